From an optimization exercise on the open Yosys and OpenROAD flow, aimed at small area and a short achievable clock period; shortcuts taken in it are not production practice. Where RTL was checked, it was by simulation tests only, not by an equivalence proof against the original. Order is by start time. A run may have started before the one above it ended, and the first run may already hold edits. The series may have gaps, and a smaller design here may also do less where the tests do not look. The RTL of runs 2 to 6, 10, 11, 13, 18 and 23 was laid out without a check of its function. Power is estimated from default activity; no workload was simulated.

==> design.v <==
module mc_static_code (
    input  wire [1:0]  q,
    input  wire [4:0]  k,
    output reg  [3:0]  plen,
    output reg  [14:0] pcode
);
  always @* begin
    plen  = 4'd0;
    pcode = 15'h0000;
    case ({q, k})
      {2'd0, 5'd0}: begin plen = 4'd2; pcode = 15'h0000; end
      {2'd0, 5'd1}: begin plen = 4'd2; pcode = 15'h0001; end
      {2'd0, 5'd2}: begin plen = 4'd2; pcode = 15'h0002; end
      {2'd0, 5'd3}: begin plen = 4'd3; pcode = 15'h0006; end
      {2'd0, 5'd4}: begin plen = 4'd4; pcode = 15'h000E; end
      {2'd0, 5'd5}: begin plen = 4'd5; pcode = 15'h001E; end
      {2'd0, 5'd6}: begin plen = 4'd6; pcode = 15'h003E; end
      {2'd0, 5'd7}: begin plen = 4'd7; pcode = 15'h007E; end
      {2'd0, 5'd8}: begin plen = 4'd8; pcode = 15'h00FE; end
      {2'd0, 5'd9}: begin plen = 4'd9; pcode = 15'h01FE; end
      {2'd0, 5'd10}: begin plen = 4'd10; pcode = 15'h03FE; end
      {2'd0, 5'd11}: begin plen = 4'd11; pcode = 15'h07FE; end
      {2'd0, 5'd12}: begin plen = 4'd12; pcode = 15'h0FFE; end
      {2'd0, 5'd13}: begin plen = 4'd13; pcode = 15'h1FFE; end
      {2'd0, 5'd14}: begin plen = 4'd14; pcode = 15'h3FFE; end
      {2'd0, 5'd15}: begin plen = 4'd15; pcode = 15'h7FFE; end
      {2'd0, 5'd16}: begin plen = 4'd15; pcode = 15'h7FFF; end
      {2'd1, 5'd0}: begin plen = 4'd3; pcode = 15'h0006; end
      {2'd1, 5'd1}: begin plen = 4'd2; pcode = 15'h0000; end
      {2'd1, 5'd2}: begin plen = 4'd2; pcode = 15'h0001; end
      {2'd1, 5'd3}: begin plen = 4'd2; pcode = 15'h0002; end
      {2'd1, 5'd4}: begin plen = 4'd4; pcode = 15'h000E; end
      {2'd1, 5'd5}: begin plen = 4'd5; pcode = 15'h001E; end
      {2'd1, 5'd6}: begin plen = 4'd6; pcode = 15'h003E; end
      {2'd1, 5'd7}: begin plen = 4'd7; pcode = 15'h007E; end
      {2'd1, 5'd8}: begin plen = 4'd8; pcode = 15'h00FE; end
      {2'd1, 5'd9}: begin plen = 4'd9; pcode = 15'h01FE; end
      {2'd1, 5'd10}: begin plen = 4'd10; pcode = 15'h03FE; end
      {2'd1, 5'd11}: begin plen = 4'd11; pcode = 15'h07FE; end
      {2'd1, 5'd12}: begin plen = 4'd12; pcode = 15'h0FFE; end
      {2'd1, 5'd13}: begin plen = 4'd13; pcode = 15'h1FFE; end
      {2'd1, 5'd14}: begin plen = 4'd14; pcode = 15'h3FFE; end
      {2'd1, 5'd15}: begin plen = 4'd15; pcode = 15'h7FFE; end
      {2'd1, 5'd16}: begin plen = 4'd15; pcode = 15'h7FFF; end
      {2'd2, 5'd0}: begin plen = 4'd5; pcode = 15'h001E; end
      {2'd2, 5'd1}: begin plen = 4'd3; pcode = 15'h0004; end
      {2'd2, 5'd2}: begin plen = 4'd3; pcode = 15'h0005; end
      {2'd2, 5'd3}: begin plen = 4'd2; pcode = 15'h0000; end
      {2'd2, 5'd4}: begin plen = 4'd2; pcode = 15'h0001; end
      {2'd2, 5'd5}: begin plen = 4'd3; pcode = 15'h0006; end
      {2'd2, 5'd6}: begin plen = 4'd4; pcode = 15'h000E; end
      {2'd2, 5'd7}: begin plen = 4'd6; pcode = 15'h003E; end
      {2'd2, 5'd8}: begin plen = 4'd7; pcode = 15'h007E; end
      {2'd2, 5'd9}: begin plen = 4'd8; pcode = 15'h00FE; end
      {2'd2, 5'd10}: begin plen = 4'd9; pcode = 15'h01FE; end
      {2'd2, 5'd11}: begin plen = 4'd10; pcode = 15'h03FE; end
      {2'd2, 5'd12}: begin plen = 4'd11; pcode = 15'h07FE; end
      {2'd2, 5'd13}: begin plen = 4'd12; pcode = 15'h0FFE; end
      {2'd2, 5'd14}: begin plen = 4'd13; pcode = 15'h1FFE; end
      {2'd2, 5'd15}: begin plen = 4'd14; pcode = 15'h3FFE; end
      {2'd2, 5'd16}: begin plen = 4'd14; pcode = 15'h3FFF; end
      {2'd3, 5'd0}: begin plen = 4'd7; pcode = 15'h007C; end
      {2'd3, 5'd1}: begin plen = 4'd6; pcode = 15'h003C; end
      {2'd3, 5'd2}: begin plen = 4'd5; pcode = 15'h001C; end
      {2'd3, 5'd3}: begin plen = 4'd4; pcode = 15'h000C; end
      {2'd3, 5'd4}: begin plen = 4'd3; pcode = 15'h0004; end
      {2'd3, 5'd5}: begin plen = 4'd2; pcode = 15'h0000; end
      {2'd3, 5'd6}: begin plen = 4'd2; pcode = 15'h0001; end
      {2'd3, 5'd7}: begin plen = 4'd3; pcode = 15'h0005; end
      {2'd3, 5'd8}: begin plen = 4'd4; pcode = 15'h000D; end
      {2'd3, 5'd9}: begin plen = 4'd5; pcode = 15'h001D; end
      {2'd3, 5'd10}: begin plen = 4'd6; pcode = 15'h003D; end
      {2'd3, 5'd11}: begin plen = 4'd7; pcode = 15'h007D; end
      {2'd3, 5'd12}: begin plen = 4'd7; pcode = 15'h007E; end
      {2'd3, 5'd13}: begin plen = 4'd8; pcode = 15'h00FE; end
      {2'd3, 5'd14}: begin plen = 4'd9; pcode = 15'h01FE; end
      {2'd3, 5'd15}: begin plen = 4'd10; pcode = 15'h03FE; end
      {2'd3, 5'd16}: begin plen = 4'd10; pcode = 15'h03FF; end
      default: begin plen = 4'd0; pcode = 15'h0000; end
    endcase
  end
endmodule
module mc_residue (
    input  wire [3:0]  depth,
    input  wire [15:0] x,
    input  wire [15:0] xhat,
    output reg  [15:0] m,
    output reg  [4:0]  k
);
  wire [4:0]  n      = {1'b0, depth} + 5'd8;
  wire [16:0] n_pow  = 17'd1 << n;           
  wire [16:0] half   = n_pow >> 1;           
  wire [16:0] diff   = ({1'b0, x} - {1'b0, xhat}) & (n_pow - 17'd1);
  reg  [17:0] m_wide;
  integer i;
  always @* begin
    if (diff < half)
      m_wide = {diff, 1'b0};                           
    else
      m_wide = {(n_pow - diff), 1'b0} - 18'd1;         
    m = m_wide[15:0];
    k = 5'd0;
    for (i = 0; i < 16; i = i + 1)
      if (m[i]) k = i[4:0] + 5'd1;
  end
endmodule
module mc_cost (
    input  wire [3:0]  depth,
    input  wire [1:0]  q,
    input  wire [15:0] x,
    input  wire [15:0] xhat,
    output wire [15:0] m,
    output wire [4:0]  k,
    output wire [4:0]  cost
);
  wire [3:0]  plen;
  wire [14:0] pcode;
  mc_residue u_res (.depth(depth), .x(x), .xhat(xhat), .m(m), .k(k));
  mc_static_code u_tab (.q(q), .k(k), .plen(plen), .pcode(pcode));
  assign cost = {1'b0, plen} + ((k >= 5'd2) ? (k - 5'd1) : 5'd0);
endmodule
module mosaic_coder (
    input  wire        clk,
    input  wire        rst,           
    input  wire        in_valid,
    input  wire        in_first,      
    input  wire        in_last,       
    input  wire [3:0]  in_depth,      
    input  wire [2:0]  in_pred,       
    input  wire [4:0]  in_avail,      
    input  wire        in_ef_colour,  
    input  wire [15:0] in_x,
    input  wire [15:0] in_a,
    input  wire [15:0] in_b,
    input  wire [15:0] in_c,
    input  wire [15:0] in_e,
    input  wire [15:0] in_f,
    output reg         out_valid,
    output reg  [29:0] out_code,      
    output reg  [4:0]  out_len,
    output reg         blk_valid,
    output reg  [2:0]  blk_pred,
    output reg  [22:0] blk_bits
);
  wire [4:0]  n     = {1'b0, in_depth} + 5'd8;
  wire [15:0] mid   = 16'd1 << (n - 5'd1);        
  wire        a_av  = in_avail[0];
  wire        b_av  = in_avail[1];
  wire        c_av  = in_avail[2];
  wire        e_av  = in_avail[3];
  wire        f_av  = in_avail[4];
  reg  [15:0] a, b, c;
  always @* begin
    a = in_a;
    b = in_b;
    c = in_c;
    if (!a_av && !b_av) begin
      a = mid;
      b = mid;
      c = mid;
    end else if (!a_av) begin
      a = in_b;
    end else if (!b_av) begin
      b = in_a;
    end
    if (!c_av && (a_av || b_av))
      c = b;
  end
  wire [15:0] ab_min = (a < b) ? a : b;
  wire [15:0] ab_max = (a < b) ? b : a;
  wire [16:0] ab_sum = {1'b0, a} + {1'b0, b};
  wire [16:0] abc    = ab_sum - {1'b0, c};
  wire [15:0] med    = (c >= ab_max) ? ab_min :
                       (c <= ab_min) ? ab_max : abc[15:0];
  wire [16:0] ab_avg = ({1'b0, a} + {1'b0, b} + 17'd1) >> 1;
  wire [16:0] ef_avg = ({1'b0, in_e} + {1'b0, in_f} + 17'd1) >> 1;
  wire        use_ef = e_av && f_av && in_ef_colour;
  wire [15:0] pred_val [0:5];
  assign pred_val[0] = mid;
  assign pred_val[1] = a;
  assign pred_val[2] = b;
  assign pred_val[3] = med;
  assign pred_val[4] = ab_avg[15:0];
  assign pred_val[5] = use_ef ? ef_avg[15:0] : med;
  wire [15:0] d_ac = (a > c) ? (a - c) : (c - a);
  wire [15:0] d_bc = (b > c) ? (b - c) : (c - b);
  wire [16:0] s    = {1'b0, d_ac} + {1'b0, d_bc};
  wire [16:0] t1   = (n >= 5'd10) ? (17'd1 << (n - 5'd10)) : 17'd1;
  wire [16:0] t2   = (n >= 5'd9)  ? (17'd1 << (n - 5'd8))  : 17'd2;
  wire [16:0] t3   = 17'd1 << (n - 5'd6);
  wire [1:0]  q    = (s < t1) ? 2'd0 :
                     (s < t2) ? 2'd1 :
                     (s < t3) ? 2'd2 : 2'd3;
  wire [15:0] m_p    [0:5];
  wire [4:0]  k_p    [0:5];
  wire [4:0]  cost_p [0:5];
  genvar g;
  generate
    for (g = 0; g < 6; g = g + 1) begin : g_cost
      mc_cost u_cost (
        .depth (in_depth),
        .q     (q),
        .x     (in_x),
        .xhat  (pred_val[g]),
        .m     (m_p[g]),
        .k     (k_p[g]),
        .cost  (cost_p[g])
      );
    end
  endgenerate
  reg  [15:0] sel_m;
  reg  [4:0]  sel_k;
  reg  [4:0]  sel_cost;
  always @* begin
    case (in_pred)
      3'd0:    begin sel_m = m_p[0]; sel_k = k_p[0]; sel_cost = cost_p[0]; end
      3'd1:    begin sel_m = m_p[1]; sel_k = k_p[1]; sel_cost = cost_p[1]; end
      3'd2:    begin sel_m = m_p[2]; sel_k = k_p[2]; sel_cost = cost_p[2]; end
      3'd3:    begin sel_m = m_p[3]; sel_k = k_p[3]; sel_cost = cost_p[3]; end
      3'd4:    begin sel_m = m_p[4]; sel_k = k_p[4]; sel_cost = cost_p[4]; end
      default: begin sel_m = m_p[5]; sel_k = k_p[5]; sel_cost = cost_p[5]; end
    endcase
  end
  wire [3:0]  sel_plen;
  wire [14:0] sel_pcode;
  mc_static_code u_code (.q(q), .k(sel_k), .plen(sel_plen), .pcode(sel_pcode));
  wire [4:0]  sfx_len  = (sel_k >= 5'd2) ? (sel_k - 5'd1) : 5'd0;
  wire [15:0] sfx_mask = (16'd1 << sfx_len) - 16'd1;
  wire [29:0] code     = ({15'd0, sel_pcode} << sfx_len) | {14'd0, sel_m & sfx_mask};
  always @(posedge clk) begin
    if (rst) begin
      out_valid <= 1'b0;
      out_code  <= 30'd0;
      out_len   <= 5'd0;
    end else begin
      out_valid <= in_valid;
      if (in_valid) begin
        out_code <= code;
        out_len  <= sel_cost;
      end
    end
  end
  reg  [22:0] acc   [0:5];
  reg  [22:0] total [0:5];
  reg         total_pend;
  reg  [22:0] acc_next [0:5];
  integer p;
  always @* begin
    for (p = 0; p < 6; p = p + 1)
      acc_next[p] = (in_first ? 23'd0 : acc[p]) + {18'd0, cost_p[p]};
  end
  always @(posedge clk) begin
    if (in_valid) begin
      for (p = 0; p < 6; p = p + 1)
        acc[p] <= acc_next[p];
    end
    if (in_valid && in_last) begin
      for (p = 0; p < 6; p = p + 1)
        total[p] <= acc_next[p];
    end
  end
  reg  [2:0]  best_p;
  reg  [22:0] best_bits;
  always @* begin
    best_p    = 3'd0;
    best_bits = total[0];
    for (p = 1; p < 6; p = p + 1)
      if (total[p] < best_bits) begin
        best_p    = p[2:0];
        best_bits = total[p];
      end
  end
  always @(posedge clk) begin
    if (rst) begin
      total_pend <= 1'b0;
      blk_valid  <= 1'b0;
      blk_pred   <= 3'd0;
      blk_bits   <= 23'd0;
    end else begin
      total_pend <= in_valid && in_last;
      blk_valid  <= total_pend;
      if (total_pend) begin
        blk_pred <= best_p;
        blk_bits <= best_bits;
      end
    end
  end
endmodule
==> run.sh <==
#!/bin/bash
# synth_recipe.tcl (not shown) runs the flow's synth.tcl, then flattens the netlist and writes it again
# the make line also repeats each setting of config.mk as NAME=value (left out here)
make -C /OpenROAD-flow-scripts/flow DESIGN_CONFIG=/design/flow/config.mk WORK_HOME=/design/flow/orfs CLKGATE_MAP_FILE= SYNTH_SCRIPT=/design/flow/synth_recipe.tcl finish
==> config.mk <==
export PLATFORM = sky130hd
export DESIGN_NAME = mosaic_coder
export DESIGN_NICKNAME = mosaic_coder
export VERILOG_FILES = /design/flow/design.v
export SDC_FILE = /design/flow/constraint.sdc
export NUM_CORES = 4
export LEC_CHECK = 0
export CAP_MARGIN = 20
export CORE_MARGIN = 2
export CORE_UTILIZATION = 40
export SLEW_MARGIN = 20
==> constraint.sdc <==
create_clock -name core_clock -period 20.0 [get_ports {clk}]
set_input_delay 4.0000 -clock core_clock [delete_from_list [all_inputs] [get_ports {clk}]]
set_output_delay 4.0000 -clock core_clock [all_outputs]
set_load 0.01 [all_outputs]
==> results of run 1 <==
timing repair:
| action | CTS | global route |
|---|---|---|
| gates resized for setup | 0 | 45 |
| setup endpoints to repair | 0 | 59 |
| setup buffers | 0 | 6 |
cells by family (layout without fill, tap and decap cells):
logic type / count (synthesis) / in the layout / synth area share
flops: 340 / 340 / 0.1877
compound gates: 2079 / 2079 / 0.2743
buf+inv: 685 / 1001 / 0.05165
fa+ha+maj: 670 / 670 / 0.1673
xor+xnor: 386 / 386 / 0.06699
simple gates: 2149 / 2149 / 0.2061
mux: 218 / 218 / 0.04596
other cells: 1 / 39 / 0.00007354
sequential cells by signal, indices dropped and copies added (netlist names):
| name | cells |
|---|---|
| blk_valid | 1 |
| out_len | 5 |
| acc | 138 |
| blk_bits | 23 |
| out_code | 30 |
| total_pend | 1 |
| total | 138 |
| blk_pred | 3 |
| out_valid | 1 |
how the worst max path moves through the flow:
| stage | from | cells past startpoint | to | slack (ns) |
|---|---|---|---|---|
| 3_5_place_dp | in_depth[1] | 87 | acc[5][21] | 0.05 |
| 4_1_cts | in_depth[1] | 87 | total[5][21] | 0.57 |
| 5_1_grt | in_depth[1] | 93 | total[5][19] | -0.03 |
| 2_1_floorplan | in_depth[2] | 95 | acc[5][21] | 0.006 |
| 3_3_place_gp | in_depth[1] | 87 | total[5][19] | 0.22 |
| 6_report | in_depth[1] | 88 | acc[5][19] | 0.95 |
layer usage:
metal,vias to the layer above,share of wire,global-route usage
met5,-,0.000043,0
met4,2,0.049,0.1258
met3,427,0.067,0.03310
met2,2150,0.43,0.4894
met1,25040,0.45,0.4292
li1,24870,-,-
placed cells by master (no fill, tap or decap), types with 37 or more instances in the layout:
cell	count
a21o_1	201
mux2i_1	129
buf_4	359
a211o_1	40
conb_1	39
nand2b_1	101
or2_2	37
edfxtp_1	276
dfxtp_1	63
and2_1	39
o211ai_1	64
or3_1	72
nor4_1	52
o21bai_1	71
inv_1	366
nor2b_1	117
a211oi_1	111
nor3_1	151
nand4_1	90
o21a_1	106
ha_1	647
a21oi_1	547
xor2_1	142
o21ai_0	347
nand3_1	170
clkdlybuf4s50_1	170
nor2_1	602
clkbuf_16	41
and3_1	56
mux2_2	82
a31oi_1	58
xnor2_1	239
o31ai_1	45
o22ai_1	44
nand2_1	515
metrics by stage:
stage	hold slack [ns]	instance area, µm²	TNS [ns]	util	instances
5_1_grt	0.4991	58210	-0.09113	0.4582	8544
3_3_place_gp	0.4539	56630	0	0.4458	8465
2_1_floorplan	0.4900	51140	0	-	6566
6_report	0.4754	58210	0	0.4582	8544
4_1_cts	0.4770	57990	0	0.4565	8537
3_5_place_dp	0.4650	56640	0	0.4459	8466
critical path: cells and delay by family:
| family | cells | cell delay [ns] |
|---|---|---|
| buffers and inverters | 8 | 1.23 |
| AO/OA/AOI/OAI | 41 | 6.70 |
| adder cells (fa/ha/maj) | 9 | 2.51 |
| XOR/XNOR | 2 | 0.28 |
| AND/OR/NAND/NOR | 24 | 3.68 |
| multiplexers | 4 | 1.02 |
cell type report:
cell class / count / share of cell area
Sequential cell: 340 / 0.1644
Tap cell: 1662 / 0.03573
Inverter: 388 / 0.02502
Multi-Input combinational cell: 5541 / 0.6729
Clock inverter: 18 / 0.004342
Clock buffer: 53 / 0.01892
Timing Repair Buffer: 542 / 0.07870
==> summary.txt, run 1 <==
status no timing/DRC/antenna violations; slew at the pin closest to its max-slew limit 1.185 ns; WP data arrival around 19 ns; Startpoint Class input port; IO buf count 176; fin crit share 0.9523; share of the synthesized area in the top cell type 0.1625; gr ovfl total 0; Worst EP required 20.38 ns; register area 0.009570 mm²; Reg2Reg Capture Point blk_bits[15]; clk sinks 340; CTS buffer count 39; Yosys top cell by area edfxtp_1; DP HPWL 172300 µm; synth top area cells edfxtp_1 (16%), ha_1 (16%), a21oi_1 (5.5%); Routed Antenna Nets 0; Crit. End Element flop; clock transition at the registers of the reported paths around 0.06 ns; die height roughly 360 µm; Layout area overhead 14.15%; post-synthesis cell area between 0.05 and 0.06 mm²; Starting Density 0.4014; Net count, final around 7.6k; worst skew pair latency 0.58 ns; largest net degree at the start of global routing just over 70; I/O Pins 177; Pre-antenna DRT Iters 9; Die W 361.0 µm; Die Area 0.1304 mm²; Via Count roughly 52k; CP max FO 16; number of library cell types mapped by synthesis 122; Pins Over Slew Limit 0; RD Place Congestion 1.015; Worst R2R Start total[0][8]; Max Fclk around 0.053 GHz; Cells after Synth 6528; Final Skew roughly 0.034 ns; ant diodes 0; Final Hold Viols 0; # rows 131; worst slack at placement 0.04727 ns; reg2reg path depth 78; first-pass GRT wire length 310800 µm; MaxCap Viol Count 0; CP most frequent cell a21oi_1; Synth Area per Inst 7.811 µm²; via/cell ratio between 6 and 7; root buf cell clkbuf_16; sequential share of the synthesized area 0.1877; FF+latch count, synth 340; DRC Markers 0; CTS tree built; EDFF count, synth 276; core box area about 0.13 mm²; Hold Path Cell Cnt 2; Synth warnings 9; flop2flop setup slack 2.62 ns; hold crit path type flop to flop; Final setup viols 0; initial antenna violation count 4; Fill cells approximately 13k; asr flop ratio synth 0; Tmin final approximately 19 ns; hold_sp out_code[22]; final wirelength 210500 µm; H-tree Lvls 2; top post-synthesis cells by count ha_1 (649), nor2_1 (603), a21oi_1 (558); PnR worst setup slack 0.9549 ns; ys flop type edfxtp_1; WL per Instance ~25 µm; Hold-fix buffers, CTS 0; CP max stage delay 0.48 ns; clock buffer depth 3; share of layout cells above drive strength 1 0.09924; 1st-iter DRT viols 5481; Crit-path slowest cell clkdlybuf4s50_1; vias in the first global route 48.20k; multi-input logic area 0.03917 mm²; most common cell in the synthesized netlist ha_1; Worst Setup Path Type input port to flop; hold endpoint out_code[22]; GRT Total Usage 0.3096; Slew HR 0.2098
Power of run 1 is not shown: default switching activity piles up to over one toggle a cycle in this logic, so the estimate is an artifact.
==> run 2: changes to the inputs <==
==> design.v (replaced) <==
module mc_static_code (
    input  wire [1:0]  q,
    input  wire [4:0]  k,
    output reg  [29:0] tcode
);
  always @* begin
    case ({q, k})
      {2'd0, 5'd0}: tcode = 30'h00000000;
      {2'd0, 5'd1}: tcode = 30'h00000000;
      {2'd0, 5'd2}: tcode = 30'h00000006;
      {2'd0, 5'd3}: tcode = 30'h0000001C;
      {2'd0, 5'd4}: tcode = 30'h00000078;
      {2'd0, 5'd5}: tcode = 30'h000001F0;
      {2'd0, 5'd6}: tcode = 30'h000007E0;
      {2'd0, 5'd7}: tcode = 30'h00001FC0;
      {2'd0, 5'd8}: tcode = 30'h00007F80;
      {2'd0, 5'd9}: tcode = 30'h0001FF00;
      {2'd0, 5'd10}: tcode = 30'h0007FE00;
      {2'd0, 5'd11}: tcode = 30'h001FFC00;
      {2'd0, 5'd12}: tcode = 30'h007FF800;
      {2'd0, 5'd13}: tcode = 30'h01FFF000;
      {2'd0, 5'd14}: tcode = 30'h07FFE000;
      {2'd0, 5'd15}: tcode = 30'h1FFFC000;
      {2'd0, 5'd16}: tcode = 30'h3FFF0000;
      {2'd1, 5'd0}: tcode = 30'h00000006;
      {2'd1, 5'd1}: tcode = 30'h00000001;
      {2'd1, 5'd2}: tcode = 30'h00000000;
      {2'd1, 5'd3}: tcode = 30'h0000000C;
      {2'd1, 5'd4}: tcode = 30'h00000078;
      {2'd1, 5'd5}: tcode = 30'h000001F0;
      {2'd1, 5'd6}: tcode = 30'h000007E0;
      {2'd1, 5'd7}: tcode = 30'h00001FC0;
      {2'd1, 5'd8}: tcode = 30'h00007F80;
      {2'd1, 5'd9}: tcode = 30'h0001FF00;
      {2'd1, 5'd10}: tcode = 30'h0007FE00;
      {2'd1, 5'd11}: tcode = 30'h001FFC00;
      {2'd1, 5'd12}: tcode = 30'h007FF800;
      {2'd1, 5'd13}: tcode = 30'h01FFF000;
      {2'd1, 5'd14}: tcode = 30'h07FFE000;
      {2'd1, 5'd15}: tcode = 30'h1FFFC000;
      {2'd1, 5'd16}: tcode = 30'h3FFF0000;
      {2'd2, 5'd0}: tcode = 30'h0000001E;
      {2'd2, 5'd1}: tcode = 30'h00000005;
      {2'd2, 5'd2}: tcode = 30'h00000008;
      {2'd2, 5'd3}: tcode = 30'h00000004;
      {2'd2, 5'd4}: tcode = 30'h00000000;
      {2'd2, 5'd5}: tcode = 30'h00000070;
      {2'd2, 5'd6}: tcode = 30'h000001E0;
      {2'd2, 5'd7}: tcode = 30'h00000FC0;
      {2'd2, 5'd8}: tcode = 30'h00003F80;
      {2'd2, 5'd9}: tcode = 30'h0000FF00;
      {2'd2, 5'd10}: tcode = 30'h0003FE00;
      {2'd2, 5'd11}: tcode = 30'h000FFC00;
      {2'd2, 5'd12}: tcode = 30'h003FF800;
      {2'd2, 5'd13}: tcode = 30'h00FFF000;
      {2'd2, 5'd14}: tcode = 30'h03FFE000;
      {2'd2, 5'd15}: tcode = 30'h0FFFC000;
      {2'd2, 5'd16}: tcode = 30'h1FFF0000;
      {2'd3, 5'd0}: tcode = 30'h0000007C;
      {2'd3, 5'd1}: tcode = 30'h0000003D;
      {2'd3, 5'd2}: tcode = 30'h0000003A;
      {2'd3, 5'd3}: tcode = 30'h00000034;
      {2'd3, 5'd4}: tcode = 30'h00000028;
      {2'd3, 5'd5}: tcode = 30'h00000010;
      {2'd3, 5'd6}: tcode = 30'h00000000;
      {2'd3, 5'd7}: tcode = 30'h00000100;
      {2'd3, 5'd8}: tcode = 30'h00000600;
      {2'd3, 5'd9}: tcode = 30'h00001C00;
      {2'd3, 5'd10}: tcode = 30'h00007800;
      {2'd3, 5'd11}: tcode = 30'h0001F000;
      {2'd3, 5'd12}: tcode = 30'h0003F800;
      {2'd3, 5'd13}: tcode = 30'h000FF000;
      {2'd3, 5'd14}: tcode = 30'h003FE000;
      {2'd3, 5'd15}: tcode = 30'h00FFC000;
      {2'd3, 5'd16}: tcode = 30'h01FF0000;
      default: tcode = 30'd0;
    endcase
  end
endmodule
module mc_residue (
    input  wire [15:0] diff,
    input  wire [8:0]  dsel,
    input  wire [14:0] umask,
    output wire [15:0] m,
    output reg  [4:0]  k
);
  wire        sign = |(dsel & diff[15:7]);                  
  wire [14:0] u    = (diff[14:0] ^ {15{sign}}) & umask;     
  integer i;
  assign m = {u, sign};
  always @* begin
    k = 5'd0;
    for (i = 0; i < 16; i = i + 1)
      if (m[i]) k = i[4:0] + 5'd1;
  end
endmodule
module mc_cost (
    input  wire [1:0]  q,
    input  wire [4:0]  k,
    output reg  [4:0]  cost
);
  always @* begin
    case ({q, k})
      {2'd0, 5'd0}: cost = 5'd2;
      {2'd0, 5'd1}: cost = 5'd2;
      {2'd0, 5'd2}: cost = 5'd3;
      {2'd0, 5'd3}: cost = 5'd5;
      {2'd0, 5'd4}: cost = 5'd7;
      {2'd0, 5'd5}: cost = 5'd9;
      {2'd0, 5'd6}: cost = 5'd11;
      {2'd0, 5'd7}: cost = 5'd13;
      {2'd0, 5'd8}: cost = 5'd15;
      {2'd0, 5'd9}: cost = 5'd17;
      {2'd0, 5'd10}: cost = 5'd19;
      {2'd0, 5'd11}: cost = 5'd21;
      {2'd0, 5'd12}: cost = 5'd23;
      {2'd0, 5'd13}: cost = 5'd25;
      {2'd0, 5'd14}: cost = 5'd27;
      {2'd0, 5'd15}: cost = 5'd29;
      {2'd0, 5'd16}: cost = 5'd30;
      {2'd1, 5'd0}: cost = 5'd3;
      {2'd1, 5'd1}: cost = 5'd2;
      {2'd1, 5'd2}: cost = 5'd3;
      {2'd1, 5'd3}: cost = 5'd4;
      {2'd1, 5'd4}: cost = 5'd7;
      {2'd1, 5'd5}: cost = 5'd9;
      {2'd1, 5'd6}: cost = 5'd11;
      {2'd1, 5'd7}: cost = 5'd13;
      {2'd1, 5'd8}: cost = 5'd15;
      {2'd1, 5'd9}: cost = 5'd17;
      {2'd1, 5'd10}: cost = 5'd19;
      {2'd1, 5'd11}: cost = 5'd21;
      {2'd1, 5'd12}: cost = 5'd23;
      {2'd1, 5'd13}: cost = 5'd25;
      {2'd1, 5'd14}: cost = 5'd27;
      {2'd1, 5'd15}: cost = 5'd29;
      {2'd1, 5'd16}: cost = 5'd30;
      {2'd2, 5'd0}: cost = 5'd5;
      {2'd2, 5'd1}: cost = 5'd3;
      {2'd2, 5'd2}: cost = 5'd4;
      {2'd2, 5'd3}: cost = 5'd4;
      {2'd2, 5'd4}: cost = 5'd5;
      {2'd2, 5'd5}: cost = 5'd7;
      {2'd2, 5'd6}: cost = 5'd9;
      {2'd2, 5'd7}: cost = 5'd12;
      {2'd2, 5'd8}: cost = 5'd14;
      {2'd2, 5'd9}: cost = 5'd16;
      {2'd2, 5'd10}: cost = 5'd18;
      {2'd2, 5'd11}: cost = 5'd20;
      {2'd2, 5'd12}: cost = 5'd22;
      {2'd2, 5'd13}: cost = 5'd24;
      {2'd2, 5'd14}: cost = 5'd26;
      {2'd2, 5'd15}: cost = 5'd28;
      {2'd2, 5'd16}: cost = 5'd29;
      {2'd3, 5'd0}: cost = 5'd7;
      {2'd3, 5'd1}: cost = 5'd6;
      {2'd3, 5'd2}: cost = 5'd6;
      {2'd3, 5'd3}: cost = 5'd6;
      {2'd3, 5'd4}: cost = 5'd6;
      {2'd3, 5'd5}: cost = 5'd6;
      {2'd3, 5'd6}: cost = 5'd7;
      {2'd3, 5'd7}: cost = 5'd9;
      {2'd3, 5'd8}: cost = 5'd11;
      {2'd3, 5'd9}: cost = 5'd13;
      {2'd3, 5'd10}: cost = 5'd15;
      {2'd3, 5'd11}: cost = 5'd17;
      {2'd3, 5'd12}: cost = 5'd18;
      {2'd3, 5'd13}: cost = 5'd20;
      {2'd3, 5'd14}: cost = 5'd22;
      {2'd3, 5'd15}: cost = 5'd24;
      {2'd3, 5'd16}: cost = 5'd25;
      default: cost = 5'd0;
    endcase
  end
endmodule
module mosaic_coder (
    input  wire        clk,
    input  wire        rst,           
    input  wire        in_valid,
    input  wire        in_first,      
    input  wire        in_last,       
    input  wire [3:0]  in_depth,      
    input  wire [2:0]  in_pred,       
    input  wire [4:0]  in_avail,      
    input  wire        in_ef_colour,  
    input  wire [15:0] in_x,
    input  wire [15:0] in_a,
    input  wire [15:0] in_b,
    input  wire [15:0] in_c,
    input  wire [15:0] in_e,
    input  wire [15:0] in_f,
    output reg         out_valid,
    output reg  [29:0] out_code,      
    output reg  [4:0]  out_len,
    output reg         blk_valid,
    output reg  [2:0]  blk_pred,
    output reg  [22:0] blk_bits
);
  wire [8:0]  dsel;
  wire [14:0] umask;
  genvar g;
  generate
    for (g = 0; g < 9; g = g + 1) begin : g_dsel
      assign dsel[g] = (in_depth == g);
    end
    for (g = 0; g < 15; g = g + 1) begin : g_umask
      if (g <= 6) begin : g_lo
        assign umask[g] = 1'b1;
      end else begin : g_hi
        assign umask[g] = (in_depth >= g - 6);
      end
    end
  endgenerate
  wire [15:0] mid = {dsel, 7'd0};
  wire a_av = in_avail[0];
  wire b_av = in_avail[1];
  wire c_av = in_avail[2];
  wire none = !a_av && !b_av;
  wire [15:0] a = none ? mid : a_av ? in_a : in_b;
  wire [15:0] b = none ? mid : b_av ? in_b : in_a;
  wire [15:0] c = none ? mid : c_av ? in_c : b;
  wire [16:0] d_ac = {1'b0, a} - {1'b0, c};       
  wire [16:0] d_bc = {1'b0, b} - {1'b0, c};       
  wire        a_lt_c = d_ac[16];
  wire        b_lt_c = d_bc[16];
  wire        a_lt_b = a < b;
  wire [16:0] s = (d_ac ^ {17{a_lt_c}}) + (d_bc ^ {17{b_lt_c}}) + a_lt_c + b_lt_c;
  wire [17:0] s_nz;                                
  generate
    for (g = 0; g < 17; g = g + 1) begin : g_snz
      assign s_nz[g] = |s[16:g];
    end
  endgenerate
  assign s_nz[17] = 1'b0;
  reg ge1, ge2, ge3;
  always @* begin
    case (in_depth)
      4'd0, 4'd1, 4'd2: ge1 = s_nz[0];
      4'd3: ge1 = s_nz[1];
      4'd4: ge1 = s_nz[2];
      4'd5: ge1 = s_nz[3];
      4'd6: ge1 = s_nz[4];
      4'd7: ge1 = s_nz[5];
      default: ge1 = s_nz[6];
    endcase
    case (in_depth)
      4'd0, 4'd1: ge2 = s_nz[1];
      4'd2: ge2 = s_nz[2];
      4'd3: ge2 = s_nz[3];
      4'd4: ge2 = s_nz[4];
      4'd5: ge2 = s_nz[5];
      4'd6: ge2 = s_nz[6];
      4'd7: ge2 = s_nz[7];
      default: ge2 = s_nz[8];
    endcase
    case (in_depth)
      4'd0: ge3 = s_nz[2];
      4'd1: ge3 = s_nz[3];
      4'd2: ge3 = s_nz[4];
      4'd3: ge3 = s_nz[5];
      4'd4: ge3 = s_nz[6];
      4'd5: ge3 = s_nz[7];
      4'd6: ge3 = s_nz[8];
      4'd7: ge3 = s_nz[9];
      default: ge3 = s_nz[10];
    endcase
  end
  wire [1:0] q = ge3 ? 2'd3 : ge2 ? 2'd2 : ge1 ? 2'd1 : 2'd0;
  wire [15:0] diff_a  = in_x - a;
  wire [15:0] diff_b  = in_x - b;
  wire [15:0] diff_lo = a_lt_b ? diff_a : diff_b;           
  wire [15:0] diff_hi = a_lt_b ? diff_b : diff_a;           
  wire [15:0] diff_gr = in_x - a - b + c;                   
  wire [15:0] diff_med = (a_lt_c && b_lt_c)   ? diff_lo :
                         (!a_lt_c && !b_lt_c) ? diff_hi : diff_gr;
  wire [16:0] ab_avg  = ({1'b0, a} + {1'b0, b} + 17'd1) >> 1;
  wire [16:0] ef_avg  = ({1'b0, in_e} + {1'b0, in_f} + 17'd1) >> 1;
  wire        use_ef  = in_avail[3] && in_avail[4] && in_ef_colour;
  wire [15:0] diff [0:5];
  assign diff[0] = in_x ^ mid;
  assign diff[1] = diff_a;
  assign diff[2] = diff_b;
  assign diff[3] = diff_med;
  assign diff[4] = in_x - ab_avg[15:0];
  assign diff[5] = use_ef ? in_x - ef_avg[15:0] : diff_med;
  wire [15:0] m_p    [0:5];
  wire [4:0]  k_p    [0:5];
  wire [4:0]  cost_p [0:5];
  generate
    for (g = 0; g < 6; g = g + 1) begin : g_res
      mc_residue u_res (.diff(diff[g]), .dsel(dsel), .umask(umask),
                        .m(m_p[g]), .k(k_p[g]));
      mc_cost u_cost (.q(q), .k(k_p[g]), .cost(cost_p[g]));
    end
  endgenerate
  reg  [15:0] sel_m;
  reg  [4:0]  sel_k;
  reg  [4:0]  sel_cost;
  always @* begin
    case (in_pred)
      3'd0:    begin sel_m = m_p[0]; sel_k = k_p[0]; sel_cost = cost_p[0]; end
      3'd1:    begin sel_m = m_p[1]; sel_k = k_p[1]; sel_cost = cost_p[1]; end
      3'd2:    begin sel_m = m_p[2]; sel_k = k_p[2]; sel_cost = cost_p[2]; end
      3'd3:    begin sel_m = m_p[3]; sel_k = k_p[3]; sel_cost = cost_p[3]; end
      3'd4:    begin sel_m = m_p[4]; sel_k = k_p[4]; sel_cost = cost_p[4]; end
      default: begin sel_m = m_p[5]; sel_k = k_p[5]; sel_cost = cost_p[5]; end
    endcase
  end
  wire [29:0] tcode;
  mc_static_code u_code (.q(q), .k(sel_k), .tcode(tcode));
  always @(posedge clk) begin
    out_valid <= in_valid && !rst;
    out_code  <= tcode ^ {14'd0, sel_m};
    out_len   <= sel_cost;
  end
  reg  [22:0] acc [0:5];
  reg         tot_v;             
  integer p;
  always @(posedge clk) begin
    for (p = 0; p < 6; p = p + 1)
      acc[p] <= (in_first && in_valid ? 23'd0 : acc[p]) +
                (in_valid ? {18'd0, cost_p[p]} : 23'd0);
    tot_v <= in_valid && in_last && !rst;
  end
  wire        w01 = acc[1] < acc[0];
  wire        w23 = acc[3] < acc[2];
  wire        w45 = acc[5] < acc[4];
  wire [22:0] v01 = w01 ? acc[1] : acc[0];
  wire [22:0] v23 = w23 ? acc[3] : acc[2];
  wire [22:0] v45 = w45 ? acc[5] : acc[4];
  wire        wb  = v23 < v01;
  wire [22:0] v03 = wb ? v23 : v01;
  wire [2:0]  i03 = wb ? {2'b01, w23} : {2'b00, w01};
  wire        wc  = v45 < v03;
  wire [22:0] vbest = wc ? v45 : v03;
  wire [2:0]  ibest = wc ? {2'b10, w45} : i03;
  always @(posedge clk) begin
    blk_valid <= tot_v && !rst;
    blk_pred  <= ibest;
    blk_bits  <= vbest;
  end
endmodule
--- a/config.mk
+++ b/config.mk
@@ -7,2 +7,3 @@
 export LEC_CHECK = 0
+export ABC_AREA = 1
 export CAP_MARGIN = 20
==> summary.txt, run 2 <==
Crit. End Element flop; Cells after Synth 4759; Final setup viols 0; Die W 277.0 µm; first-pass GRT wire length 170600 µm; number of gates resized after cts 0; CP max stage delay ~0.70 ns; RSZ-0062 raised after global routing no; clock transition at the registers of the reported paths 0.07 ns; hold crit path type flop to flop; # rows 100; CTS buffer count 25; vias in the first global route 29.74k; Routed Antenna Nets 0; Yosys top cell by area ha_1; MaxCap Viol Count 0; Final Skew ~0.013 ns; Starting Density 0.4026; Sum Neg Setup Slack 0 ns; core box area 0.07407 mm²; via/cell ratio 5.330; Via Count 31.28k; number of library cell types mapped by synthesis 77; Layout area overhead 12.21%; asr flop ratio synth 0; final wirelength 111700 µm; CP most frequent cell nand2_1; CP max FO 37; EDFF count, synth 0; ys flop type dfxtp_1; sequential share of the synthesized area 0.1356; Hold-fix buffers, CTS 0; share of layout cells above drive strength 1 0.04572; Slew HR 0.2800; slew at the pin closest to its max-slew limit 1.069 ns; WL per Instance 19.03 µm; die height 277.0 µm; Die Area ~0.077 mm²; Startpoint Class input port; delay-heaviest family, CP simple AND/OR/NAND/NOR gates; DP HPWL 93290 µm; FF+latch count, synth 202; fin crit share 0.8278; Synth Area per Inst between 6 and 7 µm²; Pre-antenna DRT Iters 6; most common cell in the synthesized netlist nand2_1; root buf cell clkbuf_16; Max Fclk 0.06040 GHz; clock buffer depth 3; max reg flops roughly 140; commonest non-fill, non-tap cell in the layout nand2_1; top post-synthesis cells by count nand2_1 (1124), inv_1 (688), nor2_1 (477); Worst Setup Path Type input port to flop; Crit-path slowest cell clkdlybuf4s50_1; Crit path buffers/inverters 10; status no timing/DRC/antenna violations; Final Hold Viols 0; IO buf count around 180; clk sinks 202; 1st-iter DRT viols 2650; H-tree Lvls 1; Largest Register acc; I/O Pins 177; Tmin final 16.56 ns; share of the synthesized area in the top cell type 0.1662; worst skew pair latency 0.57 ns; RD Place Congestion 1.041; post-synthesis cell area ~0.03 mm²; Synth warnings 6; postcts setup bufs 0; Net count, final 5420; largest registers acc x138, out_code x30, blk_bits x23; GRT Total Usage 0.2810; largest net degree at the start of global routing between 60 and 70; Worst EP required 20.46 ns; commonest cells after routing, fill and taps aside nand2_1 (1124), inv_1 (687), nor2_1 (477), ha_1 (396), o21ai_0 (301); WP data arrival between 15 and 20 ns; initial antenna violation count 2; gr ovfl total 0; Pins Over Slew Limit 0; CTS tree built; synth top area cells ha_1 (17%), nand2_1 (14%), dfxtp_1 (14%); DRC Markers 0
[run 2: cell types whose count changed in the layout (fill, tap and decap cells not counted), sizes merged, moves of 186 or more]
| cell | before | now |
|---|---|---|
| buf | 371 | 22 |
| edfxtp | 276 | 0 |
| inv | 377 | 716 |
| ha | 649 | 396 |
| a21o | 201 | 15 |
| a21oi | 560 | 295 |
| nand2 | 522 | 1168 |
[run 2: per-layer routing]
| layer | GRT usage | routed length [µm] | vias to the layer above |
|---|---|---|---|
| met1 | 0.3608 | 48050 | 14160 |
| li1 | - | - | 15770 |
| met3 | 0.02953 | 7043 | 256 |
| met4 | 0.1380 | 6250 | 2 |
| met5 | 0 | 9 | - |
| met2 | 0.4688 | 50300 | 1087 |
[run 2: cells by family (layout without fill, tap and decap cells)]
| family | after synthesis | count (layout) | share of synthesized area |
|---|---|---|---|
| and+or+nand+nor | 2138 | 2138 | 0.3108 |
| other | 0 | 1 | 0 |
| adders and majority gates | 426 | 426 | 0.1863 |
| AOI/OAI and AO/OA | 837 | 837 | 0.1614 |
| xor gates and xnor gates | 328 | 328 | 0.09684 |
| muxes | 2 | 2 | 0.0006714 |
| buffers and inverters | 826 | 966 | 0.1084 |
| DFF | 202 | 202 | 0.1356 |
[run 2: layout make-up]
type	instances	area [µm²]
timing repair buffer	198	1927
clock buffer	27	643.1
fill	8013	40610
clock inverter	19	356.6
sequential	202	4044
multi-input combinational	3731	22550
antenna	1	2.502
inverter	722	2726
tap	969	1212
[run 2: through the flow]
step	hold slack (ns)	instance area (µm²)	std cells	utilization	worst slack, ns
floorplan	0.3883	29820	4759	-	6.739
global placement	0.3932	32460	5822	0.4382	2.907
detailed placement	0.3960	32460	5822	0.4382	3.016
CTS	0.4052	33460	5868	0.4517	3.593
global route	0.4162	33460	5868	0.4517	2.375
finish	0.4026	33460	5869	0.4517	3.444
[run 2: worst paths after layout]
check	start	endpoint	slack [ns]	cells past startpoint
min	tot_v	blk_valid	0.40	2
max	in_depth[3]	acc[5][18]	3.44	65
max reg2reg	acc[0][16]	blk_bits[10]	11.78	27
min reg2reg	tot_v	blk_valid	0.40	2
[run 2: worst reg2reg max path: stages, from the launching register on]
cell and delay [ns]:
dfxtp_1 0.36, inv_1 0.10, ha_1 0.32, a21oi_1 0.14, or2_2 0.12, a21oi_1 0.05, a2111oi_0 0.64, nand3_1 0.77
buf_4 0.47, nand2_1 0.08, o21ai_0 0.14, ha_1 0.31, nand2_1 0.06, o211ai_1 0.34, nand4_1 0.13, nand2_1 0.48
clkinv_1 0.85, o21ai_0 0.60, inv_1 0.13, ha_1 0.31, a21oi_1 0.15, nor2_1 0.05, a211oi_1 0.19, o221ai_1 0.13
a21oi_1 0.13, nand2_1 0.16, inv_2 0.51, o21ai_0 0.30
Power of run 2 is not shown: the default activity estimate is doubtful for this run.
==> run 3: changes to the inputs <==
--- a/design.v
+++ b/design.v
@@ -198,8 +198,35 @@
 );
+  genvar g;
+  integer p;
+  wire [15:0] mid0 = 16'd1 << (in_depth + 4'd7);          
+  wire        a_av = in_avail[0];
+  wire        b_av = in_avail[1];
+  wire        c_av = in_avail[2];
+  wire        none = !a_av && !b_av;
+  wire [15:0] a0 = none ? mid0 : a_av ? in_a : in_b;
+  wire [15:0] b0 = none ? mid0 : b_av ? in_b : in_a;
+  wire [15:0] c0 = none ? mid0 : c_av ? in_c : b0;
+  wire [16:0] ef_sum = {1'b0, in_e} + {1'b0, in_f} + 17'd1;
+  reg         v1, first1, last1, use_ef1;
+  reg  [3:0]  depth1;
+  reg  [2:0]  pred1;
+  reg  [15:0] x1, a1, b1, c1, efavg1;
+  always @(posedge clk) begin
+    v1      <= in_valid && !rst;
+    first1  <= in_first;
+    last1   <= in_last;
+    depth1  <= in_depth;
+    pred1   <= in_pred;
+    use_ef1 <= in_avail[3] && in_avail[4] && in_ef_colour;
+    x1      <= in_x;
+    a1      <= a0;
+    b1      <= b0;
+    c1      <= c0;
+    efavg1  <= ef_sum[16:1];
+  end
   wire [8:0]  dsel;
   wire [14:0] umask;
-  genvar g;
   generate
     for (g = 0; g < 9; g = g + 1) begin : g_dsel
-      assign dsel[g] = (in_depth == g);
+      assign dsel[g] = (depth1 == g);
     end
@@ -209,3 +236,3 @@
       end else begin : g_hi
-        assign umask[g] = (in_depth >= g - 6);
+        assign umask[g] = (depth1 >= g - 6);
       end
@@ -214,53 +241,50 @@
   wire [15:0] mid = {dsel, 7'd0};
-  wire a_av = in_avail[0];
-  wire b_av = in_avail[1];
-  wire c_av = in_avail[2];
-  wire none = !a_av && !b_av;
-  wire [15:0] a = none ? mid : a_av ? in_a : in_b;
-  wire [15:0] b = none ? mid : b_av ? in_b : in_a;
-  wire [15:0] c = none ? mid : c_av ? in_c : b;
-  wire [16:0] d_ac = {1'b0, a} - {1'b0, c};       
-  wire [16:0] d_bc = {1'b0, b} - {1'b0, c};       
+  wire [16:0] d_ac = {1'b0, a1} - {1'b0, c1};      
+  wire [16:0] d_bc = {1'b0, b1} - {1'b0, c1};      
   wire        a_lt_c = d_ac[16];
   wire        b_lt_c = d_bc[16];
-  wire        a_lt_b = a < b;
-  wire [16:0] s = (d_ac ^ {17{a_lt_c}}) + (d_bc ^ {17{b_lt_c}}) + a_lt_c + b_lt_c;
-  wire [17:0] s_nz;                                
+  wire        a_lt_b = a1 < b1;
+  wire [16:0] t_ctx = ({1'b0, d_ac[15:0] ^ {16{a_lt_c}}}) +
+                      ({1'b0, d_bc[15:0] ^ {16{b_lt_c}}}) + {16'd0, a_lt_c};
+  wire [10:0] s_ge;                                
   generate
-    for (g = 0; g < 17; g = g + 1) begin : g_snz
-      assign s_nz[g] = |s[16:g];
+    for (g = 0; g < 11; g = g + 1) begin : g_sge
+      if (g == 0) begin : g0
+        assign s_ge[g] = (|t_ctx) | b_lt_c;
+      end else begin : gj
+        assign s_ge[g] = (|t_ctx[16:g]) | (b_lt_c & (&t_ctx[g-1:0]));
+      end
     end
   endgenerate
-  assign s_nz[17] = 1'b0;
   reg ge1, ge2, ge3;
   always @* begin
-    case (in_depth)
-      4'd0, 4'd1, 4'd2: ge1 = s_nz[0];
-      4'd3: ge1 = s_nz[1];
-      4'd4: ge1 = s_nz[2];
-      4'd5: ge1 = s_nz[3];
-      4'd6: ge1 = s_nz[4];
-      4'd7: ge1 = s_nz[5];
-      default: ge1 = s_nz[6];
+    case (depth1)
+      4'd0, 4'd1, 4'd2: ge1 = s_ge[0];
+      4'd3: ge1 = s_ge[1];
+      4'd4: ge1 = s_ge[2];
+      4'd5: ge1 = s_ge[3];
+      4'd6: ge1 = s_ge[4];
+      4'd7: ge1 = s_ge[5];
+      default: ge1 = s_ge[6];
     endcase
-    case (in_depth)
-      4'd0, 4'd1: ge2 = s_nz[1];
-      4'd2: ge2 = s_nz[2];
-      4'd3: ge2 = s_nz[3];
-      4'd4: ge2 = s_nz[4];
-      4'd5: ge2 = s_nz[5];
-      4'd6: ge2 = s_nz[6];
-      4'd7: ge2 = s_nz[7];
-      default: ge2 = s_nz[8];
+    case (depth1)
+      4'd0, 4'd1: ge2 = s_ge[1];
+      4'd2: ge2 = s_ge[2];
+      4'd3: ge2 = s_ge[3];
+      4'd4: ge2 = s_ge[4];
+      4'd5: ge2 = s_ge[5];
+      4'd6: ge2 = s_ge[6];
+      4'd7: ge2 = s_ge[7];
+      default: ge2 = s_ge[8];
     endcase
-    case (in_depth)
-      4'd0: ge3 = s_nz[2];
-      4'd1: ge3 = s_nz[3];
-      4'd2: ge3 = s_nz[4];
-      4'd3: ge3 = s_nz[5];
-      4'd4: ge3 = s_nz[6];
-      4'd5: ge3 = s_nz[7];
-      4'd6: ge3 = s_nz[8];
-      4'd7: ge3 = s_nz[9];
-      default: ge3 = s_nz[10];
+    case (depth1)
+      4'd0: ge3 = s_ge[2];
+      4'd1: ge3 = s_ge[3];
+      4'd2: ge3 = s_ge[4];
+      4'd3: ge3 = s_ge[5];
+      4'd4: ge3 = s_ge[6];
+      4'd5: ge3 = s_ge[7];
+      4'd6: ge3 = s_ge[8];
+      4'd7: ge3 = s_ge[9];
+      default: ge3 = s_ge[10];
     endcase
@@ -268,14 +292,13 @@
   wire [1:0] q = ge3 ? 2'd3 : ge2 ? 2'd2 : ge1 ? 2'd1 : 2'd0;
-  wire [15:0] diff_a  = in_x - a;
-  wire [15:0] diff_b  = in_x - b;
-  wire [15:0] diff_lo = a_lt_b ? diff_a : diff_b;           
-  wire [15:0] diff_hi = a_lt_b ? diff_b : diff_a;           
-  wire [15:0] diff_gr = in_x - a - b + c;                   
+  wire [15:0] diff_a   = x1 - a1;
+  wire [15:0] diff_b   = x1 - b1;
+  wire [15:0] diff_lo  = a_lt_b ? diff_a : diff_b;         
+  wire [15:0] diff_hi  = a_lt_b ? diff_b : diff_a;         
+  wire [15:0] diff_gr  = x1 - a1 - b1 + c1;                
   wire [15:0] diff_med = (a_lt_c && b_lt_c)   ? diff_lo :
                          (!a_lt_c && !b_lt_c) ? diff_hi : diff_gr;
-  wire [16:0] ab_avg  = ({1'b0, a} + {1'b0, b} + 17'd1) >> 1;
-  wire [16:0] ef_avg  = ({1'b0, in_e} + {1'b0, in_f} + 17'd1) >> 1;
-  wire        use_ef  = in_avail[3] && in_avail[4] && in_ef_colour;
+  wire [16:0] avg_t    = {x1, 1'b1} + {1'b1, ~a1} + {1'b1, ~b1} +
+                         {16'd0, ~(a1[0] ^ b1[0])};
   wire [15:0] diff [0:5];
-  assign diff[0] = in_x ^ mid;
+  assign diff[0] = x1 ^ mid;
   assign diff[1] = diff_a;
@@ -283,4 +306,4 @@
   assign diff[3] = diff_med;
-  assign diff[4] = in_x - ab_avg[15:0];
-  assign diff[5] = use_ef ? in_x - ef_avg[15:0] : diff_med;
+  assign diff[4] = avg_t[16:1];
+  assign diff[5] = use_ef1 ? x1 - efavg1 : diff_med;
   wire [15:0] m_p    [0:5];
@@ -299,3 +322,3 @@
   always @* begin
-    case (in_pred)
+    case (pred1)
       3'd0:    begin sel_m = m_p[0]; sel_k = k_p[0]; sel_cost = cost_p[0]; end
@@ -310,6 +333,13 @@
   mc_static_code u_code (.q(q), .k(sel_k), .tcode(tcode));
+  reg         v2, first2, last2;
+  reg  [4:0]  cost2 [0:5];
   always @(posedge clk) begin
-    out_valid <= in_valid && !rst;
+    out_valid <= v1 && !rst;
     out_code  <= tcode ^ {14'd0, sel_m};
     out_len   <= sel_cost;
+    v2        <= v1 && !rst;
+    first2    <= first1;
+    last2     <= last1;
+    for (p = 0; p < 6; p = p + 1)
+      cost2[p] <= cost_p[p];
   end
@@ -317,8 +347,7 @@
   reg         tot_v;             
-  integer p;
   always @(posedge clk) begin
     for (p = 0; p < 6; p = p + 1)
-      acc[p] <= (in_first && in_valid ? 23'd0 : acc[p]) +
-                (in_valid ? {18'd0, cost_p[p]} : 23'd0);
-    tot_v <= in_valid && in_last && !rst;
+      acc[p] <= (first2 && v2 ? 23'd0 : acc[p]) +
+                (v2 ? {18'd0, cost2[p]} : 23'd0);
+    tot_v <= v2 && last2 && !rst;
   end
==> summary.txt, run 3 <==
max reg flops 138; vias in the first global route 31.55k; sequential share of the synthesized area 0.1971; worst slack at placement roughly 12 ns; root buf cell clkbuf_16; initial antenna violation count 0; via/cell ratio 5.186; CP max FO 40; Clk pwr share 0.140; placed instance count 6350; asr flop ratio synth 0; postcts setup bufs 0; CTS buffer count 40; status no timing/DRC/antenna violations; number of library cell types mapped by synthesis 71; Pins Over Slew Limit 0; Max Fclk 0.1261 GHz; Via Count 33.30k; Crit-path slowest cell nand2_1; Largest Register acc; Pre-antenna DRT Iters 6; clock buffer depth 3; gr ovfl total 0; DP HPWL a little over 90000 µm; Power Density 143.7 mW/mm²; share of layout cells above drive strength 1 0.04017; largest net degree at the start of global routing 66; PnR worst setup slack roughly 12 ns; die height 291.3 µm; Tmin final between 7 and 8 ns; MaxCap Viol Count 0; reg2reg path depth 27; hold_sp first1; commonest cells after routing, fill and taps aside nand2_1 (1445), inv_1 (784), nor2_1 (453), ha_1 (378), nand3_1 (356); slew at the pin closest to its max-slew limit around 1.2 ns; Sum Neg Setup Slack 0 ns; maximum VDD drop slightly below 100 µV; Synth warnings 8; Lkg Pwr 0.01885 µW; 1st-iter DRT viols about 2.4k; FF+latch count, synth about 330; Hold-fix buffers, CTS 0; fin crit share 0.3964; Gate power share 0.692; Starting Density 0.4034; DRC Markers 0; Routed Antenna Nets 0; CTS tree built; most common cell in the synthesized netlist nand2_1; Switching Power 2860 µW; core box area ~0.08 mm²; commonest non-fill, non-tap cell in the layout nand2_1; post-synthesis cell area ~0.033 mm²; worst skew pair latency approximately 0.60 ns; number of gates resized after cts 0; Cells after Synth 5184; Reg2Reg Capture Point blk_pred[1]; Pint 2476 µW; largest registers acc x138, cost2 x30, out_code x30; Sw Ratio 0.5360; Util after Layout 0.4537; Synth Area per Inst 6.368 µm²; Total Power 5336 µW; RSZ-0062 raised after global routing no; clock transition at the registers of the reported paths roughly 0.06 ns; WP data arrival 8.43 ns; Worst R2R Start acc[2][6]; final std cells w/o fill 6422; I/O Pins 177; Hold Path Cell Cnt 0; Die Area 0.08485 mm²; EDFF count, synth 0; Worst Setup Path Type flop to flop; ys flop type dfxtp_1; first-pass GRT wire length 173900 µm; Final Hold Viols 0; RD Place Congestion between 1 and 1.5; Final Skew 0.03626 ns; Worst EP required 20.50 ns; WL per Instance 17.35 µm; synth top area cells dfxtp_1 (20%), nand2_1 (16%), ha_1 (14%); top post-synthesis cells by count nand2_1 (1445), inv_1 (785), nor2_1 (453); Crit. End Element flop; GRT Total Usage 0.2570; hold crit path type flop to flop; share of the synthesized area in the top cell type 0.1971; flop2flop setup slack 12.07 ns; Die W 291.3 µm; Net count, final 5858; part of the power in registers 0.168; Yosys top cell by area dfxtp_1; hold endpoint first2; CP max stage delay between 0.8 and 0.9 ns; Startpoint Class flop; final wirelength 111400 µm; Final setup viols 0; clk sinks 325; # rows ~110; ant diodes 0; Slew HR 0.2221; Layout area overhead 12.48%; IO buf count approximately 180; H-tree Lvls 2
## run 3: changes by cell type in the layout (fill, tap and decap cells not counted), moves of 12 or more
cell       change
a21oi_1       -50
clkbuf_16     +15
dfxtp_1      +123
fa_1          +14
ha_1          -18
inv_1         +97
nand2_1      +321
nand3_1       +89
nor2_1        -24
nor3_1        +13
o21ai_0       -40
o22ai_1       -12
xor2_1        -29
## run 3: area by class of cell
| class | count | area [µm²] |
|---|---|---|
| clock buffers | 55 | 1137 |
| clock inverters | 17 | 203.9 |
| fillers | 8639 | 44710 |
| inverters | 812 | 3052 |
| multi-input cells | 3945 | 22970 |
| flip-flops and latches | 325 | 6506 |
| well taps | 1070 | 1339 |
| repair buffers | 198 | 1927 |
## run 3: critical path, delay by kind of cell (launching register included)
kind,cells,cell delay [ns]
AND/OR/NAND/NOR,10,2.71
AO/OA/AOI/OAI,9,2.19
buffers and inverters,5,1.53
adder cells (fa/ha/maj),3,0.96
flip-flops,1,0.42
## run 3: logic make-up after synthesis
logic type / synth area share
AND/OR/NAND/NOR: 0.3274
buffers and inverters: 0.1079
AO/OA/AOI/OAI: 0.1187
adder cells (fa/ha/maj): 0.1699
flip-flops: 0.1971
XOR/XNOR: 0.07868
multiplexers: 0.0003032
## run 3: power groups by stage
stage,registers (µW),clock network [µW],logic (µW)
final,898,745,3690
after floorplan,900,0,2640
after CTS,899,762,3650
after global routing,912,787,4140
after detailed placement,913,0,3630
after global placement,912,0,3630
## run 3: routing by layer
layer  vias to the layer above  track usage  part of all wire
li1                      16910            -                 -
met2                      1112       0.4400              0.46
met4                         0       0.1163             0.049
met5                         -            0                 0
met1                     15020       0.3211              0.43
met3                       261      0.03260             0.058
## run 3: stage by stage
step                hold slack [ns]  area (µm²)
CTS                          0.3283       37130
global route                 0.3434       37130
finish                       0.3255       37130
floorplan                    0.3096       33010
detailed placement           0.3146       35790
global placement             0.3126       35790
## run 3: worst max path at each step
stage               from      endpoint  slack [ns]
2_1_floorplan      x1[0]    out_len[3]       14.08
6_report       acc[2][6]   blk_pred[1]       12.07
3_3_place_gp   acc[2][6]  blk_bits[19]       12.17
4_1_cts        acc[2][6]   blk_pred[1]       12.02
5_1_grt        acc[2][6]  blk_bits[14]       11.30
3_5_place_dp   acc[2][6]   blk_pred[1]       12.11
==> run 4: changes to the inputs <==
--- a/design.v
+++ b/design.v
@@ -199,4 +199,10 @@
   genvar g;
-  integer p;
-  wire [15:0] mid0 = 16'd1 << (in_depth + 4'd7);          
+  integer p, j;
+  wire [8:0]  dsel0;                                       
+  generate
+    for (g = 0; g < 9; g = g + 1) begin : g_dsel
+      assign dsel0[g] = (in_depth == g);
+    end
+  endgenerate
+  wire [15:0] mid0 = {dsel0, 7'd0};                        
   wire        a_av = in_avail[0];
@@ -208,7 +214,6 @@
   wire [15:0] c0 = none ? mid0 : c_av ? in_c : b0;
-  wire [16:0] ef_sum = {1'b0, in_e} + {1'b0, in_f} + 17'd1;
   reg         v1, first1, last1, use_ef1;
-  reg  [3:0]  depth1;
+  reg  [8:0]  dsel;
   reg  [2:0]  pred1;
-  reg  [15:0] x1, a1, b1, c1, efavg1;
+  reg  [15:0] x1, a1, b1, c1, e1, f1;
   always @(posedge clk) begin
@@ -217,3 +222,3 @@
     last1   <= in_last;
-    depth1  <= in_depth;
+    dsel    <= dsel0;
     pred1   <= in_pred;
@@ -224,10 +229,7 @@
     c1      <= c0;
-    efavg1  <= ef_sum[16:1];
+    e1      <= in_e;
+    f1      <= in_f;
   end
-  wire [8:0]  dsel;
-  wire [14:0] umask;
+  wire [14:0] umask;                               
   generate
-    for (g = 0; g < 9; g = g + 1) begin : g_dsel
-      assign dsel[g] = (depth1 == g);
-    end
     for (g = 0; g < 15; g = g + 1) begin : g_umask
@@ -236,3 +238,3 @@
       end else begin : g_hi
-        assign umask[g] = (depth1 >= g - 6);
+        assign umask[g] = |dsel[8:g-6];
       end
@@ -241,9 +243,12 @@
   wire [15:0] mid = {dsel, 7'd0};
-  wire [16:0] d_ac = {1'b0, a1} - {1'b0, c1};      
-  wire [16:0] d_bc = {1'b0, b1} - {1'b0, c1};      
+  wire [16:0] d_ac   = {1'b0, a1} - {1'b0, c1};
+  wire [16:0] d_bc   = {1'b0, b1} - {1'b0, c1};
+  wire [17:0] v_ab   = {2'b0, a1} - {2'b0, b1};                      
+  wire [17:0] u_abc  = {2'b0, a1} + {2'b0, b1} - {1'b0, c1, 1'b0};   
   wire        a_lt_c = d_ac[16];
   wire        b_lt_c = d_bc[16];
-  wire        a_lt_b = a1 < b1;
-  wire [16:0] t_ctx = ({1'b0, d_ac[15:0] ^ {16{a_lt_c}}}) +
-                      ({1'b0, d_bc[15:0] ^ {16{b_lt_c}}}) + {16'd0, a_lt_c};
+  wire        a_lt_b = v_ab[17];
+  wire [17:0] w_ctx  = (a_lt_c == b_lt_c) ? u_abc : v_ab;
+  wire        w_neg  = w_ctx[17];
+  wire [16:0] nw     = w_ctx[16:0] ^ {17{w_neg}};                    
   wire [10:0] s_ge;                                
@@ -252,5 +257,5 @@
       if (g == 0) begin : g0
-        assign s_ge[g] = (|t_ctx) | b_lt_c;
+        assign s_ge[g] = (|nw) | w_neg;
       end else begin : gj
-        assign s_ge[g] = (|t_ctx[16:g]) | (b_lt_c & (&t_ctx[g-1:0]));
+        assign s_ge[g] = (|nw[16:g]) | (w_neg & (&nw[g-1:0]));
       end
@@ -258,55 +263,20 @@
   endgenerate
-  reg ge1, ge2, ge3;
-  always @* begin
-    case (depth1)
-      4'd0, 4'd1, 4'd2: ge1 = s_ge[0];
-      4'd3: ge1 = s_ge[1];
-      4'd4: ge1 = s_ge[2];
-      4'd5: ge1 = s_ge[3];
-      4'd6: ge1 = s_ge[4];
-      4'd7: ge1 = s_ge[5];
-      default: ge1 = s_ge[6];
-    endcase
-    case (depth1)
-      4'd0, 4'd1: ge2 = s_ge[1];
-      4'd2: ge2 = s_ge[2];
-      4'd3: ge2 = s_ge[3];
-      4'd4: ge2 = s_ge[4];
-      4'd5: ge2 = s_ge[5];
-      4'd6: ge2 = s_ge[6];
-      4'd7: ge2 = s_ge[7];
-      default: ge2 = s_ge[8];
-    endcase
-    case (depth1)
-      4'd0: ge3 = s_ge[2];
-      4'd1: ge3 = s_ge[3];
-      4'd2: ge3 = s_ge[4];
-      4'd3: ge3 = s_ge[5];
-      4'd4: ge3 = s_ge[6];
-      4'd5: ge3 = s_ge[7];
-      4'd6: ge3 = s_ge[8];
-      4'd7: ge3 = s_ge[9];
-      default: ge3 = s_ge[10];
-    endcase
-  end
+  wire ge1 = |(dsel & {s_ge[6], s_ge[5], s_ge[4], s_ge[3], s_ge[2], s_ge[1],
+                       s_ge[0], s_ge[0], s_ge[0]});
+  wire ge2 = |(dsel & {s_ge[8], s_ge[7], s_ge[6], s_ge[5], s_ge[4], s_ge[3],
+                       s_ge[2], s_ge[1], s_ge[1]});
+  wire ge3 = |(dsel & s_ge[10:2]);
   wire [1:0] q = ge3 ? 2'd3 : ge2 ? 2'd2 : ge1 ? 2'd1 : 2'd0;
-  wire [15:0] diff_a   = x1 - a1;
-  wire [15:0] diff_b   = x1 - b1;
-  wire [15:0] diff_lo  = a_lt_b ? diff_a : diff_b;         
-  wire [15:0] diff_hi  = a_lt_b ? diff_b : diff_a;         
-  wire [15:0] diff_gr  = x1 - a1 - b1 + c1;                
-  wire [15:0] diff_med = (a_lt_c && b_lt_c)   ? diff_lo :
-                         (!a_lt_c && !b_lt_c) ? diff_hi : diff_gr;
-  wire [16:0] avg_t    = {x1, 1'b1} + {1'b1, ~a1} + {1'b1, ~b1} +
-                         {16'd0, ~(a1[0] ^ b1[0])};
+  wire [16:0] av_t = {x1, 1'b1} + {1'b1, ~a1} + {1'b1, ~b1} + {16'd0, ~(a1[0] ^ b1[0])};
+  wire [16:0] ef_t = {x1, 1'b1} + {1'b1, ~e1} + {1'b1, ~f1} + {16'd0, ~(e1[0] ^ f1[0])};
   wire [15:0] diff [0:5];
   assign diff[0] = x1 ^ mid;
-  assign diff[1] = diff_a;
-  assign diff[2] = diff_b;
-  assign diff[3] = diff_med;
-  assign diff[4] = avg_t[16:1];
-  assign diff[5] = use_ef1 ? x1 - efavg1 : diff_med;
-  wire [15:0] m_p    [0:5];
-  wire [4:0]  k_p    [0:5];
-  wire [4:0]  cost_p [0:5];
+  assign diff[1] = x1 - a1;
+  assign diff[2] = x1 - b1;
+  assign diff[3] = x1 - a1 - b1 + c1;
+  assign diff[4] = av_t[16:1];
+  assign diff[5] = ef_t[16:1];
+  wire [15:0] m_u    [0:5];
+  wire [4:0]  k_u    [0:5];
+  wire [4:0]  cost_u [0:5];
   generate
@@ -314,6 +284,19 @@
       mc_residue u_res (.diff(diff[g]), .dsel(dsel), .umask(umask),
-                        .m(m_p[g]), .k(k_p[g]));
-      mc_cost u_cost (.q(q), .k(k_p[g]), .cost(cost_p[g]));
+                        .m(m_u[g]), .k(k_u[g]));
+      mc_cost u_cost (.q(q), .k(k_u[g]), .cost(cost_u[g]));
     end
   endgenerate
+  wire [2:0] med_u = (a_lt_c && b_lt_c)   ? (a_lt_b ? 3'd1 : 3'd2) :
+                     (!a_lt_c && !b_lt_c) ? (a_lt_b ? 3'd2 : 3'd1) : 3'd3;
+  wire [2:0] p5_u  = use_ef1 ? 3'd5 : med_u;
+  reg  [4:0] cost3, cost5;
+  always @* begin
+    case (med_u)
+      3'd1:    cost3 = cost_u[1];
+      3'd2:    cost3 = cost_u[2];
+      default: cost3 = cost_u[3];
+    endcase
+    cost5 = use_ef1 ? cost_u[5] : cost3;
+  end
+  reg  [2:0]  sel_u;
   reg  [15:0] sel_m;
@@ -323,8 +306,16 @@
     case (pred1)
-      3'd0:    begin sel_m = m_p[0]; sel_k = k_p[0]; sel_cost = cost_p[0]; end
-      3'd1:    begin sel_m = m_p[1]; sel_k = k_p[1]; sel_cost = cost_p[1]; end
-      3'd2:    begin sel_m = m_p[2]; sel_k = k_p[2]; sel_cost = cost_p[2]; end
-      3'd3:    begin sel_m = m_p[3]; sel_k = k_p[3]; sel_cost = cost_p[3]; end
-      3'd4:    begin sel_m = m_p[4]; sel_k = k_p[4]; sel_cost = cost_p[4]; end
-      default: begin sel_m = m_p[5]; sel_k = k_p[5]; sel_cost = cost_p[5]; end
+      3'd0:    sel_u = 3'd0;
+      3'd1:    sel_u = 3'd1;
+      3'd2:    sel_u = 3'd2;
+      3'd3:    sel_u = med_u;
+      3'd4:    sel_u = 3'd4;
+      default: sel_u = p5_u;
+    endcase
+    case (sel_u)
+      3'd0:    begin sel_m = m_u[0]; sel_k = k_u[0]; sel_cost = cost_u[0]; end
+      3'd1:    begin sel_m = m_u[1]; sel_k = k_u[1]; sel_cost = cost_u[1]; end
+      3'd2:    begin sel_m = m_u[2]; sel_k = k_u[2]; sel_cost = cost_u[2]; end
+      3'd3:    begin sel_m = m_u[3]; sel_k = k_u[3]; sel_cost = cost_u[3]; end
+      3'd4:    begin sel_m = m_u[4]; sel_k = k_u[4]; sel_cost = cost_u[4]; end
+      default: begin sel_m = m_u[5]; sel_k = k_u[5]; sel_cost = cost_u[5]; end
     endcase
@@ -342,4 +333,8 @@
     last2     <= last1;
-    for (p = 0; p < 6; p = p + 1)
-      cost2[p] <= cost_p[p];
+    cost2[0]  <= cost_u[0];
+    cost2[1]  <= cost_u[1];
+    cost2[2]  <= cost_u[2];
+    cost2[3]  <= cost3;
+    cost2[4]  <= cost_u[4];
+    cost2[5]  <= cost5;
   end
@@ -347,6 +342,21 @@
   reg         tot_v;             
+  reg  [22:0] acc_q  [0:5];
+  reg  [5:0]  acc_lo [0:5];
+  reg  [22:0] acc_nx [0:5];
+  reg         cy;
+  always @* begin
+    for (p = 0; p < 6; p = p + 1) begin
+      acc_q[p]  = (first2 && v2) ? 23'd0 : acc[p];
+      acc_lo[p] = {1'b0, acc_q[p][4:0]} + {1'b0, v2 ? cost2[p] : 5'd0};
+      acc_nx[p][4:0] = acc_lo[p][4:0];
+      cy = acc_lo[p][5];
+      for (j = 5; j < 23; j = j + 1) begin
+        acc_nx[p][j] = acc_q[p][j] ^ cy;
+        cy = cy & acc_q[p][j];
+      end
+    end
+  end
   always @(posedge clk) begin
     for (p = 0; p < 6; p = p + 1)
-      acc[p] <= (first2 && v2 ? 23'd0 : acc[p]) +
-                (v2 ? {18'd0, cost2[p]} : 23'd0);
+      acc[p] <= acc_nx[p];
     tot_v <= v2 && last2 && !rst;
==> flow/run.sh (new file) <==
#!/bin/bash
# Standard layout, unchanged; each tool's output goes to a log in this folder.
set -e
bash standard.sh > standard.log 2>&1
==> standard.sh (new file) <==
#!/bin/bash
# synth_recipe.tcl (not shown) runs the flow's synth.tcl, then flattens the netlist and writes it again
# the make line also repeats each setting of config.mk as NAME=value (left out here)
make -C /OpenROAD-flow-scripts/flow DESIGN_CONFIG=/design/flow/config.mk WORK_HOME=/design/flow/orfs CLKGATE_MAP_FILE= SYNTH_SCRIPT=/design/flow/synth_recipe.tcl "${@:-finish}"
removed: run.sh
==> summary.txt, run 4 <==
Crit-path slowest cell nand2_1; FF+latch count, synth 346; H-tree Lvls 2; most common cell in the synthesized netlist nand2_1; RSZ-0062 raised after global routing no; DP HPWL 90120 µm; CP max stage delay between 0.7 and 0.8 ns; root buf cell clkbuf_16; Max Fclk 0.1338 GHz; I/O Pins approximately 180; final wirelength ~110000 µm; CP max FO 40; Pre-antenna DRT Iters 6; post-synthesis cell area about 0.034 mm²; initial antenna violation count 0; Starting Density 0.4023; worst skew pair latency about 0.60 ns; Hold-fix buffers, CTS 0; postcts setup bufs 0; GRT Total Usage 0.2526; top post-synthesis cells by count nand2_1 (1444), inv_1 (834), ha_1 (471); reg2reg path depth 31; MaxCap Viol Count 0; CTS tree built; xor/xnor cell area share of the yosys netlist 0.03180; Net count, final 5907; sequential share of the synthesized area 0.2064; worst slack at placement approximately 13 ns; commonest non-fill, non-tap cell in the layout nand2_1; RD Place Congestion 0.9988; largest family of logic cells by synthesized area simple AND/OR/NAND/NOR gates; 1st-iter DRT viols 2079; PnR worst setup slack 12.53 ns; slew at the pin closest to its max-slew limit 1.024 ns; share of layout cells above drive strength 1 0.04793; Largest Register acc; Worst EP required 20.46 ns; asr flop ratio synth 0; Simple-Gate Fraction of Synth Area 0.3210; ant diodes 0; core box area 0.08342 mm²; Hold Path Cell Cnt 0; number of library cell types mapped by synthesis 75; first-pass GRT wire length 171300 µm; largest net degree at the start of global routing 87; clock buffer depth 3; Routed Antenna Nets 0; Crit. End Element flop; fin crit share 0.3737; Synth Area per Inst 6.556 µm²; Cells after Synth 5119; Worst Setup Path Type flop to flop; largest registers acc x138, cost2 x30, out_code x30; Die W 293.7 µm; Final Hold Viols 0; EDFF count, synth 0; Power Density ~140 mW/mm²; status no timing/DRC/antenna violations; hold slack final 0.3269 ns; CP most frequent cell nand2_1; Startpoint Class flop; hold crit path type flop to flop; maximum VDD drop 93.83 µV; Via Count 32.61k; clock transition at the registers of the reported paths 0.06 ns; ys flop type dfxtp_1; gr ovfl total 0; Die Area 0.08624 mm²; Final Skew 0.02981 ns; Synth warnings 14; mux cell area share after synthesis 0.0005965; IO buf count about 180; via/cell ratio 5.127; clk sinks ~350; Lkg Pwr roughly 0.020 µW; Compound-Gate Fraction of Synth Area 0.1083; Tmin final between 7 and 8 ns; Final setup viols 0; CTS buffer count between 40 and 50; die height between 200 and 300 µm; Layout area overhead 12.10%; WL per Instance 17.28 µm; adder-cell share of the synthesized area 0.2179; number of gates resized after cts 0; Sum Neg Setup Slack 0 ns; # rows 106; max reg flops roughly 140; vias in the first global route between 30k and 40k; share of the synthesized area in the top cell type 0.2064; Yosys top cell by area dfxtp_1; Pins Over Slew Limit 0; DRC Markers 0; commonest cells after routing, fill and taps aside nand2_1 (1444), inv_1 (834), ha_1 (471), nor2_1 (423), nand3_1 (370); Slew HR 0.3148; synth top area cells dfxtp_1 (21%), ha_1 (18%), nand2_1 (16%); WP data arrival 7.93 ns
==> run 4: changes by cell type after synthesis, moves of 18 or more <==
cell	before	now
nor4_1	22	4
dfxtp_1	325	346
o21ai_0	261	239
nor3_1	64	30
fa_1	44	71
inv_1	785	834
nor2_1	453	424
ha_1	378	471
a21oi_1	239	206
xor2_1	194	57
xnor2_1	92	63
==> run 4: cell type report <==
| class | instances | area, µm² |
|---|---|---|
| Clock buffer | 55 | 1170 |
| Clock inverter | 16 | 172.7 |
| Fill cell | 8853 | 45800 |
| Inverter | 867 | 3261 |
| Multi-Input combinational cell | 3797 | 22820 |
| Sequential cell | 346 | 6927 |
| Tap cell | 1080 | 1351 |
| Timing Repair Buffer | 198 | 1927 |
==> run 4: metal layers <==
layer | up-vias | track usage | wire length [µm]
li1 | 16600 | - | -
met1 | 14850 | 0.3146 | 46990
met2 | 946 | 0.4383 | 51730
met3 | 218 | 0.03285 | 6233
met4 | 0 | 0.1038 | 4912
met5 | - | 0 | 0
==> run 4: logic make-up after synthesis <==
family	Yosys count
AO/OA/AOI/OAI	635
AND/OR/NAND/NOR	2497
adder cells (fa/ha/maj)	542
buffers and inverters	976
XOR/XNOR	121
multiplexers	2
flip-flops	346
==> run 4: path summary, 6_finish.rpt <==
path              start     endpoint  slack, ns
min reg2reg       last1        last2       0.33
max reg2reg  acc[0][16]  blk_bits[8]      12.53
max          acc[0][16]  blk_bits[8]      12.53
min               last1        last2       0.33
==> run 4: report_power, final <==
group | internal [µW] | switching, µW | total (µW)
Combinational | 1240 | 2470 | 3720
Clock | 439 | 317 | 756
Sequential | 855 | 90.0 | 946
Total | 2540 | 2880 | 5420
==> run 4: through the flow <==
stage	std cells	util	total power (µW)	area (µm²)
floorplan	5119	-	3644	33560
detailed placement	6288	0.4349	4639	36280
finish	6359	0.4510	5418	37620
global route	6359	0.4510	5999	37620
CTS	6359	0.4510	5420	37620
global placement	6288	0.4349	4628	36280
==> run 4: critical path: cells and delay by family (launching register included) <==
kind / cells / cell delay, ns
DFF: 1 / 0.30
adders and majority gates: 3 / 0.92
AOI/OAI and AO/OA: 11 / 1.91
buffers and inverters: 4 / 1.27
and+or+nand+nor: 13 / 2.93
==> run 5: changes to the inputs <==
==> flow/run.sh (replaced) <==
#!/bin/bash
# Layout flow: the standard ORFS flow (standard.sh) with two changes in
# how the layout is made:
#  - synthesis maps adders as plain logic for abc (no half/full adder cells,
#    yosys's default Brent-Kung carry network instead of Kogge-Stone);
#  - ports are buffered with sky130_fd_sc_hd__buf_2 cells.
# Every tool's output goes to standard.log in this folder.
set -euo pipefail
export ADDER_MAP_FILE=
export SYNTH_OPERATIONS_ARGS=-booth
export BUFFER_PORTS_ARGS="-buffer_cell sky130_fd_sc_hd__buf_2"
bash standard.sh > standard.log 2>&1
==> summary.txt, run 5 <==
Final Skew ~0.038 ns; via/cell ratio a little over 5; Lkg Pwr 0.01691 µW; xor/xnor cell area share of the yosys netlist 0.06898; CTS buffer count 43; max reg flops 138; final std cells w/o fill 6267; fin crit share 0.3707; GRT Total Usage 0.2617; WP data arrival 7.91 ns; GRT busiest layer met2; 1st-iter DRT viols 2673; EDFF count, synth 0; Startpoint Class flop; DRC Markers 0; design area 0.03239 mm²; vias in the first global route 29.71k; Via Count 32.09k; M3 GR Usage 0.03445; commonest cells after routing, fill and taps aside nand2_1 (1699), nor2_1 (674), inv_1 (665), dfxtp_1 (345), nand3_1 (343); I/O Pins 177; maximum VDD drop 136.0 µV; Util after Layout 0.4439; GR Layer Usage met1 0.3305; core box area roughly 0.073 mm²; Hold-fix buffers, CTS 0; Routed Antenna Nets 0; postcts setup bufs 0; Crit-path slowest cell a2111oi_0; largest registers acc x138, cost2 x30, out_code x30; Synth warnings 14; gr ovfl total 0; DP Area 0.03094 mm²; asr flop ratio synth 0; RSZ-0062 raised after global routing no; Pins Over Slew Limit 0; WL per Instance 16.09 µm; Worst EP required 20.49 ns; status no timing/DRC/antenna violations; Yosys top cell by area dfxtp_1; Slew HR 0.2272; Crit. End Element flop; DP HPWL approximately 81000 µm; Pre-antenna DRT Iters 8; Final Hold Viols 0; slew at the pin closest to its max-slew limit 1.152 ns; ys flop type dfxtp_1; number of gates resized after cts 0; worst skew pair latency around 0.61 ns; most common cell in the synthesized netlist nand2_1; mux cell area share after synthesis 0; Synth Area per Inst 5.700 µm²; CP max stage delay approximately 0.84 ns; share of the synthesized area in the top cell type 0.2353; Starting Density 0.4035; largest net degree at the start of global routing 70; post-synthesis cell area 0.02944 mm²; FF+latch count, synth 346; flop2flop setup slack 12.59 ns; # rows just under 100; top post-synthesis cells by count nand2_1 (1699), nor2_1 (675), inv_1 (666); Cells after Synth roughly 5.2k; ant diodes 0; Total Power 4753 µW; Final setup viols 0; sequential share of the synthesized area 0.2353; Largest Register acc; share of layout cells above drive strength 1 0.1004; clk sinks 346; Worst Setup Path Type flop to flop; synth top area cells dfxtp_1 (24%), nand2_1 (22%), nor2_1 (8.6%); clock buffer depth 3; Max Fclk 0.1349 GHz; Net count, final approximately 5.4k; Die W 275.3 µm; CP most frequent cell nand2_1; M2 GR Usage 0.4477; Power Density 146.8 mW/mm²; Die Area 0.07578 mm²; adder-cell share of the synthesized area 0; placed instance count 6190; commonest non-fill, non-tap cell in the layout nand2_1; RD Place Congestion 0.9886; number of library cell types mapped by synthesis 78; IO buf count 176; clock transition at the registers of the reported paths 0.06 ns; Compound-Gate Fraction of Synth Area 0.1358; first-pass GRT wire length 158300 µm; die height approximately 280 µm; H-tree Lvls 2; Sum Neg Setup Slack 0 ns; MaxCap Viol Count 0; final wirelength 100800 µm; initial antenna violation count 0; CTS tree built; largest family of logic cells by synthesized area simple AND/OR/NAND/NOR gates; Tmin final 7.413 ns; hold crit path type flop to flop; Layout area overhead 10.03%; Simple-Gate Fraction of Synth Area 0.4430; root buf cell clkbuf_16; CP max FO 30
## run 5: cell types whose count changed after synthesis, moves of 36 or more
cell	delta
fa_1	-71
inv_2	+36
nand2_2	+37
inv_1	-168
nand2_1	+255
nor2_1	+251
ha_1	-471
a21oi_1	-53
xor2_1	+109
## run 5: layout make-up
cell class | instances | area (µm²)
timing repair buffer | 186 | 955.9
fill | 7899 | 40570
sequential | 346 | 6928
tap | 959 | 1200
inverter | 740 | 2785
multi-input combinational | 3959 | 19070
clock inverter | 21 | 230.2
clock buffer | 56 | 1215
## run 5: worst max-delay path, delay by kind of cell (launching register included)
kind / cells / cell delay [ns]
and+or+nand+nor: 26 / 4.71
buffers and inverters: 8 / 1.12
AOI/OAI and AO/OA: 3 / 1.00
DFF: 1 / 0.45
## run 5: per-stage QoR
step	hold WS, ns	worst slack (ns)
6_report	0.3250	12.59
5_1_grt	0.3277	11.89
4_1_cts	0.3256	12.74
2_1_floorplan	0.3096	15.02
3_3_place_gp	0.3127	12.88
3_5_place_dp	0.3121	12.78
## run 5: logic make-up (layout without fill, tap and decap cells)
| family | after synthesis | after routing |
|---|---|---|
| compound gates | 684 | 684 |
| xor+xnor | 225 | 225 |
| buf+inv | 859 | 1003 |
| flops | 346 | 346 |
| simple gates | 3050 | 3050 |
## run 5: path summary, 6_finish.rpt
check	end	cells after the start	startpoint
hold reg to reg	last2	0	last1
setup reg to reg	out_len[0]	37	b1[15]
hold / removal	last2	0	last1
setup / recovery	out_len[0]	37	b1[15]
## run 5: where the power goes
group	switching (µW)	total (µW)	internal, µW
Combinational	2080	2980	905
Clock	340	800	460
Sequential	116	972	856
## run 5: routing by layer
metal | wire, µm | vias up
li1 | - | 16510
met1 | 44210 | 14350
met2 | 46220 | 1008
met3 | 5985 | 228
met4 | 4396 | 0
met5 | 0 | -
==> run 6: changes to the inputs <==
--- a/design.v
+++ b/design.v
@@ -358,2 +358,6 @@
   end
+  wire lt01 = acc_nx[1] < acc_nx[0];
+  wire lt23 = acc_nx[3] < acc_nx[2];
+  wire lt45 = acc_nx[5] < acc_nx[4];
+  reg  w01, w23, w45;
   always @(posedge clk) begin
@@ -361,7 +365,7 @@
       acc[p] <= acc_nx[p];
+    w01   <= lt01;
+    w23   <= lt23;
+    w45   <= lt45;
     tot_v <= v2 && last2 && !rst;
   end
-  wire        w01 = acc[1] < acc[0];
-  wire        w23 = acc[3] < acc[2];
-  wire        w45 = acc[5] < acc[4];
   wire [22:0] v01 = w01 ? acc[1] : acc[0];
@@ -369,8 +373,9 @@
   wire [22:0] v45 = w45 ? acc[5] : acc[4];
-  wire        wb  = v23 < v01;
-  wire [22:0] v03 = wb ? v23 : v01;
-  wire [2:0]  i03 = wb ? {2'b01, w23} : {2'b00, w01};
-  wire        wc  = v45 < v03;
-  wire [22:0] vbest = wc ? v45 : v03;
-  wire [2:0]  ibest = wc ? {2'b10, w45} : i03;
+  wire        c_a = v23 < v01;
+  wire        c_b = v45 < v01;
+  wire        c_c = v45 < v23;
+  wire        s45 = c_b && c_c;
+  wire        s23 = !s45 && c_a;
+  wire [22:0] vbest = s45 ? v45 : s23 ? v23 : v01;
+  wire [2:0]  ibest = s45 ? {2'b10, w45} : s23 ? {2'b01, w23} : {2'b00, w01};
   always @(posedge clk) begin
--- a/config.mk
+++ b/config.mk
@@ -11,2 +11,2 @@
 export CORE_UTILIZATION = 40
-export SLEW_MARGIN = 20
+export SLEW_MARGIN = 70
==> summary.txt, run 6 <==
status no timing/DRC/antenna violations; CP most frequent cell nand2_1; top post-synthesis cells by count nand2_1 (1586), inv_1 (792), nor2_1 (568); Die W around 270 µm; Gate power share 0.618; Worst Setup Path Type flop to flop; EDFF count, synth 0; share of layout cells above drive strength 1 0.1099; Power Density roughly 140 mW/mm²; H-tree Lvls 2; Tmin final 6.385 ns; DP HPWL around 84000 µm; Final setup viols 0; maximum VDD drop between 150 and 200 µV; MaxCap Viol Count 0; GRT Total Usage 0.2716; CTS tree built; Sw Ratio 0.5159; CP max FO 18; Clk pwr share 0.172; via/cell ratio between 5 and 6; ant diodes 0; Util after Layout 0.4523; Synth Area per Inst 5.719 µm²; max reg flops approximately 140; largest registers acc x138, cost2 x30, out_code x30; Slew HR 0.6763; Pre-antenna DRT Iters 6; hold crit path type flop to flop; Sum Neg Setup Slack 0 ns; synth top area cells dfxtp_1 (24%), nand2_1 (20%), inv_1 (10%); number of gates resized after cts 0; number of library cell types mapped by synthesis 81; Reg2Reg Capture Point out_code[0]; Largest Register acc; ys flop type dfxtp_1; clk sinks 349; CP max stage delay 0.53 ns; Layout area overhead 12.21%; most common cell in the synthesized netlist nand2_1; worst setup path endpoint out_code[0]; clock buffer depth 3; Crit-path slowest cell dfxtp_1; Pins Over Slew Limit 0; WL per Instance ~17 µm; Worst R2R Start x1[0]; Max Fclk 0.1566 GHz; share of the synthesized area in the top cell type 0.2380; asr flop ratio synth 0; Lkg Pwr between 0.015 and 0.02 µW; Via Count 32.26k; root buf cell clkbuf_16; part of the power in registers 0.210; first-pass GRT wire length 161900 µm; Starting Density 0.4031; Routed Antenna Nets 0; Synth warnings 14; Switching Power 2389 µW; CTS buffer count 42; RD Place Congestion 0.9664; I/O Pins 177; reg2reg path depth 35; Startpoint Class flop; Crit. End Element flop; Net count, final 5388; core box area 0.07283 mm²; Final Hold Viols 0; # rows 99; sequential share of the synthesized area 0.2380; commonest cells after routing, fill and taps aside nand2_1 (1583), inv_1 (785), nor2_1 (566), dfxtp_1 (341), nand3_1 (337); Final Skew about 0.018 ns; largest net degree at the start of global routing 66; post-synthesis cell area 0.02936 mm²; vias in the first global route 29.74k; WP data arrival around 6.9 ns; gr ovfl total 0; FF+latch count, synth ~350; 1st-iter DRT viols 2590; clock transition at the registers of the reported paths around 0.060 ns; DRC Markers 0; RSZ-0062 raised after global routing no; flop2flop setup slack 13.62 ns; slew at the pin closest to its max-slew limit 0.4812 ns; Cells after Synth 5133; initial antenna violation count 0; postcts setup bufs 0; Hold-fix buffers, CTS 0; worst skew pair latency between 0.6 and 0.7 ns; IO buf count between 150 and 200; Die Area 0.07558 mm²; commonest non-fill, non-tap cell in the layout nand2_1; Yosys top cell by area dfxtp_1; Worst EP required 20.49 ns; crit path from x1[0]; die height 274.9 µm; final wirelength 103800 µm; Pint 2242 µW; fin crit share 0.3192
==> run 6: final cells by class <==
type / count / area [µm²]
multi-input combinational: 3824 / 18940
tap: 959 / 1200
inverter: 843 / 3177
clock buffer: 60 / 1209
timing repair buffer: 214 / 1199
clock inverter: 14 / 222.7
fill: 7826 / 39890
sequential: 349 / 6997
==> run 6: per-stage QoR <==
step           worst slack, ns  power [µW]  instance area [µm²]  instances  hold slack (ns)
3_3_place_gp             12.83        3735                31050       6175           0.3107
2_1_floorplan            15.02        2948                29360       5133           0.3096
3_5_place_dp             13.87        3792                31410       6186           0.3154
5_1_grt                  13.19        5040                32940       6263           0.3546
4_1_cts                  13.84        4609                32840       6260           0.3253
6_report                 13.62        4631                32940       6263           0.3288
==> run 6: how the worst min path moves through the flow <==
stage | slack, ns | cells after the start | endpoint | startpoint
2_1_floorplan | 0.31 | 0 | first2 | first1
3_3_place_gp | 0.31 | 0 | last2 | last1
3_5_place_dp | 0.32 | 0 | last2 | last1
4_1_cts | 0.33 | 0 | last2 | last1
5_1_grt | 0.35 | 0 | last2 | last1
6_report | 0.33 | 0 | last2 | last1
==> run 6: layer usage <==
layer  share of wire  vias to the layer above  global-route usage
li1                -                    16540                   -
met1            0.44                    14540              0.3473
met2            0.45                      974              0.4566
met3           0.064                      200             0.03710
met4           0.046                        0              0.1174
met5               0                        -                   0
==> run 6: logic make-up after synthesis <==
| group | Yosys count | synth area share |
|---|---|---|
| AO/OA/AOI/OAI | 787 | 0.1584 |
| XOR/XNOR | 192 | 0.05907 |
| adder cells (fa/ha/maj) | 4 | 0.001364 |
| buffers and inverters | 960 | 0.1275 |
| flip-flops | 349 | 0.2380 |
| multiplexers | 1 | 0.0003410 |
| AND/OR/NAND/NOR | 2840 | 0.4153 |
==> run 6: critical path: cells and delay by family, from the launching register on <==
kind	cells	cell delay, ns
compound gates	6	0.84
xor+xnor	2	0.67
buf+inv	4	0.50
flops	1	0.53
simple gates	23	3.72
==> run 6: power groups by stage <==
stage                     sequential (µW)  clock (µW)  combinational [µW]
after floorplan                       979           0                1970
after global placement                984           0                2750
after detailed placement              986           0                2810
after CTS                             973         818                2820
after global routing                  992         844                3200
final                                 973         795                2860
==> run 7: changes to the inputs <==
--- a/design.v
+++ b/design.v
@@ -83,9 +83,13 @@
     input  wire [14:0] umask,
-    output wire [15:0] m,
-    output reg  [4:0]  k
+    output wire [15:0] m
 );
   wire        sign = |(dsel & diff[15:7]);                  
-  wire [14:0] u    = (diff[14:0] ^ {15{sign}}) & umask;     
-  integer i;
+  wire [14:0] u    = (diff[14:0] ^ {15{sign}}) & umask;
   assign m = {u, sign};
+endmodule
+module mc_class (
+    input  wire [15:0] m,
+    output reg  [4:0]  k
+);
+  integer i;
   always @* begin
@@ -243,28 +247,2 @@
   wire [15:0] mid = {dsel, 7'd0};
-  wire [16:0] d_ac   = {1'b0, a1} - {1'b0, c1};
-  wire [16:0] d_bc   = {1'b0, b1} - {1'b0, c1};
-  wire [17:0] v_ab   = {2'b0, a1} - {2'b0, b1};                      
-  wire [17:0] u_abc  = {2'b0, a1} + {2'b0, b1} - {1'b0, c1, 1'b0};   
-  wire        a_lt_c = d_ac[16];
-  wire        b_lt_c = d_bc[16];
-  wire        a_lt_b = v_ab[17];
-  wire [17:0] w_ctx  = (a_lt_c == b_lt_c) ? u_abc : v_ab;
-  wire        w_neg  = w_ctx[17];
-  wire [16:0] nw     = w_ctx[16:0] ^ {17{w_neg}};                    
-  wire [10:0] s_ge;                                
-  generate
-    for (g = 0; g < 11; g = g + 1) begin : g_sge
-      if (g == 0) begin : g0
-        assign s_ge[g] = (|nw) | w_neg;
-      end else begin : gj
-        assign s_ge[g] = (|nw[16:g]) | (w_neg & (&nw[g-1:0]));
-      end
-    end
-  endgenerate
-  wire ge1 = |(dsel & {s_ge[6], s_ge[5], s_ge[4], s_ge[3], s_ge[2], s_ge[1],
-                       s_ge[0], s_ge[0], s_ge[0]});
-  wire ge2 = |(dsel & {s_ge[8], s_ge[7], s_ge[6], s_ge[5], s_ge[4], s_ge[3],
-                       s_ge[2], s_ge[1], s_ge[1]});
-  wire ge3 = |(dsel & s_ge[10:2]);
-  wire [1:0] q = ge3 ? 2'd3 : ge2 ? 2'd2 : ge1 ? 2'd1 : 2'd0;
   wire [16:0] av_t = {x1, 1'b1} + {1'b1, ~a1} + {1'b1, ~b1} + {16'd0, ~(a1[0] ^ b1[0])};
@@ -278,23 +256,70 @@
   assign diff[5] = ef_t[16:1];
-  wire [15:0] m_u    [0:5];
-  wire [4:0]  k_u    [0:5];
-  wire [4:0]  cost_u [0:5];
+  wire [15:0] m_u [0:5];
   generate
     for (g = 0; g < 6; g = g + 1) begin : g_res
-      mc_residue u_res (.diff(diff[g]), .dsel(dsel), .umask(umask),
-                        .m(m_u[g]), .k(k_u[g]));
-      mc_cost u_cost (.q(q), .k(k_u[g]), .cost(cost_u[g]));
+      mc_residue u_res (.diff(diff[g]), .dsel(dsel), .umask(umask), .m(m_u[g]));
+    end
+  endgenerate
+  wire        a_lt_c = a1 < c1;
+  wire        b_lt_c = b1 < c1;
+  wire [17:0] v_ab   = {2'b0, a1} - {2'b0, b1};                      
+  wire [17:0] u_abc  = {2'b0, a1} + {2'b0, b1} - {1'b0, c1, 1'b0};   
+  wire        a_lt_b = v_ab[17];
+  wire [1:0]  med_u  = (a_lt_c && b_lt_c)   ? (a_lt_b ? 2'd1 : 2'd2) :
+                       (!a_lt_c && !b_lt_c) ? (a_lt_b ? 2'd2 : 2'd1) : 2'd3;
+  function [2:0] ctx_ge;            
+    input [17:0] w;
+    input [8:0]  ds;
+    reg          neg;
+    reg   [16:0] nw;
+    reg   [10:0] ge;                
+    integer      i;
+    begin
+      neg = w[17];
+      nw  = w[16:0] ^ {17{neg}};    
+      ge[0] = (|nw) | neg;
+      for (i = 1; i < 11; i = i + 1)
+        ge[i] = (|(nw >> i)) | (neg & ((nw & ((17'd1 << i) - 17'd1)) == ((17'd1 << i) - 17'd1)));
+      ctx_ge[0] = |(ds & {ge[6], ge[5], ge[4], ge[3], ge[2], ge[1], ge[0], ge[0], ge[0]});
+      ctx_ge[1] = |(ds & {ge[8], ge[7], ge[6], ge[5], ge[4], ge[3], ge[2], ge[1], ge[1]});
+      ctx_ge[2] = |(ds & ge[10:2]);
+    end
+  endfunction
+  wire [2:0] ge_u = ctx_ge(u_abc, dsel);
+  wire [2:0] ge_v = ctx_ge(v_ab, dsel);
+  wire [2:0] ge   = (a_lt_c == b_lt_c) ? ge_u : ge_v;
+  wire [1:0] q    = ge[2] ? 2'd3 : ge[1] ? 2'd2 : ge[0] ? 2'd1 : 2'd0;
+  reg         v2, first2, last2, use_ef2;
+  reg  [2:0]  pred2;
+  reg  [1:0]  q2, med2;
+  reg  [15:0] m2 [0:5];
+  always @(posedge clk) begin
+    v2      <= v1 && !rst;
+    first2  <= first1;
+    last2   <= last1;
+    use_ef2 <= use_ef1;
+    pred2   <= pred1;
+    q2      <= q;
+    med2    <= med_u;
+    for (p = 0; p < 6; p = p + 1)
+      m2[p] <= m_u[p];
+  end
+  wire [4:0] k_u    [0:5];
+  wire [4:0] cost_u [0:5];
+  generate
+    for (g = 0; g < 6; g = g + 1) begin : g_cost
+      mc_class u_cls (.m(m2[g]), .k(k_u[g]));
+      mc_cost u_cost (.q(q2), .k(k_u[g]), .cost(cost_u[g]));
     end
   endgenerate
-  wire [2:0] med_u = (a_lt_c && b_lt_c)   ? (a_lt_b ? 3'd1 : 3'd2) :
-                     (!a_lt_c && !b_lt_c) ? (a_lt_b ? 3'd2 : 3'd1) : 3'd3;
-  wire [2:0] p5_u  = use_ef1 ? 3'd5 : med_u;
+  wire [2:0] med_sel = {1'b0, med2};
+  wire [2:0] p5_sel  = use_ef2 ? 3'd5 : med_sel;
   reg  [4:0] cost3, cost5;
   always @* begin
-    case (med_u)
-      3'd1:    cost3 = cost_u[1];
-      3'd2:    cost3 = cost_u[2];
+    case (med2)
+      2'd1:    cost3 = cost_u[1];
+      2'd2:    cost3 = cost_u[2];
       default: cost3 = cost_u[3];
     endcase
-    cost5 = use_ef1 ? cost_u[5] : cost3;
+    cost5 = use_ef2 ? cost_u[5] : cost3;
   end
@@ -305,3 +330,3 @@
   always @* begin
-    case (pred1)
+    case (pred2)
       3'd0:    sel_u = 3'd0;
@@ -309,13 +334,13 @@
       3'd2:    sel_u = 3'd2;
-      3'd3:    sel_u = med_u;
+      3'd3:    sel_u = med_sel;
       3'd4:    sel_u = 3'd4;
-      default: sel_u = p5_u;
+      default: sel_u = p5_sel;
     endcase
     case (sel_u)
-      3'd0:    begin sel_m = m_u[0]; sel_k = k_u[0]; sel_cost = cost_u[0]; end
-      3'd1:    begin sel_m = m_u[1]; sel_k = k_u[1]; sel_cost = cost_u[1]; end
-      3'd2:    begin sel_m = m_u[2]; sel_k = k_u[2]; sel_cost = cost_u[2]; end
-      3'd3:    begin sel_m = m_u[3]; sel_k = k_u[3]; sel_cost = cost_u[3]; end
-      3'd4:    begin sel_m = m_u[4]; sel_k = k_u[4]; sel_cost = cost_u[4]; end
-      default: begin sel_m = m_u[5]; sel_k = k_u[5]; sel_cost = cost_u[5]; end
+      3'd0:    begin sel_m = m2[0]; sel_k = k_u[0]; sel_cost = cost_u[0]; end
+      3'd1:    begin sel_m = m2[1]; sel_k = k_u[1]; sel_cost = cost_u[1]; end
+      3'd2:    begin sel_m = m2[2]; sel_k = k_u[2]; sel_cost = cost_u[2]; end
+      3'd3:    begin sel_m = m2[3]; sel_k = k_u[3]; sel_cost = cost_u[3]; end
+      3'd4:    begin sel_m = m2[4]; sel_k = k_u[4]; sel_cost = cost_u[4]; end
+      default: begin sel_m = m2[5]; sel_k = k_u[5]; sel_cost = cost_u[5]; end
     endcase
@@ -323,35 +348,32 @@
   wire [29:0] tcode;
-  mc_static_code u_code (.q(q), .k(sel_k), .tcode(tcode));
-  reg         v2, first2, last2;
-  reg  [4:0]  cost2 [0:5];
+  mc_static_code u_code (.q(q2), .k(sel_k), .tcode(tcode));
+  reg         v3, first3, last3;
+  reg  [4:0]  cost3r [0:5];
   always @(posedge clk) begin
-    out_valid <= v1 && !rst;
+    out_valid <= v2 && !rst;
     out_code  <= tcode ^ {14'd0, sel_m};
     out_len   <= sel_cost;
-    v2        <= v1 && !rst;
-    first2    <= first1;
-    last2     <= last1;
-    cost2[0]  <= cost_u[0];
-    cost2[1]  <= cost_u[1];
-    cost2[2]  <= cost_u[2];
-    cost2[3]  <= cost3;
-    cost2[4]  <= cost_u[4];
-    cost2[5]  <= cost5;
+    v3        <= v2 && !rst;
+    first3    <= first2 && v2;
+    last3     <= last2;
+    cost3r[0] <= v2 ? cost_u[0] : 5'd0;
+    cost3r[1] <= v2 ? cost_u[1] : 5'd0;
+    cost3r[2] <= v2 ? cost_u[2] : 5'd0;
+    cost3r[3] <= v2 ? cost3     : 5'd0;
+    cost3r[4] <= v2 ? cost_u[4] : 5'd0;
+    cost3r[5] <= v2 ? cost5     : 5'd0;
   end
   reg  [22:0] acc [0:5];
-  reg         tot_v;             
-  reg  [22:0] acc_q  [0:5];
   reg  [5:0]  acc_lo [0:5];
+  reg  [23:5] acc_pa [0:5];
   reg  [22:0] acc_nx [0:5];
-  reg         cy;
   always @* begin
     for (p = 0; p < 6; p = p + 1) begin
-      acc_q[p]  = (first2 && v2) ? 23'd0 : acc[p];
-      acc_lo[p] = {1'b0, acc_q[p][4:0]} + {1'b0, v2 ? cost2[p] : 5'd0};
+      acc_lo[p] = {1'b0, first3 ? 5'd0 : acc[p][4:0]} + {1'b0, cost3r[p]};
+      acc_pa[p][5] = 1'b1;
+      for (j = 5; j < 23; j = j + 1)
+        acc_pa[p][j+1] = acc_pa[p][j] & acc[p][j];
       acc_nx[p][4:0] = acc_lo[p][4:0];
-      cy = acc_lo[p][5];
-      for (j = 5; j < 23; j = j + 1) begin
-        acc_nx[p][j] = acc_q[p][j] ^ cy;
-        cy = cy & acc_q[p][j];
-      end
+      for (j = 5; j < 23; j = j + 1)
+        acc_nx[p][j] = !first3 && (acc[p][j] ^ (acc_lo[p][5] & acc_pa[p][j]));
     end
@@ -361,3 +383,3 @@
   wire lt45 = acc_nx[5] < acc_nx[4];
-  reg  w01, w23, w45;
+  reg  w01, w23, w45, tot_v;
   always @(posedge clk) begin
@@ -368,3 +390,3 @@
     w45   <= lt45;
-    tot_v <= v2 && last2 && !rst;
+    tot_v <= v3 && last3 && !rst;
   end
==> summary.txt, run 7 <==
Crit. End Element output pin; placed instance count ~6.7k; Clk pwr share 0.197; final wirelength 104200 µm; Lkg Pwr 0.01939 µW; GRT Total Usage 0.2388; Net count, final 5831; most common cell in the synthesized netlist nand2_1; gr ovfl total 0; EDFF count, synth 0; Starting Density 0.4050; Slew HR 0.6740; design area 0.03693 mm²; IO buf count between 150 and 200; worst skew pair latency 0.62 ns; vias in the first global route roughly 31k; max reg flops 138; RD Place Congestion around 1; DP Area 0.03496 mm²; maximum VDD drop just under 90 µV; initial antenna violation count 0; crit path from blk_bits[18]; Via Count 34.66k; share of layout cells above drive strength 1 0.1047; clk sinks 456; Reg2Reg Capture Point q2[0]; MaxCap Viol Count 0; postcts setup bufs 0; Crit-path slowest cell dfxtp_1; post-synthesis cell area 0.03273 mm²; Worst R2R Start a1[7]; Synth warnings 16; Layout area overhead 12.83%; CP max FO 1; Hold-fix buffers, CTS 0; ant diodes 0; number of library cell types mapped by synthesis 85; Die Area around 0.084 mm²; CTS tree built; Gate power share 0.558; top post-synthesis cells by count nand2_1 (1685), inv_1 (774), nor2_1 (757); commonest non-fill, non-tap cell in the layout nand2_1; hold endpoint pred2[0]; sequential share of the synthesized area 0.2789; Pre-antenna DRT Iters 7; worst-path cell chain buf_2; commonest cells after routing, fill and taps aside nand2_1 (1681), inv_1 (770), nor2_1 (750), dfxtp_1 (446), nand3_1 (426); FF+latch count, synth ~460; WL per Instance between 15 and 20 µm; Final setup viols 0; number of gates resized after cts 0; share of the synthesized area in the top cell type 0.2789; Hold Path Cell Cnt 0; Cells after Synth 5566; root buf cell clkbuf_16; # rows roughly 100; CP max stage delay 0.33 ns; 1st-iter DRT viols ~2.6k; Sum Neg Setup Slack 0 ns; Final Skew roughly 0.038 ns; Largest Register acc; I/O Pins 177; hold_sp pred1[0]; DP HPWL about 84000 µm; Max Fclk 0.1970 GHz; reg2reg path depth 21; status no timing/DRC/antenna violations; PnR worst setup slack 14.92 ns; delay-heaviest family, CP flip-flops; Die W just under 300 µm; die height just under 300 µm; via/cell ratio 5.082; largest registers acc x138, m2 x96; Total Power 5153 µW; final std cells w/o fill 6819; largest net degree at the start of global routing 46; fin crit share 0.2539; Yosys top cell by area dfxtp_1; Pint 2655 µW; Final Hold Viols 0; Power Density between 100 and 150 mW/mm²; Pins Over Slew Limit 0; core box area 0.08081 mm²; clock buffer depth 3; slew at the pin closest to its max-slew limit 0.4872 ns; Crit path buffers/inverters 1; Worst EP required 16.00 ns; DRC Markers 0; Worst Setup Path Type flop to output pin; Sw Ratio 0.4848; RSZ-0062 raised after global routing no; flop2flop setup slack between 15 and 20 ns; CTS buffer count 52; Startpoint Class flop; hold crit path type flop to flop; ys flop type dfxtp_1; Switching Power roughly 2500 µW; clock transition at the registers of the reported paths approximately 0.060 ns; Routed Antenna Nets 0; first-pass GRT wire length 164200 µm; H-tree Lvls 2; part of the power in registers 0.246; synth top area cells dfxtp_1 (28%), nand2_1 (19%), inv_1 (8.9%); WP data arrival roughly 1.1 ns; asr flop ratio synth 0; Tmin final 5.077 ns; worst slack at placement 14.32 ns; Synth Area per Inst 5.880 µm²
-- run 7: cells by family (layout without fill, tap and decap cells) --
| logic type | after synthesis | count (layout) | share of synthesized area |
|---|---|---|---|
| XOR/XNOR | 169 | 169 | 0.04958 |
| flip-flops | 456 | 456 | 0.2789 |
| buffers and inverters | 943 | 1136 | 0.1116 |
| adder cells (fa/ha/maj) | 3 | 3 | 0.0009175 |
| AO/OA/AOI/OAI | 761 | 761 | 0.1384 |
| AND/OR/NAND/NOR | 3234 | 3234 | 0.4206 |
-- run 7: cell type report --
class | instances | area, µm²
Fill cell | 8531 | 43880
Multi-Input combinational cell | 4167 | 20270
Sequential cell | 456 | 9141
Inverter | 829 | 3132
Clock buffer | 70 | 1490
Tap cell | 1060 | 1326
Timing Repair Buffer | 211 | 1226
Clock inverter | 26 | 337.8
-- run 7: metal layers --
metal	vias to the layer above	share of wire	GRT usage
met4	0	0.027	0.07215
met1	15440	0.46	0.3191
met5	-	0	0
li1	18060	-	-
met3	159	0.052	0.02367
met2	992	0.46	0.4059
-- run 7: stage by stage --
stage / util / hold WS [ns]
floorplan: - / 0.3096
global placement: 0.4279 / 0.3106
detailed placement: 0.4326 / 0.3121
CTS: 0.4552 / 0.3310
global route: 0.4570 / 0.3321
finish: 0.4570 / 0.3248
-- run 7: power groups by stage --
| stage | Clock [µW] | Combinational, µW | Sequential, µW |
|---|---|---|---|
| 2_1_floorplan | 0 | 2020 | 1260 |
| 3_3_place_gp | 0 | 2770 | 1280 |
| 3_5_place_dp | 0 | 2820 | 1280 |
| 4_1_cts | 1040 | 2830 | 1260 |
| 5_1_grt | 1080 | 3230 | 1290 |
| 6_report | 1010 | 2870 | 1270 |
-- run 7: worst max path at each step --
stage,end,slack (ns),depth (start not counted)
after floorplan,c1[7],15.02,6
after global placement,c1[14],14.26,9
after detailed placement,c1[13],14.32,9
after CTS,out_len[2],14.87,1
after global routing,c1[12],14.82,10
final,blk_bits[18],14.92,1
==> run 8: changes to the inputs <==
--- a/design.v
+++ b/design.v
@@ -204,9 +204,2 @@
   integer p, j;
-  wire [8:0]  dsel0;                                       
-  generate
-    for (g = 0; g < 9; g = g + 1) begin : g_dsel
-      assign dsel0[g] = (in_depth == g);
-    end
-  endgenerate
-  wire [15:0] mid0 = {dsel0, 7'd0};                        
   wire        a_av = in_avail[0];
@@ -215,9 +208,7 @@
   wire        none = !a_av && !b_av;
-  wire [15:0] a0 = none ? mid0 : a_av ? in_a : in_b;
-  wire [15:0] b0 = none ? mid0 : b_av ? in_b : in_a;
-  wire [15:0] c0 = none ? mid0 : c_av ? in_c : b0;
   reg         v1, first1, last1, use_ef1;
-  reg  [8:0]  dsel;
+  reg         none1, a_of_a1, b_of_b1, c_of_c1;
+  reg  [3:0]  depth1;
   reg  [2:0]  pred1;
-  reg  [15:0] x1, a1, b1, c1, e1, f1;
+  reg  [15:0] x1, ai1, bi1, ci1, e1, f1;
   always @(posedge clk) begin
@@ -226,9 +217,13 @@
     last1   <= in_last;
-    dsel    <= dsel0;
+    depth1  <= in_depth;
     pred1   <= in_pred;
     use_ef1 <= in_avail[3] && in_avail[4] && in_ef_colour;
+    none1   <= none;
+    a_of_a1 <= a_av;                     
+    b_of_b1 <= b_av;                     
+    c_of_c1 <= c_av;                     
     x1      <= in_x;
-    a1      <= a0;
-    b1      <= b0;
-    c1      <= c0;
+    ai1     <= in_a;
+    bi1     <= in_b;
+    ci1     <= in_c;
     e1      <= in_e;
@@ -236,2 +231,8 @@
   end
+  wire [8:0]  dsel;                                        
+  generate
+    for (g = 0; g < 9; g = g + 1) begin : g_dsel
+      assign dsel[g] = (depth1 == g);
+    end
+  endgenerate
   wire [14:0] umask;                               
@@ -246,3 +247,6 @@
   endgenerate
-  wire [15:0] mid = {dsel, 7'd0};
+  wire [15:0] mid = {dsel, 7'd0};                         
+  wire [15:0] a1 = none1 ? mid : a_of_a1 ? ai1 : bi1;
+  wire [15:0] b1 = none1 ? mid : b_of_b1 ? bi1 : ai1;
+  wire [15:0] c1 = none1 ? mid : c_of_c1 ? ci1 : b1;
   wire [16:0] av_t = {x1, 1'b1} + {1'b1, ~a1} + {1'b1, ~b1} + {16'd0, ~(a1[0] ^ b1[0])};
==> flow/run.sh (replaced) <==
#!/bin/bash
# Layout flow: the standard ORFS flow (standard.sh) with three changes in
# how the layout is made:
#  - synthesis maps adders as plain logic for abc (no half/full adder cells,
#    yosys's default Brent-Kung carry network instead of Kogge-Stone);
#  - abc maps with a 2.6 ns delay target and recovers area within it
#    (flow/abc_area.script, used for the synthesis step only);
#  - ports are buffered with sky130_fd_sc_hd__buf_2 cells.
# Each step's full output goes to a log file in this folder.
set -euo pipefail
export ADDER_MAP_FILE=
export SYNTH_OPERATIONS_ARGS=-booth
export BUFFER_PORTS_ARGS="-buffer_cell sky130_fd_sc_hd__buf_2"

# Synthesis, with a copy of ORFS's scripts whose abc area script is ours
rm -rf synth_scripts
cp -r "$FLOW_HOME/scripts" synth_scripts
cp flow/abc_area.script synth_scripts/abc_area.script
SCRIPTS_DIR="$PWD/synth_scripts" bash standard.sh synth > synth.log 2>&1

# The rest of the standard flow
bash standard.sh > standard.log 2>&1
==> flow/abc_area.script (new file) <==
strash
dch
map -D 2600
topo
stime -c
buffer -c
upsize -c
dnsize -c
--- a/config.mk
+++ b/config.mk
@@ -10,3 +10,5 @@
 export CORE_MARGIN = 2
-export CORE_UTILIZATION = 40
+export CORE_UTILIZATION = 60
+export CTS_CLUSTER_DIAMETER = 60
+export CTS_CLUSTER_SIZE = 30
 export SLEW_MARGIN = 70
==> summary.txt, run 8 <==
status no timing/DRC/antenna violations; vias in the first global route 31.22k; WL per Instance 17.33 µm; FF+latch count, synth between 400 and 500; max reg flops 138; number of gates resized after cts 0; number of library cell types mapped by synthesis 99; asr flop ratio synth 0; worst skew pair latency 0.59 ns; I/O Pins 177; worst slack at placement 14.92 ns; initial antenna violation count 2; root buf cell clkbuf_16; Sum Neg Setup Slack 0 ns; largest registers acc x138, m2 x96; largest net degree at the start of global routing 53; 1st-iter DRT viols 3400; CTS buffer count 36; Largest Register acc; Final Skew 0.02103 ns; post-synthesis cell area 0.03166 mm²; CTS tree built; gr ovfl total 0; CP max stage delay 0.35 ns; RD Place Congestion 1.051; ys flop type dfxtp_1; Power Density around 140 mW/mm²; Hold-fix buffers, CTS 0; RSZ-0062 raised after global routing no; # rows 84; CP most frequent cell nand2_1; Layout area overhead 10.60%; hold endpoint first2; maximum VDD drop 100.3 µV; Final Hold Viols 0; Fill cells 4947; postcts setup bufs 0; Reg2Reg Capture Point q2[0]; DRC Markers 0; MaxCap Viol Count 0; Die Area 0.05462 mm²; Hold Path Cell Cnt 0; final wirelength between 100000 and 150000 µm; Crit. End Element flop; Via Count roughly 34k; hold crit path type flop to flop; sequential share of the synthesized area 0.2877; hold_sp first1; Tmin final 5.337 ns; commonest cells after routing, fill and taps aside nand2_1 (959), nor2_1 (794), inv_1 (673), dfxtp_1 (451), a21oi_1 (316); Net count, final 5279; Final setup viols 0; Max Fclk 0.1874 GHz; Synth Area per Inst 6.290 µm²; Startpoint Class flop; register area 0.009116 mm²; H-tree Lvls 2; Total Power approximately 5000 µW; Crit-path slowest cell nor3_4; hold slack final 0.3318 ns; IO buf count 176; ant diodes 0; PnR worst setup slack 14.66 ns; clk sinks 455; Worst EP required roughly 20 ns; Worst R2R Start none1; slew at the pin closest to its max-slew limit 0.4860 ns; Cells after Synth 5033; DP HPWL approximately 81000 µm; reg2reg path depth 27; EDFF count, synth 0; design area 0.03501 mm²; commonest non-fill, non-tap cell in the layout nand2_1; flop2flop setup slack 14.66 ns; share of the synthesized area in the top cell type 0.2877; Synth warnings 16; Yosys top cell by area dfxtp_1; GRT Total Usage 0.3650; fin crit share 0.2669; core box area 0.05234 mm²; DP Area ~0.033 mm²; Routed Antenna Nets 0; clock transition at the registers of the reported paths around 0.07 ns; Worst Setup Path Type flop to flop; Slew HR 0.6757; clock buffer depth 3; WP data arrival between 5 and 6 ns; via/cell ratio approximately 5.8; first-pass GRT wire length about 160000 µm; die height between 200 and 250 µm; Lkg Pwr 0.01701 µW; top post-synthesis cells by count nand2_1 (962), nor2_1 (814), inv_1 (680); share of layout cells above drive strength 1 0.1113; CP max FO 39; synth top area cells dfxtp_1 (29%), nand2_1 (11%), nor2_1 (9.7%); most common cell in the synthesized netlist nand2_1; Pins Over Slew Limit 0; multi-input logic area 0.01979 mm²; Die W 233.7 µm; Starting Density 0.6049; Pre-antenna DRT Iters 8
-- run 8: cell families (layout without fill, tap and decap cells) --
group	count (synthesis)	after routing	share of synthesized area
adder cells (fa/ha/maj)	4	4	0.001265
flip-flops	455	455	0.2877
buffers and inverters	842	1000	0.1041
multiplexers	7	7	0.002253
AO/OA/AOI/OAI	1104	1104	0.2175
AND/OR/NAND/NOR	2431	2431	0.3310
XOR/XNOR	190	190	0.05616
-- run 8: stage by stage --
step	cells	utilization
5_1_grt	5879	0.6690
3_5_place_dp	5812	0.6397
6_report	5879	0.6690
4_1_cts	5876	0.6636
2_1_floorplan	5033	-
3_3_place_gp	5800	0.6309
-- run 8: critical path: cells and delay by family (launching register included) --
family	cells	cell delay (ns)
buf+inv	3	0.63
simple gates	16	2.92
compound gates	8	1.32
flops	1	0.30
-- run 8: report_power, final --
part           switching (µW)  internal, µW
clock                     376           396
sequential                121          1120
combinational            2000           997
-- run 8: area by class of cell --
| type | count | share of cell area |
|---|---|---|
| multi-input cells | 3736 | 0.5652 |
| flip-flops and latches | 455 | 0.2604 |
| inverters | 715 | 0.07711 |
| repair buffers | 221 | 0.03713 |
| clock buffers | 43 | 0.02705 |
| well taps | 688 | 0.02458 |
| clock inverters | 21 | 0.008576 |
-- run 8: how the worst max path moves through the flow --
stage / slack, ns / from / endpoint
finish: 14.66 / none1 / q2[0]
global route: 14.37 / none1 / q2[0]
detailed placement: 14.92 / none1 / q2[0]
global placement: 14.38 / none1 / m2[2][10]
floorplan: 15.65 / v3 / out_valid
CTS: 14.89 / none1 / q2[0]
-- run 8: metal layers --
layer	vias to the layer above	global-route usage	wire, µm
met1	15240	0.4433	41290
met4	0	0.2249	6818
met3	358	0.04944	7162
met2	1490	0.6117	46630
li1	16960	-	-
met5	-	0	0
==> run 9: changes to the inputs <==
==> flow/run.sh (replaced) <==
#!/bin/bash
# Layout flow: the standard ORFS flow (standard.sh) with two changes in
# how the layout is made:
#  - synthesis maps adders as plain logic for abc (no half/full adder cells,
#    yosys's default Brent-Kung carry network instead of Kogge-Stone);
#  - ports are buffered with sky130_fd_sc_hd__buf_2 cells.
# Every tool's output goes to standard.log in this folder.
set -euo pipefail
export ADDER_MAP_FILE=
export SYNTH_OPERATIONS_ARGS=-booth
export BUFFER_PORTS_ARGS="-buffer_cell sky130_fd_sc_hd__buf_2"
bash standard.sh > standard.log 2>&1
removed: flow/abc_area.script
==> summary.txt, run 9 <==
status no timing/DRC/antenna violations; DRC Markers 0; Largest Register acc; Pint 2490 µW; final wirelength 98150 µm; via/cell ratio 5.484; WL per Instance 15.36 µm; Pre-antenna DRT Iters 6; Synth Area per Inst 5.913 µm²; M3 GR Usage 0.03983; root buf cell clkbuf_16; commonest non-fill, non-tap cell in the layout nand2_1; GRT busiest layer met2; number of gates resized after cts 0; flop2flop setup slack 15.19 ns; hold endpoint first2; post-synthesis cell area 0.03266 mm²; # rows 85; Layout area overhead 9.879%; share of the synthesized area in the top cell type 0.2789; hold crit path type flop to flop; Hold Path Cell Cnt 0; CP max FO 1; Final Hold Viols 0; H-tree Lvls 2; clock buffer depth 3; Worst Setup Path Type flop to output pin; Crit path buffers/inverters 1; vias in the first global route 31.26k; largest net degree at the start of global routing 48; EDFF count, synth 0; Die Area 0.05632 mm²; Slew HR 0.6664; Worst EP required 16.00 ns; largest registers acc x138, m2 x96; CTS buffer count 36; max reg flops 138; commonest cells after routing, fill and taps aside nand2_1 (1657), inv_1 (853), nor2_1 (640), dfxtp_1 (451), nand3_1 (442); Final setup viols 0; Sw Ratio 0.4989; 1st-iter DRT viols 2909; first-pass GRT wire length approximately 160000 µm; Via Count 35.04k; reg2reg path depth 30; IO buf count ~180; RSZ-0062 raised after global routing no; Routed Antenna Nets 0; postcts setup bufs 0; top post-synthesis cells by count nand2_1 (1660), inv_1 (863), nor2_1 (656); Gate power share 0.584; clk sinks roughly 460; initial antenna violation count 1; Yosys top cell by area dfxtp_1; slew at the pin closest to its max-slew limit 0.4986 ns; worst-path cell chain buf_2; Synth warnings 16; Lkg Pwr 0.01919 µW; CP max stage delay 0.34 ns; ys flop type dfxtp_1; FF+latch count, synth between 400 and 500; MaxCap Viol Count 0; Switching Power 2479 µW; Crit-path slowest cell dfxtp_1; Die W 237.3 µm; Starting Density 0.6070; sequential share of the synthesized area 0.2789; Net count, final 5779; die height 237.3 µm; M2 GR Usage 0.5748; Final Skew slightly below 0.03 ns; Reg2Reg Capture Point m2[3][12]; Startpoint Class flop; hold_sp first1; asr flop ratio synth 0; ant diodes 0; core box area 0.05381 mm²; Power Density 138.4 mW/mm²; Cells after Synth 5524; Pins Over Slew Limit 0; Clk pwr share 0.168; gr ovfl total 0; Tmin final about 5.1 ns; GR Layer Usage met1 0.4246; maximum VDD drop about 120 µV; RD Place Congestion approximately 1.0; I/O Pins 177; hold slack final 0.3353 ns; Max Fclk 0.1977 GHz; Crit. End Element output pin; number of library cell types mapped by synthesis 76; Sum Neg Setup Slack 0 ns; DP HPWL ~78000 µm; worst skew pair latency around 0.59 ns; Worst R2R Start a_of_a1; part of the power in registers 0.249; WP data arrival 1.06 ns; GRT Total Usage 0.3385; share of layout cells above drive strength 1 0.09661; Hold-fix buffers, CTS 0; synth top area cells dfxtp_1 (28%), nand2_1 (19%), inv_1 (9.9%); most common cell in the synthesized netlist nand2_1; fin crit share 0.2529; clock transition at the registers of the reported paths approximately 0.080 ns; CTS tree built; delay-heaviest family, CP flip-flops
==> run 9: changes by cell type after synthesis, moves of 52 or more <==
cell	previous run	this run
nor2_1	814	656
a22oi_1	56	4
nand2_1	962	1660
nand3_1	245	444
inv_1	680	863
a21oi_1	320	168
==> run 9: layout make-up <==
cell class | count | area [µm²]
Tap cell | 696 | 870.8
Sequential cell | 455 | 9114
Clock inverter | 26 | 441.7
Multi-Input combinational cell | 4060 | 19860
Fill cell | 5137 | 17920
Inverter | 909 | 3427
Timing Repair Buffer | 203 | 1202
Clock buffer | 40 | 978.4
==> run 9: per-stage QoR <==
stage	total power, µW	utilization	instance area [µm²]	std cells	setup WS [ns]
finish	4968	0.6669	35890	6389	14.94
global route	5395	0.6669	35890	6389	14.77
CTS	4890	0.6642	35750	6387	14.92
detailed placement	4050	0.6379	34330	6321	15.31
global placement	3983	0.6321	34020	6314	14.87
floorplan	3298	-	32660	5524	15.65
==> run 9: per-layer routing <==
layer  vias to the layer above  part of all wire
met2                      1195              0.46
met5                         -           0.00011
met3                       287             0.064
li1                      17890                 -
met4                         2             0.054
met1                     15660              0.42
==> run 9: power by group through the flow <==
stage          sequential (µW)  combinational, µW  clock, µW
3_5_place_dp              1250               2800          0
2_1_floorplan             1250               2050          0
5_1_grt                   1250               3260        884
4_1_cts                   1230               2810        845
3_3_place_gp              1250               2740          0
6_report                  1240               2900        834
==> run 9: kinds of logic (layout without fill, tap and decap cells) <==
group,after synthesis,count (layout),share of synthesized area
simple gates,3111,3111,0.4081
xor+xnor,176,176,0.04972
flops,455,455,0.2789
buf+inv,1009,1178,0.1209
compound gates,769,769,0.1411
fa+ha+maj,4,4,0.001226
==> run 9: worst reg2reg max path: cells and delay by family (launching register included) <==
kind,cells,cell delay (ns)
compound gates,2,0.73
flops,1,0.32
buf+inv,3,0.70
simple gates,25,2.94
==> run 9: worst max path at each step <==
stage,to,start,depth (start not counted)
6_report,out_code[15],out_code[15],1
4_1_cts,out_code[15],out_code[15],1
3_5_place_dp,m2[3][12],a_of_a1,30
5_1_grt,q2[0],none1,31
2_1_floorplan,out_valid,v3,0
3_3_place_gp,w23,first3,31
==> run 10: changes to the inputs <==
--- a/design.v
+++ b/design.v
@@ -237,12 +237,2 @@
   endgenerate
-  wire [14:0] umask;                               
-  generate
-    for (g = 0; g < 15; g = g + 1) begin : g_umask
-      if (g <= 6) begin : g_lo
-        assign umask[g] = 1'b1;
-      end else begin : g_hi
-        assign umask[g] = |dsel[8:g-6];
-      end
-    end
-  endgenerate
   wire [15:0] mid = {dsel, 7'd0};                         
@@ -260,8 +250,2 @@
   assign diff[5] = ef_t[16:1];
-  wire [15:0] m_u [0:5];
-  generate
-    for (g = 0; g < 6; g = g + 1) begin : g_res
-      mc_residue u_res (.diff(diff[g]), .dsel(dsel), .umask(umask), .m(m_u[g]));
-    end
-  endgenerate
   wire        a_lt_c = a1 < c1;
@@ -293,8 +277,7 @@
   wire [2:0] ge_v = ctx_ge(v_ab, dsel);
-  wire [2:0] ge   = (a_lt_c == b_lt_c) ? ge_u : ge_v;
-  wire [1:0] q    = ge[2] ? 2'd3 : ge[1] ? 2'd2 : ge[0] ? 2'd1 : 2'd0;
-  reg         v2, first2, last2, use_ef2;
-  reg  [2:0]  pred2;
-  reg  [1:0]  q2, med2;
-  reg  [15:0] m2 [0:5];
+  reg         v2, first2, last2, use_ef2, ctx_u2;
+  reg  [2:0]  pred2, ge_u2, ge_v2;
+  reg  [1:0]  med2;
+  reg  [3:0]  depth2;
+  reg  [15:0] diff2 [0:5];
   always @(posedge clk) begin
@@ -305,7 +288,32 @@
     pred2   <= pred1;
-    q2      <= q;
+    depth2  <= depth1;
+    ctx_u2  <= (a_lt_c == b_lt_c);
+    ge_u2   <= ge_u;
+    ge_v2   <= ge_v;
     med2    <= med_u;
     for (p = 0; p < 6; p = p + 1)
-      m2[p] <= m_u[p];
+      diff2[p] <= diff[p];
   end
+  wire [8:0]  dsel2;                                       
+  wire [14:0] umask2;                              
+  generate
+    for (g = 0; g < 9; g = g + 1) begin : g_dsel2
+      assign dsel2[g] = (depth2 == g);
+    end
+    for (g = 0; g < 15; g = g + 1) begin : g_umask2
+      if (g <= 6) begin : g_lo
+        assign umask2[g] = 1'b1;
+      end else begin : g_hi
+        assign umask2[g] = |dsel2[8:g-6];
+      end
+    end
+  endgenerate
+  wire [15:0] m2 [0:5];
+  generate
+    for (g = 0; g < 6; g = g + 1) begin : g_res
+      mc_residue u_res (.diff(diff2[g]), .dsel(dsel2), .umask(umask2), .m(m2[g]));
+    end
+  endgenerate
+  wire [2:0] ge = ctx_u2 ? ge_u2 : ge_v2;
+  wire [1:0] q2 = ge[2] ? 2'd3 : ge[1] ? 2'd2 : ge[0] ? 2'd1 : 2'd0;
   wire [4:0] k_u    [0:5];
==> flow/run.sh (replaced) <==
#!/bin/bash
# Layout flow: the standard ORFS flow (standard.sh) with three changes in
# how the layout is made:
#  - synthesis maps adders as plain logic for abc (no half/full adder cells,
#    yosys's default Brent-Kung carry network instead of Kogge-Stone);
#  - abc maps with a 2.6 ns delay target and recovers area within it
#    (flow/abc_area.script, used for the synthesis step only);
#  - ports are buffered with sky130_fd_sc_hd__buf_2 cells.
# Each step's full output goes to a log file in this folder.
set -euo pipefail
export ADDER_MAP_FILE=
export SYNTH_OPERATIONS_ARGS=-booth
export BUFFER_PORTS_ARGS="-buffer_cell sky130_fd_sc_hd__buf_2"

# Synthesis, with a copy of ORFS's scripts whose abc area script is ours
rm -rf synth_scripts
cp -r "$FLOW_HOME/scripts" synth_scripts
cp flow/abc_area.script synth_scripts/abc_area.script
SCRIPTS_DIR="$PWD/synth_scripts" bash standard.sh synth > synth.log 2>&1

# The rest of the standard flow
bash standard.sh > standard.log 2>&1
==> flow/abc_area.script (new file) <==
strash
dch
map -D 2600
topo
stime -c
buffer -c
upsize -c
dnsize -c
==> summary.txt, run 10 <==
Sum Neg Setup Slack 0 ns; 1st-iter DRT viols approximately 3.0k; commonest non-fill, non-tap cell in the layout nand2_1; ys flop type dfxtp_1; final wirelength 95610 µm; most common cell in the synthesized netlist nand2_1; Crit-path slowest cell dfxtp_1; synth top area cells dfxtp_1 (29%), nand2_1 (11%), nor2_1 (9.4%); RD Place Congestion about 1; Starting Density 0.6037; Hold-fix buffers, CTS 0; slew at the pin closest to its max-slew limit 0.4968 ns; Via Count 32.59k; core box area 0.05234 mm²; post-synthesis cell area 0.03160 mm²; number of gates resized after cts 0; Power Density 144.9 mW/mm²; RSZ-0062 raised after global routing no; Final Hold Viols 0; placed instance count 5657; die height 233.5 µm; Crit path buffers/inverters 1; DR top layer met4; IO buf count 176; Routed Antenna Nets 0; Final setup viols 0; Synth warnings 16; first-pass GRT wire length ~150000 µm; Worst Setup Path Type flop to output pin; DRC Markers 0; DP HPWL 75700 µm; GRT Total Usage 0.3402; CTS buffer count 37; top post-synthesis cells by count nand2_1 (958), nor2_1 (793), inv_1 (615); Tmin final a little over 5 ns; ant diodes 0; WL per Instance 16.69 µm; Lkg Pwr 0.01665 µW; postcts setup bufs 0; commonest cells after routing, fill and taps aside nand2_1 (958), nor2_1 (766), inv_1 (610), dfxtp_1 (461), a21oi_1 (233); routed wl met2 roughly 44000 µm; status no timing/DRC/antenna violations; Net count, final 5125; # rows 84; I/O Pins ~180; CP max FO 1; via/cell ratio 5.690; clk sinks 464; sequential share of the synthesized area 0.2940; Startpoint Class flop; WP data arrival 1.09 ns; worst skew pair latency 0.61 ns; final std cells w/o fill around 5.7k; clock transition at the registers of the reported paths about 0.080 ns; largest registers acc x138, diff2 x96; CP max stage delay approximately 0.36 ns; share of layout cells above drive strength 1 0.1213; initial antenna violation count 0; Crit. End Element output pin; Layout area overhead 11.54%; met3 wire length 6853 µm; Synth Area per Inst between 6 and 7 µm²; hold crit path type flop to flop; MaxCap Viol Count 0; share of the synthesized area in the top cell type 0.2940; Cells after Synth between 4k and 5k; vias in the first global route roughly 30k; FF+latch count, synth 464; asr flop ratio synth 0; Worst EP required 16.00 ns; Met1 Wirelength 39980 µm; root buf cell clkbuf_16; Die Area 0.05452 mm²; largest net degree at the start of global routing 56; clock buffer depth 3; Slew HR 0.6676; number of library cell types mapped by synthesis 102; H-tree Lvls 2; Pins Over Slew Limit 0; CTS tree built; Max Fclk 0.1964 GHz; Yosys top cell by area dfxtp_1; max reg flops 138; worst-path cell chain buf_2; Pre-antenna DRT Iters 7; worst slack at placement 15.10 ns; Die W 233.5 µm; maximum VDD drop 105.6 µV; PnR worst setup slack 14.91 ns; fin crit share 0.2546; EDFF count, synth 0; gr ovfl total 0; delay-heaviest family, CP flip-flops; Final Skew 0.03928 ns; Largest Register acc
[run 10: final cells by class]
type	instances	area, µm²
flip-flops and latches	464	9293
clock inverters	29	516.7
inverters	651	2461
multi-input cells	3636	19910
well taps	688	860.8
fillers	4794	17100
clock buffers	38	929.6
repair buffers	221	1270
[run 10: kinds of logic after synthesis]
family | after synthesis | share of synthesized area
XOR/XNOR | 271 | 0.07761
buffers and inverters | 763 | 0.09527
adder cells (fa/ha/maj) | 8 | 0.002534
AND/OR/NAND/NOR | 2329 | 0.3190
AO/OA/AOI/OAI | 1022 | 0.2097
multiplexers | 6 | 0.001901
flip-flops | 464 | 0.2940
[run 10: report_power, final]
group	internal (µW)	leakage, µW	switching, µW
Combinational	998	0.0121	1980
Sequential	1140	0.00386	131
Clock	430	0.000691	421
Total	2570	0.0167	2530
[run 10: path summary, 6_finish.rpt]
check,from,to,slack [ns],depth (start not counted)
setup / recovery,out_code[18],out_code[18],14.91,1
setup reg to reg,b_of_b1,ge_u2[0],14.92,26
hold reg to reg,last2,last3,0.33,0
hold / removal,last2,last3,0.33,0
[run 10: per-stage QoR]
stage / hold slack [ns] / total power (µW) / util / instance area, µm²
final: 0.3296 / 5106 / 0.6734 / 35240
after global routing: 0.3388 / 5469 / 0.6734 / 35240
after CTS: 0.3321 / 5029 / 0.6682 / 34980
after detailed placement: 0.3121 / 4167 / 0.6406 / 33530
after global placement: 0.3103 / 4089 / 0.6310 / 33020
after floorplan: 0.3096 / 3357 / - / 31600
[run 10: per-layer routing]
layer,track usage,vias to the layer above
li1,-,16360
met1,0.4299,14650
met2,0.5663,1303
met3,0.04419,276
met4,0.1768,0
met5,0,-
==> run 11: changes to the inputs <==
--- a/config.mk
+++ b/config.mk
@@ -13,2 +13,3 @@
 export CTS_CLUSTER_SIZE = 30
+export GPL_TIMING_DRIVEN = 1
 export SLEW_MARGIN = 70
==> summary.txt, run 11 <==
status no timing/DRC/antenna violations; delay-heaviest family, CP flip-flops; Reg2Reg Capture Point ge_u2[0]; max reg flops 138; CP max stage delay around 0.36 ns; ys flop type dfxtp_1; final std cells w/o fill between 5k and 6k; Pins Over Slew Limit 0; core box area approximately 0.052 mm²; Max Fclk about 0.20 GHz; sequential share of the synthesized area 0.2940; worst skew pair latency 0.61 ns; 1st-iter DRT viols roughly 3.0k; Die Area approximately 0.055 mm²; Worst R2R Start b_of_b1; H-tree Lvls 2; EDFF count, synth 0; Via Count 32.59k; Final setup viols 0; initial antenna violation count 0; placed instance count 5657; share of the synthesized area in the top cell type 0.2940; commonest cells after routing, fill and taps aside nand2_1 (958), nor2_1 (766), inv_1 (610), dfxtp_1 (461), a21oi_1 (233); clock transition at the registers of the reported paths 0.08 ns; root buf cell clkbuf_16; Synth Area per Inst 6.498 µm²; number of library cell types mapped by synthesis 102; logic depth of the worst path, buffers included 1; vias in the first global route around 30k; DP HPWL around 76000 µm; Tmin final 5.093 ns; Switching Power 2534 µW; largest net degree at the start of global routing 56; part of the power in registers 0.250; fin crit share 0.2546; Starting Density 0.6037; Util after Layout 0.6734; worst-path cell chain buf_2; Sum Neg Setup Slack 0 ns; Lkg Pwr 0.01665 µW; Crit path buffers/inverters 1; Layout area overhead 11.54%; clock buffer depth 3; FF+latch count, synth 464; final wirelength roughly 96000 µm; Sw Ratio 0.4963; Slew HR 0.6676; largest registers acc x138, diff2 x96; Net count, final 5125; hold slack final 0.3296 ns; reg2reg path depth 26; first-pass GRT wire length 148600 µm; Final Hold Viols 0; CTS buffer count 37; Crit-path slowest cell dfxtp_1; clk sinks 464; maximum VDD drop 105.6 µV; Power Density 144.9 mW/mm²; top post-synthesis cells by count nand2_1 (958), nor2_1 (793), inv_1 (615); CP max FO 1; ant diodes 0; IO buf count 176; Pint 2572 µW; Pre-antenna DRT Iters 7; Total Power 5106 µW; Crit. End Element output pin; postcts setup bufs 0; Worst Setup Path Type flop to output pin; most common cell in the synthesized netlist nand2_1; I/O Pins approximately 180; Startpoint Class flop; Clk pwr share 0.167; hold crit path type flop to flop; commonest non-fill, non-tap cell in the layout nand2_1; Die W between 200 and 250 µm; Hold-fix buffers, CTS 0; die height 233.5 µm; Final Skew 0.03928 ns; WL per Instance ~17 µm; Cells after Synth approximately 4.9k; Routed Antenna Nets 0; CTS tree built; Yosys top cell by area dfxtp_1; MaxCap Viol Count 0; # rows 84; DRC Markers 0; asr flop ratio synth 0; slew at the pin closest to its max-slew limit slightly below 0.5 ns; post-synthesis cell area 0.03160 mm²; synth top area cells dfxtp_1 (29%), nand2_1 (11%), nor2_1 (9.4%); RD Place Congestion 1.012; worst setup path endpoint out_code[18]; Synth warnings 16; flop2flop setup slack 14.92 ns; RSZ-0062 raised after global routing no; Fill cells 4794; Largest Register acc; via/cell ratio between 5 and 6; Worst EP required 16.00 ns; gr ovfl total 0; number of gates resized after cts 0; GRT Total Usage 0.3402; crit path from out_code[18]; Gate power share 0.584; WP data arrival 1.09 ns; share of layout cells above drive strength 1 0.1213
==> run 11: final cells by class <==
cell class	instances	area, µm²	area share
multi-input combinational	3636	19910	0.5650
sequential	464	9293	0.2637
inverter	651	2461	0.06983
tap	688	860.8	0.02442
clock inverter	29	516.7	0.01466
clock buffer	38	929.6	0.02638
timing repair buffer	221	1270	0.03603
==> run 11: cell families after synthesis <==
kind of cell | share of synthesized area
muxes | 0.001901
buffers and inverters | 0.09527
and+or+nand+nor | 0.3190
xor gates and xnor gates | 0.07761
DFF | 0.2940
adders and majority gates | 0.002534
AOI/OAI and AO/OA | 0.2097
==> run 11: per-stage QoR <==
step	cell area, µm²	worst slack (ns)
3_3_place_gp	33020	14.82
2_1_floorplan	31600	15.65
3_5_place_dp	33530	15.10
4_1_cts	34980	14.88
5_1_grt	35240	14.48
6_report	35240	14.91
==> run 11: power by group through the flow <==
stage / Clock [µW] / Combinational (µW) / Sequential [µW]
3_5_place_dp: 0 / 2870 / 1290
2_1_floorplan: 0 / 2080 / 1270
5_1_grt: 899 / 3280 / 1290
4_1_cts: 865 / 2890 / 1270
6_report: 851 / 2980 / 1270
3_3_place_gp: 0 / 2800 / 1290
==> run 11: per-layer routing <==
metal,up-vias,GRT usage,wire length (µm)
met4,0,0.1768,5206
met5,-,0,0
li1,16360,-,-
met2,1303,0.5663,43570
met1,14650,0.4299,39980
met3,276,0.04419,6853
==> run 11: worst min-delay path by stage <==
stage / endpoint / cells after the start / from
6_report: last3 / 0 / last2
5_1_grt: last2 / 0 / last1
4_1_cts: first2 / 0 / first1
3_5_place_dp: first2 / 0 / first1
3_3_place_gp: pred2[1] / 0 / pred1[1]
2_1_floorplan: first2 / 0 / first1
==> run 12: changes to the inputs <==
--- a/design.v
+++ b/design.v
@@ -237,2 +237,12 @@
   endgenerate
+  wire [14:0] umask;                               
+  generate
+    for (g = 0; g < 15; g = g + 1) begin : g_umask
+      if (g <= 6) begin : g_lo
+        assign umask[g] = 1'b1;
+      end else begin : g_hi
+        assign umask[g] = |dsel[8:g-6];
+      end
+    end
+  endgenerate
   wire [15:0] mid = {dsel, 7'd0};                         
@@ -250,2 +260,8 @@
   assign diff[5] = ef_t[16:1];
+  wire [15:0] m_u [0:5];
+  generate
+    for (g = 0; g < 6; g = g + 1) begin : g_res
+      mc_residue u_res (.diff(diff[g]), .dsel(dsel), .umask(umask), .m(m_u[g]));
+    end
+  endgenerate
   wire        a_lt_c = a1 < c1;
@@ -277,7 +293,8 @@
   wire [2:0] ge_v = ctx_ge(v_ab, dsel);
-  reg         v2, first2, last2, use_ef2, ctx_u2;
-  reg  [2:0]  pred2, ge_u2, ge_v2;
-  reg  [1:0]  med2;
-  reg  [3:0]  depth2;
-  reg  [15:0] diff2 [0:5];
+  wire [2:0] ge   = (a_lt_c == b_lt_c) ? ge_u : ge_v;
+  wire [1:0] q    = ge[2] ? 2'd3 : ge[1] ? 2'd2 : ge[0] ? 2'd1 : 2'd0;
+  reg         v2, first2, last2, use_ef2;
+  reg  [2:0]  pred2;
+  reg  [1:0]  q2, med2;
+  reg  [15:0] m2 [0:5];
   always @(posedge clk) begin
@@ -288,32 +305,7 @@
     pred2   <= pred1;
-    depth2  <= depth1;
-    ctx_u2  <= (a_lt_c == b_lt_c);
-    ge_u2   <= ge_u;
-    ge_v2   <= ge_v;
+    q2      <= q;
     med2    <= med_u;
     for (p = 0; p < 6; p = p + 1)
-      diff2[p] <= diff[p];
+      m2[p] <= m_u[p];
   end
-  wire [8:0]  dsel2;                                       
-  wire [14:0] umask2;                              
-  generate
-    for (g = 0; g < 9; g = g + 1) begin : g_dsel2
-      assign dsel2[g] = (depth2 == g);
-    end
-    for (g = 0; g < 15; g = g + 1) begin : g_umask2
-      if (g <= 6) begin : g_lo
-        assign umask2[g] = 1'b1;
-      end else begin : g_hi
-        assign umask2[g] = |dsel2[8:g-6];
-      end
-    end
-  endgenerate
-  wire [15:0] m2 [0:5];
-  generate
-    for (g = 0; g < 6; g = g + 1) begin : g_res
-      mc_residue u_res (.diff(diff2[g]), .dsel(dsel2), .umask(umask2), .m(m2[g]));
-    end
-  endgenerate
-  wire [2:0] ge = ctx_u2 ? ge_u2 : ge_v2;
-  wire [1:0] q2 = ge[2] ? 2'd3 : ge[1] ? 2'd2 : ge[0] ? 2'd1 : 2'd0;
   wire [4:0] k_u    [0:5];
==> flow/run.sh (replaced) <==
#!/bin/bash
# Layout flow: the standard ORFS flow (standard.sh) with two changes in
# how the layout is made:
#  - synthesis maps adders as plain logic for abc (no half/full adder cells,
#    yosys's default Brent-Kung carry network instead of Kogge-Stone);
#  - ports are buffered with sky130_fd_sc_hd__buf_2 cells.
# Every tool's output goes to standard.log in this folder.
set -euo pipefail
export ADDER_MAP_FILE=
export SYNTH_OPERATIONS_ARGS=-booth
export BUFFER_PORTS_ARGS="-buffer_cell sky130_fd_sc_hd__buf_2"
bash standard.sh > standard.log 2>&1
--- a/config.mk
+++ b/config.mk
@@ -11,5 +11,4 @@
 export CORE_UTILIZATION = 60
-export CTS_CLUSTER_DIAMETER = 60
-export CTS_CLUSTER_SIZE = 30
-export GPL_TIMING_DRIVEN = 1
-export SLEW_MARGIN = 70
+export CTS_CLUSTER_DIAMETER = 70
+export CTS_CLUSTER_SIZE = 35
+export SLEW_MARGIN = 65
removed: flow/abc_area.script
==> summary.txt, run 12 <==
status no timing/DRC/antenna violations; RD Place Congestion 1.037; clock buffer depth 3; MaxCap Viol Count 0; Slew HR 0.6461; core box area around 0.054 mm²; CP max stage delay 0.35 ns; final wirelength 98220 µm; final std cells w/o fill ~6.4k; Fill cells 5296; Crit-path slowest cell dfxtp_1; CP max FO 2; commonest cells after routing, fill and taps aside nand2_1 (1658), inv_1 (855), nor2_1 (647), dfxtp_1 (452), nand3_1 (442); Tmin final 5.116 ns; Sum Neg Setup Slack 0 ns; hold crit path type flop to flop; root buf cell clkbuf_16; Sw Ratio 0.5117; # rows 85; gr ovfl total 0; most common cell in the synthesized netlist nand2_1; I/O Pins 177; Worst R2R Start a_of_a1; first-pass GRT wire length 156000 µm; largest registers acc x138, m2 x96; H-tree Lvls 1; Max Fclk a little under 0.2 GHz; Layout area overhead 8.611%; delay-heaviest family, CP flip-flops; WL per Instance between 15 and 20 µm; slew at the pin closest to its max-slew limit roughly 0.53 ns; share of layout cells above drive strength 1 0.09088; Power Density 136.0 mW/mm²; Via Count 34.93k; max reg flops around 140; Die W roughly 240 µm; Switching Power 2470 µW; DP HPWL 78060 µm; Worst EP required between 15 and 20 ns; CTS buffer count 30; ys flop type dfxtp_1; Final Hold Viols 0; Starting Density 0.6070; maximum VDD drop 110.2 µV; RSZ-0062 raised after global routing no; Synth warnings 16; GRT Total Usage 0.3391; reg2reg path depth 30; synth top area cells dfxtp_1 (28%), nand2_1 (19%), inv_1 (9.9%); Routed Antenna Nets 0; WP data arrival 1.12 ns; die height roughly 240 µm; 1st-iter DRT viols ~3k; Crit. End Element output pin; asr flop ratio synth 0; part of the power in registers 0.256; post-synthesis cell area ~0.033 mm²; top post-synthesis cells by count nand2_1 (1660), inv_1 (863), nor2_1 (656); Yosys top cell by area dfxtp_1; clk sinks 455; fin crit share 0.2558; Reg2Reg Capture Point m2[3][12]; Pre-antenna DRT Iters 8; initial antenna violation count 0; CTS tree built; met3 wire length approximately 6100 µm; number of gates resized after cts 0; Largest Register acc; Hold-fix buffers, CTS 0; ant diodes 0; Hold Path Cell Cnt 0; routed wl met2 45560 µm; Pins Over Slew Limit 0; flop2flop setup slack 15.15 ns; EDFF count, synth 0; Cells after Synth about 5.5k; Clk pwr share 0.153; Final Skew 0.02962 ns; Pint 2357 µW; clock transition at the registers of the reported paths roughly 0.1 ns; Die Area between 0.05 and 0.06 mm²; number of library cell types mapped by synthesis 76; commonest non-fill, non-tap cell in the layout nand2_1; Lkg Pwr about 0.019 µW; Gate power share 0.591; via/cell ratio 5.480; Net count, final ~5.8k; worst-path cell chain buf_2; Crit path buffers/inverters 1; largest net degree at the start of global routing between 80 and 90; DRC Markers 0; DR top layer met4; hold endpoint first2; FF+latch count, synth 455; Final setup viols 0; Worst Setup Path Type flop to output pin; worst skew pair latency between 0.6 and 0.7 ns; IO buf count about 180; postcts setup bufs 0; hold_sp first1; share of the synthesized area in the top cell type 0.2789; sequential share of the synthesized area 0.2789; placed instance count around 6.3k; Synth Area per Inst 5.913 µm²; Met1 Wirelength 41490 µm; vias in the first global route 31.39k; Startpoint Class flop
[run 12: cell families (layout without fill, tap and decap cells)]
group | Yosys count | after routing | share of synthesized area
AND/OR/NAND/NOR | 3111 | 3111 | 0.4081
XOR/XNOR | 176 | 176 | 0.04972
AO/OA/AOI/OAI | 769 | 769 | 0.1411
flip-flops | 455 | 455 | 0.2789
adder cells (fa/ha/maj) | 4 | 4 | 0.001226
buffers and inverters | 1009 | 1163 | 0.1209
[run 12: worst max path at each step]
stage / startpoint / to / slack, ns / depth (start not counted)
global placement: first3 / w23 / 14.87 / 31
finish: v3 / out_valid / 14.88 / 1
CTS: v3 / out_valid / 14.85 / 1
global route: none1 / q2[0] / 14.78 / 31
detailed placement: a_of_a1 / m2[3][12] / 15.33 / 30
floorplan: v3 / out_valid / 15.65 / 0
[run 12: layout make-up]
type	instances	area (µm²)	area share
clock buffer	30	750.7	0.02116
clock inverter	25	467.9	0.01319
inverter	909	3418	0.09635
multi-input combinational	4060	19750	0.5568
sequential	455	9112	0.2569
tap	696	870.8	0.02455
timing repair buffer	199	1102	0.03107
[run 12: per-layer routing]
| metal | GRT usage | up-vias |
|---|---|---|
| li1 | - | 17850 |
| met1 | 0.4282 | 15600 |
| met2 | 0.5828 | 1217 |
| met3 | 0.03600 | 268 |
| met4 | 0.1551 | 0 |
| met5 | 0 | - |
[run 12: stage by stage]
step | hold WS, ns | power, µW | utilization | cell area (µm²) | worst slack [ns]
after floorplan | 0.3096 | 3298 | - | 32660 | 15.65
after global placement | 0.3127 | 3983 | 0.6321 | 34020 | 14.87
after detailed placement | 0.3147 | 4031 | 0.6351 | 34180 | 15.33
after CTS | 0.3405 | 4774 | 0.6577 | 35400 | 14.85
after global routing | 0.3478 | 5247 | 0.6592 | 35480 | 14.78
final | 0.3349 | 4826 | 0.6592 | 35480 | 14.88
[run 12: power by group through the flow]
| stage | logic [µW] | clock network (µW) | registers (µW) |
|---|---|---|---|
| after CTS | 2790 | 751 | 1230 |
| final | 2850 | 740 | 1230 |
| after detailed placement | 2780 | 0 | 1250 |
| after global routing | 3210 | 786 | 1250 |
| after floorplan | 2050 | 0 | 1250 |
| after global placement | 2740 | 0 | 1250 |
==> run 13: changes to the inputs <==
--- a/design.v
+++ b/design.v
@@ -237,12 +237,2 @@
   endgenerate
-  wire [14:0] umask;                               
-  generate
-    for (g = 0; g < 15; g = g + 1) begin : g_umask
-      if (g <= 6) begin : g_lo
-        assign umask[g] = 1'b1;
-      end else begin : g_hi
-        assign umask[g] = |dsel[8:g-6];
-      end
-    end
-  endgenerate
   wire [15:0] mid = {dsel, 7'd0};                         
@@ -260,8 +250,2 @@
   assign diff[5] = ef_t[16:1];
-  wire [15:0] m_u [0:5];
-  generate
-    for (g = 0; g < 6; g = g + 1) begin : g_res
-      mc_residue u_res (.diff(diff[g]), .dsel(dsel), .umask(umask), .m(m_u[g]));
-    end
-  endgenerate
   wire        a_lt_c = a1 < c1;
@@ -293,8 +277,7 @@
   wire [2:0] ge_v = ctx_ge(v_ab, dsel);
-  wire [2:0] ge   = (a_lt_c == b_lt_c) ? ge_u : ge_v;
-  wire [1:0] q    = ge[2] ? 2'd3 : ge[1] ? 2'd2 : ge[0] ? 2'd1 : 2'd0;
-  reg         v2, first2, last2, use_ef2;
-  reg  [2:0]  pred2;
-  reg  [1:0]  q2, med2;
-  reg  [15:0] m2 [0:5];
+  reg         v2, first2, last2, use_ef2, ctx_u2;
+  reg  [2:0]  pred2, ge_u2, ge_v2;
+  reg  [1:0]  med2;
+  reg  [3:0]  depth2;
+  reg  [15:0] diff2 [0:5];
   always @(posedge clk) begin
@@ -305,7 +288,32 @@
     pred2   <= pred1;
-    q2      <= q;
+    depth2  <= depth1;
+    ctx_u2  <= (a_lt_c == b_lt_c);
+    ge_u2   <= ge_u;
+    ge_v2   <= ge_v;
     med2    <= med_u;
     for (p = 0; p < 6; p = p + 1)
-      m2[p] <= m_u[p];
+      diff2[p] <= diff[p];
   end
+  wire [8:0]  dsel2;                                       
+  wire [14:0] umask2;                              
+  generate
+    for (g = 0; g < 9; g = g + 1) begin : g_dsel2
+      assign dsel2[g] = (depth2 == g);
+    end
+    for (g = 0; g < 15; g = g + 1) begin : g_umask2
+      if (g <= 6) begin : g_lo
+        assign umask2[g] = 1'b1;
+      end else begin : g_hi
+        assign umask2[g] = |dsel2[8:g-6];
+      end
+    end
+  endgenerate
+  wire [15:0] m2 [0:5];
+  generate
+    for (g = 0; g < 6; g = g + 1) begin : g_res
+      mc_residue u_res (.diff(diff2[g]), .dsel(dsel2), .umask(umask2), .m(m2[g]));
+    end
+  endgenerate
+  wire [2:0] ge = ctx_u2 ? ge_u2 : ge_v2;
+  wire [1:0] q2 = ge[2] ? 2'd3 : ge[1] ? 2'd2 : ge[0] ? 2'd1 : 2'd0;
   wire [4:0] k_u    [0:5];
--- a/config.mk
+++ b/config.mk
@@ -11,4 +11,4 @@
 export CORE_UTILIZATION = 60
-export CTS_CLUSTER_DIAMETER = 70
-export CTS_CLUSTER_SIZE = 35
-export SLEW_MARGIN = 65
+export CTS_CLUSTER_DIAMETER = 60
+export CTS_CLUSTER_SIZE = 30
+export SLEW_MARGIN = 60
==> summary.txt, run 13 <==
Met1 Wirelength about 43000 µm; DR top layer met4; Layout area overhead 8.292%; vias in the first global route 31.69k; Cells after Synth roughly 5.6k; EDFF count, synth 0; die height 238.7 µm; Die Area between 0.05 and 0.06 mm²; Lkg Pwr 0.01948 µW; core box area 0.05477 mm²; commonest non-fill, non-tap cell in the layout nand2_1; MaxCap Viol Count 0; asr flop ratio synth 0; DRC Markers 0; number of library cell types mapped by synthesis 70; clock buffer depth 3; share of layout cells above drive strength 1 0.08518; Slew HR 0.6126; Util after Layout 0.6534; root buf cell clkbuf_16; I/O Pins about 180; Final setup viols 0; sequential share of the synthesized area 0.2811; top post-synthesis cells by count nand2_1 (1845), inv_1 (818), nor2_1 (606); slew at the pin closest to its max-slew limit 0.5776 ns; fin crit share 0.2556; routed wl met2 45860 µm; maximum VDD drop 104.3 µV; Pre-antenna DRT Iters 6; Startpoint Class flop; max reg flops approximately 140; Tmin final 5.113 ns; final std cells w/o fill 6492; Fill cells 5296; number of gates resized after cts 0; Net count, final 5876; Final Skew roughly 0.025 ns; DP HPWL 81590 µm; Synth warnings 16; gr ovfl total 0; WL per Instance ~16 µm; worst slack at placement 15.43 ns; Yosys top cell by area dfxtp_1; placed instance count between 6k and 7k; synth top area cells dfxtp_1 (28%), nand2_1 (21%), inv_1 (9.3%); status no timing/DRC/antenna violations; ys flop type dfxtp_1; Die W 238.7 µm; worst-path cell chain buf_2; Sum Neg Setup Slack 0 ns; Final Hold Viols 0; ant diodes 0; clock transition at the registers of the reported paths 0.09 ns; first-pass GRT wire length 161000 µm; IO buf count 176; FF+latch count, synth 464; final wirelength between 100000 and 150000 µm; PnR worst setup slack around 15 ns; Via Count about 36k; post-synthesis cell area 0.03304 mm²; H-tree Lvls 2; CP max stage delay 0.37 ns; Crit-path slowest cell dfxtp_1; Pins Over Slew Limit 0; largest registers acc x138, diff2 x96; Synth Area per Inst just under 6 µm²; clk sinks 464; share of the synthesized area in the top cell type 0.2811; Power Density between 100 and 150 mW/mm²; Largest Register acc; initial antenna violation count 0; Worst EP required roughly 16 ns; RSZ-0062 raised after global routing no; Worst Setup Path Type flop to output pin; Starting Density 0.6033; met3 wire length slightly below 8000 µm; via/cell ratio ~5.5; CTS buffer count 35; # rows 86; hold crit path type flop to flop; WP data arrival 1.11 ns; 1st-iter DRT viols 3199; postcts setup bufs 0; delay-heaviest family, CP flip-flops; Hold-fix buffers, CTS 0; CP max FO 1; GRT Total Usage 0.3504; Crit path buffers/inverters 1; CTS tree built; Crit. End Element output pin; largest net degree at the start of global routing 70; hold slack final 0.3234 ns; RD Place Congestion 1.017; Routed Antenna Nets 0; Max Fclk 0.1956 GHz; most common cell in the synthesized netlist nand2_1; commonest cells after routing, fill and taps aside nand2_1 (1842), inv_1 (811), nor2_1 (603), nand3_1 (497), dfxtp_1 (460); worst skew pair latency 0.60 ns
-- run 13: cell types whose count changed after synthesis, moves of 13 or more --
cell	change
buf_4	+13
inv_1	-45
nand2_1	+185
nand2_2	-14
nand3_1	+53
nand3_2	-21
nor2_1	-50
o2111ai_1	-17
o21ai_0	-43
o21ai_1	+17
or2_2	+15
xor2_1	+35
-- run 13: per-layer routing --
layer / up-vias / global-route usage
met5: - / 0
met4: 0 / 0.1672
met3: 275 / 0.04850
met2: 1416 / 0.5815
met1: 15860 / 0.4488
li1: 18070 / -
-- run 13: worst reg2reg max path, stage by stage, from the launching register on --
cell,delay (ns)
dfxtp_1,0.49
inv_1,0.11
nor2_2,0.31
nand2_2,0.16
o22ai_1,0.15
nor2_1,0.14
nand2_2,0.40
inv_1,0.24
o21ai_0,0.20
a21oi_1,0.09
inv_1,0.13
nand2_1,0.09
nor2_1,0.13
nand2_1,0.22
nand2_2,0.23
inv_1,0.12
nand2_1,0.13
nand3_2,0.31
a21oi_1,0.51
nand3_1,0.14
o21ai_1,0.15
nand2_1,0.07
nand2_1,0.06
nand2_1,0.04
-- run 13: where the power goes --
part | internal [µW] | switching (µW)
clock network | 379 | 401
registers | 1150 | 134
logic | 949 | 2070
-- run 13: final timing paths --
check	startpoint	endpoint	slack, ns	cells after the start
hold reg to reg	first1	first2	0.32	0
hold / removal	first1	first2	0.32	0
setup / recovery	out_code[17]	out_code[17]	14.89	1
setup reg to reg	depth2[1]	out_code[8]	15.27	23
-- run 13: kinds of logic (layout without fill, tap and decap cells) --
kind of cell               after synthesis  after routing  share of synthesized area
xor gates and xnor gates               204            204                    0.05407
adders and majority gates                2              2                  0.0006059
buffers and inverters                  971           1127                     0.1154
DFF                                    464            464                     0.2811
and+or+nand+nor                       3295           3295                     0.4239
AOI/OAI and AO/OA                      696            696                     0.1249
-- run 13: final cells by class --
| type | instances | area (µm²) | area share |
|---|---|---|---|
| clock buffers | 40 | 934.6 | 0.02612 |
| clock inverters | 23 | 345.3 | 0.009650 |
| inverters | 864 | 3249 | 0.09080 |
| multi-input cells | 4197 | 19980 | 0.5585 |
| flip-flops and latches | 464 | 9294 | 0.2597 |
| well taps | 704 | 880.8 | 0.02462 |
| repair buffers | 200 | 1096 | 0.03063 |
-- run 13: through the flow --
step           instance area [µm²]  power (µW)
4_1_cts                      35770        5035
3_5_place_dp                 34490        4247
3_3_place_gp                 34420        4221
2_1_floorplan                33040        3474
6_report                     35780        5090
5_1_grt                      35780        5527
==> run 14: changes to the inputs <==
--- a/design.v
+++ b/design.v
@@ -204,2 +204,3 @@
   integer p, j;
+  wire [15:0] mid0 = 16'd1 << (in_depth + 4'd7);           
   wire        a_av = in_avail[0];
@@ -207,8 +208,9 @@
   wire        c_av = in_avail[2];
-  wire        none = !a_av && !b_av;
+  wire [15:0] a0 = a_av ? in_a : b_av ? in_b : mid0;
+  wire [15:0] b0 = b_av ? in_b : a_av ? in_a : mid0;
+  wire [15:0] c0 = (c_av && (a_av || b_av)) ? in_c : b0;
   reg         v1, first1, last1, use_ef1;
-  reg         none1, a_of_a1, b_of_b1, c_of_c1;
   reg  [3:0]  depth1;
   reg  [2:0]  pred1;
-  reg  [15:0] x1, ai1, bi1, ci1, e1, f1;
+  reg  [15:0] x1, a1, b1, c1, e1, f1;
   always @(posedge clk) begin
@@ -220,10 +222,6 @@
     use_ef1 <= in_avail[3] && in_avail[4] && in_ef_colour;
-    none1   <= none;
-    a_of_a1 <= a_av;                     
-    b_of_b1 <= b_av;                     
-    c_of_c1 <= c_av;                     
     x1      <= in_x;
-    ai1     <= in_a;
-    bi1     <= in_b;
-    ci1     <= in_c;
+    a1      <= a0;
+    b1      <= b0;
+    c1      <= c0;
     e1      <= in_e;
@@ -237,6 +235,13 @@
   endgenerate
+  wire [14:0] umask;                               
+  generate
+    for (g = 0; g < 15; g = g + 1) begin : g_umask
+      if (g <= 6) begin : g_lo
+        assign umask[g] = 1'b1;
+      end else begin : g_hi
+        assign umask[g] = |dsel[8:g-6];
+      end
+    end
+  endgenerate
   wire [15:0] mid = {dsel, 7'd0};                         
-  wire [15:0] a1 = none1 ? mid : a_of_a1 ? ai1 : bi1;
-  wire [15:0] b1 = none1 ? mid : b_of_b1 ? bi1 : ai1;
-  wire [15:0] c1 = none1 ? mid : c_of_c1 ? ci1 : b1;
   wire [16:0] av_t = {x1, 1'b1} + {1'b1, ~a1} + {1'b1, ~b1} + {16'd0, ~(a1[0] ^ b1[0])};
@@ -250,2 +255,8 @@
   assign diff[5] = ef_t[16:1];
+  wire [15:0] m_u [0:5];
+  generate
+    for (g = 0; g < 6; g = g + 1) begin : g_res
+      mc_residue u_res (.diff(diff[g]), .dsel(dsel), .umask(umask), .m(m_u[g]));
+    end
+  endgenerate
   wire        a_lt_c = a1 < c1;
@@ -277,7 +288,8 @@
   wire [2:0] ge_v = ctx_ge(v_ab, dsel);
-  reg         v2, first2, last2, use_ef2, ctx_u2;
-  reg  [2:0]  pred2, ge_u2, ge_v2;
-  reg  [1:0]  med2;
-  reg  [3:0]  depth2;
-  reg  [15:0] diff2 [0:5];
+  wire [2:0] ge   = (a_lt_c == b_lt_c) ? ge_u : ge_v;
+  wire [1:0] q    = ge[2] ? 2'd3 : ge[1] ? 2'd2 : ge[0] ? 2'd1 : 2'd0;
+  reg         v2, first2, last2, use_ef2;
+  reg  [2:0]  pred2;
+  reg  [1:0]  q2, med2;
+  reg  [15:0] m2 [0:5];
   always @(posedge clk) begin
@@ -288,32 +300,7 @@
     pred2   <= pred1;
-    depth2  <= depth1;
-    ctx_u2  <= (a_lt_c == b_lt_c);
-    ge_u2   <= ge_u;
-    ge_v2   <= ge_v;
+    q2      <= q;
     med2    <= med_u;
     for (p = 0; p < 6; p = p + 1)
-      diff2[p] <= diff[p];
+      m2[p] <= m_u[p];
   end
-  wire [8:0]  dsel2;                                       
-  wire [14:0] umask2;                              
-  generate
-    for (g = 0; g < 9; g = g + 1) begin : g_dsel2
-      assign dsel2[g] = (depth2 == g);
-    end
-    for (g = 0; g < 15; g = g + 1) begin : g_umask2
-      if (g <= 6) begin : g_lo
-        assign umask2[g] = 1'b1;
-      end else begin : g_hi
-        assign umask2[g] = |dsel2[8:g-6];
-      end
-    end
-  endgenerate
-  wire [15:0] m2 [0:5];
-  generate
-    for (g = 0; g < 6; g = g + 1) begin : g_res
-      mc_residue u_res (.diff(diff2[g]), .dsel(dsel2), .umask(umask2), .m(m2[g]));
-    end
-  endgenerate
-  wire [2:0] ge = ctx_u2 ? ge_u2 : ge_v2;
-  wire [1:0] q2 = ge[2] ? 2'd3 : ge[1] ? 2'd2 : ge[0] ? 2'd1 : 2'd0;
   wire [4:0] k_u    [0:5];
--- a/config.mk
+++ b/config.mk
@@ -13,2 +13,2 @@
 export CTS_CLUSTER_SIZE = 30
-export SLEW_MARGIN = 60
+export SLEW_MARGIN = 70
==> summary.txt, run 14 <==
Die W 236.6 µm; root buf cell clkbuf_16; Cells after Synth between 5k and 6k; commonest non-fill, non-tap cell in the layout nand2_1; Starting Density 0.6054; CP max stage delay 0.34 ns; ys flop type dfxtp_1; Layout area overhead 9.941%; Net count, final 5733; worst-path cell chain buf_2; largest registers acc x138, m2 x96; fin crit share 0.2543; Util after Layout 0.6655; Die Area between 0.05 and 0.06 mm²; Worst EP required 16.00 ns; largest net degree at the start of global routing 53; Slew HR 0.6840; number of gates resized after cts 0; postcts setup bufs 0; final wirelength 100600 µm; H-tree Lvls 2; core box area 0.05360 mm²; top post-synthesis cells by count nand2_1 (1629), inv_1 (789), nor2_1 (750); commonest cells after routing, fill and taps aside nand2_1 (1621), inv_1 (784), nor2_1 (736), dfxtp_1 (449), nand3_1 (357); slew at the pin closest to its max-slew limit 0.4741 ns; Pins Over Slew Limit 0; delay-heaviest family, CP flip-flops; clock transition at the registers of the reported paths ~0.090 ns; Synth warnings 16; Final Skew 0.03538 ns; Power Density 137.5 mW/mm²; Synth Area per Inst between 5 and 6 µm²; asr flop ratio synth 0; placed instance count 6273; Crit-path slowest cell dfxtp_1; ant diodes 0; clk sinks 451; Startpoint Class flop; WL per Instance 15.85 µm; Crit path buffers/inverters 1; Routed Antenna Nets 0; Crit. End Element output pin; hold crit path type flop to flop; Clk pwr share 0.174; sequential share of the synthesized area 0.2782; Max Fclk 0.1966 GHz; Final setup viols 0; 1st-iter DRT viols 2949; logic depth of the worst path, buffers included 1; Largest Register acc; Sw Ratio 0.5021; vias in the first global route approximately 31k; final std cells w/o fill 6344; Switching Power 2463 µW; Tmin final between 5 and 6 ns; RSZ-0062 raised after global routing no; Pre-antenna DRT Iters 6; post-synthesis cell area 0.03245 mm²; MaxCap Viol Count 0; Hold-fix buffers, CTS 0; DP HPWL 80310 µm; CTS tree built; part of the power in registers 0.253; WP data arrival 1.09 ns; hold slack final 0.3345 ns; RD Place Congestion ~1; Via Count 34.88k; maximum VDD drop between 90 and 100 µV; Gate power share 0.573; DRC Markers 0; Final Hold Viols 0; reg2reg path depth 26; FF+latch count, synth 451; # rows 85; CTS buffer count 39; I/O Pins roughly 180; GRT Total Usage 0.3493; most common cell in the synthesized netlist nand2_1; first-pass GRT wire length 158600 µm; Sum Neg Setup Slack 0 ns; Worst Setup Path Type flop to output pin; status no timing/DRC/antenna violations; share of the synthesized area in the top cell type 0.2782; synth top area cells dfxtp_1 (28%), nand2_1 (19%), inv_1 (9.1%); max reg flops 138; initial antenna violation count 1; die height 236.6 µm; worst skew pair latency 0.62 ns; Hold Path Cell Cnt 0; EDFF count, synth 0; CP max FO 2; IO buf count 176; share of layout cells above drive strength 1 0.09773; Yosys top cell by area dfxtp_1; gr ovfl total 0; via/cell ratio roughly 5.5; clock buffer depth 3; Pint between 2000 and 2500 µW; number of library cell types mapped by synthesis 82; Lkg Pwr between 0.015 and 0.02 µW
==> run 14: changes by cell type in the layout (fill, tap and decap cells not counted), sizes merged, moves of 30 or more <==
| cell | delta |
|---|---|
| xor2 | -33 |
| nor2 | +130 |
| inv | -30 |
| nand4 | +31 |
| nand3 | -131 |
| o21ai | +69 |
| nand2 | -211 |
==> run 14: metal layers <==
layer | global-route usage | wire length [µm] | share of wire
met5 | 0 | 9 | 0.000089
met4 | 0.1692 | 5287 | 0.053
met2 | 0.6085 | 47500 | 0.47
met1 | 0.4253 | 41160 | 0.41
met3 | 0.04535 | 6595 | 0.066
==> run 14: per-stage QoR <==
stage          power (µW)  worst slack [ns]  instance area, µm²
2_1_floorplan        3225             14.82               32450
3_3_place_gp         3921             14.28               33780
3_5_place_dp         3996             14.40               34130
4_1_cts              4858             14.89               35580
5_1_grt              5294             14.86               35670
6_report             4905             14.91               35670
==> run 14: power groups by stage <==
stage	Clock, µW	Combinational [µW]	Sequential, µW
global placement	0	2670	1250
CTS	867	2760	1240
finish	854	2810	1240
floorplan	0	1980	1240
detailed placement	0	2740	1260
global route	901	3140	1260
==> run 14: final timing paths <==
kind / endpoint / slack [ns] / from
worst max-delay path: out_valid / 14.91 / out_valid
worst min-delay path: last2 / 0.33 / last1
worst max register to register: q2[0] / 15.73 / a1[1]
worst min register to register: last2 / 0.33 / last1
==> run 14: cell type report <==
type	count	area, µm²
tap	696	870.8
clock buffer	41	1003
sequential	451	9031
multi-input combinational	4097	20040
fill	5105	17930
timing repair buffer	202	1151
inverter	828	3127
clock inverter	29	454.2
==> run 14: cells by family (layout without fill, tap and decap cells) <==
logic type,Yosys count,count (layout),synth area share
AOI/OAI and AO/OA,792,792,0.1434
xor gates and xnor gates,186,186,0.05298
adders and majority gates,6,6,0.001851
buffers and inverters,946,1100,0.1136
DFF,451,451,0.2782
muxes,16,16,0.005552
and+or+nand+nor,3097,3097,0.4043
==> run 15: changes to the inputs <==
==> flow/run.sh (replaced) <==
#!/bin/bash
# Layout flow: the standard ORFS flow (standard.sh) with three changes in
# how the layout is made:
#  - synthesis maps adders as plain logic for abc (no half/full adder cells,
#    yosys's default Brent-Kung carry network instead of Kogge-Stone);
#  - abc maps with a 2.6 ns delay target and recovers area within it
#    (flow/abc_area.script, used for the synthesis step only);
#  - ports are buffered with sky130_fd_sc_hd__buf_2 cells.
# Each step's full output goes to a log file in this folder.
set -euo pipefail
export ADDER_MAP_FILE=
export SYNTH_OPERATIONS_ARGS=-booth
export BUFFER_PORTS_ARGS="-buffer_cell sky130_fd_sc_hd__buf_2"

# Synthesis, with a copy of ORFS's scripts whose abc area script is ours
rm -rf synth_scripts
cp -r "$FLOW_HOME/scripts" synth_scripts
cp flow/abc_area.script synth_scripts/abc_area.script
SCRIPTS_DIR="$PWD/synth_scripts" bash standard.sh synth > synth.log 2>&1

# The rest of the standard flow
bash standard.sh > standard.log 2>&1
==> flow/abc_area.script (new file) <==
strash
dch
map -D 2600
topo
stime -c
buffer -c
upsize -c
dnsize -c
==> summary.txt, run 15 <==
status no timing/DRC/antenna violations; core box area 0.05038 mm²; Crit. End Element output pin; Crit-path slowest cell dfxtp_1; Max Fclk approximately 0.2 GHz; slew at the pin closest to its max-slew limit 0.4756 ns; Via Count 32.92k; final std cells w/o fill 5787; largest registers acc x138, m2 x96; Net count, final 5202; Final Skew 0.03605 ns; clock buffer depth 3; GRT Total Usage 0.3580; Routed Antenna Nets 0; Synth warnings 16; hold endpoint last3; clk sinks 451; RSZ-0062 raised after global routing no; share of layout cells above drive strength 1 0.1011; gr ovfl total 0; FF+latch count, synth around 450; Power Density 140.4 mW/mm²; Sum Neg Setup Slack 0 ns; postcts setup bufs 0; Tmin final 5.040 ns; Reg2Reg Capture Point m2[3][15]; most common cell in the synthesized netlist nor2_1; ant diodes 0; delay-heaviest family, CP flip-flops; initial antenna violation count 4; Hold Path Cell Cnt 0; reg2reg path depth 23; hold crit path type flop to flop; CTS tree built; asr flop ratio synth 0; CTS buffer count 36; final wirelength 97880 µm; Hold-fix buffers, CTS 0; number of library cell types mapped by synthesis 87; Slew HR 0.6796; Worst EP required 16.00 ns; Die W 230.3 µm; ys flop type dfxtp_1; vias in the first global route approximately 30k; EDFF count, synth 0; commonest cells after routing, fill and taps aside nor2_1 (879), nand2_1 (874), inv_1 (734), dfxtp_1 (445); die height 230.3 µm; DRC Markers 0; IO buf count 176; 1st-iter DRT viols 2770; worst skew pair latency 0.60 ns; flop2flop setup slack 15.10 ns; number of gates resized after cts 0; Worst Setup Path Type flop to output pin; CP max FO 1; Sw Ratio 0.4914; Pre-antenna DRT Iters 9; Pins Over Slew Limit 0; MaxCap Viol Count 0; maximum VDD drop 90.82 µV; max reg flops 138; largest net degree at the start of global routing between 40 and 50; DP Area approximately 0.033 mm²; placed instance count 5718; Die Area 0.05304 mm²; part of the power in registers 0.259; commonest non-fill, non-tap cell in the layout nor2_1; post-synthesis cell area just over 0.03 mm²; RD Place Congestion 1.054; PnR worst setup slack 14.96 ns; Synth Area per Inst 6.219 µm²; Worst R2R Start a1[2]; Startpoint Class flop; I/O Pins around 180; Gate power share 0.573; root buf cell clkbuf_16; Switching Power 2358 µW; Clk pwr share 0.168; synth top area cells dfxtp_1 (29%), nor2_1 (11%), nand2_1 (11%); Final Hold Viols 0; via/cell ratio approximately 5.7; fin crit share 0.2520; top post-synthesis cells by count nor2_1 (900), nand2_1 (876), inv_1 (744); Cells after Synth 4941; Yosys top cell by area dfxtp_1; first-pass GRT wire length 152800 µm; WP data arrival 1.04 ns; Pint 2440 µW; Layout area overhead 11.23%; CP max stage delay 0.34 ns; Largest Register acc; DP HPWL 78250 µm; worst slack at placement 14.59 ns; WL per Instance between 15 and 20 µm; worst-path cell chain buf_2; hold_sp last2; H-tree Lvls 2; sequential share of the synthesized area 0.2938; hold slack final 0.3350 ns; share of the synthesized area in the top cell type 0.2938; # rows 82; Crit path buffers/inverters 1; Starting Density 0.6100; design area 0.03418 mm²; Lkg Pwr 0.01657 µW; clock transition at the registers of the reported paths 0.08 ns; Final setup viols 0
-- run 15: area by class of cell --
type / instances / area, µm²
multi-input cells: 3619 / 18750
fillers: 4689 / 16190
flip-flops and latches: 451 / 9036
inverters: 755 / 2838
repair buffers: 225 / 1350
clock buffers: 40 / 957.2
well taps: 672 / 840.8
clock inverters: 25 / 412.9
-- run 15: power groups by stage --
stage | Sequential (µW) | Clock (µW) | Combinational, µW
3_3_place_gp | 1250 | 0 | 2560
6_report | 1240 | 808 | 2750
4_1_cts | 1240 | 817 | 2650
5_1_grt | 1260 | 856 | 3050
2_1_floorplan | 1240 | 0 | 1910
3_5_place_dp | 1260 | 0 | 2630
-- run 15: how the worst max path moves through the flow --
stage / startpoint / endpoint / slack (ns) / depth (start not counted)
after floorplan: in_avail[0] / c1[10] / 14.81 / 5
final: blk_bits[16] / blk_bits[16] / 14.96 / 1
after global placement: in_avail[0] / c1[14] / 14.34 / 5
after detailed placement: in_avail[0] / c1[14] / 14.59 / 9
after global routing: first3 / w45 / 14.59 / 29
after CTS: blk_bits[18] / blk_bits[18] / 14.92 / 1
-- run 15: metrics by stage --
step           power [µW]  utilization
2_1_floorplan        3149            -
3_3_place_gp         3812       0.6391
4_1_cts              4706       0.6747
5_1_grt              5166       0.6785
6_report             4798       0.6785
3_5_place_dp         3889       0.6475
-- run 15: cells by family after synthesis --
family / after synthesis / synth area share
compound gates: 1044 / 0.2055
simple gates: 2354 / 0.3247
xor+xnor: 194 / 0.05778
flops: 451 / 0.2938
mux: 21 / 0.007533
fa+ha+maj: 6 / 0.001954
buf+inv: 871 / 0.1088
-- run 15: metal layers --
layer  global-route usage  up-vias  part of all wire
met1               0.4203    14650              0.40
met5                    0        -           0.00015
met3              0.04799      412             0.067
met4               0.2351        2             0.074
met2               0.6117     1349              0.46
li1                     -    16510                 -
==> run 16: changes to the inputs <==
--- a/flow/run.sh
+++ b/flow/run.sh
@@ -5,3 +5,3 @@
 #    yosys's default Brent-Kung carry network instead of Kogge-Stone);
-#  - abc maps with a 2.6 ns delay target and recovers area within it
+#  - abc maps with a 2.4 ns delay target and recovers area within it
 #    (flow/abc_area.script, used for the synthesis step only);
==> flow/abc_area.script (replaced) <==
strash
dch
map -D 2400
topo
stime -c
buffer -c
upsize -c
dnsize -c
==> summary.txt, run 16 <==
EDFF count, synth 0; DP HPWL 80880 µm; CTS buffer count 38; # rows 83; number of gates resized after cts 0; Synth warnings 16; Starting Density 0.6104; Die Area 0.05436 mm²; logic depth of the worst path, buffers included 1; top post-synthesis cells by count nand2_1 (962), nor2_1 (896), inv_1 (749); register area around 0.0090 mm²; max reg flops 138; IO buf count 176; Final setup viols 0; number of library cell types mapped by synthesis 84; gr ovfl total 0; synth top area cells dfxtp_1 (29%), nand2_1 (11%), nor2_1 (11%); final wirelength 101900 µm; Worst EP required 16.00 ns; flop2flop setup slack 15.04 ns; crit path from out_valid; Routed Antenna Nets 0; CP max stage delay 0.36 ns; maximum VDD drop about 89 µV; commonest non-fill, non-tap cell in the layout nand2_1; final std cells w/o fill 5968; Yosys top cell by area dfxtp_1; post-synthesis cell area 0.03150 mm²; RD Place Congestion about 1.1; Slew HR 0.6792; DRC Markers 0; postcts setup bufs 0; Crit path buffers/inverters 1; CP max FO 2; ys flop type dfxtp_1; Startpoint Class flop; first-pass GRT wire length 158600 µm; WP data arrival 1.10 ns; asr flop ratio synth 0; Worst Setup Path Type flop to output pin; worst-path cell chain buf_2; MaxCap Viol Count 0; Pins Over Slew Limit 0; largest net degree at the start of global routing between 40 and 50; H-tree Lvls 2; worst skew pair latency 0.60 ns; Largest Register acc; root buf cell clkbuf_16; Via Count 34.60k; die height 233.1 µm; Lkg Pwr 0.01704 µW; Die W 233.1 µm; Tmin final between 5 and 6 ns; Hold-fix buffers, CTS 0; Layout area overhead 11.33%; share of layout cells above drive strength 1 0.09835; fin crit share 0.2548; Reg2Reg Capture Point m2[1][12]; reg2reg path depth 23; Util after Layout 0.6795; Worst R2R Start x1[3]; clk sinks 451; RSZ-0062 raised after global routing no; clock transition at the registers of the reported paths approximately 0.09 ns; I/O Pins 177; Crit-path slowest cell dfxtp_1; multi-input logic area 0.01964 mm²; Final Skew 0.03583 ns; share of the synthesized area in the top cell type 0.2866; sequential share of the synthesized area 0.2866; Net count, final 5373; Final Hold Viols 0; core box area 0.05161 mm²; delay-heaviest family, CP flip-flops; vias in the first global route 31.74k; commonest cells after routing, fill and taps aside nand2_1 (959), nor2_1 (868), inv_1 (741), dfxtp_1 (445), o21ai_0 (324); 1st-iter DRT viols 3091; WL per Instance 17.08 µm; initial antenna violation count 3; Crit. End Element output pin; via/cell ratio 5.797; Power Density 139.1 mW/mm²; Fill cells approximately 4.8k; clock buffer depth 3; CTS tree built; hold crit path type flop to flop; most common cell in the synthesized netlist nand2_1; Synth Area per Inst 6.158 µm²; status no timing/DRC/antenna violations; worst setup path endpoint out_valid; FF+latch count, synth 451; Cells after Synth approximately 5k; Max Fclk 0.1962 GHz; slew at the pin closest to its max-slew limit about 0.48 ns; placed instance count 5895; Sum Neg Setup Slack 0 ns; GRT Total Usage 0.3644; Pre-antenna DRT Iters 6; largest registers acc x138, m2 x96
## run 16: cell count changes after synthesis, moves of 7 or more
| cell | change |
|---|---|
| nand4_1 | +10 |
| clkbuf_1 | +7 |
| nand3_1 | +57 |
| xor2_1 | -8 |
| nand3b_1 | +8 |
| o221ai_1 | +7 |
| a21oi_1 | -15 |
| inv_2 | -7 |
| xnor2_1 | -7 |
| nand2_1 | +86 |
| o21ai_0 | +31 |
| nor4_1 | +8 |
## run 16: worst min-delay path by stage
stage               depth (start not counted)   start  slack, ns      to
finish                                      0  first1       0.33  first2
CTS                                         0  first1       0.33  first2
detailed placement                          0  first1       0.31  first2
floorplan                                   0  first1       0.31  first2
global route                                0   last1       0.35   last2
global placement                            0   last1       0.31   last2
## run 16: cell families after synthesis
group / Yosys count / synth area share
AND/OR/NAND/NOR: 2501 / 0.3373
adder cells (fa/ha/maj): 5 / 0.001589
multiplexers: 22 / 0.007665
AO/OA/AOI/OAI: 1077 / 0.2080
XOR/XNOR: 179 / 0.05219
flip-flops: 451 / 0.2866
buffers and inverters: 881 / 0.1066
## run 16: final cells by class
class                      instances  area share
clock buffer                      43     0.02915
inverter                         758     0.08130
sequential                       451      0.2576
tap                              680     0.02426
timing repair buffer             226     0.03792
clock inverter                    25    0.009704
multi-input combinational       3784      0.5600
antenna                            1  0.00007135
## run 16: layer usage
layer / part of all wire / wire length (µm) / GRT usage
met1: 0.39 / 39850 / 0.4232
met2: 0.47 / 47610 / 0.6285
met3: 0.078 / 7972 / 0.06116
met4: 0.064 / 6480 / 0.2168
met5: 0.00024 / 24 / 0
## run 16: through the flow
| step | hold slack (ns) | power [µW] | area [µm²] | setup slack (ns) |
|---|---|---|---|---|
| floorplan | 0.3096 | 3183 | 31500 | 14.81 |
| global placement | 0.3121 | 3876 | 32960 | 14.33 |
| detailed placement | 0.3132 | 3957 | 33480 | 14.46 |
| CTS | 0.3343 | 4779 | 34840 | 14.88 |
| global route | 0.3510 | 5250 | 35070 | 14.79 |
| finish | 0.3327 | 4878 | 35070 | 14.90 |
## run 16: report_power, final
group / switching [µW] / total [µW] / internal, µW
Combinational: 1870 / 2820 / 951
Sequential: 132 / 1240 / 1110
Clock: 403 / 813 / 410
Total: 2410 / 4880 / 2470
==> run 17: changes to the inputs <==
--- a/flow/run.sh
+++ b/flow/run.sh
@@ -5,3 +5,3 @@
 #    yosys's default Brent-Kung carry network instead of Kogge-Stone);
-#  - abc maps with a 2.4 ns delay target and recovers area within it
+#  - abc maps with a 2.8 ns delay target and recovers area within it
 #    (flow/abc_area.script, used for the synthesis step only);
==> flow/abc_area.script (replaced) <==
strash
dch
map -D 2800
topo
stime -c
buffer -c
upsize -c
dnsize -c
==> summary.txt, run 17 <==
Final Skew 0.03800 ns; commonest non-fill, non-tap cell in the layout nor2_1; Gate power share 0.570; initial antenna violation count 3; first-pass GRT wire length 143300 µm; IO buf count 176; RSZ-0062 raised after global routing no; GRT Total Usage 0.3349; Via Count 31.24k; vias in the first global route roughly 29k; DRC Markers 0; Starting Density 0.6061; Net count, final 5025; synth top area cells dfxtp_1 (30%), nor2_1 (11%), nand2_1 (9.8%); clock transition at the registers of the reported paths roughly 0.08 ns; Crit path buffers/inverters 1; slew at the pin closest to its max-slew limit 0.4872 ns; worst skew pair latency 0.61 ns; MaxCap Viol Count 0; Slew HR 0.6732; Sum Neg Setup Slack 0 ns; WP data arrival 1.07 ns; commonest cells after routing, fill and taps aside nor2_1 (861), nand2_1 (788), inv_1 (706), dfxtp_1 (445), o21ai_0 (288); Final setup viols 0; Hold-fix buffers, CTS 0; Yosys top cell by area dfxtp_1; Worst Setup Path Type flop to output pin; ant diodes 0; WL per Instance 16.15 µm; # rows 82; fin crit share 0.2535; Total Power ~4800 µW; ys flop type dfxtp_1; Synth warnings 16; CP max stage delay 0.34 ns; status no timing/DRC/antenna violations; EDFF count, synth 0; largest net degree at the start of global routing 80; RD Place Congestion approximately 1.0; asr flop ratio synth 0; number of library cell types mapped by synthesis 93; max reg flops 138; Pins Over Slew Limit 0; Hold Path Cell Cnt 0; worst-path cell chain buf_2; Sw Ratio 0.4846; clk sinks 451; part of the power in registers 0.256; Die Area 0.05239 mm²; Lkg Pwr roughly 0.016 µW; CTS buffer count 39; post-synthesis cell area 0.03035 mm²; largest registers acc x138, m2 x96; Layout area overhead 11.47%; Crit. End Element output pin; root buf cell clkbuf_16; core box area ~0.050 mm²; DP HPWL around 72000 µm; Startpoint Class flop; share of layout cells above drive strength 1 0.1125; CTS tree built; die height 228.9 µm; Synth Area per Inst 6.362 µm²; H-tree Lvls 2; Clk pwr share 0.174; final wirelength around 90000 µm; maximum VDD drop 86.04 µV; Switching Power between 2000 and 2500 µW; share of the synthesized area in the top cell type 0.2975; Tmin final about 5.1 ns; top post-synthesis cells by count nor2_1 (888), nand2_1 (790), inv_1 (715); number of gates resized after cts 0; Max Fclk slightly below 0.2 GHz; Pint 2494 µW; Largest Register acc; hold crit path type flop to flop; I/O Pins around 180; postcts setup bufs 0; placed instance count 5541; sequential share of the synthesized area 0.2975; Pre-antenna DRT Iters 6; most common cell in the synthesized netlist nor2_1; gr ovfl total 0; Worst EP required between 15 and 20 ns; CP max FO 1; Routed Antenna Nets 0; Fill cells 4710; reg2reg path depth 26; final std cells w/o fill between 5k and 6k; delay-heaviest family, CP flip-flops; Power Density between 100 and 150 mW/mm²; logic depth of the worst path, buffers included 1; Cells after Synth 4770; via/cell ratio 5.565; Final Hold Viols 0; clock buffer depth 3; 1st-iter DRT viols roughly 2.8k; Crit-path slowest cell dfxtp_1; FF+latch count, synth between 400 and 500; Die W 228.9 µm
==> run 17: kinds of logic (layout without fill, tap and decap cells) <==
kind of cell / Yosys count / after routing / share of synthesized area
fa+ha+maj: 6 / 6 / 0.001979
buf+inv: 852 / 1023 / 0.1087
compound gates: 1003 / 1003 / 0.2031
flops: 451 / 451 / 0.2975
xor+xnor: 249 / 249 / 0.07517
mux: 21 / 21 / 0.007587
simple gates: 2188 / 2188 / 0.3059
==> run 17: layer usage <==
layer,part of all wire,routed length (µm),vias up,global-route usage
met5,0.00049,44,-,0
met4,0.052,4754,6,0.1538
met3,0.062,5651,274,0.04503
met2,0.47,42760,1082,0.5854
met1,0.41,37450,14010,0.4085
li1,-,-,15870,-
==> run 17: final timing paths <==
path | start | to | slack, ns
max reg2reg | a1[1] | q2[0] | 15.02
max | out_code[0] | out_code[0] | 14.93
min | last1 | last2 | 0.33
min reg2reg | last1 | last2 | 0.33
==> run 17: stage by stage <==
| stage | util | hold WS [ns] | instance area [µm²] | setup WS [ns] |
|---|---|---|---|---|
| finish | 0.6756 | 0.3305 | 33820 | 14.93 |
| global route | 0.6756 | 0.3374 | 33820 | 14.69 |
| CTS | 0.6721 | 0.3303 | 33650 | 14.90 |
| detailed placement | 0.6436 | 0.3121 | 32220 | 14.47 |
| global placement | 0.6339 | 0.3108 | 31740 | 14.30 |
| floorplan | - | 0.3096 | 30350 | 14.81 |
==> run 17: cell type report <==
| cell class | count | area [µm²] | area share |
|---|---|---|---|
| repair buffers | 214 | 1235 | 0.03651 |
| inverters | 738 | 2788 | 0.08241 |
| clock inverters | 26 | 401.6 | 0.01187 |
| clock buffers | 45 | 1028 | 0.03041 |
| well taps | 672 | 840.8 | 0.02486 |
| flip-flops and latches | 451 | 9039 | 0.2672 |
| multi-input cells | 3467 | 18490 | 0.5467 |
==> run 17: worst register-to-register path, delay by kind of cell, from the launching register on <==
family	cells	cell delay [ns]
AOI/OAI and AO/OA	5	0.90
xor gates and xnor gates	2	0.70
buffers and inverters	3	0.53
DFF	1	0.39
and+or+nand+nor	16	2.30
==> run 17: power by group through the flow <==
stage | Clock [µW] | Sequential [µW] | Combinational (µW)
final | 842 | 1240 | 2760
after global routing | 888 | 1250 | 3060
after global placement | 0 | 1250 | 2580
after CTS | 853 | 1230 | 2690
after floorplan | 0 | 1240 | 1930
after detailed placement | 0 | 1250 | 2680
==> run 18: changes to the inputs <==
--- a/design.v
+++ b/design.v
@@ -235,12 +235,2 @@
   endgenerate
-  wire [14:0] umask;                               
-  generate
-    for (g = 0; g < 15; g = g + 1) begin : g_umask
-      if (g <= 6) begin : g_lo
-        assign umask[g] = 1'b1;
-      end else begin : g_hi
-        assign umask[g] = |dsel[8:g-6];
-      end
-    end
-  endgenerate
   wire [15:0] mid = {dsel, 7'd0};                         
@@ -255,8 +245,2 @@
   assign diff[5] = ef_t[16:1];
-  wire [15:0] m_u [0:5];
-  generate
-    for (g = 0; g < 6; g = g + 1) begin : g_res
-      mc_residue u_res (.diff(diff[g]), .dsel(dsel), .umask(umask), .m(m_u[g]));
-    end
-  endgenerate
   wire        a_lt_c = a1 < c1;
@@ -288,8 +272,7 @@
   wire [2:0] ge_v = ctx_ge(v_ab, dsel);
-  wire [2:0] ge   = (a_lt_c == b_lt_c) ? ge_u : ge_v;
-  wire [1:0] q    = ge[2] ? 2'd3 : ge[1] ? 2'd2 : ge[0] ? 2'd1 : 2'd0;
-  reg         v2, first2, last2, use_ef2;
-  reg  [2:0]  pred2;
-  reg  [1:0]  q2, med2;
-  reg  [15:0] m2 [0:5];
+  reg         v2, first2, last2, use_ef2, ctx_u2;
+  reg  [2:0]  pred2, ge_u2, ge_v2;
+  reg  [1:0]  med2;
+  reg  [3:0]  depth2;
+  reg  [15:0] diff2 [0:5];
   always @(posedge clk) begin
@@ -300,7 +283,32 @@
     pred2   <= pred1;
-    q2      <= q;
+    depth2  <= depth1;
+    ctx_u2  <= (a_lt_c == b_lt_c);
+    ge_u2   <= ge_u;
+    ge_v2   <= ge_v;
     med2    <= med_u;
     for (p = 0; p < 6; p = p + 1)
-      m2[p] <= m_u[p];
+      diff2[p] <= diff[p];
   end
+  wire [8:0]  dsel2;                                       
+  wire [14:0] umask2;                              
+  generate
+    for (g = 0; g < 9; g = g + 1) begin : g_dsel2
+      assign dsel2[g] = (depth2 == g);
+    end
+    for (g = 0; g < 15; g = g + 1) begin : g_umask2
+      if (g <= 6) begin : g_lo
+        assign umask2[g] = 1'b1;
+      end else begin : g_hi
+        assign umask2[g] = |dsel2[8:g-6];
+      end
+    end
+  endgenerate
+  wire [15:0] m2 [0:5];
+  generate
+    for (g = 0; g < 6; g = g + 1) begin : g_res
+      mc_residue u_res (.diff(diff2[g]), .dsel(dsel2), .umask(umask2), .m(m2[g]));
+    end
+  endgenerate
+  wire [2:0] ge = ctx_u2 ? ge_u2 : ge_v2;
+  wire [1:0] q2 = ge[2] ? 2'd3 : ge[1] ? 2'd2 : ge[0] ? 2'd1 : 2'd0;
   wire [4:0] k_u    [0:5];
==> summary.txt, run 18 <==
Die W roughly 230 µm; part of the power in registers 0.268; Reg2Reg Capture Point cost3r[5][1]; Yosys top cell by area dfxtp_1; Fill cells roughly 4.6k; max reg flops 138; Die Area just over 0.05 mm²; Slew HR 0.6894; Via Count 31.12k; worst slack at placement 14.62 ns; synth top area cells dfxtp_1 (31%), nor2_1 (11%), nand2_1 (9.8%); fin crit share 0.2595; hold_sp use_ef1; # rows just over 80; hold crit path type flop to flop; commonest cells after routing, fill and taps aside nor2_1 (871), nand2_1 (785), inv_1 (681), dfxtp_1 (456), o21ai_0 (274); Startpoint Class flop; postcts setup bufs 0; Layout area overhead 11.31%; IO buf count between 150 and 200; Starting Density 0.6040; worst skew pair latency 0.59 ns; RSZ-0062 raised after global routing no; asr flop ratio synth 0; Largest Register acc; Crit. End Element flop; WL per Instance 16.38 µm; core box area 0.04976 mm²; WP data arrival 5.65 ns; Clk pwr share 0.163; ys flop type dfxtp_1; root buf cell clkbuf_16; Lkg Pwr 0.01579 µW; GR Layer Usage met1 0.4183; FF+latch count, synth 460; DRC Markers 0; clock buffer depth 3; number of gates resized after cts 0; maximum VDD drop 89.05 µV; flop2flop setup slack between 10 and 15 ns; Sum Neg Setup Slack 0 ns; MaxCap Viol Count 0; RD Place Congestion ~1.0; design area 0.03346 mm²; DP Area 0.03196 mm²; CTS tree built; Worst R2R Start depth2[0]; Hold Path Cell Cnt 0; Pins Over Slew Limit 0; Synth warnings 16; most common cell in the synthesized netlist nor2_1; CP max FO 14; M3 GR Usage 0.04550; reg2reg path depth 26; Final Skew 0.02644 ns; H-tree Lvls 2; largest net degree at the start of global routing 91; share of layout cells above drive strength 1 0.1058; largest registers acc x138, diff2 x96; Final setup viols 0; placed instance count ~5.5k; share of the synthesized area in the top cell type 0.3064; Worst Setup Path Type flop to flop; Sw Ratio 0.4872; Final Hold Viols 0; M2 GR Usage 0.5768; clk sinks 460; EDFF count, synth 0; CP max stage delay approximately 0.58 ns; Net count, final 4980; Power Density 142.6 mW/mm²; slew at the pin closest to its max-slew limit ~0.47 ns; post-synthesis cell area between 0.03 and 0.04 mm²; Hold-fix buffers, CTS 0; CTS buffer count 38; Crit-path slowest cell clkdlybuf4s50_1; top post-synthesis cells by count nor2_1 (888), nand2_1 (786), inv_1 (690); PnR worst setup slack between 10 and 15 ns; sequential share of the synthesized area 0.3064; commonest non-fill, non-tap cell in the layout nor2_1; GRT Total Usage 0.3409; crit path from depth2[0]; die height 227.8 µm; final std cells w/o fill 5567; clock transition at the registers of the reported paths roughly 0.08 ns; Switching Power roughly 2300 µW; Routed Antenna Nets 0; Cells after Synth 4718; Synth Area per Inst roughly 6.4 µm²; GRT busiest layer met2; status no timing/DRC/antenna violations; Pre-antenna DRT Iters 6; hold endpoint use_ef2; ant diodes 0; Gate power share 0.569; 1st-iter DRT viols 2525; number of library cell types mapped by synthesis a little under 90; gr ovfl total 0; initial antenna violation count 0; Max Fclk 0.1926 GHz; Worst EP required 20.46 ns; Util after Layout 0.6723; Tmin final 5.191 ns; I/O Pins approximately 180; DP HPWL 71850 µm; Pint 2447 µW; CP most frequent cell nor2_1; final wirelength 91200 µm; first-pass GRT wire length 144100 µm; vias in the first global route 28.49k; via/cell ratio 5.589
run 18: power by group through the flow:
stage / sequential [µW] / combinational [µW] / clock, µW
floorplan: 1270 / 1900 / 0
global placement: 1290 / 2560 / 0
detailed placement: 1290 / 2620 / 0
CTS: 1270 / 2640 / 792
global route: 1290 / 3020 / 831
finish: 1280 / 2720 / 780
run 18: final cells by class:
cell class | count | area [µm²] | area share
multi-input combinational | 3436 | 18170 | 0.5431
sequential | 460 | 9214 | 0.2754
inverter | 715 | 2704 | 0.08082
timing repair buffer | 215 | 1210 | 0.03616
clock buffer | 42 | 1017 | 0.03041
tap | 672 | 840.8 | 0.02513
clock inverter | 27 | 299.0 | 0.008938
run 18: cells by family after synthesis:
kind of cell               synth area share
buffers and inverters                0.1051
and+or+nand+nor                      0.3020
DFF                                  0.3064
xor gates and xnor gates            0.07784
adders and majority gates          0.002664
muxes                              0.006660
AOI/OAI and AO/OA                    0.1994
run 18: worst max path at each step:
stage                        end  slack [ns]
finish              cost3r[5][1]       14.81
global route        cost3r[5][1]       14.36
CTS                 out_code[26]       14.92
detailed placement        c1[12]       14.62
global placement          c1[11]       14.37
floorplan                 c1[10]       14.81
run 18: metrics by stage:
stage	total power [µW]	hold slack (ns)
after floorplan	3162	0.3096
after global placement	3846	0.3109
after detailed placement	3915	0.3121
after CTS	4702	0.3357
after global routing	5146	0.3391
final	4772	0.3352
run 18: critical path: cells and delay by family (launching register included):
kind / cells / cell delay (ns)
buf+inv: 5 / 0.99
simple gates: 15 / 2.49
compound gates: 6 / 1.14
flops: 1 / 0.43
run 18: routing by layer:
layer / share of wire / routed length [µm]
met5: 0 / 0
met4: 0.060 / 5468
met3: 0.067 / 6133
met2: 0.46 / 42160
met1: 0.41 / 37430
==> run 19: changes to the inputs <==
--- a/design.v
+++ b/design.v
@@ -235,2 +235,12 @@
   endgenerate
+  wire [14:0] umask;                               
+  generate
+    for (g = 0; g < 15; g = g + 1) begin : g_umask
+      if (g <= 6) begin : g_lo
+        assign umask[g] = 1'b1;
+      end else begin : g_hi
+        assign umask[g] = |dsel[8:g-6];
+      end
+    end
+  endgenerate
   wire [15:0] mid = {dsel, 7'd0};                         
@@ -245,2 +255,8 @@
   assign diff[5] = ef_t[16:1];
+  wire [15:0] m_u [0:5];
+  generate
+    for (g = 0; g < 6; g = g + 1) begin : g_res
+      mc_residue u_res (.diff(diff[g]), .dsel(dsel), .umask(umask), .m(m_u[g]));
+    end
+  endgenerate
   wire        a_lt_c = a1 < c1;
@@ -272,7 +288,8 @@
   wire [2:0] ge_v = ctx_ge(v_ab, dsel);
-  reg         v2, first2, last2, use_ef2, ctx_u2;
-  reg  [2:0]  pred2, ge_u2, ge_v2;
-  reg  [1:0]  med2;
-  reg  [3:0]  depth2;
-  reg  [15:0] diff2 [0:5];
+  wire [2:0] ge   = (a_lt_c == b_lt_c) ? ge_u : ge_v;
+  wire [1:0] q    = ge[2] ? 2'd3 : ge[1] ? 2'd2 : ge[0] ? 2'd1 : 2'd0;
+  reg         v2, first2, last2, use_ef2;
+  reg  [2:0]  pred2;
+  reg  [1:0]  q2, med2;
+  reg  [15:0] m2 [0:5];
   always @(posedge clk) begin
@@ -283,32 +300,7 @@
     pred2   <= pred1;
-    depth2  <= depth1;
-    ctx_u2  <= (a_lt_c == b_lt_c);
-    ge_u2   <= ge_u;
-    ge_v2   <= ge_v;
+    q2      <= q;
     med2    <= med_u;
     for (p = 0; p < 6; p = p + 1)
-      diff2[p] <= diff[p];
+      m2[p] <= m_u[p];
   end
-  wire [8:0]  dsel2;                                       
-  wire [14:0] umask2;                              
-  generate
-    for (g = 0; g < 9; g = g + 1) begin : g_dsel2
-      assign dsel2[g] = (depth2 == g);
-    end
-    for (g = 0; g < 15; g = g + 1) begin : g_umask2
-      if (g <= 6) begin : g_lo
-        assign umask2[g] = 1'b1;
-      end else begin : g_hi
-        assign umask2[g] = |dsel2[8:g-6];
-      end
-    end
-  endgenerate
-  wire [15:0] m2 [0:5];
-  generate
-    for (g = 0; g < 6; g = g + 1) begin : g_res
-      mc_residue u_res (.diff(diff2[g]), .dsel(dsel2), .umask(umask2), .m(m2[g]));
-    end
-  endgenerate
-  wire [2:0] ge = ctx_u2 ? ge_u2 : ge_v2;
-  wire [1:0] q2 = ge[2] ? 2'd3 : ge[1] ? 2'd2 : ge[0] ? 2'd1 : 2'd0;
   wire [4:0] k_u    [0:5];
--- a/flow/run.sh
+++ b/flow/run.sh
@@ -5,3 +5,3 @@
 #    yosys's default Brent-Kung carry network instead of Kogge-Stone);
-#  - abc maps with a 2.8 ns delay target and recovers area within it
+#  - abc maps with a 3.0 ns delay target and recovers area within it
 #    (flow/abc_area.script, used for the synthesis step only);
==> flow/abc_area.script (replaced) <==
strash
dch
map -D 3000
topo
stime -c
buffer -c
upsize -c
dnsize -c
==> summary.txt, run 19 <==
Cells after Synth 4653; number of gates resized after cts 0; Pre-antenna DRT Iters 9; Crit. End Element flop; post-synthesis cell area 0.02953 mm²; commonest non-fill, non-tap cell in the layout nor2_1; largest net degree at the start of global routing 82; share of layout cells above drive strength 1 0.09699; Hold-fix buffers, CTS 0; CTS buffer count 36; Max Fclk 0.1950 GHz; Slew HR 0.6791; Routed Antenna Nets 0; postcts setup bufs 0; sequential share of the synthesized area 0.3057; Startpoint Class flop; CP most frequent cell nand2_1; FF+latch count, synth 451; vias in the first global route 27.95k; Worst EP required 20.46 ns; Via Count 30.69k; core box area a little under 0.05 mm²; final wirelength between 90000 and 100000 µm; max reg flops 138; CTS tree built; gr ovfl total 0; die height 225.9 µm; maximum VDD drop 97.98 µV; clock buffer depth 3; DRC Markers 0; first-pass GRT wire length 141300 µm; DP HPWL about 73000 µm; # rows 81; I/O Pins 177; H-tree Lvls 2; ys flop type dfxtp_1; CP max FO 16; Crit-path slowest cell dfxtp_1; Yosys top cell by area dfxtp_1; Final Skew 0.03871 ns; hold crit path type flop to flop; slew at the pin closest to its max-slew limit 0.4784 ns; Die Area just over 0.05 mm²; Lkg Pwr 0.01550 µW; placed instance count roughly 5.4k; delay-heaviest family, CP simple AND/OR/NAND/NOR gates; clk sinks between 400 and 500; Sw Ratio 0.4905; WP data arrival 5.59 ns; Clk pwr share 0.166; Worst Setup Path Type flop to flop; Final setup viols 0; Power Density 145.0 mW/mm²; Starting Density 0.6058; part of the power in registers 0.260; Sum Neg Setup Slack 0 ns; Pins Over Slew Limit 0; Pint 2431 µW; commonest cells after routing, fill and taps aside nor2_1 (912), nand2_1 (707), inv_1 (692), dfxtp_1 (447), o21ai_0 (294); Net count, final 4912; Die W roughly 230 µm; asr flop ratio synth 0; Synth warnings 16; IO buf count 176; crit path from x1[0]; WL per Instance between 15 and 20 µm; most common cell in the synthesized netlist nor2_1; fin crit share 0.2564; RSZ-0062 raised after global routing no; Layout area overhead 11.41%; root buf cell clkbuf_16; Crit path buffers/inverters 2; number of library cell types mapped by synthesis 80; hold_sp pred1[1]; share of the synthesized area in the top cell type 0.3057; synth top area cells dfxtp_1 (31%), nor2_1 (12%), nand2_1 (9.0%); Largest Register acc; Gate power share 0.573; final std cells w/o fill 5491; Final Hold Viols 0; via/cell ratio 5.588; Synth Area per Inst between 6 and 7 µm²; Util after Layout 0.6750; status no timing/DRC/antenna violations; Worst R2R Start x1[0]; CP max stage delay 0.48 ns; GRT Total Usage 0.3475; EDFF count, synth 0; Switching Power roughly 2300 µW; top post-synthesis cells by count nor2_1 (939), nand2_1 (709), inv_1 (701); 1st-iter DRT viols 2595; largest registers acc x138, m2 x96; initial antenna violation count 3; RD Place Congestion around 1.0; Tmin final 5.129 ns; clock transition at the registers of the reported paths 0.09 ns; MaxCap Viol Count 0; hold slack final 0.3316 ns; worst skew pair latency 0.60 ns
[run 19: cell count changes after synthesis, sizes merged, moves of 8 or more]
| cell | previous run | this run |
|---|---|---|
| nand2 | 794 | 712 |
| nor2 | 906 | 947 |
| o221ai | 29 | 18 |
| xnor2 | 74 | 85 |
| nor4 | 36 | 26 |
| xor2 | 188 | 198 |
| dfxtp | 460 | 451 |
| nor3 | 151 | 160 |
| a221oi | 13 | 21 |
| nand3 | 124 | 116 |
| o22ai | 60 | 68 |
[run 19: cell type report]
type | count | area (µm²)
Clock inverter | 27 | 419.2
Fill cell | 4513 | 15850
Sequential cell | 451 | 9034
Antenna cell | 2 | 5.005
Clock buffer | 38 | 928.4
Tap cell | 664 | 830.8
Timing Repair Buffer | 213 | 1227
Multi-Input combinational cell | 3387 | 17780
Inverter | 709 | 2678
[run 19: per-stage QoR]
stage / power, µW / instance area [µm²] / worst slack [ns]
after CTS: 4694 / 32720 / 14.92
after detailed placement: 3894 / 31370 / 14.47
after global placement: 3839 / 31020 / 14.31
after global routing: 5154 / 32900 / 14.43
final: 4771 / 32900 / 14.87
after floorplan: 3163 / 29530 / 14.81
[run 19: worst register-to-register path: cells and delay by family, from the launching register on]
family | cells | cell delay [ns]
DFF | 1 | 0.48
buffers and inverters | 2 | 0.25
AOI/OAI and AO/OA | 9 | 1.40
xor gates and xnor gates | 1 | 0.29
and+or+nand+nor | 16 | 2.56
[run 19: per-layer routing]
layer  wire, µm  GRT usage  vias to the layer above
met5         13          0                        -
met4       5009     0.1829                        2
met3       5638    0.04632                      296
met2      42840     0.6023                     1114
met1      37250     0.4185                    13800
li1           -          -                    15470
[run 19: cells by family after synthesis]
family	count (synthesis)	share of synthesized area
multiplexers	22	0.008177
flip-flops	451	0.3057
adder cells (fa/ha/maj)	7	0.002373
AND/OR/NAND/NOR	2080	0.2915
buffers and inverters	815	0.1052
XOR/XNOR	283	0.08558
AO/OA/AOI/OAI	995	0.2015
[run 19: path summary, 6_finish.rpt]
check | to | slack [ns] | cells after the start
worst max-delay path | m2[3][15] | 14.87 | 28
worst min-delay path | pred2[1] | 0.33 | 0
worst max register to register | m2[3][15] | 14.87 | 28
worst min register to register | pred2[1] | 0.33 | 0
[run 19: power by group through the flow]
stage | registers [µW] | logic (µW) | clock network [µW]
after CTS | 1240 | 2650 | 804
after global routing | 1260 | 3050 | 838
after detailed placement | 1260 | 2640 | 0
final | 1240 | 2740 | 794
after global placement | 1250 | 2590 | 0
after floorplan | 1250 | 1920 | 0
==> run 20: changes to the inputs <==
--- a/design.v
+++ b/design.v
@@ -288,7 +288,5 @@
   wire [2:0] ge_v = ctx_ge(v_ab, dsel);
-  wire [2:0] ge   = (a_lt_c == b_lt_c) ? ge_u : ge_v;
-  wire [1:0] q    = ge[2] ? 2'd3 : ge[1] ? 2'd2 : ge[0] ? 2'd1 : 2'd0;
-  reg         v2, first2, last2, use_ef2;
-  reg  [2:0]  pred2;
-  reg  [1:0]  q2, med2;
+  reg         v2, first2, last2, use_ef2, ctx_u2;
+  reg  [2:0]  pred2, ge_u2, ge_v2;
+  reg  [1:0]  med2;
   reg  [15:0] m2 [0:5];
@@ -300,3 +298,5 @@
     pred2   <= pred1;
-    q2      <= q;
+    ctx_u2  <= (a_lt_c == b_lt_c);
+    ge_u2   <= ge_u;
+    ge_v2   <= ge_v;
     med2    <= med_u;
@@ -305,2 +305,4 @@
   end
+  wire [2:0] ge = ctx_u2 ? ge_u2 : ge_v2;
+  wire [1:0] q2 = ge[2] ? 2'd3 : ge[1] ? 2'd2 : ge[0] ? 2'd1 : 2'd0;
   wire [4:0] k_u    [0:5];
--- a/flow/run.sh
+++ b/flow/run.sh
@@ -5,3 +5,3 @@
 #    yosys's default Brent-Kung carry network instead of Kogge-Stone);
-#  - abc maps with a 3.0 ns delay target and recovers area within it
+#  - abc maps with a 2.6 ns delay target and recovers area within it
 #    (flow/abc_area.script, used for the synthesis step only);
==> flow/abc_area.script (replaced) <==
strash
dch
map -D 2600
topo
stime -c
buffer -c
upsize -c
dnsize -c
==> summary.txt, run 20 <==
Crit. End Element output pin; root buf cell clkbuf_16; first-pass GRT wire length around 150000 µm; CP max FO 1; CP max stage delay 0.34 ns; largest registers acc x138, m2 x96; Compound-Gate Fraction of Synth Area 0.2024; Crit-path slowest cell dfxtp_1; Largest Register acc; asr flop ratio synth 0; Final Hold Viols 0; final wirelength between 90000 and 100000 µm; initial antenna violation count 0; Clk pwr share 0.169; Max Fclk 0.1973 GHz; maximum VDD drop 105.9 µV; clock buffer depth 3; FF+latch count, synth 456; Via Count 32.45k; IO buf count 176; number of gates resized after cts 0; I/O Pins 177; most common cell in the synthesized netlist nor2_1; ys flop type dfxtp_1; Sw Ratio 0.4928; Sum Neg Setup Slack 0 ns; Net count, final 5147; Lkg Pwr 0.01647 µW; xor/xnor cell area share of the yosys netlist 0.07344; GRT Total Usage 0.3481; Gate power share 0.573; Routed Antenna Nets 0; Final setup viols 0; slew at the pin closest to its max-slew limit between 0.4 and 0.5 ns; max reg flops 138; delay-heaviest family, CP flip-flops; Power Density 140.7 mW/mm²; Simple-Gate Fraction of Synth Area 0.3095; Crit path buffers/inverters 1; die height 230.8 µm; Pre-antenna DRT Iters 6; fin crit share 0.2534; Switching Power 2392 µW; Slew HR 0.6763; postcts setup bufs 0; WL per Instance 16.60 µm; share of the synthesized area in the top cell type 0.2959; share of layout cells above drive strength 1 0.1081; commonest non-fill, non-tap cell in the layout nor2_1; Pint 2462 µW; worst-path cell chain buf_2; # rows 83; number of library cell types mapped by synthesis 91; Yosys top cell by area dfxtp_1; largest net degree at the start of global routing 51; Util after Layout 0.6751; core box area 0.05109 mm²; CTS buffer count 37; hold crit path type flop to flop; commonest cells after routing, fill and taps aside nor2_1 (875), nand2_1 (821), inv_1 (702), dfxtp_1 (451), o21ai_0 (290); via/cell ratio 5.652; EDFF count, synth 0; post-synthesis cell area 0.03085 mm²; DRC Markers 0; design area ~0.034 mm²; status no timing/DRC/antenna violations; Starting Density 0.6038; adder-cell share of the synthesized area 0.003650; RSZ-0062 raised after global routing no; Synth warnings 16; Layout area overhead 11.80%; DP HPWL ~76000 µm; largest family of logic cells by synthesized area simple AND/OR/NAND/NOR gates; Die W 230.8 µm; WP data arrival 1.07 ns; Worst EP required 16.00 ns; Die Area 0.05325 mm²; gr ovfl total 0; MaxCap Viol Count 0; Pins Over Slew Limit 0; mux cell area share after synthesis 0.008435; clk sinks 456; Synth Area per Inst 6.326 µm²; Cells after Synth 4877; worst skew pair latency 0.61 ns; H-tree Lvls 2; part of the power in registers 0.258; Final Skew 0.03471 ns; sequential share of the synthesized area 0.2959; clock transition at the registers of the reported paths 0.09 ns; 1st-iter DRT viols 2975; synth top area cells dfxtp_1 (30%), nor2_1 (11%), nand2_1 (10%); Hold-fix buffers, CTS 0; DP Area 0.03289 mm²; Startpoint Class flop; Worst Setup Path Type flop to output pin; Total Power roughly 4900 µW; CTS tree built; vias in the first global route just under 30k; RD Place Congestion 1.007; top post-synthesis cells by count nor2_1 (894), nand2_1 (823), inv_1 (706); final std cells w/o fill 5741; ant diodes 0; placed instance count 5672; Tmin final 5.067 ns
run 20: changes by cell type after synthesis, sizes merged, moves of 10 or more:
cell	change
o21ai	+12
nand3	+52
nor2	-42
nor3	-15
and3	+10
o22ai	+10
clkinv	+12
inv	+29
nand2	+122
a21oi	+13
nand4	+46
xnor2	-29
run 20: cells by family (layout without fill, tap and decap cells):
group           after synthesis  in the layout
xor+xnor                    249            249
buf+inv                     857           1041
fa+ha+maj                    11             11
simple gates               2256           2256
compound gates             1024           1024
mux                          24             24
flops                       456            456
run 20: final timing paths:
path	slack, ns	cells after the start	to	startpoint
max	14.93	1	blk_bits[15]	blk_bits[15]
min	0.33	0	last2	last1
max reg2reg	15.35	23	m2[3][6]	x1[7]
min reg2reg	0.33	0	last2	last1
run 20: final cells by class:
cell class	instances	area [µm²]
Inverter	750	2823
Fill cell	4791	16600
Clock buffer	38	950.9
Tap cell	680	850.8
Timing Repair Buffer	224	1320
Clock inverter	29	455.4
Sequential cell	456	9135
Multi-Input combinational cell	3564	18960
run 20: through the flow:
| stage | hold slack, ns | setup slack (ns) |
|---|---|---|
| after floorplan | 0.3096 | 14.81 |
| after global placement | 0.3116 | 14.32 |
| after detailed placement | 0.3128 | 14.55 |
| after CTS | 0.3365 | 14.90 |
| after global routing | 0.3437 | 14.89 |
| final | 0.3342 | 14.93 |
run 20: metal layers:
metal	part of all wire	wire length, µm	up-vias	GRT usage
li1	-	-	16340	-
met1	0.41	38940	14480	0.4237
met2	0.46	43920	1310	0.5929
met3	0.068	6482	321	0.04780
met4	0.063	5976	0	0.1915
met5	0	0	-	0
run 20: power groups by stage:
stage	registers [µW]	logic, µW	clock network, µW
detailed placement	1270	2690	0
CTS	1250	2710	834
finish	1250	2780	821
global route	1270	3090	869
floorplan	1250	1950	0
global placement	1260	2610	0
==> run 21: changes to the inputs <==
--- a/flow/run.sh
+++ b/flow/run.sh
@@ -5,3 +5,3 @@
 #    yosys's default Brent-Kung carry network instead of Kogge-Stone);
-#  - abc maps with a 2.6 ns delay target and recovers area within it
+#  - abc maps with a 2.8 ns delay target and recovers area within it
 #    (flow/abc_area.script, used for the synthesis step only);
==> flow/abc_area.script (replaced) <==
strash
dch
map -D 2800
topo
stime -c
buffer -c
upsize -c
dnsize -c
==> summary.txt, run 21 <==
Worst R2R Start a1[4]; flop2flop setup slack 15.18 ns; maximum VDD drop 93.91 µV; hold_sp last1; commonest cells after routing, fill and taps aside nor2_1 (876), nand2_1 (754), inv_1 (664), dfxtp_1 (455), o21ai_0 (278); EDFF count, synth 0; Starting Density 0.6102; first-pass GRT wire length 141900 µm; met3 wire length approximately 5400 µm; design area 0.03345 mm²; Worst Setup Path Type flop to output pin; Synth warnings 16; Largest Register acc; routed wl met2 ~43000 µm; RSZ-0062 raised after global routing no; initial antenna violation count 1; max reg flops 138; Synth Area per Inst 6.413 µm²; Sum Neg Setup Slack 0 ns; adder-cell share of the synthesized area 0.003754; Met1 Wirelength ~38000 µm; # rows 81; DR top layer met4; mux cell area share after synthesis 0.009052; Pre-antenna DRT Iters 6; GRT Total Usage 0.3441; Util after Layout 0.6805; gr ovfl total 0; Cells after Synth 4677; number of library cell types mapped by synthesis 92; Reg2Reg Capture Point m2[3][15]; ys flop type dfxtp_1; ant diodes 0; CTS buffer count 36; largest registers acc x138, m2 x96; CP max stage delay 0.34 ns; largest net degree at the start of global routing 53; Crit path buffers/inverters 1; worst-path cell chain buf_2; delay-heaviest family, CP flip-flops; number of gates resized after cts 0; I/O Pins between 150 and 200; Hold Path Cell Cnt 0; reg2reg path depth 23; slew at the pin closest to its max-slew limit 0.4849 ns; fin crit share 0.2530; commonest non-fill, non-tap cell in the layout nor2_1; WL per Instance 16.47 µm; die height roughly 230 µm; crit path from out_valid; Routed Antenna Nets 0; Die Area just over 0.05 mm²; DP HPWL between 70000 and 80000 µm; Crit-path slowest cell dfxtp_1; Net count, final 4942; core box area 0.04915 mm²; share of layout cells above drive strength 1 0.1050; asr flop ratio synth 0; top post-synthesis cells by count nor2_1 (892), nand2_1 (756), inv_1 (669); WP data arrival 1.06 ns; CTS tree built; RD Place Congestion between 1 and 1.5; Power Density 144.5 mW/mm²; clock buffer depth 3; Hold-fix buffers, CTS 0; MaxCap Viol Count 0; Final setup viols 0; largest family of logic cells by synthesized area simple AND/OR/NAND/NOR gates; Tmin final between 5 and 6 ns; Pins Over Slew Limit 0; clk sinks 456; Layout area overhead 11.53%; Worst EP required 16.00 ns; Simple-Gate Fraction of Synth Area 0.2994; Die W 227.6 µm; Slew HR 0.6767; clock transition at the registers of the reported paths roughly 0.090 ns; status no timing/DRC/antenna violations; vias in the first global route 28.12k; FF+latch count, synth 456; worst skew pair latency 0.61 ns; Crit. End Element output pin; root buf cell clkbuf_16; Compound-Gate Fraction of Synth Area 0.1958; Yosys top cell by area dfxtp_1; postcts setup bufs 0; xor/xnor cell area share of the yosys netlist 0.08502; Max Fclk 0.1977 GHz; Final Skew 0.02384 ns; IO buf count roughly 180; Lkg Pwr 0.01576 µW; synth top area cells dfxtp_1 (30%), nor2_1 (11%), nand2_1 (9.5%); 1st-iter DRT viols 2769; hold endpoint last2; post-synthesis cell area 0.02999 mm²; DRC Markers 0; share of the synthesized area in the top cell type 0.3044; Via Count 30.94k; Final Hold Viols 0; sequential share of the synthesized area 0.3044; CP max FO 2; hold crit path type flop to flop; most common cell in the synthesized netlist nor2_1; final wirelength between 90000 and 100000 µm; H-tree Lvls 2; Startpoint Class flop; DP Area about 0.032 mm²; via/cell ratio 5.605
run 21: layer usage:
| metal | track usage | vias up |
|---|---|---|
| met3 | 0.04246 | 273 |
| met5 | 0 | - |
| met4 | 0.1668 | 0 |
| met1 | 0.4203 | 13970 |
| li1 | - | 15570 |
| met2 | 0.5992 | 1133 |
run 21: stage by stage:
step | hold slack [ns] | instances | setup WS [ns] | total power (µW)
4_1_cts | 0.3374 | 5517 | 14.91 | 4749
2_1_floorplan | 0.3096 | 4677 | 14.81 | 3181
3_5_place_dp | 0.3157 | 5451 | 14.65 | 3936
3_3_place_gp | 0.3109 | 5440 | 14.37 | 3850
5_1_grt | 0.3461 | 5520 | 14.62 | 5201
6_report | 0.3347 | 5520 | 14.94 | 4833
run 21: kinds of logic after synthesis:
logic type | after synthesis
buffers and inverters | 807
AND/OR/NAND/NOR | 2127
flip-flops | 456
multiplexers | 25
AO/OA/AOI/OAI | 968
adder cells (fa/ha/maj) | 11
XOR/XNOR | 283
run 21: worst max path at each step:
| stage | slack (ns) | cells after the start | endpoint |
|---|---|---|---|
| after floorplan | 14.81 | 5 | c1[10] |
| after detailed placement | 14.65 | 9 | c1[14] |
| after global routing | 14.62 | 29 | w01 |
| after CTS | 14.91 | 1 | out_valid |
| after global placement | 14.37 | 5 | c1[3] |
| final | 14.94 | 1 | out_valid |
run 21: layout make-up:
class	instances	area [µm²]
clock buffer	41	939.7
sequential	456	9130
inverter	702	2641
clock inverter	25	409.1
fill	4566	15700
multi-input combinational	3414	18240
timing repair buffer	218	1261
tap	664	830.8
run 21: where the power goes:
| part | leakage [µW] | switching [µW] | total (µW) | internal, µW |
|---|---|---|---|---|
| clock | 0.000641 | 398 | 806 | 408 |
| sequential | 0.00378 | 130 | 1250 | 1120 |
| combinational | 0.0113 | 1820 | 2780 | 951 |
| total | 0.0158 | 2350 | 4830 | 2480 |
==> run 22: changes to the inputs <==
--- a/flow/run.sh
+++ b/flow/run.sh
@@ -5,3 +5,3 @@
 #    yosys's default Brent-Kung carry network instead of Kogge-Stone);
-#  - abc maps with a 2.8 ns delay target and recovers area within it
+#  - abc maps with a 3.0 ns delay target and recovers area within it
 #    (flow/abc_area.script, used for the synthesis step only);
==> flow/abc_area.script (replaced) <==
strash
dch
map -D 3000
topo
stime -c
buffer -c
upsize -c
dnsize -c
==> summary.txt, run 22 <==
Power Density 145.8 mW/mm²; initial antenna violation count 1; Hold-fix buffers, CTS 0; maximum VDD drop between 80 and 90 µV; Largest Register acc; DP HPWL ~70000 µm; Total Power ~4800 µW; worst slack at placement between 10 and 15 ns; PnR worst setup slack about 15 ns; Switching Power roughly 2400 µW; H-tree Lvls 2; Final Hold Viols 0; Die W 226.5 µm; DRC Markers 0; die height 226.5 µm; Synth Area per Inst 6.452 µm²; Die Area 0.05128 mm²; post-synthesis cell area 0.02969 mm²; max reg flops 138; IO buf count 176; ys flop type dfxtp_1; share of the synthesized area in the top cell type 0.3075; vias in the first global route 28.64k; first-pass GRT wire length 143300 µm; sequential share of the synthesized area 0.3075; FF+latch count, synth 456; slew at the pin closest to its max-slew limit 0.4782 ns; worst-path cell chain buf_2; Routed Antenna Nets 0; Startpoint Class flop; Net count, final between 4k and 5k; top post-synthesis cells by count nor2_1 (878), nand2_1 (704), inv_1 (679); clock buffer depth 3; Synth warnings 16; Final Skew roughly 0.021 ns; Starting Density 0.6078; share of layout cells above drive strength 1 0.1068; asr flop ratio synth 0; Clk pwr share 0.174; CTS tree built; Worst EP required 16.00 ns; largest registers acc x138, m2 x96; fin crit share 0.2527; Crit-path slowest cell dfxtp_1; Lkg Pwr between 0.015 and 0.02 µW; postcts setup bufs 0; synth top area cells dfxtp_1 (31%), nor2_1 (11%), nand2_1 (8.9%); CTS buffer count 39; commonest non-fill, non-tap cell in the layout nor2_1; Yosys top cell by area dfxtp_1; WP data arrival 1.05 ns; largest net degree at the start of global routing 80; clk sinks 456; MaxCap Viol Count 0; most common cell in the synthesized netlist nor2_1; Worst Setup Path Type flop to output pin; RD Place Congestion 1.011; number of library cell types mapped by synthesis 91; 1st-iter DRT viols 2511; hold slack final 0.3326 ns; I/O Pins 177; via/cell ratio between 5 and 6; core box area just under 0.05 mm²; Crit. End Element output pin; hold crit path type flop to flop; number of gates resized after cts 0; Via Count 30.75k; Pins Over Slew Limit 0; ant diodes 0; Final setup viols 0; root buf cell clkbuf_16; gr ovfl total 0; Slew HR 0.6800; WL per Instance approximately 17 µm; EDFF count, synth 0; clock transition at the registers of the reported paths 0.09 ns; Pre-antenna DRT Iters 9; Layout area overhead 11.82%; Cells after Synth 4602; RSZ-0062 raised after global routing no; Tmin final 5.054 ns; GRT Total Usage 0.3495; status no timing/DRC/antenna violations; Sw Ratio 0.4897; final wirelength 91020 µm; worst skew pair latency 0.60 ns; CP max stage delay 0.34 ns; Sum Neg Setup Slack 0 ns; delay-heaviest family, CP flip-flops; Util after Layout 0.6796; Pint 2470 µW; Max Fclk 0.1979 GHz; commonest cells after routing, fill and taps aside nor2_1 (862), nand2_1 (702), inv_1 (674), dfxtp_1 (453), o21ai_0 (293); part of the power in registers 0.259; Crit path buffers/inverters 1; Gate power share 0.567; # rows slightly above 80; CP max FO 1
## run 22: final timing paths
path	from	endpoint	slack, ns	cells past startpoint
worst max-delay path	blk_bits[16]	blk_bits[16]	14.95	1
worst min-delay path	last2	last3	0.33	0
worst max register to register	first3	w23	15.03	29
worst min register to register	last2	last3	0.33	0
## run 22: per-stage QoR
step                      area (µm²)  cells
after floorplan                29690   4602
after global placement         31160   5366
after detailed placement       31600   5375
final                          33200   5449
after CTS                      33020   5447
after global routing           33200   5449
## run 22: layer usage
layer	track usage	vias to the layer above	wire, µm
met4	0.1927	2	5163
li1	-	15370	-
met2	0.6123	1172	43400
met1	0.4106	13880	36260
met3	0.04989	321	6184
met5	0	-	13
## run 22: cell type report
type,count,area [µm²]
Multi-Input combinational cell,3342,17960
Sequential cell,456,9135
Tap cell,664,830.8
Inverter,700,2654
Clock inverter,30,406.6
Timing Repair Buffer,215,1191
Fill cell,4514,15650
Clock buffer,42,1018
## run 22: cell families after synthesis
kind of cell	share of synthesized area
DFF	0.3075
muxes	0.008428
adders and majority gates	0.003835
buffers and inverters	0.1048
xor gates and xnor gates	0.08723
and+or+nand+nor	0.2856
AOI/OAI and AO/OA	0.2027
## run 22: power groups by stage
stage / clock [µW] / combinational (µW) / sequential [µW]
5_1_grt: 886 / 3040 / 1270
3_3_place_gp: 0 / 2570 / 1260
4_1_cts: 855 / 2670 / 1250
6_report: 840 / 2750 / 1250
2_1_floorplan: 0 / 1910 / 1250
3_5_place_dp: 0 / 2660 / 1270
==> run 23: changes to the inputs <==
--- a/design.v
+++ b/design.v
@@ -291,3 +291,9 @@
   reg  [1:0]  med2;
-  reg  [15:0] m2 [0:5];
+  reg  [15:0] m2n [0:5];               
+  wire [15:0] m2 [0:5];
+  generate
+    for (g = 0; g < 6; g = g + 1) begin : g_m2
+      assign m2[g] = ~m2n[g];
+    end
+  endgenerate
   always @(posedge clk) begin
@@ -303,3 +309,3 @@
     for (p = 0; p < 6; p = p + 1)
-      m2[p] <= m_u[p];
+      m2n[p] <= ~m_u[p];
   end
@@ -366,3 +372,9 @@
   end
-  reg  [22:0] acc [0:5];
+  reg  [22:0] accn [0:5];             
+  wire [22:0] acc [0:5];
+  generate
+    for (g = 0; g < 6; g = g + 1) begin : g_acc
+      assign acc[g] = ~accn[g];
+    end
+  endgenerate
   reg  [5:0]  acc_lo [0:5];
@@ -387,3 +399,3 @@
     for (p = 0; p < 6; p = p + 1)
-      acc[p] <= acc_nx[p];
+      accn[p] <= ~acc_nx[p];
     w01   <= lt01;
--- a/flow/run.sh
+++ b/flow/run.sh
@@ -5,3 +5,3 @@
 #    yosys's default Brent-Kung carry network instead of Kogge-Stone);
-#  - abc maps with a 3.0 ns delay target and recovers area within it
+#  - abc maps with a 2.8 ns delay target and recovers area within it
 #    (flow/abc_area.script, used for the synthesis step only);
==> flow/abc_area.script (replaced) <==
strash
dch
map -D 2800
topo
stime -c
buffer -c
upsize -c
dnsize -c
==> summary.txt, run 23 <==
worst-path cell chain inv_1, nor2_1, nor2_1, nand2_1, o21ai_0, nor2_1, o21ai_2, nand2_1, a21oi_1, nand2_1, o21ai_2, xor2_2, o21ai_0, a211oi_1, nor2_1, a41oi_1, xor2_1, a22oi_2, buf_4, nand3_2, inv_1, o21ai_0; Final Skew 0.02682 ns; final std cells w/o fill 5521; most common cell in the synthesized netlist nor2_1; sequential share of the synthesized area 0.3053; asr flop ratio synth 0; hold crit path type flop to flop; DRC Markers 0; share of layout cells above drive strength 1 0.1005; design area 0.03331 mm²; Max Fclk 0.1908 GHz; Total Power 4597 µW; largest net degree at the start of global routing 62; Synth Area per Inst 6.380 µm²; clk sinks 456; largest registers accn x138, m2n x96; Worst EP required 20.47 ns; WL per Instance around 17 µm; IO buf count 176; RSZ-0062 raised after global routing no; Final setup viols 0; EDFF count, synth 0; Hold-fix buffers, CTS 0; vias in the first global route 28.68k; CTS tree built; placed instance count 5454; core box area 0.04905 mm²; commonest non-fill, non-tap cell in the layout nor2_1; Crit path buffers/inverters 3; CP max stage delay about 0.44 ns; postcts setup bufs 0; Routed Antenna Nets 0; commonest cells after routing, fill and taps aside nor2_1 (838), inv_1 (731), nand2_1 (708), dfxtp_1 (450), a21oi_1 (276); Starting Density 0.6096; number of gates resized after cts 0; Yosys top cell by area dfxtp_1; RD Place Congestion 1.021; Crit. End Element flop; PnR worst setup slack about 15 ns; number of library cell types mapped by synthesis 88; ant diodes 0; Net count, final ~4.9k; top post-synthesis cells by count nor2_1 (855), inv_1 (736), nand2_1 (710); worst skew pair latency roughly 0.60 ns; MaxCap Viol Count 0; Power Density 138.0 mW/mm²; Synth warnings 16; FF+latch count, synth ~460; Die Area approximately 0.052 mm²; Pre-antenna DRT Iters 10; Worst Setup Path Type flop to flop; Tmin final 5.240 ns; ys flop type dfxtp_1; worst slack at placement about 14 ns; die height 227.2 µm; fin crit share 0.2620; Die W 227.2 µm; first-pass GRT wire length around 140000 µm; Slew HR 0.6869; Layout area overhead 11.41%; Lkg Pwr around 0.016 µW; Pins Over Slew Limit 0; slew at the pin closest to its max-slew limit between 0.4 and 0.5 ns; share of the synthesized area in the top cell type 0.3053; Via Count 31.34k; Sum Neg Setup Slack 0 ns; CTS buffer count 35; DP HPWL 73840 µm; Startpoint Class flop; Final Hold Viols 0; max reg flops 138; I/O Pins around 180; initial antenna violation count 1; delay-heaviest family, CP compound AO/OA/AOI/OAI gates; WP data arrival 5.71 ns; maximum VDD drop 90.29 µV; final wirelength 92820 µm; CP most frequent cell nor2_1; DP Area 0.03178 mm²; # rows 81; root buf cell clkbuf_16; via/cell ratio 5.676; Cells after Synth 4687; H-tree Lvls 2; Crit-path slowest cell dfxtp_1; 1st-iter DRT viols 2455; CP max FO 16; gr ovfl total 0; status no timing/DRC/antenna violations; clock transition at the registers of the reported paths 0.08 ns; synth top area cells dfxtp_1 (31%), nor2_1 (11%), inv_1 (9.2%); Largest Register accn; post-synthesis cell area 0.02990 mm²; GRT Total Usage 0.3532; clock buffer depth 3
run 23: cell types whose count changed after synthesis, sizes merged, moves of 27 or more:
cell,before,now
nand4,22,55
nor3,172,130
xor2,220,183
nand3,114,155
a21oi,257,284
inv,692,749
run 23: worst paths after layout:
path	startpoint	slack, ns	cells past startpoint	endpoint
max	x1[7]	14.76	22	m2n[3][13]
min	use_ef1	0.33	0	use_ef2
max reg2reg	x1[7]	14.76	22	m2n[3][13]
min reg2reg	use_ef1	0.33	0	use_ef2
run 23: routing by layer:
layer | GRT usage | share of wire | up-vias
met5 | 0 | 0 | -
met4 | 0.2041 | 0.065 | 0
met3 | 0.05356 | 0.071 | 334
met2 | 0.6034 | 0.46 | 1262
met1 | 0.4222 | 0.40 | 14110
li1 | - | - | 15640
run 23: through the flow:
step | hold slack (ns) | util
final | 0.3310 | 0.6791
after detailed placement | 0.3136 | 0.6479
after CTS | 0.3326 | 0.6746
after floorplan | 0.3096 | -
after global placement | 0.3106 | 0.6391
after global routing | 0.3401 | 0.6791
run 23: cells by family after synthesis:
family,share of synthesized area
AO/OA/AOI/OAI,0.2045
flip-flops,0.3053
adder cells (fa/ha/maj),0.005021
AND/OR/NAND/NOR,0.2888
XOR/XNOR,0.07754
buffers and inverters,0.1121
multiplexers,0.006695
run 23: final cells by class:
cell class	count	area [µm²]
timing repair buffer	216	1261
sequential	456	9139
multi-input combinational	3357	17880
inverter	764	2890
tap	664	830.8
fill	4614	15740
clock buffer	38	918.4
clock inverter	26	390.4
run 23: report_power, final:
group | switching, µW | internal [µW] | total (µW)
clock | 401 | 392 | 793
combinational | 1690 | 846 | 2530
sequential | 150 | 1120 | 1270
==> run 24: changes to the inputs <==
--- a/design.v
+++ b/design.v
@@ -291,9 +291,3 @@
   reg  [1:0]  med2;
-  reg  [15:0] m2n [0:5];               
-  wire [15:0] m2 [0:5];
-  generate
-    for (g = 0; g < 6; g = g + 1) begin : g_m2
-      assign m2[g] = ~m2n[g];
-    end
-  endgenerate
+  reg  [15:0] m2 [0:5];
   always @(posedge clk) begin
@@ -309,3 +303,3 @@
     for (p = 0; p < 6; p = p + 1)
-      m2n[p] <= ~m_u[p];
+      m2[p] <= m_u[p];
   end
@@ -372,9 +366,3 @@
   end
-  reg  [22:0] accn [0:5];             
-  wire [22:0] acc [0:5];
-  generate
-    for (g = 0; g < 6; g = g + 1) begin : g_acc
-      assign acc[g] = ~accn[g];
-    end
-  endgenerate
+  reg  [22:0] acc [0:5];
   reg  [5:0]  acc_lo [0:5];
@@ -399,3 +387,3 @@
     for (p = 0; p < 6; p = p + 1)
-      accn[p] <= ~acc_nx[p];
+      acc[p] <= acc_nx[p];
     w01   <= lt01;
--- a/config.mk
+++ b/config.mk
@@ -13,2 +13,2 @@
 export CTS_CLUSTER_SIZE = 30
-export SLEW_MARGIN = 70
+export SLEW_MARGIN = 65
==> summary.txt, run 24 <==
status no timing/DRC/antenna violations; RD Place Congestion 1.006; H-tree Lvls 2; clock buffer depth 3; clock transition at the registers of the reported paths 0.09 ns; Largest Register acc; Lkg Pwr around 0.016 µW; Final setup viols 0; Hold-fix buffers, CTS 0; Worst Setup Path Type flop to output pin; Crit-path slowest cell dfxtp_1; vias in the first global route 28.39k; clk sinks around 460; Routed Antenna Nets 0; ys flop type dfxtp_1; placed instance count 5443; Startpoint Class flop; hold crit path type flop to flop; top post-synthesis cells by count nor2_1 (892), nand2_1 (756), inv_1 (669); CTS buffer count 37; number of library cell types mapped by synthesis 92; WP data arrival 1.07 ns; crit path from out_valid; Die Area 0.05179 mm²; WL per Instance around 17 µm; via/cell ratio 5.606; # rows 81; Max Fclk 0.1973 GHz; IO buf count about 180; reg2reg path depth 25; worst setup path endpoint out_valid; final wirelength between 90000 and 100000 µm; die height 227.6 µm; CP max FO 2; EDFF count, synth 0; Via Count between 30k and 40k; flop2flop setup slack 14.95 ns; sequential share of the synthesized area 0.3044; Crit path buffers/inverters 1; Slew HR 0.6366; Starting Density 0.6102; Crit. End Element output pin; GRT Total Usage 0.3448; Net count, final ~4.9k; DP HPWL ~72000 µm; ant diodes 0; share of layout cells above drive strength 1 0.09812; Sum Neg Setup Slack 0 ns; Synth Area per Inst 6.413 µm²; most common cell in the synthesized netlist nor2_1; first-pass GRT wire length 142500 µm; Cells after Synth between 4k and 5k; gr ovfl total 0; Pins Over Slew Limit 0; maximum VDD drop 118.3 µV; asr flop ratio synth 0; worst-path cell chain buf_2; Die W 227.6 µm; Worst R2R Start x1[7]; initial antenna violation count 1; logic depth of the worst path, buffers included 1; Synth warnings 16; Layout area overhead 10.84%; number of gates resized after cts 0; worst skew pair latency 0.62 ns; I/O Pins 177; commonest non-fill, non-tap cell in the layout nor2_1; delay-heaviest family, CP flip-flops; post-synthesis cell area 0.02999 mm²; fin crit share 0.2534; FF+latch count, synth 456; RSZ-0062 raised after global routing no; final std cells w/o fill 5515; CTS tree built; hold slack final approximately 0.33 ns; Reg2Reg Capture Point m2[3][15]; core box area 0.04915 mm²; 1st-iter DRT viols around 3k; largest net degree at the start of global routing 84; Worst EP required 16.00 ns; Final Skew 0.03742 ns; synth top area cells dfxtp_1 (30%), nor2_1 (11%), nand2_1 (9.5%); DRC Markers 0; Power Density 145.2 mW/mm²; Yosys top cell by area dfxtp_1; Tmin final 5.069 ns; slew at the pin closest to its max-slew limit 0.5451 ns; MaxCap Viol Count 0; share of the synthesized area in the top cell type 0.3044; CP max stage delay 0.34 ns; max reg flops 138; root buf cell clkbuf_16; postcts setup bufs 0; largest registers acc x138, m2 x96; Final Hold Viols 0; design area around 0.033 mm²; Pre-antenna DRT Iters 6; commonest cells after routing, fill and taps aside nor2_1 (882), nand2_1 (754), inv_1 (664), dfxtp_1 (455), o21ai_0 (301); DP Area 0.03170 mm²
run 24: changes by cell type after synthesis, sizes merged, moves of 15 or more:
cell / delta
a21oi: -29
a22oi: -15
inv: -58
nand2: +51
nand3: -17
nand4: -15
nor2: +28
nor3: +34
xor2: +33
run 24: worst min-delay path by stage:
stage	startpoint	end	slack, ns	cells past startpoint
finish	first1	first2	0.33	0
global route	pred1[0]	pred2[0]	0.34	0
detailed placement	pred1[0]	pred2[0]	0.31	0
floorplan	first1	first2	0.31	0
global placement	last1	last2	0.31	0
CTS	last1	last2	0.34	0
run 24: where the power goes:
group / switching, µW / internal (µW)
sequential: 131 / 1120
combinational: 1810 / 910
clock: 412 / 448
total: 2350 / 2480
run 24: metal layers:
layer / part of all wire / vias to the layer above / global-route usage
met4: 0.054 / 0 / 0.1805
met1: 0.41 / 13930 / 0.4173
met2: 0.47 / 1134 / 0.5954
met5: 0 / - / 0
met3: 0.067 / 297 / 0.04698
li1: - / 15560 / -
run 24: layout make-up:
cell class / count / area [µm²]
clock buffer: 40 / 968.4
clock inverter: 28 / 483.0
fill: 4629 / 15910
inverter: 702 / 2639
multi-input combinational: 3414 / 18000
sequential: 456 / 9130
tap: 664 / 830.8
timing repair buffer: 211 / 1190
run 24: metrics by stage:
step / utilization / worst slack, ns / power (µW)
after floorplan: - / 14.81 / 3181
after detailed placement: 0.6449 / 14.47 / 3898
after CTS: 0.6744 / 14.90 / 4765
after global routing: 0.6763 / 14.67 / 5193
final: 0.6763 / 14.93 / 4827
after global placement: 0.6406 / 14.37 / 3850
run 24: worst register-to-register path: stages, from the launching register on:
cell and delay [ns]:
dfxtp_1 0.57, inv_2 0.20, nor2_1 0.18, nor2_1 0.09, inv_1 0.08, nor2_1 0.05
nand2_1 0.05, nand2_1 0.05, a31oi_1 0.38, o21ai_1 0.19, nand2_1 0.14, a21oi_1 0.11
nand2_1 0.07, nand2_1 0.07, xnor2_1 0.45, inv_1 0.17, o21ai_1 0.11, nand2_1 0.09
xor2_1 0.32, a21oi_1 0.14, a21o_1 0.23, and2_1 0.21, a22oi_4 0.31, nand3_4 0.30
o21ai_0 0.25, a21oi_1 0.10
run 24: cells by family (layout without fill, tap and decap cells):
family                     after synthesis  in the layout  share of synthesized area
AOI/OAI and AO/OA                      968            968                     0.1958
xor gates and xnor gates               283            283                    0.08502
adders and majority gates               11             11                   0.003754
buffers and inverters                  807            981                     0.1027
DFF                                    456            456                     0.3044
muxes                                   25             25                   0.009052
and+or+nand+nor                       2127           2127                     0.2994

separate check: timing with driven ports:
In the flow no input, the clock included, has a driving cell. The finished layouts below were timed again as built, in two steps. Step 1 sets driving cells, clkbuf_16 on the clock port and buf_2 on the other inputs (assumed; they add their load-dependent delay and slew). Step 2 adds t to the input delays and takes it off the output delays; t is the mean of the earliest and latest rising clock arrival at the registers after step 1. Input paths then give back, and output paths get back, about the clock's delay inside the block. a / b / c = ideal / step 1 / step 2; a / b = the first two.
| run | shift t [ns] | setup slack, ns | worst setup path at the end | clock arrival spread, ns | worst data-port slew with drivers (ns) |
|---|---|---|---|---|---|
| run 1 | 0.627 | 0.955 / 0.984 / 0.357 | input to register | 0.037 / 0.037 | 0.08 |
| run 2 | 0.618 | 3.444 / 3.479 / 2.861 | input to register | 0.016 / 0.016 | 0.07 |
| run 3 | 0.657 | 12.072 / 12.072 / 12.072 | register to register | 0.045 / 0.045 | 0.05 |
| run 4 | 0.653 | 12.526 / 12.526 / 12.526 | register to register | 0.030 / 0.030 | 0.04 |
| run 5 | 0.661 | 12.587 / 12.587 / 12.587 | register to register | 0.039 / 0.039 | 0.04 |
| run 6 | 0.667 | 13.615 / 13.615 / 13.615 | register to register | 0.019 / 0.019 | 0.04 |
| run 7 | 0.663 | 14.923 / 14.863 / 14.344 | input to register | 0.039 / 0.040 | 0.06 |
| run 8 | 0.647 | 14.663 / 14.663 / 14.663 | register to register | 0.025 / 0.025 | 0.05 |
| run 9 | 0.641 | 14.943 / 14.878 / 15.189 | register to register | 0.031 / 0.031 | 0.05 |
| run 10 | 0.653 | 14.907 / 14.844 / 14.917 | register to register | 0.040 / 0.040 | 0.06 |
| run 11 | 0.653 | 14.907 / 14.844 / 14.917 | register to register | 0.040 / 0.040 | 0.06 |
| run 12 | 0.699 | 14.884 / 14.822 / 15.148 | register to register | 0.030 / 0.030 | 0.04 |
| run 13 | 0.651 | 14.887 / 14.827 / 15.275 | register to register | 0.024 / 0.025 | 0.04 |
| run 14 | 0.662 | 14.914 / 14.850 / 14.313 | input to register | 0.037 / 0.038 | 0.06 |
| run 15 | 0.647 | 14.960 / 14.893 / 14.551 | input to register | 0.036 / 0.036 | 0.10 |
| run 16 | 0.653 | 14.903 / 14.837 / 14.453 | input to register | 0.036 / 0.036 | 0.11 |
| run 17 | 0.655 | 14.931 / 14.866 / 14.398 | input to register | 0.039 / 0.039 | 0.10 |
| run 18 | 0.643 | 14.809 / 14.809 / 14.569 | input to register | 0.029 / 0.029 | 0.05 |
| run 19 | 0.641 | 14.871 / 14.871 / 14.546 | input to register | 0.039 / 0.039 | 0.05 |
| run 20 | 0.655 | 14.933 / 14.869 / 14.546 | input to register | 0.035 / 0.035 | 0.05 |
| run 21 | 0.656 | 14.941 / 14.877 / 14.574 | input to register | 0.028 / 0.028 | 0.06 |
| run 22 | 0.651 | 14.946 / 14.883 / 14.482 | input to register | 0.021 / 0.021 | 0.07 |
| run 23 | 0.647 | 14.760 / 14.760 / 14.427 | input to register | 0.028 / 0.028 | 0.05 |
| run 24 | 0.669 | 14.931 / 14.866 / 14.578 | input to register | 0.042 / 0.042 | 0.06 |
After both steps every run listed still meets setup and hold. For run 14, which loses most, drivers alone change the setup slack by -0.064 ns; drivers and shift together by -0.601 ns.
